From an optimization exercise on the open Yosys and OpenROAD flow, aimed at small area, a short achievable clock period and few clock cycles; shortcuts taken in it are not production practice.
Only simulation tests tie the RTL to the original design; equivalence was not proved.
Order is by start time. A run may have started before the one above it ended, and the first run may already hold edits.
The series may have gaps, and a smaller design here may also do less where the tests do not look.

==> design/flow/design.v <==
module dsp_exec (
    input  wire        clk,
    input  wire        rst,         
    input  wire        in_valid,
    output wire        in_ready,
    input  wire [35:0] in_insn,
    output reg         out_valid,
    input  wire        out_ready,
    output reg  [31:0] out_d,
    output reg  [39:0] out_acc,
    output reg  [15:0] out_st
);
    localparam OP_LDI   = 6'h0A, OP_MOV   = 6'h0B, OP_MVR   = 6'h0C, OP_LDSI  = 6'h0D;
    localparam OP_ADD   = 6'h10, OP_SUB   = 6'h11, OP_AND   = 6'h12, OP_OR    = 6'h13;
    localparam OP_XOR   = 6'h14, OP_SHL   = 6'h15, OP_SHR   = 6'h16, OP_ASR   = 6'h17;
    localparam OP_CMP   = 6'h18, OP_PAR   = 6'h19, OP_ADDI  = 6'h1A, OP_ANDI  = 6'h1B;
    localparam OP_ORI   = 6'h1C, OP_XORI  = 6'h1D, OP_ADD32 = 6'h1E, OP_SUB32 = 6'h1F;
    localparam OP_MPY   = 6'h20, OP_MAC   = 6'h21, OP_MSU   = 6'h22;
    localparam OP_CLRA  = 6'h24, OP_SHA   = 6'h25, OP_STA   = 6'h26, OP_LDAC  = 6'h27;
    localparam OP_ADDA  = 6'h28, OP_SUBA  = 6'h29, OP_STAP  = 6'h2A;
    localparam SREG_ST = 5'd17;
    reg        [15:0] dreg [0:15];
    reg signed [39:0] areg [0:3];
    reg        [15:0] st;
    wire accept = in_valid && in_ready;
    assign in_ready = !out_valid || out_ready;
    wire [5:0]  op     = in_insn[35:30];
    wire [3:0]  f_d    = in_insn[29:26];
    wire [3:0]  f_a    = in_insn[25:22];
    wire [3:0]  f_b    = in_insn[21:18];
    wire [3:0]  f_sh4  = in_insn[17:14];
    wire [15:0] f_imm  = in_insn[15:0];
    wire [1:0]  f_acc  = in_insn[29:28];
    wire [3:0]  f_ma   = in_insn[27:24];    
    wire [3:0]  f_mb   = in_insn[23:20];    
    wire [1:0]  f_ab   = in_insn[27:26];    
    wire [1:0]  f_sacc = in_insn[25:24];    
    wire [4:0]  f_ssh  = in_insn[4:0];      
    wire [5:0]  f_ash  = in_insn[5:0];      
    wire        f_dir  = in_insn[25];
    wire [4:0]  f_sreg = in_insn[24:20];
    wire [3:0] pd = {f_d[3:1], 1'b0};
    wire [3:0] pa = {f_a[3:1], 1'b0};
    wire [3:0] pb = {f_b[3:1], 1'b0};
    wire [3:0] la = {f_ma[3:1], 1'b0};
    wire [15:0] da = dreg[f_a];
    wire [15:0] db = dreg[f_b];
    wire [31:0] pair_a = {dreg[pa | 4'd1], dreg[pa]};
    wire [31:0] pair_b = {dreg[pb | 4'd1], dreg[pb]};
    wire sata = st[11];
    wire [1:0] rnd_mode = st[13:12];
    wire [15:0] alu_b   = (op == OP_ADDI) ? f_imm : db;
    wire        alu_sub = (op == OP_SUB) || (op == OP_CMP);
    wire [16:0] add16   = alu_sub ? ({1'b0, da} + {1'b0, ~alu_b} + 17'd1)
                                  : ({1'b0, da} + {1'b0, alu_b});
    wire [15:0] add16_r = add16[15:0];
    wire        add16_c = add16[16];
    wire        add16_v = alu_sub ? ((da[15] ^ alu_b[15]) & (da[15] ^ add16_r[15]))
                                  : (~(da[15] ^ alu_b[15]) & (da[15] ^ add16_r[15]));
    wire [15:0] log_b = (op == OP_ANDI || op == OP_ORI || op == OP_XORI) ? f_imm : db;
    wire [31:0] shl_w = {16'd0, da} << f_sh4;
    wire [31:0] shr_w = {da, 16'd0} >> f_sh4;
    wire [31:0] asr_w = $signed({da, 16'd0}) >>> f_sh4;
    wire        sub32   = (op == OP_SUB32);
    wire [32:0] add32   = sub32 ? ({1'b0, pair_a} + {1'b0, ~pair_b} + 33'd1)
                                : ({1'b0, pair_a} + {1'b0, pair_b});
    wire [31:0] add32_r = add32[31:0];
    wire        add32_v = sub32 ? ((pair_a[31] ^ pair_b[31]) & (pair_a[31] ^ add32_r[31]))
                                : (~(pair_a[31] ^ pair_b[31]) & (pair_a[31] ^ add32_r[31]));
    wire signed [39:0] acc_cur = areg[f_acc];
    wire signed [39:0] acc_ab  = areg[f_ab];
    wire signed [31:0] prod    = $signed(dreg[f_ma]) * $signed(dreg[f_mb]);
    wire signed [40:0] mac_sum = (op == OP_MSU) ? ({acc_cur[39], acc_cur} - {{9{prod[31]}}, prod})
                                                : ({acc_cur[39], acc_cur} + {{9{prod[31]}}, prod});
    wire signed [40:0] aa_sum  = (op == OP_SUBA) ? ({acc_cur[39], acc_cur} - {acc_ab[39], acc_ab})
                                                 : ({acc_cur[39], acc_cur} + {acc_ab[39], acc_ab});
    wire signed [5:0]  ash      = f_ash;
    wire signed [70:0] sha_left = {{31{acc_cur[39]}}, acc_cur} <<< ash[4:0];
    wire signed [39:0] sha_rght = acc_cur >>> (6'd0 - f_ash);
    function [40:0] fit41;    
        input signed [40:0] v;
        input               sat;
        begin
            if (v[40] == v[39])
                fit41 = {1'b0, v[39:0]};
            else if (sat)
                fit41 = {1'b1, v[40] ? {1'b1, 39'd0} : {1'b0, {39{1'b1}}}};
            else
                fit41 = {1'b1, v[39:0]};
        end
    endfunction
    function [40:0] fit71;    
        input signed [70:0] v;
        input               sat;
        reg                 inr;
        begin
            inr = (v[70:39] == {32{1'b0}}) || (v[70:39] == {32{1'b1}});
            if (inr)
                fit71 = {1'b0, v[39:0]};
            else if (sat)
                fit71 = {1'b1, v[70] ? {1'b1, 39'd0} : {1'b0, {39{1'b1}}}};
            else
                fit71 = {1'b1, v[39:0]};
        end
    endfunction
    wire [40:0] mac_fit = fit41(mac_sum, sata);
    wire [40:0] aa_fit  = fit41(aa_sum, sata);
    wire [40:0] sha_fit = ash[5] ? {1'b0, sha_rght} : fit71(sha_left, sata);
    wire signed [39:0] sta_src = areg[f_sacc];
    wire signed [39:0] sta_q   = sta_src >>> f_ssh;
    wire [39:0] sta_low_mask   = (40'd1 << f_ssh) - 40'd1;
    wire [39:0] sta_rem        = sta_src & sta_low_mask;           
    wire [39:0] sta_half       = (f_ssh == 5'd0) ? 40'd0 : (40'd1 << (f_ssh - 5'd1));
    wire        sta_half_bit   = (f_ssh != 5'd0) && ((sta_rem & sta_half) != 40'd0);
    wire        sta_below_half = ((sta_rem & ~sta_half) != 40'd0);
    reg         sta_inc;
    always @(*) begin
        case (rnd_mode)
            2'd1:    sta_inc = sta_half_bit;
            2'd2:    sta_inc = sta_half_bit && (sta_below_half || sta_q[0]);
            default: sta_inc = 1'b0;
        endcase
    end
    wire signed [40:0] sta_r = {sta_q[39], sta_q} + {40'd0, sta_inc};
    wire sta_sat16_hi = (sta_r > 41'sd32767);
    wire sta_sat16_lo = (sta_r < -41'sd32768);
    wire sta_sat32_hi = (sta_r > 41'sd2147483647);
    wire sta_sat32_lo = (sta_r < -41'sd2147483648);
    wire [15:0] sta16 = sta_sat16_hi ? 16'h7FFF : sta_sat16_lo ? 16'h8000 : sta_r[15:0];
    wire [31:0] sta32 = sta_sat32_hi ? 32'h7FFFFFFF : sta_sat32_lo ? 32'h80000000 : sta_r[31:0];
    reg        wr_d;        
    reg        wr_pair;     
    reg [3:0]  wr_dn;       
    reg [31:0] wr_dv;
    reg        wr_a;
    reg [1:0]  wr_an;
    reg [39:0] wr_av;
    reg [15:0] st_next;
    reg        zf, nf;
    always @(*) begin
        wr_d    = 1'b0;
        wr_pair = 1'b0;
        wr_dn   = f_d;
        wr_dv   = 32'd0;
        wr_a    = 1'b0;
        wr_an   = f_acc;
        wr_av   = 40'd0;
        st_next = st;
        zf      = 1'b0;
        nf      = 1'b0;
        case (op)
            OP_LDI: begin
                wr_d = 1'b1; wr_dv = {16'd0, f_imm};
            end
            OP_MOV: begin
                wr_d = 1'b1; wr_dv = {16'd0, da};
            end
            OP_MVR: begin
                if (f_dir) begin
                    wr_d = 1'b1;
                    wr_dv = {16'd0, (f_sreg == SREG_ST) ? st : 16'd0};
                end else if (f_sreg == SREG_ST) begin
                    st_next = dreg[f_d] & 16'hFFEF;
                end
            end
            OP_LDSI: begin
                if (f_sreg == SREG_ST)
                    st_next = f_imm & 16'hFFEF;
            end
            OP_ADD, OP_SUB, OP_ADDI, OP_CMP: begin
                wr_d  = (op != OP_CMP);
                wr_dv = {16'd0, add16_r};
                st_next[0] = (add16_r == 16'd0);
                st_next[1] = add16_r[15];
                st_next[2] = add16_c;
                st_next[3] = add16_v;
            end
            OP_AND, OP_OR, OP_XOR, OP_ANDI, OP_ORI, OP_XORI: begin
                wr_d = 1'b1;
                case (op)
                    OP_AND, OP_ANDI: wr_dv = {16'd0, da & log_b};
                    OP_OR,  OP_ORI:  wr_dv = {16'd0, da | log_b};
                    default:         wr_dv = {16'd0, da ^ log_b};
                endcase
                st_next[0] = (wr_dv[15:0] == 16'd0);
                st_next[1] = wr_dv[15];
                st_next[2] = 1'b0;
                st_next[3] = 1'b0;
            end
            OP_SHL, OP_SHR, OP_ASR: begin
                wr_d = 1'b1;
                case (op)
                    OP_SHL: begin
                        wr_dv = {16'd0, shl_w[15:0]};
                        if (f_sh4 != 4'd0) st_next[2] = shl_w[16];
                    end
                    OP_SHR: begin
                        wr_dv = {16'd0, shr_w[31:16]};
                        if (f_sh4 != 4'd0) st_next[2] = shr_w[15];
                    end
                    default: begin
                        wr_dv = {16'd0, asr_w[31:16]};
                        if (f_sh4 != 4'd0) st_next[2] = asr_w[15];
                    end
                endcase
                st_next[0] = (wr_dv[15:0] == 16'd0);
                st_next[1] = wr_dv[15];
            end
            OP_PAR: begin
                wr_d  = 1'b1;
                wr_dv = {31'd0, ^(da & db)};
                st_next[0] = ~wr_dv[0];
            end
            OP_ADD32, OP_SUB32: begin
                wr_pair = 1'b1; wr_dn = pd; wr_dv = add32_r;
                st_next[0] = (add32_r == 32'd0);
                st_next[1] = add32_r[31];
                st_next[2] = add32[32];
                st_next[3] = add32_v;
            end
            OP_MPY: begin
                wr_a = 1'b1; wr_av = {{8{prod[31]}}, prod};
            end
            OP_MAC, OP_MSU: begin
                wr_a = 1'b1; wr_av = mac_fit[39:0];
                if (mac_fit[40]) st_next[5] = 1'b1;
            end
            OP_CLRA: begin
                wr_a = 1'b1; wr_av = 40'd0;
            end
            OP_SHA: begin
                wr_a = 1'b1; wr_av = sha_fit[39:0];
                if (sha_fit[40]) st_next[5] = 1'b1;
            end
            OP_LDAC: begin
                wr_a = 1'b1; wr_av = {{8{dreg[la | 4'd1][15]}}, dreg[la | 4'd1], dreg[la]};
            end
            OP_ADDA, OP_SUBA: begin
                wr_a = 1'b1; wr_av = aa_fit[39:0];
                if (aa_fit[40]) st_next[5] = 1'b1;
            end
            OP_STA: begin
                wr_d = 1'b1; wr_dv = {16'd0, sta16};
                if (sta_sat16_hi || sta_sat16_lo) st_next[5] = 1'b1;
            end
            OP_STAP: begin
                wr_pair = 1'b1; wr_dn = pd; wr_dv = sta32;
                if (sta_sat32_hi || sta_sat32_lo) st_next[5] = 1'b1;
            end
            default: ;
        endcase
    end
    integer i;
    always @(posedge clk) begin
        if (rst) begin
            for (i = 0; i < 16; i = i + 1) dreg[i] <= 16'd0;
            for (i = 0; i < 4; i = i + 1)  areg[i] <= 40'd0;
            st        <= 16'd0;
            out_valid <= 1'b0;
            out_d     <= 32'd0;
            out_acc   <= 40'd0;
            out_st    <= 16'd0;
        end else begin
            if (accept) begin
                if (wr_d)
                    dreg[wr_dn] <= wr_dv[15:0];
                if (wr_pair) begin
                    dreg[wr_dn]        <= wr_dv[15:0];
                    dreg[wr_dn | 4'd1] <= wr_dv[31:16];
                end
                if (wr_a)
                    areg[wr_an] <= wr_av;
                st        <= st_next;
                out_valid <= 1'b1;
                out_d     <= (wr_d || wr_pair) ? wr_dv : 32'd0;
                out_acc   <= wr_a ? wr_av : 40'd0;
                out_st    <= st_next;
            end else if (out_ready) begin
                out_valid <= 1'b0;
            end
        end
    end
endmodule
==> design/flow/run.sh <==
#!/bin/bash
# synth_recipe.tcl (not shown) runs the flow's synth.tcl, then flattens the netlist and writes it again
# the make line also repeats each setting of config.mk as NAME=value (left out here)
make -C /OpenROAD-flow-scripts/flow DESIGN_CONFIG=/design/flow/config.mk WORK_HOME=/design/flow/orfs CLKGATE_MAP_FILE= SYNTH_SCRIPT=/design/flow/synth_recipe.tcl finish
==> design/flow/config.mk <==
export PLATFORM = sky130hd
export DESIGN_NAME = dsp_exec
export DESIGN_NICKNAME = dsp_exec
export VERILOG_FILES = /design/flow/design.v
export SDC_FILE = /design/flow/constraint.sdc
export NUM_CORES = 4
export LEC_CHECK = 0
export CAP_MARGIN = 20
export CORE_MARGIN = 2
export CORE_UTILIZATION = 40
export SETUP_SLACK_MARGIN = 0.5
export SLEW_MARGIN = 20
==> design/flow/constraint.sdc <==
create_clock -name core_clock -period 17.0 [get_ports {clk}]
set_input_delay 3.4000 -clock core_clock [delete_from_list [all_inputs] [get_ports {clk}]]
set_output_delay 3.4000 -clock core_clock [all_outputs]
set_load 0.01 [all_outputs]
==> results.toml, run 1 <==
[critical_path]
critical-path-max-stage-delay_ns = 0.72
critPathMostFrequentCell = "fa_1"
path_class = "in -> reg"
cp_num_buf_inv = 8
rr_worst_depth = 35
critPathRequiredTime_ns = 17.39
path_max_fanout = 43
worstPathArrival_ns = 16.59
worst_setup_path_end_kind = "register"
crit_family = "adder cells"
rr_startpoint = "dreg[15][2]"
worstSetupStartpointType = "input port"
startpoint = "in_insn[21]"
path_depth = 38
slowest_stage = "a211oi_1"

[finish]
multi_input_area_um2 = 54800
area_delta_synth_final_pct = 9.58
final_cell_count_no_fill = 10260
fillers = 17348
nNetsFinal = 8445
final_area_um2 = 79900
drive_gt1_share_pct = 16.7
register_area_um2 = 14300

[logic_synthesis]
synth-xor-area-share_pct = 3.30
synthMuxAreaShare_pct = 25.8
synthAdderAreaFrac_pct = 12.6
yosys_warnings = 1
synth_edf_count = 416
synth.distinct_cells = 112
syn_area_um2 = 72900
ys_seq_area_share_pct = 19.6
synth_ff_type = "edfxtp_1"
yosys.area_share.simple_pct = 15.0
synth_comb_area_leader = "multiplexers"
yosysTopAreaCell = "mux4_2"
netlist_instances = 7885
synth_top_area_share_pct = 19.3
async_flop_share_pct = 0
synth_nets = 8499
netlist_top_cells_count = "866 x nor2_1, 791 x nand2_1, 623 x mux4_2, 495 x inv_1, 416 x edfxtp_1"
synth.area.top_cells = "mux4_2 19%, edfxtp_1 17%, fa_1 7.4%"
ys_seq_elements = 504
synth_compound_area_share_pct = 17.9
synth.avg_cell_area_um2 = 9.24
yosysMostFrequentCell = "nor2_1"

[sta]
whs_ns = 0.451
max_freq_ghz = 0.0617
final_hold_viol_count = 0
finalCritPeriodShare_pct = 95.3
relSlewSlack_pct = 11.7
fin_crit_ns = 16.20
worst-slew-pin-transition_ns = 1.32
setup_viol = 0
slew_viol_final = 0
tns_ns = 0
clock_skew_ns = 0.0594
rsz0062_at_grt = "no"

[clock_network]
root_buffer = "clkbuf_16"
cts-htree-levels = 2
clock_sinks = 504
clk_transition_reported_paths_ns = 0.06
cts_tree = "built"
clock_tree.buffer_depth = 3
cts_buffers = 54
worst_skew_pair.late_latency_ns = 0.72
cts_hold_buf = 0

[global_route]
grt_pass1_vias = 68148
antenna_found_initial = 28
grt_pass1_wl_um = 521000
grt_overflow = 0
grt_max_degree = 102
track_usage_pct = 39.1

[min_path]
hold_start = "out_d[9]"
hold_depth = 2
hold_class = "reg -> reg"

[floorplan]
start_util_pct = 40.3
dieHeight_um = 431
core_area_um2 = 181000
chipWidth_um = 431
rows = 156
dieArea_um2 = 186000
num_io_pins = 130

[place]
dp.cells = 10141
port_buffers = 128
dp_hpwl_um = 291000
gp_congestion = 1.06
place_area_um2 = 77900

[detailed_routing]
vias_per_cell = 7.07
drc = 0
drt_iter0_drc = 12090
vias = 72575
ant_nets = 0
dr.pass1.iters = 6
routedWlPerCell_um = 36.4
routed_wl_um = 374000

[status]
status = "no timing/DRC/antenna violations"

[run]
maxCapViolations = 0
## stage by stage
step,utilization [%],setup WS (ns)
after floorplan,-,0.514
after detailed placement,43.1,0.113
final,44.1,0.805
after global routing,44.1,0.516
after global placement,43.1,0.242
after CTS,44.1,0.738
## what timing repair did
item,in CTS,in global routing
endpoints found under the setup margin,0,114
setup buffers,0,0
gates resized for setup,0,6
## worst register-to-register path, delay by kind of cell, from the launching register on
family	cells	cell delay [ns]
adders and majority gates	8	3.86
DFF	1	0.59
and+or+nand+nor	9	2.31
xor gates and xnor gates	1	0.14
muxes	3	1.72
AOI/OAI and AO/OA	8	3.25
buffers and inverters	6	1.25
## worst paths after layout
path / to / slack [ns]
min: out_d[9] / 0.45
min reg2reg: out_d[9] / 0.45
max: areg[3][17] / 0.80
max reg2reg: areg[3][17] / 3.58
## sequential cells by signal (all words and copies together), names as in the netlist
signal     count
out_acc       40
st            15
dreg         256
out_d         32
areg         160
out_valid      1
## cells by family (layout without fill, tap and decap cells)
logic type,after synthesis,in the layout
muxes,1087,1087
buffers and inverters,1069,1060
and+or+nand+nor,2438,2438
xor gates and xnor gates,273,273
adders and majority gates,574,574
DFF,504,504
AOI/OAI and AO/OA,1939,1939
other,1,15
## area by class of cell
cell class,instances,area share (%)
Tap cell,2370,3.71
Multi-Input combinational cell,6312,68.7
Clock inverter,34,0.511
Inverter,504,2.37
Clock buffer,67,1.78
Sequential cell,504,17.8
Antenna cell,14,0.0439
Timing Repair Buffer,455,5.06
## placed cells by master (no fill, tap or decap), types with 52 or more instances in the layout
cell type	n
a211oi_1	81
a21o_1	92
a21oi_1	394
a221oi_1	77
a22oi_1	68
and2_1	84
and3_1	52
buf_4	306
clkbuf_16	54
clkdlybuf4s50_1	111
dfxtp_1	88
edfxtp_1	416
fa_1	268
ha_1	305
inv_1	493
mux2_2	119
mux2i_1	337
mux4_2	623
nand2_1	790
nand2b_1	70
nand3_1	151
nor2_1	864
nor2b_1	64
nor3_1	117
o211ai_1	62
o21ai_0	381
o22ai_1	170
o31ai_1	55
xnor2_1	179
xor2_1	90
## routing by layer
metal	wire (um)	part of all wire (%)	global-route usage (%)	vias up
met5	295	0.079	0.755	-
met4	22500	6.0	19.8	30
met3	60100	16	18.3	927
met2	150000	40	53.6	5622
met1	141000	38	50.9	36384
li1	-	-	-	29612
Testbench counts, summed over its fixed seeds: cycles 32,008.
Power of run 1 is left out: the tool's default activity adds up to more than one toggle a clock period on the data nets, which glitch-free logic cannot reach.
==> inputs of run 2 (changes only) <==
==> design/flow/design.v (replaced) <==
module dsp_exec (
    input  wire        clk,
    input  wire        rst,         
    input  wire        in_valid,
    output wire        in_ready,
    input  wire [35:0] in_insn,
    output reg         out_valid,
    input  wire        out_ready,
    output reg  [31:0] out_d,
    output reg  [39:0] out_acc,
    output reg  [15:0] out_st
);
    localparam OP_LDI   = 6'h0A, OP_MOV   = 6'h0B, OP_MVR   = 6'h0C, OP_LDSI  = 6'h0D;
    localparam OP_ADD   = 6'h10, OP_SUB   = 6'h11, OP_AND   = 6'h12, OP_OR    = 6'h13;
    localparam OP_XOR   = 6'h14, OP_SHL   = 6'h15, OP_SHR   = 6'h16, OP_ASR   = 6'h17;
    localparam OP_CMP   = 6'h18, OP_PAR   = 6'h19, OP_ADDI  = 6'h1A, OP_ANDI  = 6'h1B;
    localparam OP_ORI   = 6'h1C, OP_XORI  = 6'h1D, OP_ADD32 = 6'h1E, OP_SUB32 = 6'h1F;
    localparam OP_MPY   = 6'h20, OP_MAC   = 6'h21, OP_MSU   = 6'h22;
    localparam OP_CLRA  = 6'h24, OP_SHA   = 6'h25, OP_STA   = 6'h26, OP_LDAC  = 6'h27;
    localparam OP_ADDA  = 6'h28, OP_SUBA  = 6'h29, OP_STAP  = 6'h2A;
    reg [15:0] dreg [0:15];
    reg [15:0] dvld;
    reg [39:0] areg [0:3];
    reg [3:0]  avld;
    reg [15:0] st;
    reg        sk_valid;
    reg [35:0] sk_insn;
    assign in_ready = !sk_valid;
    wire accept = in_valid && !sk_valid;
    wire [35:0] nx_insn = sk_valid ? sk_insn : in_insn;
    wire [5:0]  nx_op   = nx_insn[35:30];
    wire        nx_mul  = (nx_op == OP_MPY) || (nx_op == OP_MAC) || (nx_op == OP_MSU) || (nx_op == OP_LDAC);
    wire        nx_mvr  = (nx_op == OP_MVR);
    wire        nx_a32  = (nx_op == OP_ADD32) || (nx_op == OP_SUB32);
    wire [3:0]  nx_aa   = nx_mul ? nx_insn[27:24] : nx_mvr ? nx_insn[29:26] :
                          {nx_insn[25:23], nx_insn[22] & !nx_a32};
    wire [3:0]  nx_ab   = nx_mul ? nx_insn[23:20] : {nx_insn[21:19], nx_insn[18] & !nx_a32};
    wire [1:0]  nx_ap   = (nx_op == OP_SHA) ? nx_insn[29:28] :
                          ((nx_op == OP_ADDA) || (nx_op == OP_SUBA)) ? nx_insn[27:26] : nx_insn[25:24];
    reg        ir_valid;
    reg [35:0] ir;
    reg [3:0]  ir_aa, ir_ab;
    reg [1:0]  ir_ap;
    wire [5:0]  op    = ir[35:30];
    wire [15:0] f_imm = ir[15:0];
    wire [3:0]  f_d   = ir[29:26];
    wire [3:0]  f_sh4 = ir[17:14];
    wire [1:0]  f_acc = ir[29:28];
    wire        f_dir = ir[25];
    wire        sreg17 = (ir[24:20] == 5'd17);
    wire is_ldi   = (op == OP_LDI);
    wire is_mov   = (op == OP_MOV);
    wire is_mvr   = (op == OP_MVR);
    wire is_ldsi  = (op == OP_LDSI);
    wire is_addsub = (op == OP_ADD) || (op == OP_SUB) || (op == OP_CMP) || (op == OP_ADDI);
    wire is_sub16 = (op == OP_SUB) || (op == OP_CMP);
    wire is_log   = (op == OP_AND) || (op == OP_OR) || (op == OP_XOR) ||
                    (op == OP_ANDI) || (op == OP_ORI) || (op == OP_XORI);
    wire is_limm  = (op == OP_ANDI) || (op == OP_ORI) || (op == OP_XORI);
    wire is_and   = (op == OP_AND) || (op == OP_ANDI);
    wire is_or    = (op == OP_OR)  || (op == OP_ORI);
    wire is_shl   = (op == OP_SHL);
    wire is_shr   = (op == OP_SHR);
    wire is_asr   = (op == OP_ASR);
    wire is_sh16  = is_shl || is_shr || is_asr;
    wire is_par   = (op == OP_PAR);
    wire is_a32   = (op == OP_ADD32) || (op == OP_SUB32);
    wire is_s32   = (op == OP_SUB32);
    wire is_mpy   = (op == OP_MPY);
    wire is_mac   = (op == OP_MAC);
    wire is_msu   = (op == OP_MSU);
    wire is_clra  = (op == OP_CLRA);
    wire is_sha   = (op == OP_SHA);
    wire is_sta   = (op == OP_STA);
    wire is_stap  = (op == OP_STAP);
    wire is_ldac  = (op == OP_LDAC);
    wire is_adda  = (op == OP_ADDA) || (op == OP_SUBA);
    wire is_suba  = (op == OP_SUBA);
    reg [31:0] pa, pb;
    integer k;
    always @(*) begin
        pa = 32'd0;
        pb = 32'd0;
        for (k = 0; k < 8; k = k + 1) begin
            pa[15:0]  = pa[15:0]  | ({16{(ir_aa[3:1] == k) && dvld[2*k]}}   & dreg[2*k]);
            pa[31:16] = pa[31:16] | ({16{(ir_aa[3:1] == k) && dvld[2*k+1]}} & dreg[2*k+1]);
            pb[15:0]  = pb[15:0]  | ({16{(ir_ab[3:1] == k) && dvld[2*k]}}   & dreg[2*k]);
            pb[31:16] = pb[31:16] | ({16{(ir_ab[3:1] == k) && dvld[2*k+1]}} & dreg[2*k+1]);
        end
    end
    wire [15:0] da = ir_aa[0] ? pa[31:16] : pa[15:0];
    wire [15:0] db = ir_ab[0] ? pb[31:16] : pb[15:0];
    reg [39:0] av;
    always @(*) begin
        av = 40'd0;
        for (k = 0; k < 4; k = k + 1)
            av = av | ({40{(ir_ap == k) && avld[k]}} & areg[k]);
    end
    wire [15:0] bsrc  = (op == OP_ADDI) ? f_imm : db;
    wire        dosub = is_sub16 || is_s32;
    wire [31:0] ax    = {pa[31:16], da};
    wire [31:0] bx    = {pb[31:16], bsrc} ^ {32{dosub}};
    wire [32:0] sum   = {1'b0, ax} + {1'b0, bx} + {32'd0, dosub};
    wire        c16   = sum[16] ^ ax[16] ^ bx[16];
    wire        v16   = (ax[15] == bx[15]) && (sum[15] != ax[15]);
    wire        v32   = (ax[31] == bx[31]) && (sum[31] != ax[31]);
    wire [15:0] lb    = is_limm ? f_imm : db;
    wire [15:0] logr  = is_and ? (da & lb) : is_or ? (da | lb) : (da ^ lb);
    wire        sha_left = !ir[5];
    wire [5:0]  sha_ramt = 6'd0 - ir[5:0];
    reg  [39:0] w;
    reg         fill;
    reg  [5:0]  amt;
    integer m;
    always @(*) begin
        if (is_sh16) begin
            for (m = 0; m < 16; m = m + 1)
                w[24+m] = is_shl ? da[15-m] : da[m];
            w[23:0] = 24'd0;
            fill = is_asr && da[15];
            amt  = {2'b00, f_sh4};
        end else if (is_sha && sha_left) begin
            for (m = 0; m < 40; m = m + 1)
                w[m] = av[39-m];
            fill = 1'b0;
            amt  = {1'b0, ir[4:0]};
        end else begin
            w    = av;
            fill = av[39];
            amt  = (is_sha) ? sha_ramt : {1'b0, ir[4:0]};
        end
    end
    wire [40:0] shx = {{32{fill}}, w, 1'b0} >> amt;    
    wire [39:0] q    = shx[40:1];
    wire        half = shx[0];
    reg  [39:0] q_rev;
    always @(*) for (m = 0; m < 40; m = m + 1) q_rev[m] = q[39-m];
    wire [15:0] shr16 = is_shl ? q_rev[15:0] : q[39:24];
    wire        shc   = q[23];
    reg         sha_ovf;
    always @(*) begin
        sha_ovf = 1'b0;
        for (m = 8; m < 39; m = m + 1)
            if ({1'b0, ir[4:0]} >= 6'd39 - m[5:0])
                sha_ovf = sha_ovf | (av[m] ^ av[39]);
    end
    wire [39:0] sha_val = sha_left ? q_rev : q;
    reg         sticky;
    always @(*) begin
        sticky = 1'b0;
        for (m = 0; m < 30; m = m + 1)
            if ({1'b0, ir[4:0]} >= m[5:0] + 6'd2)
                sticky = sticky | av[m];
    end
    wire [1:0]  rnd  = st[13:12];
    wire        inc  = ((rnd == 2'd1) && half) || ((rnd == 2'd2) && half && (sticky || q[0]));
    wire [31:0] qi   = q[31:0] + {31'd0, inc};
    wire        hi0_16 = (q[39:15] == 25'd0);
    wire        hi1_16 = (q[39:15] == {25{1'b1}});
    wire        fit16  = hi1_16 || (hi0_16 && !((q[14:0] == 15'h7FFF) && inc));
    wire        hi0_32 = (q[39:31] == 9'd0);
    wire        hi1_32 = (q[39:31] == 9'h1FF);
    wire        fit32  = hi1_32 || (hi0_32 && !((q[30:0] == 31'h7FFFFFFF) && inc));
    wire [15:0] sta16  = fit16 ? qi[15:0] : (q[39] ? 16'h8000 : 16'h7FFF);
    wire [31:0] sta32  = fit32 ? qi : (q[39] ? 32'h80000000 : 32'h7FFFFFFF);
    wire [40:0] mul_s, mul_c;
    dsp_booth u_booth (.a(da), .b(db), .neg(is_msu), .s(mul_s), .c(mul_c));
    reg         e2_valid;
    reg  [40:0] e2_s, e2_c;
    reg         e2_cin;
    reg         e2_usex;      
    reg  [1:0]  e2_acc;
    reg         e2_wra;       
    reg         e2_chk;       
    reg         e2_shaov;     
    reg         e2_shasg;     
    reg  [31:0] e2_d;         
    reg [39:0] xv;
    always @(*) begin
        xv = 40'd0;
        for (k = 0; k < 4; k = k + 1)
            xv = xv | ({40{(e2_acc == k) && avld[k]}} & areg[k]);
    end
    wire [40:0] xx   = e2_usex ? {xv[39], xv} : 41'd0;
    wire [40:0] cs_s = xx ^ e2_s ^ e2_c;
    wire [40:0] cs_c = {(xx[39:0] & e2_s[39:0]) | (xx[39:0] & e2_c[39:0]) | (e2_s[39:0] & e2_c[39:0]), e2_cin};
    wire [40:0] ex   = cs_s + cs_c;
    wire        sata = st[11];
    wire        ov   = e2_chk ? (ex[40] ^ ex[39]) : e2_shaov;
    wire        sgn  = e2_chk ? ex[40] : e2_shasg;
    wire [39:0] accr = (ov && sata) ? (sgn ? {1'b1, 39'd0} : {1'b0, {39{1'b1}}}) : ex[39:0];
    wire        e2_ovf = e2_valid && ov;
    wire out_free = !out_valid || out_ready;
    wire e2_free  = !e2_valid || out_free;
    wire hazard   = e2_valid && e2_wra && (is_sta || is_stap || is_sha || is_adda) && (ir_ap == e2_acc);
    wire ir_go    = ir_valid && e2_free && !hazard;
    wire ir_free  = !ir_valid || ir_go;
    wire [15:0] st_now = {st[15:6], st[5] | e2_ovf, st[4:0]};    
    reg         wr_d, wr_p;
    reg  [15:0] wlo, whi;
    reg  [15:0] st1;          
    always @(*) begin
        wr_d = 1'b0; wr_p = 1'b0;
        wlo  = 16'd0; whi = 16'd0;
        st1  = st_now;
        if (is_ldi) begin
            wr_d = 1'b1; wlo = f_imm;
        end
        if (is_mov) begin
            wr_d = 1'b1; wlo = da;
        end
        if (is_mvr) begin
            if (f_dir) begin
                wr_d = 1'b1; wlo = sreg17 ? st_now : 16'd0;
            end else if (sreg17)
                st1 = da & 16'hFFEF;
        end
        if (is_ldsi && sreg17)
            st1 = f_imm & 16'hFFEF;
        if (is_addsub) begin
            wr_d = (op != OP_CMP); wlo = sum[15:0];
            st1[0] = (sum[15:0] == 16'd0); st1[1] = sum[15]; st1[2] = c16; st1[3] = v16;
        end
        if (is_log) begin
            wr_d = 1'b1; wlo = logr;
            st1[0] = (logr == 16'd0); st1[1] = logr[15]; st1[2] = 1'b0; st1[3] = 1'b0;
        end
        if (is_sh16) begin
            wr_d = 1'b1; wlo = shr16;
            st1[0] = (shr16 == 16'd0); st1[1] = shr16[15];
            if (f_sh4 != 4'd0) st1[2] = shc;
        end
        if (is_par) begin
            wr_d = 1'b1; wlo = {15'd0, ^(da & db)};
            st1[0] = ~(^(da & db));
        end
        if (is_a32) begin
            wr_p = 1'b1; wlo = sum[15:0]; whi = sum[31:16];
            st1[0] = (sum[31:0] == 32'd0); st1[1] = sum[31]; st1[2] = sum[32]; st1[3] = v32;
        end
        if (is_sta) begin
            wr_d = 1'b1; wlo = sta16;
            if (!fit16) st1[5] = 1'b1;
        end
        if (is_stap) begin
            wr_p = 1'b1; wlo = sta32[15:0]; whi = sta32[31:16];
            if (!fit32) st1[5] = 1'b1;
        end
    end
    wire [15:0] whi_bus = wr_p ? whi : wlo;
    wire [40:0] s_in = (is_mpy || is_mac || is_msu) ? mul_s :
                       is_adda ? ({av[39], av} ^ {41{is_suba}}) :
                       is_sha  ? {1'b0, sha_val} :
                       is_ldac ? {{9{pa[31]}}, pa} : 41'd0;
    wire [40:0] c_in = (is_mpy || is_mac || is_msu) ? mul_c : 41'd0;
    integer n;
    always @(posedge clk) begin
        if (!sk_valid)
            sk_insn <= in_insn;
        if (ir_free) begin
            ir    <= nx_insn;
            ir_aa <= nx_aa;
            ir_ab <= nx_ab;
            ir_ap <= nx_ap;
        end
        for (n = 0; n < 16; n = n + 1) begin
            if (ir_go && ((wr_d && f_d == n) || (wr_p && f_d[3:1] == n[3:1]))) begin
                dreg[n] <= n[0] ? whi_bus : wlo;
            end
        end
        for (n = 0; n < 4; n = n + 1)
            if (e2_valid && out_free && e2_wra && e2_acc == n)
                areg[n] <= accr;
        if (e2_free) begin
            e2_s     <= s_in;
            e2_c     <= c_in;
            e2_cin   <= is_suba;
            e2_usex  <= is_mac || is_msu || is_adda;
            e2_acc   <= f_acc;
            e2_wra   <= is_mpy || is_mac || is_msu || is_clra || is_sha || is_ldac || is_adda;
            e2_chk   <= is_mac || is_msu || is_adda;
            e2_shaov <= is_sha && sha_left && sha_ovf;
            e2_shasg <= av[39];
            e2_d     <= {wr_p ? whi : 16'd0, (wr_d || wr_p) ? wlo : 16'd0};
        end
        if (out_free) begin
            out_d   <= e2_d;
            out_acc <= e2_wra ? accr : 40'd0;
            out_st  <= st_now;
        end
        if (rst) begin
            sk_valid  <= 1'b0;
            ir_valid  <= 1'b0;
            e2_valid  <= 1'b0;
            out_valid <= 1'b0;
            dvld      <= 16'd0;
            avld      <= 4'd0;
            st        <= 16'd0;
        end else begin
            sk_valid  <= sk_valid ? !ir_free : (accept && ir_valid && !ir_go);
            if (ir_free)
                ir_valid <= sk_valid || accept;
            if (e2_free)
                e2_valid <= ir_go;
            if (out_free)
                out_valid <= e2_valid;
            for (n = 0; n < 16; n = n + 1)
                if (ir_go && ((wr_d && f_d == n) || (wr_p && f_d[3:1] == n[3:1])))
                    dvld[n] <= 1'b1;
            for (n = 0; n < 4; n = n + 1)
                if (e2_valid && out_free && e2_wra && e2_acc == n)
                    avld[n] <= 1'b1;
            if (ir_go)
                st <= st1;
            else if (e2_valid && out_free)
                st <= st_now;
        end
    end
endmodule
module dsp_booth (
    input  wire [15:0] a,
    input  wire [15:0] b,
    input  wire        neg,    
    output wire [40:0] s,
    output wire [40:0] c
);
    wire [16:0] bx = {b, 1'b0};
    wire [16:0] ax = {a[15], a};
    wire b0_one = bx[1] ^ bx[0];
    wire b0_two = (bx[2] & ~bx[1] & ~bx[0]) | (~bx[2] & bx[1] & bx[0]);
    wire b0_neg = bx[2] ^ neg;
    wire [16:0] pp0 = (({17{b0_one}} & ax) | ({17{b0_two}} & {ax[15:0], 1'b0})) ^ {17{b0_neg}};
    wire b1_one = bx[3] ^ bx[2];
    wire b1_two = (bx[4] & ~bx[3] & ~bx[2]) | (~bx[4] & bx[3] & bx[2]);
    wire b1_neg = bx[4] ^ neg;
    wire [16:0] pp1 = (({17{b1_one}} & ax) | ({17{b1_two}} & {ax[15:0], 1'b0})) ^ {17{b1_neg}};
    wire b2_one = bx[5] ^ bx[4];
    wire b2_two = (bx[6] & ~bx[5] & ~bx[4]) | (~bx[6] & bx[5] & bx[4]);
    wire b2_neg = bx[6] ^ neg;
    wire [16:0] pp2 = (({17{b2_one}} & ax) | ({17{b2_two}} & {ax[15:0], 1'b0})) ^ {17{b2_neg}};
    wire b3_one = bx[7] ^ bx[6];
    wire b3_two = (bx[8] & ~bx[7] & ~bx[6]) | (~bx[8] & bx[7] & bx[6]);
    wire b3_neg = bx[8] ^ neg;
    wire [16:0] pp3 = (({17{b3_one}} & ax) | ({17{b3_two}} & {ax[15:0], 1'b0})) ^ {17{b3_neg}};
    wire b4_one = bx[9] ^ bx[8];
    wire b4_two = (bx[10] & ~bx[9] & ~bx[8]) | (~bx[10] & bx[9] & bx[8]);
    wire b4_neg = bx[10] ^ neg;
    wire [16:0] pp4 = (({17{b4_one}} & ax) | ({17{b4_two}} & {ax[15:0], 1'b0})) ^ {17{b4_neg}};
    wire b5_one = bx[11] ^ bx[10];
    wire b5_two = (bx[12] & ~bx[11] & ~bx[10]) | (~bx[12] & bx[11] & bx[10]);
    wire b5_neg = bx[12] ^ neg;
    wire [16:0] pp5 = (({17{b5_one}} & ax) | ({17{b5_two}} & {ax[15:0], 1'b0})) ^ {17{b5_neg}};
    wire b6_one = bx[13] ^ bx[12];
    wire b6_two = (bx[14] & ~bx[13] & ~bx[12]) | (~bx[14] & bx[13] & bx[12]);
    wire b6_neg = bx[14] ^ neg;
    wire [16:0] pp6 = (({17{b6_one}} & ax) | ({17{b6_two}} & {ax[15:0], 1'b0})) ^ {17{b6_neg}};
    wire b7_one = bx[15] ^ bx[14];
    wire b7_two = (bx[16] & ~bx[15] & ~bx[14]) | (~bx[16] & bx[15] & bx[14]);
    wire b7_neg = bx[16] ^ neg;
    wire [16:0] pp7 = (({17{b7_one}} & ax) | ({17{b7_two}} & {ax[15:0], 1'b0})) ^ {17{b7_neg}};
    wire t1 = pp0[10] ^ pp1[8];
    wire t2 = pp0[10] & pp1[8];
    wire t3 = pp0[11] ^ pp1[9];
    wire t4 = pp0[11] & pp1[9];
    wire t5 = pp0[12] ^ pp1[10] ^ pp2[8];
    wire t6 = (pp0[12] & pp1[10]) | (pp0[12] & pp2[8]) | (pp1[10] & pp2[8]);
    wire t7 = pp3[6] ^ pp4[4];
    wire t8 = pp3[6] & pp4[4];
    wire t9 = pp0[13] ^ pp1[11] ^ pp2[9];
    wire t10 = (pp0[13] & pp1[11]) | (pp0[13] & pp2[9]) | (pp1[11] & pp2[9]);
    wire t11 = pp3[7] ^ pp4[5];
    wire t12 = pp3[7] & pp4[5];
    wire t13 = pp0[14] ^ pp1[12] ^ pp2[10];
    wire t14 = (pp0[14] & pp1[12]) | (pp0[14] & pp2[10]) | (pp1[12] & pp2[10]);
    wire t15 = pp3[8] ^ pp4[6] ^ pp5[4];
    wire t16 = (pp3[8] & pp4[6]) | (pp3[8] & pp5[4]) | (pp4[6] & pp5[4]);
    wire t17 = pp6[2] ^ pp7[0];
    wire t18 = pp6[2] & pp7[0];
    wire t19 = pp0[15] ^ pp1[13] ^ pp2[11];
    wire t20 = (pp0[15] & pp1[13]) | (pp0[15] & pp2[11]) | (pp1[13] & pp2[11]);
    wire t21 = pp3[9] ^ pp4[7] ^ pp5[5];
    wire t22 = (pp3[9] & pp4[7]) | (pp3[9] & pp5[5]) | (pp4[7] & pp5[5]);
    wire t23 = pp6[3] ^ pp7[1];
    wire t24 = pp6[3] & pp7[1];
    wire t25 = ~pp0[16] ^ pp1[14] ^ pp2[12];
    wire t26 = (~pp0[16] & pp1[14]) | (~pp0[16] & pp2[12]) | (pp1[14] & pp2[12]);
    wire t27 = pp3[10] ^ pp4[8] ^ pp5[6];
    wire t28 = (pp3[10] & pp4[8]) | (pp3[10] & pp5[6]) | (pp4[8] & pp5[6]);
    wire t29 = pp6[4] ^ pp7[2] ^ 1'b1;
    wire t30 = (pp6[4] & pp7[2]) | (pp6[4] & 1'b1) | (pp7[2] & 1'b1);
    wire t31 = pp1[15] ^ pp2[13] ^ pp3[11];
    wire t32 = (pp1[15] & pp2[13]) | (pp1[15] & pp3[11]) | (pp2[13] & pp3[11]);
    wire t33 = pp4[9] ^ pp5[7] ^ pp6[5];
    wire t34 = (pp4[9] & pp5[7]) | (pp4[9] & pp6[5]) | (pp5[7] & pp6[5]);
    wire t35 = pp7[3] ^ 1'b1;
    wire t36 = pp7[3] & 1'b1;
    wire t37 = ~pp1[16] ^ pp2[14] ^ pp3[12];
    wire t38 = (~pp1[16] & pp2[14]) | (~pp1[16] & pp3[12]) | (pp2[14] & pp3[12]);
    wire t39 = pp4[10] ^ pp5[8] ^ pp6[6];
    wire t40 = (pp4[10] & pp5[8]) | (pp4[10] & pp6[6]) | (pp5[8] & pp6[6]);
    wire t41 = pp2[15] ^ pp3[13] ^ pp4[11];
    wire t42 = (pp2[15] & pp3[13]) | (pp2[15] & pp4[11]) | (pp3[13] & pp4[11]);
    wire t43 = pp5[9] ^ pp6[7];
    wire t44 = pp5[9] & pp6[7];
    wire t45 = ~pp2[16] ^ pp3[14] ^ pp4[12];
    wire t46 = (~pp2[16] & pp3[14]) | (~pp2[16] & pp4[12]) | (pp3[14] & pp4[12]);
    wire t47 = pp3[15] ^ pp4[13];
    wire t48 = pp3[15] & pp4[13];
    wire t49 = pp0[6] ^ pp1[4];
    wire t50 = pp0[6] & pp1[4];
    wire t51 = pp0[7] ^ pp1[5];
    wire t52 = pp0[7] & pp1[5];
    wire t53 = pp0[8] ^ pp1[6] ^ pp2[4];
    wire t54 = (pp0[8] & pp1[6]) | (pp0[8] & pp2[4]) | (pp1[6] & pp2[4]);
    wire t55 = pp3[2] ^ pp4[0];
    wire t56 = pp3[2] & pp4[0];
    wire t57 = pp0[9] ^ pp1[7] ^ pp2[5];
    wire t58 = (pp0[9] & pp1[7]) | (pp0[9] & pp2[5]) | (pp1[7] & pp2[5]);
    wire t59 = pp3[3] ^ pp4[1];
    wire t60 = pp3[3] & pp4[1];
    wire t61 = pp2[6] ^ pp3[4] ^ pp4[2];
    wire t62 = (pp2[6] & pp3[4]) | (pp2[6] & pp4[2]) | (pp3[4] & pp4[2]);
    wire t63 = pp5[0] ^ b5_neg ^ t1;
    wire t64 = (pp5[0] & b5_neg) | (pp5[0] & t1) | (b5_neg & t1);
    wire t65 = pp2[7] ^ pp3[5] ^ pp4[3];
    wire t66 = (pp2[7] & pp3[5]) | (pp2[7] & pp4[3]) | (pp3[5] & pp4[3]);
    wire t67 = pp5[1] ^ t2 ^ t3;
    wire t68 = (pp5[1] & t2) | (pp5[1] & t3) | (t2 & t3);
    wire t69 = pp5[2] ^ pp6[0] ^ b6_neg;
    wire t70 = (pp5[2] & pp6[0]) | (pp5[2] & b6_neg) | (pp6[0] & b6_neg);
    wire t71 = t4 ^ t5 ^ t7;
    wire t72 = (t4 & t5) | (t4 & t7) | (t5 & t7);
    wire t73 = pp5[3] ^ pp6[1] ^ t6;
    wire t74 = (pp5[3] & pp6[1]) | (pp5[3] & t6) | (pp6[1] & t6);
    wire t75 = t8 ^ t9 ^ t11;
    wire t76 = (t8 & t9) | (t8 & t11) | (t9 & t11);
    wire t77 = b7_neg ^ t10 ^ t12;
    wire t78 = (b7_neg & t10) | (b7_neg & t12) | (t10 & t12);
    wire t79 = t13 ^ t15 ^ t17;
    wire t80 = (t13 & t15) | (t13 & t17) | (t15 & t17);
    wire t81 = t14 ^ t16 ^ t18;
    wire t82 = (t14 & t16) | (t14 & t18) | (t16 & t18);
    wire t83 = t19 ^ t21 ^ t23;
    wire t84 = (t19 & t21) | (t19 & t23) | (t21 & t23);
    wire t85 = t20 ^ t22 ^ t24;
    wire t86 = (t20 & t22) | (t20 & t24) | (t22 & t24);
    wire t87 = t25 ^ t27 ^ t29;
    wire t88 = (t25 & t27) | (t25 & t29) | (t27 & t29);
    wire t89 = t26 ^ t28 ^ t30;
    wire t90 = (t26 & t28) | (t26 & t30) | (t28 & t30);
    wire t91 = t31 ^ t33 ^ t35;
    wire t92 = (t31 & t33) | (t31 & t35) | (t33 & t35);
    wire t93 = pp7[4] ^ t32 ^ t34;
    wire t94 = (pp7[4] & t32) | (pp7[4] & t34) | (t32 & t34);
    wire t95 = t36 ^ t37 ^ t39;
    wire t96 = (t36 & t37) | (t36 & t39) | (t37 & t39);
    wire t97 = pp7[5] ^ 1'b1 ^ t38;
    wire t98 = (pp7[5] & 1'b1) | (pp7[5] & t38) | (1'b1 & t38);
    wire t99 = t40 ^ t41 ^ t43;
    wire t100 = (t40 & t41) | (t40 & t43) | (t41 & t43);
    wire t101 = pp5[10] ^ pp6[8] ^ pp7[6];
    wire t102 = (pp5[10] & pp6[8]) | (pp5[10] & pp7[6]) | (pp6[8] & pp7[6]);
    wire t103 = t42 ^ t44 ^ t45;
    wire t104 = (t42 & t44) | (t42 & t45) | (t44 & t45);
    wire t105 = pp5[11] ^ pp6[9] ^ pp7[7];
    wire t106 = (pp5[11] & pp6[9]) | (pp5[11] & pp7[7]) | (pp6[9] & pp7[7]);
    wire t107 = 1'b1 ^ t46 ^ t47;
    wire t108 = (1'b1 & t46) | (1'b1 & t47) | (t46 & t47);
    wire t109 = ~pp3[16] ^ pp4[14] ^ pp5[12];
    wire t110 = (~pp3[16] & pp4[14]) | (~pp3[16] & pp5[12]) | (pp4[14] & pp5[12]);
    wire t111 = pp6[10] ^ pp7[8] ^ t48;
    wire t112 = (pp6[10] & pp7[8]) | (pp6[10] & t48) | (pp7[8] & t48);
    wire t113 = pp4[15] ^ pp5[13] ^ pp6[11];
    wire t114 = (pp4[15] & pp5[13]) | (pp4[15] & pp6[11]) | (pp5[13] & pp6[11]);
    wire t115 = pp7[9] ^ 1'b1;
    wire t116 = pp7[9] & 1'b1;
    wire t117 = ~pp4[16] ^ pp5[14] ^ pp6[12];
    wire t118 = (~pp4[16] & pp5[14]) | (~pp4[16] & pp6[12]) | (pp5[14] & pp6[12]);
    wire t119 = pp5[15] ^ pp6[13];
    wire t120 = pp5[15] & pp6[13];
    wire t121 = pp0[4] ^ pp1[2];
    wire t122 = pp0[4] & pp1[2];
    wire t123 = pp0[5] ^ pp1[3];
    wire t124 = pp0[5] & pp1[3];
    wire t125 = pp2[2] ^ pp3[0] ^ b3_neg;
    wire t126 = (pp2[2] & pp3[0]) | (pp2[2] & b3_neg) | (pp3[0] & b3_neg);
    wire t127 = pp2[3] ^ pp3[1] ^ t50;
    wire t128 = (pp2[3] & pp3[1]) | (pp2[3] & t50) | (pp3[1] & t50);
    wire t129 = b4_neg ^ t52 ^ t53;
    wire t130 = (b4_neg & t52) | (b4_neg & t53) | (t52 & t53);
    wire t131 = t54 ^ t56 ^ t57;
    wire t132 = (t54 & t56) | (t54 & t57) | (t56 & t57);
    wire t133 = t58 ^ t60 ^ t61;
    wire t134 = (t58 & t60) | (t58 & t61) | (t60 & t61);
    wire t135 = t62 ^ t64 ^ t65;
    wire t136 = (t62 & t64) | (t62 & t65) | (t64 & t65);
    wire t137 = t66 ^ t68 ^ t69;
    wire t138 = (t66 & t68) | (t66 & t69) | (t68 & t69);
    wire t139 = t70 ^ t72 ^ t73;
    wire t140 = (t70 & t72) | (t70 & t73) | (t72 & t73);
    wire t141 = t74 ^ t76 ^ t77;
    wire t142 = (t74 & t76) | (t74 & t77) | (t76 & t77);
    wire t143 = t78 ^ t80 ^ t81;
    wire t144 = (t78 & t80) | (t78 & t81) | (t80 & t81);
    wire t145 = t82 ^ t84 ^ t85;
    wire t146 = (t82 & t84) | (t82 & t85) | (t84 & t85);
    wire t147 = t86 ^ t88 ^ t89;
    wire t148 = (t86 & t88) | (t86 & t89) | (t88 & t89);
    wire t149 = t90 ^ t92 ^ t93;
    wire t150 = (t90 & t92) | (t90 & t93) | (t92 & t93);
    wire t151 = t94 ^ t96 ^ t97;
    wire t152 = (t94 & t96) | (t94 & t97) | (t96 & t97);
    wire t153 = t98 ^ t100 ^ t101;
    wire t154 = (t98 & t100) | (t98 & t101) | (t100 & t101);
    wire t155 = t102 ^ t104 ^ t105;
    wire t156 = (t102 & t104) | (t102 & t105) | (t104 & t105);
    wire t157 = t106 ^ t108 ^ t109;
    wire t158 = (t106 & t108) | (t106 & t109) | (t108 & t109);
    wire t159 = t110 ^ t112 ^ t113;
    wire t160 = (t110 & t112) | (t110 & t113) | (t112 & t113);
    wire t161 = pp7[10] ^ t114 ^ t116;
    wire t162 = (pp7[10] & t114) | (pp7[10] & t116) | (t114 & t116);
    wire t163 = pp7[11] ^ 1'b1 ^ t118;
    wire t164 = (pp7[11] & 1'b1) | (pp7[11] & t118) | (1'b1 & t118);
    wire t165 = ~pp5[16] ^ pp6[14] ^ pp7[12];
    wire t166 = (~pp5[16] & pp6[14]) | (~pp5[16] & pp7[12]) | (pp6[14] & pp7[12]);
    wire t167 = pp6[15] ^ pp7[13];
    wire t168 = pp6[15] & pp7[13];
    wire t169 = pp0[2] ^ pp1[0];
    wire t170 = pp0[2] & pp1[0];
    wire t171 = pp0[3] ^ pp1[1];
    wire t172 = pp0[3] & pp1[1];
    wire t173 = pp2[0] ^ b2_neg ^ t121;
    wire t174 = (pp2[0] & b2_neg) | (pp2[0] & t121) | (b2_neg & t121);
    wire t175 = pp2[1] ^ t122 ^ t123;
    wire t176 = (pp2[1] & t122) | (pp2[1] & t123) | (t122 & t123);
    wire t177 = t49 ^ t124 ^ t125;
    wire t178 = (t49 & t124) | (t49 & t125) | (t124 & t125);
    wire t179 = t51 ^ t126 ^ t127;
    wire t180 = (t51 & t126) | (t51 & t127) | (t126 & t127);
    wire t181 = t55 ^ t128 ^ t129;
    wire t182 = (t55 & t128) | (t55 & t129) | (t128 & t129);
    wire t183 = t59 ^ t130 ^ t131;
    wire t184 = (t59 & t130) | (t59 & t131) | (t130 & t131);
    wire t185 = t63 ^ t132 ^ t133;
    wire t186 = (t63 & t132) | (t63 & t133) | (t132 & t133);
    wire t187 = t67 ^ t134 ^ t135;
    wire t188 = (t67 & t134) | (t67 & t135) | (t134 & t135);
    wire t189 = t71 ^ t136 ^ t137;
    wire t190 = (t71 & t136) | (t71 & t137) | (t136 & t137);
    wire t191 = t75 ^ t138 ^ t139;
    wire t192 = (t75 & t138) | (t75 & t139) | (t138 & t139);
    wire t193 = t79 ^ t140 ^ t141;
    wire t194 = (t79 & t140) | (t79 & t141) | (t140 & t141);
    wire t195 = t83 ^ t142 ^ t143;
    wire t196 = (t83 & t142) | (t83 & t143) | (t142 & t143);
    wire t197 = t87 ^ t144 ^ t145;
    wire t198 = (t87 & t144) | (t87 & t145) | (t144 & t145);
    wire t199 = t91 ^ t146 ^ t147;
    wire t200 = (t91 & t146) | (t91 & t147) | (t146 & t147);
    wire t201 = t95 ^ t148 ^ t149;
    wire t202 = (t95 & t148) | (t95 & t149) | (t148 & t149);
    wire t203 = t99 ^ t150 ^ t151;
    wire t204 = (t99 & t150) | (t99 & t151) | (t150 & t151);
    wire t205 = t103 ^ t152 ^ t153;
    wire t206 = (t103 & t152) | (t103 & t153) | (t152 & t153);
    wire t207 = t107 ^ t154 ^ t155;
    wire t208 = (t107 & t154) | (t107 & t155) | (t154 & t155);
    wire t209 = t111 ^ t156 ^ t157;
    wire t210 = (t111 & t156) | (t111 & t157) | (t156 & t157);
    wire t211 = t115 ^ t158 ^ t159;
    wire t212 = (t115 & t158) | (t115 & t159) | (t158 & t159);
    wire t213 = t117 ^ t160 ^ t161;
    wire t214 = (t117 & t160) | (t117 & t161) | (t160 & t161);
    wire t215 = t119 ^ t162 ^ t163;
    wire t216 = (t119 & t162) | (t119 & t163) | (t162 & t163);
    wire t217 = t120 ^ t164 ^ t165;
    wire t218 = (t120 & t164) | (t120 & t165) | (t164 & t165);
    wire t219 = 1'b1 ^ t166 ^ t167;
    wire t220 = (1'b1 & t166) | (1'b1 & t167) | (t166 & t167);
    wire t221 = ~pp6[16] ^ pp7[14] ^ t168;
    wire t222 = (~pp6[16] & pp7[14]) | (~pp6[16] & t168) | (pp7[14] & t168);
    wire t223 = pp7[15] ^ 1'b1;
    wire t224 = pp7[15] & 1'b1;
    assign s = {1'b1, 1'b1, 1'b1, 1'b1, 1'b1, 1'b1, 1'b1, 1'b1, 1'b1, 1'b1, ~pp7[16], t222, t220, t218, t216, t214, t212, t210, t208, t206, t204, t202, t200, t198, t196, t194, t192, t190, t188, t186, t184, t182, t180, t178, t176, t174, t172, t170, b1_neg, pp0[1], pp0[0]};
    assign c = {1'b0, 1'b0, 1'b0, 1'b0, 1'b0, 1'b0, 1'b0, 1'b0, 1'b0, 1'b0, t224, t223, t221, t219, t217, t215, t213, t211, t209, t207, t205, t203, t201, t199, t197, t195, t193, t191, t189, t187, t185, t183, t181, t179, t177, t175, t173, t171, t169, 1'b0, b0_neg};
endmodule
==> run 2 against run 1 <==
Against the previous run: still clean on timing, DRC and antenna; non-clock buffer count fell by 127; clock-buffer cell count is 45 higher; clock skew fell by 0.021 ns; global-route usage fell by 4.4 points; cell count shrank 32%; synthesized cell count decreased by 33%; cell area decreased by 27%; critical path type is now reg -> reg; largest cell class unchanged; highest routed layer unchanged.
==> results.toml, run 2 <==
[clock_network]
clk_transition_reported_paths_ns = 0.06
cts_setup_buffers = 0
root_buffer = "clkbuf_16"
cts_buffers = 82
cts_hold_buf = 0
cts_resized = 0
cts_tree = "built"
worst_skew_pair.late_latency_ns = 0.72
cts-htree-levels = 3
clock_sinks = 732
clock_tree.buffer_depth = 3

[global_route]
grt_pass1_vias = 43815
track_usage_pct = 34.6
antenna_found_initial = 11
grt_pass1_wl_um = 329000
grt_max_degree = 64
grt_overflow = 0

[detailed_routing]
ant_nets = 0
dr.pass1.iters = 12
routed_wl_um = 235000
vias_per_cell = 6.75
routedWlPerCell_um = 33.4
vias = 47346
drt_iter0_drc = 8351
drc = 0

[logic_synthesis]
yosys_warnings = 3
synth.area.top_cells = "edfxtp_1 38%, fa_1 4.4%, xnor2_1 3.8%"
netlist_instances = 5260
synth.distinct_cells = 114
ys_seq_elements = 732
netlist_top_cells_count = "657 x edfxtp_1, 431 x nor2_1, 422 x nand2_1, 305 x a21oi_1, 279 x inv_1"
synth.avg_cell_area_um2 = 9.78
synth_top_area_share_pct = 38.4
async_flop_share_pct = 0
synth_nets = 5556
yosysMostFrequentCell = "edfxtp_1"
synth_ff_type = "edfxtp_1"
syn_area_um2 = 51400
yosysTopAreaCell = "edfxtp_1"
ys_seq_area_share_pct = 41.3
synth_edf_count = 657

[sta]
worst-slew-pin-transition_ns = 1.26
max_freq_ghz = 0.115
fin_crit_ns = 8.73
setup_viol = 0
tns_ns = 0
clock_skew_ns = 0.0381
relSlewSlack_pct = 15.7
final_hold_viol_count = 0
rsz0062_at_grt = "no"
finalCritPeriodShare_pct = 51.4
slew_viol_final = 0

[status]
status = "no timing/DRC/antenna violations"

[floorplan]
dieHeight_um = 363
num_io_pins = 130
core_area_um2 = 128000
rows = 131
dieArea_um2 = 131000
start_util_pct = 40.3
chipWidth_um = 363

[finish]
max_flop_register = "dreg"
layout_common_cells = "657 x edfxtp_1, 424 x nor2_1, 421 x nand2_1, 303 x a21oi_1, 279 x inv_1"
largestRegisters = "dreg: 256 flops, areg: 160 flops, e2_s: 41 flops"
largest_reg_flops = 256
area_delta_synth_final_pct = 12.7
nNetsFinal = 5583
drive_gt1_share_pct = 10.3
fillers = 12081
layout_commonest_cell = "edfxtp_1"

[critical_path]
worst_setup_path_end_kind = "register"
path_max_fanout = 41
worstSetupStartpointType = "register"
critPathRequiredTime_ns = 17.46
slowest_stage = "o311ai_0"
critical-path-max-stage-delay_ns = 0.98
worstPathArrival_ns = 9.19
critPathMostFrequentCell = "buf_4"
path_class = "reg -> reg"

[place]
gp_congestion = 1.06
port_buffers = 128
dp_hpwl_um = 170000

[run]
maxCapViolations = 0

[min_path]
hold_class = "reg -> reg"
## run 2: cell types whose count changed after synthesis, sizes merged, moves of 157 or more
cell    before  now
nand2      791  423
mux2i      344   64
mux4       623   17
o21ai      422  265
edfxtp     416  657
ha         306  142
nor2       867  432
inv        498  286
## run 2: path summary, 6_finish.rpt
kind                            startpoint  depth (start not counted)          to  slack (ns)
worst max-delay path               avld[2]                         28  out_acc[1]        8.27
worst max register to register     avld[2]                         28  out_acc[1]        8.27
worst min-delay path               e2_d[2]                          0    out_d[2]        0.42
worst min register to register     e2_d[2]                          0    out_d[2]        0.42
## run 2: cell type report
cell class              count  area (um^2)  share of cell area, %
repair buffers            328         2780                   4.79
inverters                 289         1090                   1.88
diodes                      2         5.00                0.00864
multi-input cells        3854        28000                   48.3
flip-flops and latches    732        21200                   36.6
well taps                1662         2080                   3.59
clock buffers             112         2280                   3.93
clock inverters            39          498                  0.859
## run 2: routing by layer
layer / global-route usage, % / wire, um / up-vias
li1: - / - / 19940
met3: 8.60 / 30300 / 774
met1: 46.0 / 88100 / 22898
met5: 0.111 / 63 / -
met4: 21.9 / 17600 / 8
met2: 50.4 / 98500 / 3726
## run 2: critical path: cells and delay by family (launching register included)
family | cells | cell delay, ns
xor gates and xnor gates | 1 | 0.15
AOI/OAI and AO/OA | 12 | 3.36
adders and majority gates | 3 | 0.93
muxes | 1 | 0.43
DFF | 1 | 0.56
and+or+nand+nor | 5 | 0.96
buffers and inverters | 6 | 2.00
## run 2: cell families (layout without fill, tap and decap cells)
kind of cell	after synthesis	count (layout)	synth area share [%]
multiplexers	131	131	3.09
flip-flops	732	732	41.3
other	1	3	0.00729
XOR/XNOR	348	348	5.93
AND/OR/NAND/NOR	1475	1475	14.3
buffers and inverters	674	768	5.25
adder cells (fa/ha/maj)	256	256	7.89
AO/OA/AOI/OAI	1643	1643	22.3
## run 2: per-stage QoR
stage	hold slack [ns]	area, um^2	worst slack, ns	util (%)	instances
2_1_floorplan	0.400	51400	4.81	-	5260
3_3_place_gp	0.404	55200	8.47	43.2	6865
3_5_place_dp	0.405	55200	8.62	43.3	6865
4_1_cts	0.419	57900	8.58	45.4	7016
5_1_grt	0.423	58000	7.79	45.4	7016
6_report	0.416	58000	8.27	45.4	7018
Testbench counts for the RTL of run 2, summed over its fixed seeds: cycles 32,773.
Power of run 2 is not shown: the default activity estimate is doubtful for this run.
==> inputs of run 3 (changes only) <==
==> design/flow/flow/run.sh (new file) <==
#!/bin/bash
# Standard ORFS layout (standard.sh), with the setup repair aiming
# for slack well beyond the 17 ns clock: SETUP_SLACK_MARGIN is raised so
# repair_timing works the paths down to about 6 ns.  The clock, constraints
# and every other step are unchanged.
set -euo pipefail
MARGIN=${MARGIN:-11}
bash standard.sh SETUP_SLACK_MARGIN=$MARGIN finish > flow_make.log 2>&1
==> design/flow/standard.sh (new file) <==
#!/bin/bash
# synth_recipe.tcl (not shown) runs the flow's synth.tcl, then flattens the netlist and writes it again
# the make line also repeats each setting of config.mk as NAME=value (left out here)
make -C /OpenROAD-flow-scripts/flow DESIGN_CONFIG=/design/flow/config.mk WORK_HOME=/design/flow/orfs CLKGATE_MAP_FILE= SYNTH_SCRIPT=/design/flow/synth_recipe.tcl "${@:-finish}"
removed: design/flow/run.sh
==> run 3 against run 2 <==
Against the previous run: non-clock buffer count up 476; area after synthesis unchanged; worst hold slack gained 0.00055 ns; setup slack gained 2.3 ns; cell area is 16% higher; die area unchanged; cell count grew 6.8%; sequential share of layout area decreased by 5.1 points; critical path depth down 1; flip-flop and latch count is the same.
==> results.toml, run 3 <==
[status]
status = "no timing/DRC/antenna violations"

[critical_path]
rr_worst_depth = 27
r2r_end = "st[0]"
rrSetupSlack_ns = 10.56
worstPathArrival_ns = 7.05
startpoint = "ir_ab[1]"
worst_setup_path_end_kind = "register"
critPathRequiredTime_ns = 17.60
crit_end = "st[0]"
path_class = "reg -> reg"
rr_startpoint = "ir_ab[1]"
path_max_fanout = 8
worstSetupStartpointType = "register"

[sta]
final_hold_viol_count = 0
slew_viol_final = 0
setup_viol = 0
fin_crit_ns = 6.44
max_freq_ghz = 0.155
rsz0062_at_grt = "yes"
worst-slew-pin-transition_ns = 1.24
clock_skew_ns = 0.0513
tns_ns = 0
finalCritPeriodShare_pct = 37.9
relSlewSlack_pct = 17.0
whs_ns = 0.417

[clock_network]
clk_transition_reported_paths_ns = 0.07
cts_tree = "built"
cts_buffers = 81
clock_tree.buffer_depth = 3
cts_hold_buf = 0
worst_skew_pair.late_latency_ns = 0.72
cts-htree-levels = 3
root_buffer = "clkbuf_16"
clock_sinks = 732

[logic_synthesis]
synth_edf_count = 657
synth_nets = 5556
async_flop_share_pct = 0
synth.distinct_cells = 114
ys_seq_elements = 732
synth.avg_cell_area_um2 = 9.78
yosysTopAreaCell = "edfxtp_1"
ys_seq_area_share_pct = 41.3
yosys_warnings = 3
netlist_instances = 5260
syn_area_um2 = 51400
netlist_top_cells_count = "657 x edfxtp_1, 431 x nor2_1, 422 x nand2_1, 305 x a21oi_1, 279 x inv_1"
synth.area.top_cells = "edfxtp_1 38%, fa_1 4.4%, xnor2_1 3.8%"
synth_ff_type = "edfxtp_1"
yosysMostFrequentCell = "edfxtp_1"
synth_top_area_share_pct = 38.4

[detailed_routing]
ant_nets = 0
dr.pass1.iters = 10
vias = 50821
vias_per_cell = 6.78
routed_wl_um = 254000
drt_iter0_drc = 8870
drc = 0
routedWlPerCell_um = 33.9

[global_route]
grt_pass1_wl_um = 348000
grt_overflow = 0
grt_max_degree = 69
track_usage_pct = 36.6
grt_pass1_vias = 46582
antenna_found_initial = 6

[min_path]
hold_class = "reg -> reg"

[floorplan]
rows = 131
dieArea_um2 = 131000
start_util_pct = 40.3
core_area_um2 = 128000
num_io_pins = 130
chipWidth_um = 363
dieHeight_um = 363

[finish]
largest_reg_flops = 256
finish.utilization_pct = 52.7
max_flop_register = "dreg"
largestRegisters = "dreg: 256 flops, areg: 160 flops, e2_s: 41 flops"
area_delta_synth_final_pct = 30.8
layout_commonest_cell = "edfxtp_1"
layout_common_cells = "657 x edfxtp_1, 480 x buf_4, 385 x nor2_1, 378 x nand2_1, 270 x inv_1"
drive_gt1_share_pct = 27.3
nNetsFinal = 6061

[place]
port_buffers = 128
gp_congestion = 1.06
dp_hpwl_um = 172000

[run]
maxCapViolations = 0
[run 3: cell counts after synthesis]
No cell type changed its count.
[run 3: logic make-up (layout without fill, tap and decap cells)]
group | count (synthesis) | in the layout | synth area share (%)
other | 1 | 4 | 0.00729
and+or+nand+nor | 1475 | 1476 | 14.3
muxes | 131 | 131 | 3.09
buffers and inverters | 674 | 1239 | 5.25
AOI/OAI and AO/OA | 1643 | 1644 | 22.3
xor gates and xnor gates | 348 | 348 | 5.93
adders and majority gates | 256 | 256 | 7.89
DFF | 732 | 732 | 41.3
[run 3: layout make-up]
| class | instances | area [um^2] |
|---|---|---|
| Clock buffer | 93 | 2130 |
| Timing Repair inverter | 1 | 5.00 |
| Multi-Input combinational cell | 3856 | 32100 |
| Inverter | 289 | 1140 |
| Clock inverter | 52 | 552 |
| Sequential cell | 732 | 21200 |
| Timing Repair Buffer | 804 | 8000 |
| Tap cell | 1662 | 2080 |
| Antenna cell | 3 | 7.51 |
| Fill cell | 11166 | 60300 |
[run 3: how the worst min path moves through the flow]
stage                 start       end  slack [ns]  cells past startpoint
floorplan           e2_d[0]  out_d[0]        0.40                      0
global placement    e2_d[1]  out_d[1]        0.41                      0
detailed placement  e2_d[8]  out_d[8]        0.41                      0
CTS                 e2_d[8]  out_d[8]        0.42                      0
global route        e2_d[9]  out_d[9]        0.42                      0
finish              e2_d[8]  out_d[8]        0.42                      0
[run 3: through the flow]
stage / setup WS [ns] / instances / area (um^2)
final: 10.56 / 7492 / 67200
after CTS: 10.82 / 7247 / 62900
after floorplan: 10.42 / 5260 / 51700
after detailed placement: 8.45 / 6850 / 55300
after global routing: 10.49 / 7489 / 67200
after global placement: 8.47 / 6848 / 55300
[run 3: layer usage]
layer | vias to the layer above | wire, um | track usage, %
met3 | 1049 | 32300 | 8.93
met5 | - | 49 | 0
met4 | 8 | 22200 | 24.6
met2 | 4218 | 106000 | 53.5
met1 | 24632 | 93800 | 48.0
li1 | 20914 | - | -
[run 3: critical path, cell delays in order (launching register included)]
cell,delay (ns)
edfxtp_1,0.37
buf_12,0.13
buf_8,0.12
and4b_4,0.25
a222oi_1,0.34
nand4_1,0.51
mux2i_4,0.41
buf_12,0.15
o21ai_4,0.06
xor2_2,0.17
fa_2,0.38
a21o_1,0.19
a21o_1,0.20
a211oi_4,0.29
o21ai_2,0.12
o311ai_2,0.25
a31oi_2,0.18
buf_4,0.18
buf_6,0.11
a211oi_4,0.25
or2_4,0.17
o21bai_1,0.08
a21o_1,0.23
xor2_4,0.21
nor4_4,0.28
and4_1,0.22
nand4_1,0.12
o41ai_2,0.32
[run 3: what timing repair did]
action,4_1_cts,5_1_grt
gates cloned,17,12
endpoints found under the setup margin,533,503
pin swaps,115,218
gates resized for setup,525,488
setup buffers,235,229
Power of run 3 is not shown: the default activity estimate is doubtful for this run.
==> inputs of run 4 (changes only) <==
--- a/design/flow/design.v
+++ b/design/flow/design.v
@@ -25,6 +25,7 @@
     reg [15:0] st;
     reg        sk_valid;
+    reg        in_rdy;        
     reg [35:0] sk_insn;
-    assign in_ready = !sk_valid;
+    assign in_ready = in_rdy;
     wire accept = in_valid && !sk_valid;
     wire [35:0] nx_insn = sk_valid ? sk_insn : in_insn;
@@ -49,32 +50,80 @@
     wire        f_dir = ir[25];
     wire        sreg17 = (ir[24:20] == 5'd17);
-    wire is_ldi   = (op == OP_LDI);
-    wire is_mov   = (op == OP_MOV);
-    wire is_mvr   = (op == OP_MVR);
-    wire is_ldsi  = (op == OP_LDSI);
-    wire is_addsub = (op == OP_ADD) || (op == OP_SUB) || (op == OP_CMP) || (op == OP_ADDI);
-    wire is_sub16 = (op == OP_SUB) || (op == OP_CMP);
-    wire is_log   = (op == OP_AND) || (op == OP_OR) || (op == OP_XOR) ||
-                    (op == OP_ANDI) || (op == OP_ORI) || (op == OP_XORI);
-    wire is_limm  = (op == OP_ANDI) || (op == OP_ORI) || (op == OP_XORI);
-    wire is_and   = (op == OP_AND) || (op == OP_ANDI);
-    wire is_or    = (op == OP_OR)  || (op == OP_ORI);
-    wire is_shl   = (op == OP_SHL);
-    wire is_shr   = (op == OP_SHR);
-    wire is_asr   = (op == OP_ASR);
-    wire is_sh16  = is_shl || is_shr || is_asr;
-    wire is_par   = (op == OP_PAR);
-    wire is_a32   = (op == OP_ADD32) || (op == OP_SUB32);
-    wire is_s32   = (op == OP_SUB32);
-    wire is_mpy   = (op == OP_MPY);
-    wire is_mac   = (op == OP_MAC);
-    wire is_msu   = (op == OP_MSU);
-    wire is_clra  = (op == OP_CLRA);
-    wire is_sha   = (op == OP_SHA);
-    wire is_sta   = (op == OP_STA);
-    wire is_stap  = (op == OP_STAP);
-    wire is_ldac  = (op == OP_LDAC);
-    wire is_adda  = (op == OP_ADDA) || (op == OP_SUBA);
-    wire is_suba  = (op == OP_SUBA);
+    localparam NF = 31;
+    function [NF-1:0] dec;
+        input [5:0] o;
+        input       b5;           
+        begin
+            dec = {NF{1'b0}};
+            dec[0]  = (o == OP_LDI);
+            dec[1]  = (o == OP_MOV);
+            dec[2]  = (o == OP_MVR);
+            dec[3]  = (o == OP_LDSI);
+            dec[4]  = (o == OP_ADD) || (o == OP_SUB) || (o == OP_CMP) || (o == OP_ADDI);
+            dec[5]  = (o == OP_SUB) || (o == OP_CMP) || (o == OP_SUB32);      
+            dec[6]  = (o == OP_AND) || (o == OP_OR) || (o == OP_XOR) ||
+                      (o == OP_ANDI) || (o == OP_ORI) || (o == OP_XORI);
+            dec[7]  = (o == OP_ANDI) || (o == OP_ORI) || (o == OP_XORI);
+            dec[8]  = (o == OP_AND) || (o == OP_ANDI);
+            dec[9]  = (o == OP_OR)  || (o == OP_ORI);
+            dec[10] = (o == OP_SHL);
+            dec[11] = (o == OP_ASR);
+            dec[12] = (o == OP_SHL) || (o == OP_SHR) || (o == OP_ASR);
+            dec[13] = (o == OP_PAR);
+            dec[14] = (o == OP_ADD32) || (o == OP_SUB32);
+            dec[15] = (o == OP_MPY) || (o == OP_MAC) || (o == OP_MSU);
+            dec[16] = (o == OP_MSU);
+            dec[17] = (o == OP_CLRA);
+            dec[18] = (o == OP_SHA);
+            dec[19] = (o == OP_STA);
+            dec[20] = (o == OP_STAP);
+            dec[21] = (o == OP_LDAC);
+            dec[22] = (o == OP_ADDA) || (o == OP_SUBA);
+            dec[23] = (o == OP_SUBA);
+            dec[24] = (o == OP_SHA) && !b5;                                    
+            dec[25] = (o == OP_CMP);
+            dec[26] = (o == OP_ADDI);
+            dec[27] = (o == OP_STA) || (o == OP_STAP) || (o == OP_SHA) ||
+                      (o == OP_ADDA) || (o == OP_SUBA);                       
+            dec[28] = (o == OP_MAC) || (o == OP_MSU) || (o == OP_ADDA) || (o == OP_SUBA);  
+            dec[29] = (o == OP_MPY) || (o == OP_MAC) || (o == OP_MSU) || (o == OP_CLRA) ||
+                      (o == OP_SHA) || (o == OP_LDAC) || (o == OP_ADDA) || (o == OP_SUBA);  
+            dec[30] = (o == OP_SHA) && b5;                                     
+        end
+    endfunction
+    wire [NF-1:0] nx_f = dec(nx_op, nx_insn[5]);
+    reg  [NF-1:0] ir_f;
+    wire is_ldi    = ir_f[0];
+    wire is_mov    = ir_f[1];
+    wire is_mvr    = ir_f[2];
+    wire is_ldsi   = ir_f[3];
+    wire is_addsub = ir_f[4];
+    wire dosub     = ir_f[5];
+    wire is_log    = ir_f[6];
+    wire is_limm   = ir_f[7];
+    wire is_and    = ir_f[8];
+    wire is_or     = ir_f[9];
+    wire is_shl    = ir_f[10];
+    wire is_asr    = ir_f[11];
+    wire is_sh16   = ir_f[12];
+    wire is_par    = ir_f[13];
+    wire is_a32    = ir_f[14];
+    wire is_mul    = ir_f[15];
+    wire is_msu    = ir_f[16];
+    wire is_clra   = ir_f[17];
+    wire is_sha    = ir_f[18];
+    wire is_sta    = ir_f[19];
+    wire is_stap   = ir_f[20];
+    wire is_ldac   = ir_f[21];
+    wire is_adda   = ir_f[22];
+    wire is_suba   = ir_f[23];
+    wire sha_left  = ir_f[24];
+    wire is_cmp    = ir_f[25];
+    wire is_addi   = ir_f[26];
+    wire rd_acc1   = ir_f[27];
+    wire use_x     = ir_f[28];
+    wire wr_acc    = ir_f[29];
+    wire sha_right = ir_f[30];
+    reg [7:0]  sa_lo, sa_hi, sb_lo, sb_hi;
     reg [31:0] pa, pb;
     integer k;
@@ -83,20 +132,20 @@
         pb = 32'd0;
         for (k = 0; k < 8; k = k + 1) begin
-            pa[15:0]  = pa[15:0]  | ({16{(ir_aa[3:1] == k) && dvld[2*k]}}   & dreg[2*k]);
-            pa[31:16] = pa[31:16] | ({16{(ir_aa[3:1] == k) && dvld[2*k+1]}} & dreg[2*k+1]);
-            pb[15:0]  = pb[15:0]  | ({16{(ir_ab[3:1] == k) && dvld[2*k]}}   & dreg[2*k]);
-            pb[31:16] = pb[31:16] | ({16{(ir_ab[3:1] == k) && dvld[2*k+1]}} & dreg[2*k+1]);
+            pa[15:0]  = pa[15:0]  | ({16{sa_lo[k]}} & dreg[2*k]);
+            pa[31:16] = pa[31:16] | ({16{sa_hi[k]}} & dreg[2*k+1]);
+            pb[15:0]  = pb[15:0]  | ({16{sb_lo[k]}} & dreg[2*k]);
+            pb[31:16] = pb[31:16] | ({16{sb_hi[k]}} & dreg[2*k+1]);
         end
     end
     wire [15:0] da = ir_aa[0] ? pa[31:16] : pa[15:0];
     wire [15:0] db = ir_ab[0] ? pb[31:16] : pb[15:0];
+    reg [3:0]  ap_sel;        
     reg [39:0] av;
     always @(*) begin
         av = 40'd0;
         for (k = 0; k < 4; k = k + 1)
-            av = av | ({40{(ir_ap == k) && avld[k]}} & areg[k]);
+            av = av | ({40{ap_sel[k]}} & areg[k]);
     end
-    wire [15:0] bsrc  = (op == OP_ADDI) ? f_imm : db;
-    wire        dosub = is_sub16 || is_s32;
+    wire [15:0] bsrc  = is_addi ? f_imm : db;
     wire [31:0] ax    = {pa[31:16], da};
     wire [31:0] bx    = {pb[31:16], bsrc} ^ {32{dosub}};
@@ -105,7 +154,9 @@
     wire        v16   = (ax[15] == bx[15]) && (sum[15] != ax[15]);
     wire        v32   = (ax[31] == bx[31]) && (sum[31] != ax[31]);
+    wire [31:0] zx    = (ax ^ bx) ^ {ax[30:0] | bx[30:0], dosub};
+    wire        z16   = (zx[15:0] == 16'd0);
+    wire        z32   = z16 && (zx[31:16] == 16'd0);
     wire [15:0] lb    = is_limm ? f_imm : db;
     wire [15:0] logr  = is_and ? (da & lb) : is_or ? (da | lb) : (da ^ lb);
-    wire        sha_left = !ir[5];
     wire [5:0]  sha_ramt = 6'd0 - ir[5:0];
     reg  [39:0] w;
@@ -114,11 +165,5 @@
     integer m;
     always @(*) begin
-        if (is_sh16) begin
-            for (m = 0; m < 16; m = m + 1)
-                w[24+m] = is_shl ? da[15-m] : da[m];
-            w[23:0] = 24'd0;
-            fill = is_asr && da[15];
-            amt  = {2'b00, f_sh4};
-        end else if (is_sha && sha_left) begin
+        if (sha_left) begin
             for (m = 0; m < 40; m = m + 1)
                 w[m] = av[39-m];
@@ -128,5 +173,5 @@
             w    = av;
             fill = av[39];
-            amt  = (is_sha) ? sha_ramt : {1'b0, ir[4:0]};
+            amt  = sha_right ? sha_ramt : {1'b0, ir[4:0]};
         end
     end
@@ -136,6 +181,11 @@
     reg  [39:0] q_rev;
     always @(*) for (m = 0; m < 40; m = m + 1) q_rev[m] = q[39-m];
-    wire [15:0] shr16 = is_shl ? q_rev[15:0] : q[39:24];
-    wire        shc   = q[23];
+    reg  [15:0] dsw;
+    always @(*) for (m = 0; m < 16; m = m + 1) dsw[m] = is_shl ? da[15-m] : da[m];
+    wire [16:0] sh16x = {{15{is_asr && da[15]}}, dsw, 1'b0} >> f_sh4;
+    reg  [15:0] sh16r;
+    always @(*) for (m = 0; m < 16; m = m + 1) sh16r[m] = sh16x[16-m];
+    wire [15:0] shr16 = is_shl ? sh16r : sh16x[16:1];
+    wire        shc   = sh16x[0];
     reg         sha_ovf;
     always @(*) begin
@@ -169,5 +219,5 @@
     reg  [40:0] e2_s, e2_c;
     reg         e2_cin;
-    reg         e2_usex;      
+    reg  [3:0]  e2_xsel;      
     reg  [1:0]  e2_acc;
     reg         e2_wra;       
@@ -180,7 +230,7 @@
         xv = 40'd0;
         for (k = 0; k < 4; k = k + 1)
-            xv = xv | ({40{(e2_acc == k) && avld[k]}} & areg[k]);
+            xv = xv | ({40{e2_xsel[k]}} & areg[k]);
     end
-    wire [40:0] xx   = e2_usex ? {xv[39], xv} : 41'd0;
+    wire [40:0] xx   = {xv[39], xv};
     wire [40:0] cs_s = xx ^ e2_s ^ e2_c;
     wire [40:0] cs_c = {(xx[39:0] & e2_s[39:0]) | (xx[39:0] & e2_c[39:0]) | (e2_s[39:0] & e2_c[39:0]), e2_cin};
@@ -193,5 +243,5 @@
     wire out_free = !out_valid || out_ready;
     wire e2_free  = !e2_valid || out_free;
-    wire hazard   = e2_valid && e2_wra && (is_sta || is_stap || is_sha || is_adda) && (ir_ap == e2_acc);
+    wire hazard   = e2_valid && e2_wra && rd_acc1 && (ir_ap == e2_acc);
     wire ir_go    = ir_valid && e2_free && !hazard;
     wire ir_free  = !ir_valid || ir_go;
@@ -219,6 +269,6 @@
             st1 = f_imm & 16'hFFEF;
         if (is_addsub) begin
-            wr_d = (op != OP_CMP); wlo = sum[15:0];
-            st1[0] = (sum[15:0] == 16'd0); st1[1] = sum[15]; st1[2] = c16; st1[3] = v16;
+            wr_d = !is_cmp; wlo = sum[15:0];
+            st1[0] = z16; st1[1] = sum[15]; st1[2] = c16; st1[3] = v16;
         end
         if (is_log) begin
@@ -237,5 +287,5 @@
         if (is_a32) begin
             wr_p = 1'b1; wlo = sum[15:0]; whi = sum[31:16];
-            st1[0] = (sum[31:0] == 32'd0); st1[1] = sum[31]; st1[2] = sum[32]; st1[3] = v32;
+            st1[0] = z32; st1[1] = sum[31]; st1[2] = sum[32]; st1[3] = v32;
         end
         if (is_sta) begin
@@ -249,9 +299,19 @@
     end
     wire [15:0] whi_bus = wr_p ? whi : wlo;
-    wire [40:0] s_in = (is_mpy || is_mac || is_msu) ? mul_s :
+    wire [40:0] s_in = is_mul ? mul_s :
                        is_adda ? ({av[39], av} ^ {41{is_suba}}) :
                        is_sha  ? {1'b0, sha_val} :
                        is_ldac ? {{9{pa[31]}}, pa} : 41'd0;
-    wire [40:0] c_in = (is_mpy || is_mac || is_msu) ? mul_c : 41'd0;
+    wire [40:0] c_in = is_mul ? mul_c : 41'd0;
+    reg  [3:0] avld_nx;
+    always @(*)
+        for (k = 0; k < 4; k = k + 1)
+            avld_nx[k] = avld[k] || (e2_valid && out_free && e2_wra && e2_acc == k);
+    wire [1:0] ap_nx = ir_free ? nx_ap : ir_ap;
+    reg  [15:0] wmask;
+    always @(*)
+        for (k = 0; k < 16; k = k + 1)
+            wmask[k] = (wr_d && f_d == k) || (wr_p && f_d[3:1] == k[3:1]);
+    wire [15:0] dvld_ld = dvld | (ir_valid ? wmask : 16'd0);
     integer n;
     always @(posedge clk) begin
@@ -263,7 +323,16 @@
             ir_ab <= nx_ab;
             ir_ap <= nx_ap;
+            ir_f  <= nx_f;
+            for (n = 0; n < 8; n = n + 1) begin
+                sa_lo[n] <= (nx_aa[3:1] == n) && dvld_ld[2*n];
+                sa_hi[n] <= (nx_aa[3:1] == n) && dvld_ld[2*n+1];
+                sb_lo[n] <= (nx_ab[3:1] == n) && dvld_ld[2*n];
+                sb_hi[n] <= (nx_ab[3:1] == n) && dvld_ld[2*n+1];
+            end
         end
+        for (n = 0; n < 4; n = n + 1)
+            ap_sel[n] <= (ap_nx == n) && avld_nx[n];
         for (n = 0; n < 16; n = n + 1) begin
-            if (ir_go && ((wr_d && f_d == n) || (wr_p && f_d[3:1] == n[3:1]))) begin
+            if (ir_go && wmask[n]) begin
                 dreg[n] <= n[0] ? whi_bus : wlo;
             end
@@ -276,8 +345,9 @@
             e2_c     <= c_in;
             e2_cin   <= is_suba;
-            e2_usex  <= is_mac || is_msu || is_adda;
+            for (n = 0; n < 4; n = n + 1)
+                e2_xsel[n] <= use_x && (f_acc == n) && avld_nx[n];
             e2_acc   <= f_acc;
-            e2_wra   <= is_mpy || is_mac || is_msu || is_clra || is_sha || is_ldac || is_adda;
-            e2_chk   <= is_mac || is_msu || is_adda;
+            e2_wra   <= wr_acc;
+            e2_chk   <= use_x;
             e2_shaov <= is_sha && sha_left && sha_ovf;
             e2_shasg <= av[39];
@@ -286,9 +356,10 @@
         if (out_free) begin
             out_d   <= e2_d;
-            out_acc <= e2_wra ? accr : 40'd0;
+            out_acc <= accr;    
             out_st  <= st_now;
         end
         if (rst) begin
             sk_valid  <= 1'b0;
+            in_rdy    <= 1'b1;
             ir_valid  <= 1'b0;
             e2_valid  <= 1'b0;
@@ -299,4 +370,5 @@
         end else begin
             sk_valid  <= sk_valid ? !ir_free : (accept && ir_valid && !ir_go);
+            in_rdy    <= sk_valid ? ir_free : !(accept && ir_valid && !ir_go);
             if (ir_free)
                 ir_valid <= sk_valid || accept;
@@ -306,5 +378,5 @@
                 out_valid <= e2_valid;
             for (n = 0; n < 16; n = n + 1)
-                if (ir_go && ((wr_d && f_d == n) || (wr_p && f_d[3:1] == n[3:1])))
+                if (ir_go && wmask[n])
                     dvld[n] <= 1'b1;
             for (n = 0; n < 4; n = n + 1)
==> run 4 against run 3 <==
Against the previous run: synthesized cell count grew 1.4%; maximum frequency grew 7.1%; worst hold slack lost 0.012 ns; setup slack gained 0.43 ns; critical path depth shrank 11; largest cell class unchanged; via count shrank 6.8%; sequential share of layout area grew 5.1 points.
==> results.toml, run 4 <==
[sta]
finalCritPeriodShare_pct = 35.4
rsz0062_at_grt = "yes"
fin_crit_ns = 6.01
worst-slew-pin-transition_ns = 1.18
slew_viol_final = 0
tns_ns = 0
final_hold_viol_count = 0
setup_viol = 0
max_freq_ghz = 0.166
clock_skew_ns = 0.0465
relSlewSlack_pct = 20.2

[critical_path]
worstSetupStartpointType = "register"
worstPathArrival_ns = 6.48
rr_worst_depth = 16
worstPathCellList = "buf_8 > nand2b_2 > o21a_1 > nor2_2 > buf_4 > nor2_1 > a22o_1 > nor2b_1 > o21ai_0 > nand4b_1 > nor4_2 > o211a_1 > nor3_2 > nor3_1 > o21ai_0 > buf_4"
r2r_end = "dreg[10][4]"
slowest_stage = "nor2_1"
path_class = "reg -> reg"
worst_setup_path_end_kind = "register"
critical-path-max-stage-delay_ns = 0.60
rrSetupSlack_ns = 10.99
critPathRequiredTime_ns = 17.47
rr_startpoint = "ir_f[24]"
crit_end = "dreg[10][4]"
startpoint = "ir_f[24]"
path_max_fanout = 53

[clock_network]
cts_buffers = 88
clk_transition_reported_paths_ns = 0.07
cts_hold_buf = 0
cts-htree-levels = 3
root_buffer = "clkbuf_16"
cts_tree = "built"
clock_tree.buffer_depth = 3
worst_skew_pair.late_latency_ns = 0.73
clock_sinks = 791

[place]
dp_hpwl_um = 162000
port_buffers = 128
gp_congestion = 1.02

[floorplan]
dieArea_um2 = 139000
num_io_pins = 130
rows = 135
core_area_um2 = 135000
start_util_pct = 40.2
dieHeight_um = 373
chipWidth_um = 373

[global_route]
antenna_found_initial = 4
grt_pass1_wl_um = 321000
grt_overflow = 0
grt_pass1_vias = 44002
grt_max_degree = 82
track_usage_pct = 31.5

[detailed_routing]
routed_wl_um = 228000
ant_nets = 0
routedWlPerCell_um = 31.3
drc = 0
vias_per_cell = 6.50
drt_iter0_drc = 7102
dr.pass1.iters = 7
vias = 47344

[min_path]
hold_class = "reg -> reg"

[logic_synthesis]
synth_nets = 5659
synth_top_area_share_pct = 39.1
synth.distinct_cells = 104
netlist_instances = 5332
yosys_warnings = 3
yosysTopAreaCell = "edfxtp_1"
yosysMostFrequentCell = "edfxtp_1"
synth.avg_cell_area_um2 = 10.2
async_flop_share_pct = 0
netlist_top_cells_count = "709 x edfxtp_1, 479 x a22oi_1, 387 x nor2_1, 337 x nand2_1, 325 x inv_1"
synth.area.top_cells = "edfxtp_1 39%, a22oi_1 6.6%, fa_1 4.2%"
ys_seq_area_share_pct = 42.2
synth_edf_count = 709
syn_area_um2 = 54400
synth_ff_type = "edfxtp_1"
ys_seq_elements = 791

[finish]
layout_common_cells = "709 x edfxtp_1, 474 x a22oi_1, 375 x nor2_1, 325 x nand2_1, 322 x inv_1"
layout_commonest_cell = "edfxtp_1"
drive_gt1_share_pct = 14.2
largestRegisters = "dreg: 256 flops, areg: 160 flops, e2_s: 41 flops"
fillers = 12552
max_flop_register = "dreg"
area_delta_synth_final_pct = 15.0
nNetsFinal = 5760
diodes = 0
largest_reg_flops = 256
multi_input_area_um2 = 29700
register_area_um2 = 22900

[status]
status = "no timing/DRC/antenna violations"

[run]
maxCapViolations = 0
run 4: stage by stage:
stage	hold slack (ns)	std cells	worst slack [ns]	util (%)	instance area (um^2)
finish	0.404	7283	10.99	46.3	62500
global route	0.418	7283	10.89	46.3	62500
CTS	0.406	7234	11.00	45.5	61500
detailed placement	0.405	7035	9.30	42.8	57800
global placement	0.403	7034	9.34	42.8	57800
floorplan	0.400	5332	10.87	-	54500
run 4: kinds of logic (layout without fill, tap and decap cells):
logic type,count (synthesis),after routing,share of synthesized area [%]
simple gates,1233,1235,10.8
buf+inv,721,889,5.33
compound gates,1660,1660,21.0
other cells,1,1,0.00690
flops,791,791,42.2
fa+ha+maj,287,287,8.18
xor+xnor,383,383,6.17
mux,256,256,6.33
run 4: how the worst min path moves through the flow:
stage	end	cells after the start	from	slack (ns)
after floorplan	e2_wra	0	ir_f[29]	0.40
after global placement	out_d[11]	0	e2_d[11]	0.40
after detailed placement	out_d[29]	0	e2_d[29]	0.40
after CTS	out_d[29]	0	e2_d[29]	0.41
after global routing	out_d[29]	0	e2_d[29]	0.42
final	out_d[29]	0	e2_d[29]	0.40
run 4: routing by layer:
| metal | global-route usage, % | wire length [um] | vias to the layer above |
|---|---|---|---|
| met1 | 42.4 | 88700 | 23259 |
| met2 | 47.1 | 97800 | 3163 |
| li1 | - | - | 20261 |
| met3 | 6.53 | 25700 | 653 |
| met5 | 0 | 58 | - |
| met4 | 17.9 | 15800 | 8 |
run 4: what timing repair did:
item                                    CTS  global route
gates cloned                              4             5
pin swaps                                23            33
endpoints found under the setup margin  596           512
setup buffers                            36            43
gates resized for setup                 152           135
run 4: area by class of cell:
class | instances | share of cell area, %
repair buffers | 387 | 5.63
inverters | 342 | 2.12
repair inverters | 1 | 0.0140
well taps | 1781 | 3.56
clock buffers | 111 | 3.69
multi-input cells | 3822 | 47.6
flip-flops and latches | 791 | 36.7
clock inverters | 48 | 0.707
run 4: critical path: cells and delay by family (launching register included):
| family | cells | cell delay, ns |
|---|---|---|
| buf+inv | 3 | 0.78 |
| compound gates | 5 | 1.93 |
| flops | 1 | 0.36 |
| simple gates | 8 | 2.63 |
Testbench counts for the RTL of run 4, summed over its fixed seeds: cycles 32,773.
Power of run 4 is not shown: the default activity estimate is doubtful for this run.
==> inputs of run 5 (changes only) <==
--- a/design/flow/design.v
+++ b/design/flow/design.v
@@ -37,4 +37,5 @@
                           {nx_insn[25:23], nx_insn[22] & !nx_a32};
     wire [3:0]  nx_ab   = nx_mul ? nx_insn[23:20] : {nx_insn[21:19], nx_insn[18] & !nx_a32};
+    wire [5:0]  nx_amt  = ((nx_op == OP_SHA) && nx_insn[5]) ? (6'd0 - nx_insn[5:0]) : {1'b0, nx_insn[4:0]};
     wire [1:0]  nx_ap   = (nx_op == OP_SHA) ? nx_insn[29:28] :
                           ((nx_op == OP_ADDA) || (nx_op == OP_SUBA)) ? nx_insn[27:26] : nx_insn[25:24];
@@ -43,4 +44,5 @@
     reg [3:0]  ir_aa, ir_ab;
     reg [1:0]  ir_ap;
+    reg [5:0]  ir_amt;        
     wire [5:0]  op    = ir[35:30];
     wire [15:0] f_imm = ir[15:0];
@@ -150,5 +152,6 @@
     wire [31:0] ax    = {pa[31:16], da};
     wire [31:0] bx    = {pb[31:16], bsrc} ^ {32{dosub}};
-    wire [32:0] sum   = {1'b0, ax} + {1'b0, bx} + {32'd0, dosub};
+    wire [33:0] sum2  = {1'b0, ax, dosub} + {1'b0, bx, dosub};     
+    wire [32:0] sum   = sum2[33:1];
     wire        c16   = sum[16] ^ ax[16] ^ bx[16];
     wire        v16   = (ax[15] == bx[15]) && (sum[15] != ax[15]);
@@ -159,5 +162,4 @@
     wire [15:0] lb    = is_limm ? f_imm : db;
     wire [15:0] logr  = is_and ? (da & lb) : is_or ? (da | lb) : (da ^ lb);
-    wire [5:0]  sha_ramt = 6'd0 - ir[5:0];
     reg  [39:0] w;
     reg         fill;
@@ -169,9 +171,9 @@
                 w[m] = av[39-m];
             fill = 1'b0;
-            amt  = {1'b0, ir[4:0]};
+            amt  = ir_amt;
         end else begin
             w    = av;
             fill = av[39];
-            amt  = sha_right ? sha_ramt : {1'b0, ir[4:0]};
+            amt  = ir_amt;
         end
     end
@@ -323,4 +325,5 @@
             ir_ab <= nx_ab;
             ir_ap <= nx_ap;
+            ir_amt <= nx_amt;
             ir_f  <= nx_f;
             for (n = 0; n < 8; n = n + 1) begin
==> design/flow/flow/run.sh (replaced) <==
#!/bin/bash
# Standard ORFS layout (standard.sh) with two changes to how it is made:
#  - setup repair aims for slack well beyond the 17 ns clock (SETUP_SLACK_MARGIN
#    raised), so repair_timing works the paths down to about 5.4 ns;
#  - the port buffers are buf_2 cells (resizable buf family) instead of the
#    default delay-buffer cell, which MATCH_CELL_FOOTPRINT keeps from resizing.
# Clock, constraints and every other step are unchanged.  Make's output goes to
# flow_make.log; ORFS writes each step's log under orfs/logs.
set -euo pipefail
MARGIN=${MARGIN:-11.6}
bash standard.sh SETUP_SLACK_MARGIN=$MARGIN "BUFFER_PORTS_ARGS=-buffer_cell sky130_fd_sc_hd__buf_2" finish > flow_make.log 2>&1
==> run 5 against run 4 <==
Against the previous run: maximum frequency rose by 9.7%; utilization is 2.3 points higher; still clean; flip-flop and latch count grew 4; worst hold slack better by 0.013 ns; highest routed layer unchanged; die area rose by 1.4%; area after synthesis up 1.4%.
==> results.toml, run 5 <==
[place]
place_area_um2 = 58000
dp_hpwl_um = 177000
gp_congestion = 1.06
dp.cells = 7200
port_buffers = 128

[detailed_routing]
drc = 0
vias = 51219
dr.pass1.iters = 9
top_layer_used = "met5"
drt_iter0_drc = 8062
ant_nets = 0
routed_wl_um = 253000
wl_met1_um = 99200
vias_per_cell = 6.65
wl_met2_um = 107000
routedWlPerCell_um = 32.9
met3_length_um = 30200

[critical_path]
path_class = "reg -> reg"
worst_setup_path_end_kind = "register"
critPathRequiredTime_ns = 17.44
rr_worst_depth = 17
path_max_fanout = 20
worstSetupStartpointType = "register"
worstPathArrival_ns = 5.92

[clock_network]
clock_tree.buffer_depth = 3
cts-htree-levels = 3
cts_buffers = 87
clk_transition_reported_paths_ns = 0.07
cts_tree = "built"
worst_skew_pair.late_latency_ns = 0.73
clock_sinks = 795
root_buffer = "clkbuf_16"

[sta]
final_hold_viol_count = 0
setup_viol = 0
relSlewSlack_pct = 17.1
tns_ns = 0
fin_crit_ns = 5.48
finalCritPeriodShare_pct = 32.2
clock_skew_ns = 0.0525
worst-slew-pin-transition_ns = 1.24
rsz0062_at_grt = "yes"
max_freq_ghz = 0.182
whs_ns = 0.417
slew_viol_final = 0

[logic_synthesis]
ys_seq_area_share_pct = 41.8
syn_area_um2 = 55200
yosysMostFrequentCell = "edfxtp_1"
ys_seq_elements = 795
synth.avg_cell_area_um2 = 10.0
yosysTopAreaCell = "edfxtp_1"
async_flop_share_pct = 0
synth.distinct_cells = 99
synth_top_area_share_pct = 38.8
netlist_top_cells_count = "713 x edfxtp_1, 478 x a22oi_1, 401 x nor2_1, 385 x nand2_1, 343 x inv_1"
synth_ff_type = "edfxtp_1"
synth.area.top_cells = "edfxtp_1 39%, a22oi_1 6.5%, fa_1 4.1%"
netlist_instances = 5512
synth_edf_count = 713
yosys_warnings = 3
synth_nets = 5836

[finish]
largestRegisters = "dreg: 256 flops, areg: 160 flops, e2_s: 41 flops"
layout_commonest_cell = "edfxtp_1"
layout_common_cells = "713 x edfxtp_1, 432 x a22oi_1, 402 x buf_4, 384 x nor2_1, 352 x nand2_1"
fillers = 12581
register_area_um2 = 23100
nNetsFinal = 6152
max_flop_register = "dreg"
final_area_um2 = 66600
area_delta_synth_final_pct = 20.8
multi_input_area_um2 = 31900
largest_reg_flops = 256
drive_gt1_share_pct = 22.6
final_cell_count_no_fill = 7698

[floorplan]
rows = 136
chipWidth_um = 375
core_area_um2 = 137000
start_util_pct = 40.2
dieArea_um2 = 141000
dieHeight_um = 375
num_io_pins = 130

[min_path]
hold_class = "reg -> reg"
hold_depth = 0

[run]
maxCapViolations = 0

[status]
status = "no timing/DRC/antenna violations"

[global_route]
grt_pass1_vias = 47178
antenna_found_initial = 11
grt_overflow = 0
grt_max_degree = 82
track_usage_pct = 34.5
grt_pass1_wl_um = 353000
-- run 5: changes by cell type in the layout (fill, tap and decap cells not counted), moves of 23 or more --
cell and delta:
nand2_1 +27, buf_2 +128, ha_1 -23, a221oi_1 -26, buf_4 +170, a22oi_1 -42
a22oi_2 +44, clkdlybuf4s50_1 -127, xnor2_1 -32
-- run 5: kinds of logic (layout without fill, tap and decap cells) --
family,count (synthesis),in the layout,synth area share (%)
xor+xnor,383,383,6.08
other cells,1,5,0.00680
compound gates,1761,1761,22.0
simple gates,1300,1302,11.0
mux,244,244,5.88
fa+ha+maj,285,285,8.00
buf+inv,743,1129,5.22
flops,795,795,41.8
-- run 5: worst max-delay path, stage by stage, from the launching register on --
cell      delay [ns]
edfxtp_1        0.51
buf_4           0.22
buf_4           0.15
a22oi_1         0.09
nand4_1         0.08
buf_4           0.16
inv_1           0.10
mux2i_2         0.15
buf_4           0.35
inv_1           0.28
mux4_2          0.56
nor2_1          0.19
a211o_1         0.16
a32oi_1         0.12
a2111o_1        0.45
a221oi_1        1.01
a21o_1          0.19
a21o_1          0.40
-- run 5: path summary, 6_finish.rpt --
check / start / to / slack [ns]
hold / removal: e2_d[1] / out_d[1] / 0.42
hold reg to reg: e2_d[1] / out_d[1] / 0.42
setup reg to reg: sa_hi[0] / dreg[10][0] / 11.52
setup / recovery: sa_hi[0] / dreg[10][0] / 11.52
-- run 5: per-stage QoR --
step / setup slack (ns) / util, %
2_1_floorplan: 10.89 / -
3_3_place_gp: 9.76 / 42.3
3_5_place_dp: 9.77 / 42.3
4_1_cts: 11.55 / 47.1
5_1_grt: 11.51 / 48.6
6_report: 11.52 / 48.6
-- run 5: layout make-up --
cell class,count,area share [%]
sequential,795,34.6
antenna,4,0.0150
inverter,355,2.04
tap,1794,3.37
timing repair buffer,612,7.78
timing repair inverter,1,0.00751
clock buffer,115,3.61
clock inverter,46,0.620
multi-input combinational,3976,47.9
-- run 5: repair_timing --
item	in CTS	in global routing
gates cloned	11	11
resized for setup	348	228
pin swaps	77	77
setup endpoints to repair	644	512
hold buffers	0	0
setup buffers	225	85
-- run 5: metal layers --
layer | up-vias | global-route usage [%]
met1 | 25169 | 47.6
met4 | 2 | 18.0
met3 | 729 | 7.37
met5 | - | 0
li1 | 21411 | -
met2 | 3908 | 50.7
Testbench counts for the RTL of run 5, summed over its fixed seeds: cycles 32,773.
Power of run 5 is not shown: the default activity estimate is doubtful for this run.
==> inputs of run 6 (changes only) <==
--- a/design/flow/config.mk
+++ b/design/flow/config.mk
@@ -8,5 +8,8 @@
 export CAP_MARGIN = 20
 export CORE_MARGIN = 2
-export CORE_UTILIZATION = 40
+export CORE_UTILIZATION = 60
+export CTS_CLUSTER_DIAMETER = 100
+export CTS_CLUSTER_SIZE = 30
+export PLACE_DENSITY = 0.72
 export SETUP_SLACK_MARGIN = 0.5
 export SLEW_MARGIN = 20
==> run 6 against run 5 <==
Against the previous run: still clean; utilization increased by 21 points; synthesized cell count did not move; setup slack got worse by 0.16 ns; cell area shrank 4.0%; maximum frequency shrank 2.8%; register-to-register slack worse by 0.16 ns; non-clock buffer count shrank 42; die area down 33%; area after synthesis unchanged.
==> results.toml, run 6 <==
[detailed_routing]
drc = 0
ant_nets = 0
routed_wl_um = 250000
vias_per_cell = 7.59
drt_iter0_drc = 9991
vias = 52889
dr.pass1.iters = 11
routedWlPerCell_um = 35.9

[place]
dp_hpwl_um = 172000
place_area_um2 = 57100
port_buffers = 128
gp_congestion = 1.08

[run]
maxCapViolations = 0

[logic_synthesis]
synth-xor-area-share_pct = 6.08
yosys.area_share.simple_pct = 11.0
synth.distinct_cells = 99
ys_seq_area_share_pct = 41.8
ys_seq_elements = 795
synth.avg_cell_area_um2 = 10.0
synth_top_area_share_pct = 38.8
synth_compound_area_share_pct = 22.0
yosysTopAreaCell = "edfxtp_1"
synth_comb_area_leader = "compound AO/OA/AOI/OAI gates"
netlist_top_cells_count = "713 x edfxtp_1, 478 x a22oi_1, 401 x nor2_1, 385 x nand2_1, 343 x inv_1"
async_flop_share_pct = 0
synth_nets = 5836
synth_ff_type = "edfxtp_1"
synthMuxAreaShare_pct = 5.88
netlist_instances = 5512
synth.area.top_cells = "edfxtp_1 39%, a22oi_1 6.5%, fa_1 4.1%"
synth_edf_count = 713
synthAdderAreaFrac_pct = 8.00
yosysMostFrequentCell = "edfxtp_1"
syn_area_um2 = 55200
yosys_warnings = 3

[clock_network]
cts_tree = "built"
clk_transition_reported_paths_ns = 0.12
cts-htree-levels = 2
clock_tree.buffer_depth = 3
worst_skew_pair.late_latency_ns = 0.72
cts_hold_buf = 0
clock_sinks = 795
root_buffer = "clkbuf_16"
cts_buffers = 39

[min_path]
hold_end = "out_d[19]"
hold_depth = 0
hold_class = "reg -> reg"
hold_start = "e2_d[19]"

[finish]
largestRegisters = "dreg: 256 flops, areg: 160 flops, e2_s: 41 flops"
area_delta_synth_final_pct = 15.9
max_flop_register = "dreg"
largest_reg_flops = 256
layout_commonest_cell = "edfxtp_1"
nNetsFinal = 6062
layout_common_cells = "713 x edfxtp_1, 429 x a22oi_1, 388 x nor2_1, 377 x buf_4, 350 x nand2_1"
drive_gt1_share_pct = 20.9
final_area_um2 = 63900

[sta]
finalCritPeriodShare_pct = 33.2
relSlewSlack_pct = 27.2
rsz0062_at_grt = "yes"
tns_ns = 0
clock_skew_ns = 0.0693
setup_viol = 0
max_freq_ghz = 0.177
final_hold_viol_count = 0
worst-slew-pin-transition_ns = 1.08
fin_crit_ns = 5.64
slew_viol_final = 0

[floorplan]
num_io_pins = 130
chipWidth_um = 307
start_util_pct = 60.4
dieHeight_um = 307
dieArea_um2 = 94400
rows = 111
core_area_um2 = 91400

[critical_path]
worst_setup_path_end_kind = "register"
rr_startpoint = "e2_xsel[0]"
worstSetupStartpointType = "register"
rr_worst_depth = 23
worstPathArrival_ns = 6.07
path_max_fanout = 7
path_class = "reg -> reg"
critPathRequiredTime_ns = 17.43
rrSetupSlack_ns = 11.36
r2r_end = "areg[3][16]"

[global_route]
grt_pass1_vias = 48078
track_usage_pct = 50.0
grt_pass1_wl_um = 341000
grt_max_degree = 82
antenna_found_initial = 10
grt_overflow = 0

[status]
status = "no timing/DRC/antenna violations"
## run 6: area by class of cell
| cell class | count | area, um^2 |
|---|---|---|
| diodes | 14 | 35.0 |
| clock inverters | 15 | 344 |
| inverters | 355 | 1360 |
| clock buffers | 57 | 1060 |
| fillers | 6590 | 27500 |
| multi-input cells | 3977 | 31900 |
| well taps | 1186 | 1480 |
| repair buffers | 570 | 4660 |
| flip-flops and latches | 795 | 23100 |
## run 6: critical path, cell delays in order (launching register included)
cell and delay (ns):
edfxtp_1 0.41, buf_6 0.16, buf_12 0.14, a22o_1 0.23
a221oi_1 0.63, fa_1 0.53, inv_1 0.07, ha_1 0.22
nand3_1 0.16, or3_1 0.47, nor2_1 0.22, o211ai_1 0.15
buf_4 0.19, a21oi_4 0.21, nor3_4 0.08, xnor2_2 0.21
xnor2_1 0.09, mux2_4 0.34, nand2_8 0.09, buf_12 0.13
nor2_4 0.04, buf_12 0.17, buf_12 0.15, a31o_4 0.24
## run 6: worst max path at each step
stage                    start      endpoint  slack, ns
detailed placement    sb_hi[7]  dreg[11][15]       9.76
global route          ir_f[10]      e2_d[12]      11.33
floorplan            out_ready    areg[1][0]      10.89
CTS                  ap_sel[3]   dreg[2][13]      11.51
finish              e2_xsel[0]   areg[3][16]      11.36
global placement      sb_hi[5]  dreg[11][15]       9.76
## run 6: cell families after synthesis
| kind of cell | Yosys count |
|---|---|
| multiplexers | 244 |
| XOR/XNOR | 383 |
| buffers and inverters | 743 |
| AND/OR/NAND/NOR | 1300 |
| AO/OA/AOI/OAI | 1761 |
| other | 1 |
| adder cells (fa/ha/maj) | 285 |
| flip-flops | 795 |
## run 6: timing repair
action	in CTS	in global routing
gates resized for setup	269	287
setup endpoints to repair	747	593
setup buffers	212	68
cloned	7	11
pin swaps	56	82
## run 6: through the flow
step	worst slack, ns	cells	hold WS (ns)	util [%]
after CTS	11.51	6876	0.426	67.4
after global routing	11.33	6957	0.438	69.9
after global placement	9.76	6584	0.405	62.5
final	11.36	6969	0.431	70.0
after detailed placement	9.76	6585	0.405	62.5
after floorplan	10.89	5512	0.400	-
## run 6: routing by layer
metal / up-vias / routed length [um] / track usage [%]
met5: - / 146 / 0.930
met4: 6 / 25100 / 34.6
met3: 1403 / 37200 / 14.3
met2: 5422 / 104000 / 74.3
met1: 24879 / 83400 / 63.2
li1: 21179 / - / -
Power of run 6 is not shown: the default activity estimate is doubtful for this run.
==> inputs of run 7 (changes only) <==
--- a/design/flow/design.v
+++ b/design/flow/design.v
@@ -306,9 +306,10 @@
                        is_ldac ? {{9{pa[31]}}, pa} : 41'd0;
     wire [40:0] c_in = is_mul ? mul_c : 41'd0;
-    reg  [3:0] avld_nx;
+    reg  [3:0] avld_e2, avld_ir;
     always @(*)
-        for (k = 0; k < 4; k = k + 1)
-            avld_nx[k] = avld[k] || (e2_valid && out_free && e2_wra && e2_acc == k);
-    wire [1:0] ap_nx = ir_free ? nx_ap : ir_ap;
+        for (k = 0; k < 4; k = k + 1) begin
+            avld_e2[k] = avld[k] || (e2_valid && e2_wra && e2_acc == k);
+            avld_ir[k] = avld_e2[k] || (ir_valid && wr_acc && f_acc == k);
+        end
     reg  [15:0] wmask;
     always @(*)
@@ -334,6 +335,7 @@
             end
         end
-        for (n = 0; n < 4; n = n + 1)
-            ap_sel[n] <= (ap_nx == n) && avld_nx[n];
+        if (ir_free)
+            for (n = 0; n < 4; n = n + 1)
+                ap_sel[n] <= (nx_ap == n) && avld_ir[n];
         for (n = 0; n < 16; n = n + 1) begin
             if (ir_go && wmask[n]) begin
@@ -349,5 +351,5 @@
             e2_cin   <= is_suba;
             for (n = 0; n < 4; n = n + 1)
-                e2_xsel[n] <= use_x && (f_acc == n) && avld_nx[n];
+                e2_xsel[n] <= use_x && (f_acc == n) && avld_e2[n];
             e2_acc   <= f_acc;
             e2_wra   <= wr_acc;
--- a/design/flow/config.mk
+++ b/design/flow/config.mk
@@ -14,2 +14,3 @@
 export SETUP_SLACK_MARGIN = 0.5
 export SLEW_MARGIN = 20
+export TNS_END_PERCENT = 10
==> run 7 against run 6 <==
Against the previous run: setup slack got worse by 0.071 ns; die area grew 1.9%; maximum frequency fell by 1.2%; synthesized cell count is 1.3% higher; critical endpoint is now areg[3][3]; still clean; register-to-register slack got worse by 0.07 ns; area after synthesis increased by 2.0%.
==> results.toml, run 7 <==
[clock_network]
worst_skew_pair.late_latency_ns = 0.73
cts-htree-levels = 2
cts_hold_buf = 0
cts_buffers = 37
cts_tree = "built"
root_buffer = "clkbuf_16"
clk_transition_reported_paths_ns = 0.11
clock_sinks = 795
clock_tree.buffer_depth = 3

[finish]
area_delta_synth_final_pct = 13.3
drive_gt1_share_pct = 19.5
layout_common_cells = "719 x edfxtp_1, 426 x a22oi_1, 420 x nor2_1, 349 x buf_4, 328 x inv_1"
max_flop_register = "dreg"
fillers = 7021
layout_commonest_cell = "edfxtp_1"
largestRegisters = "dreg: 256 flops, areg: 160 flops, e2_s: 41 flops"
largest_reg_flops = 256
nNetsFinal = 6064

[logic_synthesis]
synth.area.top_cells = "edfxtp_1 38%, a22oi_1 6.0%, xnor2_1 4.1%"
synth_edf_count = 719
ys_seq_area_share_pct = 41.1
async_flop_share_pct = 0
netlist_instances = 5583
synth_top_area_share_pct = 38.4
syn_area_um2 = 56300
ys_seq_elements = 795
synth_ff_type = "edfxtp_1"
yosysTopAreaCell = "edfxtp_1"
synth_nets = 5907
synth.distinct_cells = 112
netlist_top_cells_count = "719 x edfxtp_1, 446 x a22oi_1, 437 x nor2_1, 335 x inv_1, 331 x nand2_1"
synth.avg_cell_area_um2 = 10.1
yosysMostFrequentCell = "edfxtp_1"
yosys_warnings = 3

[floorplan]
rows = 112
core_area_um2 = 93200
chipWidth_um = 310
dieArea_um2 = 96200
start_util_pct = 60.4
dieHeight_um = 310
num_io_pins = 130

[critical_path]
path_max_fanout = 10
worstPathArrival_ns = 6.23
rr_worst_depth = 25
rr_startpoint = "e2_xsel[0]"
path_class = "reg -> reg"
r2r_end = "areg[3][3]"
critPathRequiredTime_ns = 17.52
worstSetupStartpointType = "register"
rrSetupSlack_ns = 11.29
worst_setup_path_end_kind = "register"

[sta]
slew_viol_final = 0
worst-slew-pin-transition_ns = 1.20
max_freq_ghz = 0.175
tns_ns = 0
fin_crit_ns = 5.71
final_hold_viol_count = 0
finalCritPeriodShare_pct = 33.6
relSlewSlack_pct = 19.9
clock_skew_ns = 0.0764
setup_viol = 0
rsz0062_at_grt = "yes"

[min_path]
hold_depth = 0
hold_start = "e2_d[13]"
hold_end = "out_d[13]"
hold_class = "reg -> reg"

[detailed_routing]
routedWlPerCell_um = 35.3
drt_iter0_drc = 10273
vias_per_cell = 7.52
routed_wl_um = 248000
ant_nets = 0
vias = 52859
drc = 0
dr.pass1.iters = 7

[run]
maxCapViolations = 0

[status]
status = "no timing/DRC/antenna violations"

[global_route]
grt_overflow = 0
antenna_found_initial = 17
grt_max_degree = 105
track_usage_pct = 49.5
grt_pass1_vias = 48016
grt_pass1_wl_um = 342000

[place]
gp_congestion = 1.09
port_buffers = 128
dp_hpwl_um = 170000
run 7: what timing repair did:
item | in CTS | in global routing
resized for setup | 203 | 200
pin swaps | 39 | 60
cloned | 12 | 7
setup endpoints to repair | 871 | 716
setup buffers | 159 | 96
run 7: worst max path at each step:
stage               start            to  slack [ns]  cells past startpoint
3_3_place_gp     sb_hi[4]  dreg[11][15]       10.00                     20
2_1_floorplan   out_ready    areg[0][0]       10.93                      4
4_1_cts          ir_f[24]    dreg[3][8]       11.39                     14
3_5_place_dp   e2_xsel[1]   out_acc[39]        9.91                     23
5_1_grt        e2_xsel[0]   areg[2][13]       11.28                     27
6_report       e2_xsel[0]    areg[3][3]       11.29                     25
run 7: worst max-delay path, stage by stage (launching register included):
cell and delay (ns):
edfxtp_1 0.39, buf_6 0.16, bufbuf_16 0.30, a22o_1 0.21, a221oi_1 0.39, fa_1 0.51
inv_1 0.08, ha_1 0.31, and4_1 0.31, o2111ai_1 0.18, a21oi_1 0.32, o21ai_4 0.14
o21a_1 0.20, o21ai_1 0.21, xnor2_2 0.16, xnor2_2 0.19, a21oi_4 0.25, buf_12 0.15
nand2_8 0.05, buf_12 0.16, nor2_4 0.20, buf_6 0.15, buf_6 0.10, buf_12 0.11
buf_16 0.13, a21o_1 0.18
run 7: area by class of cell:
cell class              count  area, um^2  area share (%)
repair buffers            528        4320            6.78
repair inverters            1        7.51          0.0118
inverters                 346        1320            2.07
diodes                      5        12.5          0.0196
clock buffers              53         996            1.56
multi-input cells        4031       32100            50.4
flip-flops and latches    795       23100            36.3
clock inverters            15         289           0.454
well taps                1254        1570            2.46
run 7: routing by layer:
layer / part of all wire, % / GRT usage (%) / wire, um / up-vias
met5: 0.033 / 0 / 81 / -
met1: 33 / 61.5 / 82300 / 25039
met2: 42 / 72.2 / 103000 / 5047
met3: 15 / 16.0 / 37500 / 1426
li1: - / - / - / 21333
met4: 10 / 36.7 / 24900 / 14
run 7: cell families (layout without fill, tap and decap cells):
family	Yosys count	in the layout	share of synthesized area (%)
compound gates	1781	1782	22.4
flops	795	795	41.1
buf+inv	759	943	5.34
mux	255	255	6.08
simple gates	1323	1324	11.2
xor+xnor	382	382	5.95
fa+ha+maj	287	287	7.88
other cells	1	6	0.00667
run 7: through the flow:
| step | utilization [%] | setup WS [ns] | cell area, um^2 | hold slack [ns] | cells |
|---|---|---|---|---|---|
| after floorplan | - | 10.93 | 56400 | 0.400 | 5583 |
| after global placement | 62.2 | 10.00 | 57900 | 0.402 | 6681 |
| after detailed placement | 62.2 | 9.91 | 58000 | 0.405 | 6681 |
| after CTS | 66.4 | 11.39 | 61900 | 0.435 | 6920 |
| after global routing | 68.4 | 11.28 | 63700 | 0.439 | 7023 |
| final | 68.4 | 11.29 | 63700 | 0.431 | 7028 |
Testbench counts for the RTL of run 7, summed over its fixed seeds: cycles 32,773.
Power of run 7 is not shown: the default activity estimate is doubtful for this run.
==> inputs of run 8 (changes only) <==
--- a/design/flow/design.v
+++ b/design/flow/design.v
@@ -31,10 +31,11 @@
     wire [35:0] nx_insn = sk_valid ? sk_insn : in_insn;
     wire [5:0]  nx_op   = nx_insn[35:30];
-    wire        nx_mul  = (nx_op == OP_MPY) || (nx_op == OP_MAC) || (nx_op == OP_MSU) || (nx_op == OP_LDAC);
+    wire        nx_mul  = nx_op[5];
+    wire        nx_mulb = (nx_op[5:2] == 4'b1000);
     wire        nx_mvr  = (nx_op == OP_MVR);
     wire        nx_a32  = (nx_op == OP_ADD32) || (nx_op == OP_SUB32);
     wire [3:0]  nx_aa   = nx_mul ? nx_insn[27:24] : nx_mvr ? nx_insn[29:26] :
                           {nx_insn[25:23], nx_insn[22] & !nx_a32};
-    wire [3:0]  nx_ab   = nx_mul ? nx_insn[23:20] : {nx_insn[21:19], nx_insn[18] & !nx_a32};
+    wire [3:0]  nx_ab   = nx_mulb ? nx_insn[23:20] : {nx_insn[21:19], nx_insn[18] & !nx_a32};
     wire [5:0]  nx_amt  = ((nx_op == OP_SHA) && nx_insn[5]) ? (6'd0 - nx_insn[5:0]) : {1'b0, nx_insn[4:0]};
     wire [1:0]  nx_ap   = (nx_op == OP_SHA) ? nx_insn[29:28] :
@@ -149,4 +150,11 @@
             av = av | ({40{ap_sel[k]}} & areg[k]);
     end
+    reg [3:0]  xs_sel;        
+    reg [39:0] xv1;
+    always @(*) begin
+        xv1 = 40'd0;
+        for (k = 0; k < 4; k = k + 1)
+            xv1 = xv1 | ({40{xs_sel[k]}} & areg[k]);
+    end
     wire [15:0] bsrc  = is_addi ? f_imm : db;
     wire [31:0] ax    = {pa[31:16], da};
@@ -190,30 +198,37 @@
     wire [15:0] shr16 = is_shl ? sh16r : sh16x[16:1];
     wire        shc   = sh16x[0];
-    reg         sha_ovf;
-    always @(*) begin
-        sha_ovf = 1'b0;
-        for (m = 8; m < 39; m = m + 1)
-            if ({1'b0, ir[4:0]} >= 6'd39 - m[5:0])
-                sha_ovf = sha_ovf | (av[m] ^ av[39]);
-    end
+    reg  [32:0] ts;
+    always @(*) for (m = 0; m < 33; m = m + 1) ts[m] = ({1'b0, ir[4:0]} >= m[5:0]);
+    reg  [38:0] ovm;          
+    always @(*) for (m = 0; m < 39; m = m + 1) ovm[m] = (m >= 8) ? ts[39-m] : 1'b0;
+    wire        sha_ovf = |((av[38:0] ^ {39{av[39]}}) & ovm);
     wire [39:0] sha_val = sha_left ? q_rev : q;
-    reg         sticky;
-    always @(*) begin
-        sticky = 1'b0;
-        for (m = 0; m < 30; m = m + 1)
-            if ({1'b0, ir[4:0]} >= m[5:0] + 6'd2)
-                sticky = sticky | av[m];
-    end
+    wire        sticky  = |(av[29:0] & ts[31:2]);
     wire [1:0]  rnd  = st[13:12];
     wire        inc  = ((rnd == 2'd1) && half) || ((rnd == 2'd2) && half && (sticky || q[0]));
     wire [31:0] qi   = q[31:0] + {31'd0, inc};
-    wire        hi0_16 = (q[39:15] == 25'd0);
-    wire        hi1_16 = (q[39:15] == {25{1'b1}});
-    wire        fit16  = hi1_16 || (hi0_16 && !((q[14:0] == 15'h7FFF) && inc));
-    wire        hi0_32 = (q[39:31] == 9'd0);
-    wire        hi1_32 = (q[39:31] == 9'h1FF);
-    wire        fit32  = hi1_32 || (hi0_32 && !((q[30:0] == 31'h7FFFFFFF) && inc));
-    wire [15:0] sta16  = fit16 ? qi[15:0] : (q[39] ? 16'h8000 : 16'h7FFF);
-    wire [31:0] sta32  = fit32 ? qi : (q[39] ? 32'h80000000 : 32'h7FFFFFFF);
+    wire [38:0] tchg = av[39:1] ^ av[38:0];      
+    reg  [39:0] ge, m16, m32, r15, r31;
+    always @(*) begin
+        for (m = 0; m < 40; m = m + 1) begin
+            ge[m]  = (m >= 31) ? 1'b1 : !ts[m+1];
+            m16[m] = (m >= 15) ? ge[m-15] : 1'b0;       
+            m32[m] = (m >= 31) ? ge[m-31] : 1'b0;       
+            r15[m] = ge[m] && !m16[m];                  
+            r31[m] = ge[m] && !m32[m];                  
+        end
+    end
+    wire        f16    = !(|(tchg & m16[38:0]));
+    wire        f32    = !(|(tchg & m32[38:0]));
+    wire        ones15 = &(av | ~r15);
+    wire        ones31 = &(av | ~r31);
+    wire        sat_hi16 = !av[39] && (!f16 || (ones15 && inc));
+    wire        sat_lo16 =  av[39] && !f16;
+    wire        sat_hi32 = !av[39] && (!f32 || (ones31 && inc));
+    wire        sat_lo32 =  av[39] && !f32;
+    wire        fit16  = !(sat_hi16 || sat_lo16);
+    wire        fit32  = !(sat_hi32 || sat_lo32);
+    wire [15:0] sta16  = sat_hi16 ? 16'h7FFF : sat_lo16 ? 16'h8000 : qi[15:0];
+    wire [31:0] sta32  = sat_hi32 ? 32'h7FFFFFFF : sat_lo32 ? 32'h80000000 : qi;
     wire [40:0] mul_s, mul_c;
     dsp_booth u_booth (.a(da), .b(db), .neg(is_msu), .s(mul_s), .c(mul_c));
@@ -221,25 +236,22 @@
     reg  [40:0] e2_s, e2_c;
     reg         e2_cin;
-    reg  [3:0]  e2_xsel;      
+    reg  [39:0] e2_x;         
     reg  [1:0]  e2_acc;
     reg         e2_wra;       
     reg         e2_chk;       
+    reg         e2_satc;      
+    reg         e2_sats;      
     reg         e2_shaov;     
     reg         e2_shasg;     
     reg  [31:0] e2_d;         
-    reg [39:0] xv;
-    always @(*) begin
-        xv = 40'd0;
-        for (k = 0; k < 4; k = k + 1)
-            xv = xv | ({40{e2_xsel[k]}} & areg[k]);
-    end
-    wire [40:0] xx   = {xv[39], xv};
+    wire [40:0] xx   = {e2_x[39], e2_x};
     wire [40:0] cs_s = xx ^ e2_s ^ e2_c;
     wire [40:0] cs_c = {(xx[39:0] & e2_s[39:0]) | (xx[39:0] & e2_c[39:0]) | (e2_s[39:0] & e2_c[39:0]), e2_cin};
     wire [40:0] ex   = cs_s + cs_c;
-    wire        sata = st[11];
-    wire        ov   = e2_chk ? (ex[40] ^ ex[39]) : e2_shaov;
+    wire        ov_a = ex[40] ^ ex[39];
+    wire        ov   = (e2_chk && ov_a) || e2_shaov;
+    wire        sat  = (e2_satc && ov_a) || e2_sats;
     wire        sgn  = e2_chk ? ex[40] : e2_shasg;
-    wire [39:0] accr = (ov && sata) ? (sgn ? {1'b1, 39'd0} : {1'b0, {39{1'b1}}}) : ex[39:0];
+    wire [39:0] accr = sat ? (sgn ? {1'b1, 39'd0} : {1'b0, {39{1'b1}}}) : ex[39:0];
     wire        e2_ovf = e2_valid && ov;
     wire out_free = !out_valid || out_ready;
@@ -336,6 +348,8 @@
         end
         if (ir_free)
-            for (n = 0; n < 4; n = n + 1)
+            for (n = 0; n < 4; n = n + 1) begin
                 ap_sel[n] <= (nx_ap == n) && avld_ir[n];
+                xs_sel[n] <= nx_f[28] && (nx_insn[29:28] == n) && avld_ir[n];
+            end
         for (n = 0; n < 16; n = n + 1) begin
             if (ir_go && wmask[n]) begin
@@ -350,6 +364,7 @@
             e2_c     <= c_in;
             e2_cin   <= is_suba;
-            for (n = 0; n < 4; n = n + 1)
-                e2_xsel[n] <= use_x && (f_acc == n) && avld_e2[n];
+            e2_x     <= (use_x && e2_valid && e2_wra && e2_acc == f_acc) ? accr : xv1;
+            e2_satc  <= use_x && st[11];
+            e2_sats  <= is_sha && sha_left && sha_ovf && st[11];
             e2_acc   <= f_acc;
             e2_wra   <= wr_acc;
==> design/flow/config.mk (replaced) <==
export PLATFORM = sky130hd
export DESIGN_NAME = dsp_exec
export DESIGN_NICKNAME = dsp_exec
export VERILOG_FILES = /design/flow/design.v
export SDC_FILE = /design/flow/constraint.sdc
export NUM_CORES = 4
export LEC_CHECK = 0
export CAP_MARGIN = 20
export CORE_MARGIN = 2
export CORE_UTILIZATION = 55
export PLACE_DENSITY = 0.68
export SETUP_SLACK_MARGIN = 0.5
export SLEW_MARGIN = 20
==> run 8 against run 7 <==
Against the previous run: setup slack better by 0.21 ns; critical path depth shrank 10; critical endpoint is now dreg[5][8]; utilization down 5.6 points; non-clock buffer count decreased by 145; clock skew fell by 0.020 ns.
==> results.toml, run 8 <==
[logic_synthesis]
netlist_top_cells_count = "761 x edfxtp_1, 537 x a22oi_1, 442 x nor2_1, 358 x nand2_1, 343 x clkbuf_1"
synth_edf_count = 761
async_flop_share_pct = 0
synth_nets = 5897
ys_seq_elements = 837
synth_top_area_share_pct = 40.2
yosys_warnings = 3
yosysTopAreaCell = "edfxtp_1"
synth_ff_type = "edfxtp_1"
syn_area_um2 = 56900
ys_seq_area_share_pct = 42.9
yosysMostFrequentCell = "edfxtp_1"
synth.distinct_cells = 97
synth.area.top_cells = "edfxtp_1 40%, a22oi_1 7.1%, fa_1 4.0%"
netlist_instances = 5573
synth.avg_cell_area_um2 = 10.2

[clock_network]
root_buffer = "clkbuf_16"
cts-htree-levels = 3
cts_hold_buf = 0
clock_sinks = 837
clock_tree.buffer_depth = 3
clk_transition_reported_paths_ns = 0.06
cts_buffers = 89
worst_skew_pair.late_latency_ns = 0.71
cts_tree = "built"

[min_path]
hold_start = "e2_d[8]"
hold_class = "reg -> reg"
hold_depth = 0
hold_end = "out_d[8]"

[detailed_routing]
routedWlPerCell_um = 34.3
vias = 51355
vias_per_cell = 7.25
ant_nets = 0
drc = 0
dr.pass1.iters = 13
routed_wl_um = 243000
drt_iter0_drc = 9256

[finish]
layout_commonest_cell = "edfxtp_1"
largest_reg_flops = 256
largestRegisters = "dreg: 256 flops, areg: 160 flops, e2_s: 41 flops"
drive_gt1_share_pct = 15.8
final_cell_count_no_fill = 7084
max_flop_register = "dreg"
area_delta_synth_final_pct = 12.9
fillers = 8437
layout_common_cells = "761 x edfxtp_1, 532 x a22oi_1, 425 x nor2_1, 332 x nand2_1, 308 x a21oi_1"
nNetsFinal = 5961

[floorplan]
chipWidth_um = 326
dieArea_um2 = 106000
core_area_um2 = 102000
start_util_pct = 55.6
dieHeight_um = 326
num_io_pins = 130
rows = 117

[sta]
setup_viol = 0
fin_crit_ns = 5.50
tns_ns = 0
relSlewSlack_pct = 16.7
final_hold_viol_count = 0
rsz0062_at_grt = "yes"
finalCritPeriodShare_pct = 32.3
max_freq_ghz = 0.182
slew_viol_final = 0
clock_skew_ns = 0.0568
worst-slew-pin-transition_ns = 1.24

[global_route]
track_usage_pct = 43.9
grt_max_degree = 109
grt_overflow = 0
antenna_found_initial = 12
grt_pass1_wl_um = 340000
grt_pass1_vias = 47393

[place]
dp.cells = 6828
gp_congestion = 1.08
dp_hpwl_um = 175000
port_buffers = 128

[critical_path]
rrSetupSlack_ns = 11.50
slowest_stage = "mux4_2"
crit_family = "compound AO/OA/AOI/OAI gates"
critPathRequiredTime_ns = 17.43
path_class = "reg -> reg"
critical-path-max-stage-delay_ns = 0.61
path_max_fanout = 21
worstSetupStartpointType = "register"
worst_setup_path_end_kind = "register"
worstPathArrival_ns = 5.92
worstPathCellList = "buf_4 > buf_12 > a22oi_1 > and2_1 > mux4_2 > a22oi_1 > o221ai_2 > mux4_2 > o21a_4 > or4_4 > or3_4 > nor2_1 > a31oi_1 > o31ai_1 > a21o_1"
cp_num_buf_inv = 2
rr_worst_depth = 15
r2r_end = "dreg[5][8]"
rr_startpoint = "ap_sel[2]"

[run]
maxCapViolations = 0

[status]
status = "no timing/DRC/antenna violations"
run 8: cell families (layout without fill, tap and decap cells):
logic type	after synthesis	after routing	synth area share, %
XOR/XNOR	400	400	6.19
AO/OA/AOI/OAI	1787	1788	21.6
AND/OR/NAND/NOR	1372	1375	11.4
buffers and inverters	646	781	4.43
multiplexers	245	245	5.80
other	1	5	0.00660
flip-flops	837	837	42.9
adder cells (fa/ha/maj)	285	285	7.76
run 8: stage by stage:
step | hold WS (ns) | setup WS [ns] | area (um^2) | util (%)
floorplan | 0.400 | 10.89 | 57200 | -
finish | 0.418 | 11.50 | 64200 | 62.8
global placement | 0.402 | 10.08 | 59300 | 58.0
CTS | 0.419 | 11.51 | 63200 | 61.8
global route | 0.421 | 11.49 | 64200 | 62.8
detailed placement | 0.405 | 9.86 | 59400 | 58.1
run 8: layout make-up:
type / instances / area [um^2] / area share, %
diodes: 4 / 10.0 / 0.0156
clock inverters: 50 / 484 / 0.755
clock buffers: 116 / 2420 / 3.77
repair buffers: 383 / 2900 / 4.51
flip-flops and latches: 837 / 24400 / 38.0
multi-input cells: 4094 / 31400 / 48.9
inverters: 232 / 885 / 1.38
well taps: 1368 / 1710 / 2.67
run 8: how the worst max path moves through the flow:
stage / startpoint / to / cells after the start
2_1_floorplan: out_ready / areg[0][0] / 4
3_3_place_gp: ir_amt[1] / dreg[11][13] / 17
3_5_place_dp: ir_amt[1] / dreg[11][13] / 17
4_1_cts: sb_lo[1] / dreg[11][5] / 18
5_1_grt: sb_lo[4] / dreg[3][12] / 18
6_report: ap_sel[2] / dreg[5][8] / 15
run 8: timing repair:
item                                    in CTS  in global routing
cloned                                       3                  6
pin swaps                                   24                 24
endpoints found under the hold margin        0                  0
setup buffers                               31                 44
gates resized for setup                    140                102
endpoints found under the setup margin     573                513
run 8: layer usage:
metal / global-route usage (%) / part of all wire, % / vias up
met5: 0 / 0.037 / -
met4: 30.5 / 9.1 / 12
met3: 10.7 / 13 / 1019
met2: 65.4 / 42 / 4352
met1: 56.6 / 35 / 24683
li1: - / - / 21289
Testbench counts for the RTL of run 8, summed over its fixed seeds: cycles 32,773.
Power of run 8 is not shown: the default activity estimate is doubtful for this run.
==> inputs of run 9 (changes only) <==
--- a/design/flow/config.mk
+++ b/design/flow/config.mk
@@ -8,6 +8,6 @@
 export CAP_MARGIN = 20
 export CORE_MARGIN = 2
-export CORE_UTILIZATION = 55
-export PLACE_DENSITY = 0.68
+export CORE_UTILIZATION = 60
+export PLACE_DENSITY = 0.72
 export SETUP_SLACK_MARGIN = 0.5
 export SLEW_MARGIN = 20
==> run 9 against run 8 <==
Against the previous run: synthesized cell count did not move; sequential share of layout area fell by 0.66 points; still clean on timing, DRC and antenna; worst hold slack improved by 0.0031 ns; flip-flop and latch count did not move; clock skew rose by 0.017 ns; maximum frequency fell by 0.10%; cell count fell by 0.35%; utilization rose by 7.0 points; highest routed layer unchanged; via count rose by 2.2%; global-route usage rose by 4.0 points.
==> results.toml, run 9 <==
[logic_synthesis]
async_flop_share_pct = 0
synth_top_area_share_pct = 40.2
synth_ff_type = "edfxtp_1"
yosysMostFrequentCell = "edfxtp_1"
netlist_top_cells_count = "761 x edfxtp_1, 537 x a22oi_1, 442 x nor2_1, 358 x nand2_1, 343 x clkbuf_1"
ys_seq_area_share_pct = 42.9
synth.avg_cell_area_um2 = 10.2
yosysTopAreaCell = "edfxtp_1"
syn_area_um2 = 56900
netlist_instances = 5573
synth_nets = 5897
yosys_warnings = 3
ys_seq_elements = 837
synth.distinct_cells = 97
synth_edf_count = 761
synth.area.top_cells = "edfxtp_1 40%, a22oi_1 7.1%, fa_1 4.0%"

[critical_path]
path_max_fanout = 16
rr_worst_depth = 21
critPathRequiredTime_ns = 17.43
critPathMostFrequentCell = "nand2_1"
critical-path-max-stage-delay_ns = 0.46
r2r_end = "dreg[5][10]"
worstSetupStartpointType = "register"
worstPathArrival_ns = 5.93
rrSetupSlack_ns = 11.50
worstPathCellList = "buf_12 > a22oi_1 > nand4_1 > mux2i_4 > buf_12 > nor2_1 > a21oi_1 > xnor2_1 > ha_1 > nand2_1 > o211ai_1 > a31oi_2 > buf_4 > o31ai_4 > xnor2_1 > nand2_1 > nand2_1 > o22ai_1 > a41oi_2 > a22o_1 > o21bai_2"
worst_setup_path_end_kind = "register"
rr_startpoint = "sb_lo[0]"
slowest_stage = "edfxtp_1"
path_class = "reg -> reg"

[global_route]
grt_pass1_wl_um = 340000
track_usage_pct = 47.9
grt_max_degree = 109
grt_pass1_vias = 48232
antenna_found_initial = 15
grt_overflow = 0

[sta]
clock_skew_ns = 0.0741
max_freq_ghz = 0.182
worst-slew-pin-transition_ns = 1.17
slew_viol_final = 0
relSlewSlack_pct = 19.7
setup_viol = 0
tns_ns = 0
finalCritPeriodShare_pct = 32.4
final_hold_viol_count = 0
rsz0062_at_grt = "yes"
fin_crit_ns = 5.50
whs_ns = 0.421

[detailed_routing]
vias_per_cell = 7.43
routedWlPerCell_um = 34.4
ant_nets = 0
vias = 52475
dr.pass1.iters = 11
drc = 0
routed_wl_um = 243000
drt_iter0_drc = 9919

[clock_network]
cts-htree-levels = 3
worst_skew_pair.late_latency_ns = 0.71
clock_sinks = 837
clk_transition_reported_paths_ns = 0.06
root_buffer = "clkbuf_16"
cts_buffers = 88
cts_tree = "built"
cts_hold_buf = 0
clock_tree.buffer_depth = 3

[floorplan]
rows = 112
chipWidth_um = 312
start_util_pct = 60.7
core_area_um2 = 93600
dieHeight_um = 312
dieArea_um2 = 97200
num_io_pins = 130

[min_path]
hold_class = "reg -> reg"
hold_depth = 0
hold_end = "out_d[0]"
hold_start = "e2_d[0]"

[finish]
layout_commonest_cell = "edfxtp_1"
max_flop_register = "dreg"
layout_common_cells = "761 x edfxtp_1, 521 x a22oi_1, 423 x nor2_1, 321 x nand2_1, 305 x buf_4"
register_area_um2 = 24400
drive_gt1_share_pct = 18.1
fillers = 7040
area_delta_synth_final_pct = 14.8
multi_input_area_um2 = 31700
nNetsFinal = 6056
largestRegisters = "dreg: 256 flops, areg: 160 flops, e2_s: 41 flops"
largest_reg_flops = 256
final_cell_count_no_fill = 7059

[place]
port_buffers = 128
dp.cells = 6707
gp_congestion = 1.09
dp_hpwl_um = 171000

[status]
status = "no timing/DRC/antenna violations"

[run]
maxCapViolations = 0
-- run 9: cell counts after synthesis --
No cell type changed its count.
-- run 9: worst max path at each step --
| stage | startpoint | endpoint | slack [ns] | cells after the start |
|---|---|---|---|---|
| after floorplan | out_ready | areg[0][0] | 10.89 | 4 |
| after global placement | ir_amt[1] | dreg[13][13] | 10.11 | 17 |
| after detailed placement | ir_amt[1] | dreg[13][13] | 10.00 | 17 |
| after CTS | sb_lo[0] | dreg[5][12] | 11.58 | 18 |
| after global routing | sb_lo[6] | dreg[15][12] | 11.55 | 19 |
| final | sb_lo[0] | dreg[5][10] | 11.50 | 21 |
-- run 9: through the flow --
stage | instance area [um^2] | setup WS, ns | utilization [%]
after floorplan | 57200 | 10.89 | -
after global routing | 65300 | 11.55 | 69.8
final | 65300 | 11.50 | 69.8
after CTS | 63700 | 11.58 | 68.0
after detailed placement | 59200 | 10.00 | 63.2
after global placement | 59100 | 10.11 | 63.2
-- run 9: critical path, delay by kind of cell, from the launching register on --
family                     cells  cell delay, ns
AOI/OAI and AO/OA              9            2.36
and+or+nand+nor                5            0.78
buffers and inverters          3            0.56
DFF                            1            0.46
adders and majority gates      1            0.37
muxes                          1            0.35
xor gates and xnor gates       2            0.33
-- run 9: timing repair --
action | 4_1_cts | 5_1_grt
cloned | 0 | 12
gates resized for setup | 147 | 178
pin swaps | 28 | 45
setup endpoints to repair | 613 | 496
setup buffers | 107 | 68
-- run 9: logic make-up after synthesis --
kind of cell / after synthesis / share of synthesized area, %
AND/OR/NAND/NOR: 1372 / 11.4
multiplexers: 245 / 5.80
flip-flops: 837 / 42.9
adder cells (fa/ha/maj): 285 / 7.76
AO/OA/AOI/OAI: 1787 / 21.6
XOR/XNOR: 400 / 6.19
other: 1 / 0.00660
buffers and inverters: 646 / 4.43
-- run 9: area by class of cell --
cell class                      instances  area share [%]
Antenna cell                            2         0.00766
Clock buffer                          116            3.64
Clock inverter                         45           0.784
Inverter                              232            1.37
Multi-Input combinational cell       4092            48.6
Sequential cell                       837            37.3
Tap cell                             1254            2.40
Timing Repair Buffer                  481            5.90
-- run 9: metal layers --
layer  share of wire, %  GRT usage [%]  wire length (um)
met2                 42           69.9            102000
met4                 10           35.3             24300
met1                 33           60.4             81100
met3                 15           14.6             35500
met5              0.035              0                86
Power of run 9 is not shown: the default activity estimate is doubtful for this run.
==> inputs of run 10 (changes only) <==
--- a/design/flow/config.mk
+++ b/design/flow/config.mk
@@ -9,4 +9,5 @@
 export CORE_MARGIN = 2
 export CORE_UTILIZATION = 60
+export CTS_BUF_LIST = sky130_fd_sc_hd__clkbuf_8
 export PLACE_DENSITY = 0.72
 export SETUP_SLACK_MARGIN = 0.5
==> run 10 against run 9 <==
Against the previous run: still clean on timing, DRC and antenna; worst hold slack barely moved; critical endpoint is now dreg[5][5]; sequential share of layout area fell by 0.051 points; global-route usage barely moved; maximum frequency fell by 2.8%; clock skew fell by 0.00084 ns.
==> results.toml, run 10 <==
[sta]
setup_viol = 0
clock_skew_ns = 0.0732
max_freq_ghz = 0.177
fin_crit_ns = 5.66
worst-slew-pin-transition_ns = 1.20
tns_ns = 0
rsz0062_at_grt = "yes"
slew_viol_final = 0
relSlewSlack_pct = 20.0
finalCritPeriodShare_pct = 33.3
final_hold_viol_count = 0

[logic_synthesis]
ys_seq_area_share_pct = 42.9
async_flop_share_pct = 0
netlist_top_cells_count = "761 x edfxtp_1, 537 x a22oi_1, 442 x nor2_1, 358 x nand2_1, 343 x clkbuf_1"
synth-xor-area-share_pct = 6.19
synth_ff_type = "edfxtp_1"
synth.area.top_cells = "edfxtp_1 40%, a22oi_1 7.1%, fa_1 4.0%"
synth_nets = 5897
yosysMostFrequentCell = "edfxtp_1"
synth_edf_count = 761
synth_top_area_share_pct = 40.2
synthAdderAreaFrac_pct = 7.76
synth.avg_cell_area_um2 = 10.2
synthMuxAreaShare_pct = 5.80
synth_comb_area_leader = "compound AO/OA/AOI/OAI gates"
synth.distinct_cells = 97
yosys.area_share.simple_pct = 11.4
synth_compound_area_share_pct = 21.6
yosys_warnings = 3
ys_seq_elements = 837
syn_area_um2 = 56900
yosysTopAreaCell = "edfxtp_1"
netlist_instances = 5573

[detailed_routing]
routedWlPerCell_um = 33.9
dr.pass1.iters = 9
drt_iter0_drc = 9731
routed_wl_um = 243000
ant_nets = 0
drc = 0
vias = 52746
vias_per_cell = 7.36

[clock_network]
cts-htree-levels = 4
clock_sinks = 837
clk_transition_reported_paths_ns = 0.06
root_buffer = "clkbuf_8"
cts_tree = "built"
cts_buffers = 138
worst_skew_pair.late_latency_ns = 0.90
clock_tree.buffer_depth = 3

[critical_path]
rr_startpoint = "sb_lo[0]"
worst_setup_path_end_kind = "register"
path_max_fanout = 15
critPathRequiredTime_ns = 17.59
worstSetupStartpointType = "register"
worstPathArrival_ns = 6.25
rr_worst_depth = 19
path_class = "reg -> reg"
r2r_end = "dreg[5][5]"
rrSetupSlack_ns = 11.34

[min_path]
hold_class = "reg -> reg"
hold_end = "out_d[0]"
hold_depth = 0
hold_start = "e2_d[0]"

[status]
status = "no timing/DRC/antenna violations"

[finish]
largestRegisters = "dreg: 256 flops, areg: 160 flops, e2_s: 41 flops"
fillers = 7081
drive_gt1_share_pct = 19.2
nNetsFinal = 6127
area_delta_synth_final_pct = 15.0
multi_input_area_um2 = 31800
layout_common_cells = "761 x edfxtp_1, 515 x a22oi_1, 421 x nor2_1, 321 x nand2_1, 319 x buf_4"
max_flop_register = "dreg"
register_area_um2 = 24400
layout_commonest_cell = "edfxtp_1"
largest_reg_flops = 256

[global_route]
grt_max_degree = 109
grt_pass1_wl_um = 339000
antenna_found_initial = 15
grt_overflow = 0
grt_pass1_vias = 48461
track_usage_pct = 48.0

[floorplan]
num_io_pins = 130
core_area_um2 = 93600
rows = 112
chipWidth_um = 312
start_util_pct = 60.7
dieHeight_um = 312
dieArea_um2 = 97200

[place]
port_buffers = 128
dp_hpwl_um = 171000
gp_congestion = 1.09

[run]
maxCapViolations = 0
run 10: changes by cell type in the layout (fill, tap and decap cells not counted), sizes merged, moves of 2 or more:
cell / delta
inv: +47
clkbuf: +27
buf: +23
clkinv: +10
diode: +4
bufinv: -2
run 10: metrics by stage:
stage / instance area [um^2] / setup WS (ns) / instances / util [%] / hold slack, ns
after floorplan: 57200 / 10.89 / 5573 / - / 0.400
after global placement: 59100 / 10.11 / 6704 / 63.2 / 0.410
after detailed placement: 59200 / 10.00 / 6707 / 63.2 / 0.409
after CTS: 63400 / 11.53 / 7042 / 67.7 / 0.423
after global routing: 65400 / 11.33 / 7162 / 69.8 / 0.434
final: 65400 / 11.34 / 7167 / 69.8 / 0.421
run 10: how the worst max path moves through the flow:
stage,startpoint,endpoint,slack [ns],cells past startpoint
finish,sb_lo[0],dreg[5][5],11.34,19
floorplan,out_ready,areg[0][0],10.89,4
global route,sb_lo[0],dreg[3][5],11.33,19
global placement,ir_amt[1],dreg[13][13],10.11,17
detailed placement,ir_amt[1],dreg[13][13],10.00,17
CTS,sb_lo[0],dreg[13][15],11.53,21
run 10: cells by family after synthesis:
group,count (synthesis)
other,1
AOI/OAI and AO/OA,1787
DFF,837
and+or+nand+nor,1372
muxes,245
xor gates and xnor gates,400
adders and majority gates,285
buffers and inverters,646
run 10: layout make-up:
type,instances,area share [%]
multi-input combinational,4091,48.6
inverter,232,1.36
tap,1254,2.40
clock inverter,99,1.03
antenna,6,0.0230
clock buffer,145,3.05
timing repair buffer,503,6.26
sequential,837,37.3
run 10: repair_timing:
item,CTS,global route
cloned,1,9
setup buffers,90,106
hold buffers,0,0
endpoints found under the setup margin,559,486
endpoints found under the hold margin,0,0
pin swaps,21,69
gates resized for setup,138,205
run 10: worst max-delay path, stage by stage, from the launching register on:
cell and delay (ns):
edfxtp_1 0.46, buf_12 0.20, a22oi_1 0.18, nand4_1 0.43, mux2i_4 0.36, buf_12 0.19, nor2_1 0.05, a21oi_1 0.16
xnor2_1 0.17, ha_2 0.36, and3_1 0.19, o211ai_1 0.14, o311ai_4 0.19, o21ai_0 0.24, xnor2_1 0.16, a21o_1 0.22
or4_1 0.52, a21oi_4 0.47, nor3_1 0.17, a221o_1 0.45
run 10: per-layer routing:
metal / track usage (%) / vias up / wire, um
li1: - / 21621 / -
met1: 59.8 / 25057 / 81700
met2: 70.2 / 4781 / 103000
met3: 14.9 / 1277 / 35500
met4: 35.6 / 10 / 23400
met5: 0 / - / 195
Power of run 10 is not shown: the default activity estimate is doubtful for this run.
==> inputs of run 11 (changes only) <==
==> design/flow/flow/run.sh (replaced) <==
#!/bin/bash
# Standard ORFS layout (standard.sh) with two changes to how it is made:
#  - setup repair aims for slack well beyond the 17 ns clock (SETUP_SLACK_MARGIN
#    raised), so repair_timing works the paths down to about 5.6 ns;
#  - the port buffers are buf_2 cells (resizable buf family) instead of the
#    default delay-buffer cell, which MATCH_CELL_FOOTPRINT keeps from resizing.
# Clock, constraints and every other step are unchanged.  Make's output goes to
# flow_make.log; ORFS writes each step's log under orfs/logs.
set -euo pipefail
MARGIN=${MARGIN:-11.4}
bash standard.sh SETUP_SLACK_MARGIN=$MARGIN "BUFFER_PORTS_ARGS=-buffer_cell sky130_fd_sc_hd__buf_2" finish > flow_make.log 2>&1
--- a/design/flow/config.mk
+++ b/design/flow/config.mk
@@ -8,7 +8,6 @@
 export CAP_MARGIN = 20
 export CORE_MARGIN = 2
-export CORE_UTILIZATION = 60
-export CTS_BUF_LIST = sky130_fd_sc_hd__clkbuf_8
-export PLACE_DENSITY = 0.72
+export CORE_UTILIZATION = 55
+export PLACE_DENSITY = 0.68
 export SETUP_SLACK_MARGIN = 0.5
 export SLEW_MARGIN = 20
==> run 11 against run 10 <==
Against the previous run: clock skew fell by 0.0039 ns; clock-buffer cell count fell by 45; non-clock buffer count fell by 147; critical endpoint is now e2_s[16].
==> results.toml, run 11 <==
[critical_path]
critPathRequiredTime_ns = 17.44
worstPathArrival_ns = 6.27
worst_setup_path_end_kind = "register"
worstSetupStartpointType = "register"
path_class = "reg -> reg"
path_max_fanout = 21

[logic_synthesis]
synth_nets = 5897
synth_top_area_share_pct = 40.2
synth.area.top_cells = "edfxtp_1 40%, a22oi_1 7.1%, fa_1 4.0%"
synth.distinct_cells = 97
ys_seq_elements = 837
ys_seq_area_share_pct = 42.9
yosysMostFrequentCell = "edfxtp_1"
yosysTopAreaCell = "edfxtp_1"
synth_ff_type = "edfxtp_1"
netlist_top_cells_count = "761 x edfxtp_1, 537 x a22oi_1, 442 x nor2_1, 358 x nand2_1, 343 x clkbuf_1"
synth_edf_count = 761
async_flop_share_pct = 0
synth.avg_cell_area_um2 = 10.2
netlist_instances = 5573
yosys_warnings = 3
syn_area_um2 = 56900

[finish]
layout_common_cells = "761 x edfxtp_1, 528 x a22oi_1, 426 x nor2_1, 334 x nand2_1, 316 x a21oi_1"
drive_gt1_share_pct = 15.3
area_delta_synth_final_pct = 12.3
largest_reg_flops = 256
layout_commonest_cell = "edfxtp_1"
nNetsFinal = 5930
max_flop_register = "dreg"
largestRegisters = "dreg: 256 flops, areg: 160 flops, e2_s: 41 flops"

[detailed_routing]
drc = 0
vias = 51071
drt_iter0_drc = 9148
vias_per_cell = 7.24
routed_wl_um = 240000
routedWlPerCell_um = 34.1
dr.pass1.iters = 9
ant_nets = 0

[floorplan]
dieArea_um2 = 106000
chipWidth_um = 326
rows = 117
dieHeight_um = 326
core_area_um2 = 102000
num_io_pins = 130
start_util_pct = 55.6

[run]
maxCapViolations = 0

[sta]
max_freq_ghz = 0.171
setup_viol = 0
rsz0062_at_grt = "yes"
clock_skew_ns = 0.0693
slew_viol_final = 0
finalCritPeriodShare_pct = 34.3
worst-slew-pin-transition_ns = 1.18
tns_ns = 0
fin_crit_ns = 5.83
final_hold_viol_count = 0
relSlewSlack_pct = 19.3

[global_route]
grt_pass1_wl_um = 340000
grt_max_degree = 109
grt_pass1_vias = 47631
track_usage_pct = 43.9
antenna_found_initial = 16
grt_overflow = 0

[clock_network]
clk_transition_reported_paths_ns = 0.06
root_buffer = "clkbuf_16"
cts-htree-levels = 3
cts_buffers = 89
clock_tree.buffer_depth = 3
worst_skew_pair.late_latency_ns = 0.72
clock_sinks = 837
cts_tree = "built"

[place]
dp_hpwl_um = 174000
gp_congestion = 1.08
port_buffers = 128

[status]
status = "no timing/DRC/antenna violations"

[min_path]
hold_class = "reg -> reg"
-- run 11: cell counts after synthesis --
No cell type changed its count.
-- run 11: final cells by class --
| cell class | instances | area, um^2 |
|---|---|---|
| Sequential cell | 837 | 24400 |
| Tap cell | 1368 | 1710 |
| Clock buffer | 100 | 2280 |
| Inverter | 232 | 880 |
| Multi-Input combinational cell | 4090 | 31300 |
| Timing Repair Buffer | 356 | 2610 |
| Fill cell | 8492 | 38300 |
| Antenna cell | 5 | 12.5 |
| Clock inverter | 68 | 712 |
-- run 11: path summary, 6_finish.rpt --
kind,start,to,slack [ns],depth (start not counted)
max,ap_sel[2],e2_s[16],11.17,13
min,e2_d[5],out_d[5],0.42,0
max reg2reg,ap_sel[2],e2_s[16],11.17,13
min reg2reg,e2_d[5],out_d[5],0.42,0
-- run 11: kinds of logic (layout without fill, tap and decap cells) --
logic type	after synthesis	after routing	share of synthesized area, %
AOI/OAI and AO/OA	1787	1787	21.6
and+or+nand+nor	1372	1372	11.4
DFF	837	837	42.9
buffers and inverters	646	756	4.43
xor gates and xnor gates	400	400	6.19
adders and majority gates	285	285	7.76
muxes	245	245	5.80
other	1	6	0.00660
-- run 11: metal layers --
metal / wire length (um) / track usage (%) / share of wire [%] / up-vias
met5: 121 / 0 / 0.050 / -
met4: 20000 / 28.7 / 8.3 / 18
met3: 32700 / 12.8 / 14 / 1043
met2: 103000 / 65.4 / 43 / 4400
met1: 84200 / 55.8 / 35 / 24436
li1: - / - / - / 21174
-- run 11: stage by stage --
stage / utilization, % / cell area (um^2) / setup slack [ns] / cells / hold slack, ns
after detailed placement: 58.1 / 59400 / 10.15 / 6828 / 0.406
after floorplan: - / 57200 / 10.89 / 5573 / 0.400
after CTS: 61.8 / 63100 / 11.36 / 7024 / 0.420
after global routing: 62.5 / 63800 / 11.30 / 7051 / 0.420
after global placement: 58.1 / 59300 / 10.25 / 6827 / 0.402
final: 62.5 / 63800 / 11.17 / 7056 / 0.419
-- run 11: timing repair --
item,in CTS,in global routing
resized for setup,121,99
endpoints found under the setup margin,417,328
hold buffers,0,0
pin swaps,7,14
cloned,1,3
endpoints found under the hold margin,0,0
setup buffers,27,19
-- run 11: critical path, cell delays in order (launching register included) --
cell and delay (ns):
edfxtp_1 0.50, bufbuf_16 0.36, a22oi_2 0.44, nand2_2 0.27
o22ai_1 0.78, nor2_1 0.11, mux4_2 0.61, a211o_1 0.38
o211a_1 0.31, nand2_1 0.10, o21ai_0 0.21, a221oi_1 0.81
a21oi_1 0.28, mux2_2 0.39
Power of run 11 is not shown: the default activity estimate is doubtful for this run.
==> inputs of run 12 (changes only) <==
==> design/flow/flow/run.sh (replaced) <==
#!/bin/bash
# Standard ORFS layout (standard.sh) with two changes to how it is made:
#  - setup repair aims for slack well beyond the 17 ns clock (SETUP_SLACK_MARGIN
#    raised), so repair_timing works the paths down to about 5.4 ns;
#  - the port buffers are buf_2 cells (resizable buf family) instead of the
#    default delay-buffer cell, which MATCH_CELL_FOOTPRINT keeps from resizing.
# Clock, constraints and every other step are unchanged.  Make's output goes to
# flow_make.log; ORFS writes each step's log under orfs/logs.
set -euo pipefail
MARGIN=${MARGIN:-11.6}
bash standard.sh SETUP_SLACK_MARGIN=$MARGIN "BUFFER_PORTS_ARGS=-buffer_cell sky130_fd_sc_hd__buf_2" finish > flow_make.log 2>&1
--- a/design/flow/config.mk
+++ b/design/flow/config.mk
@@ -6,4 +6,5 @@
 export NUM_CORES = 4
 export LEC_CHECK = 0
+export ABC_AREA = 1
 export CAP_MARGIN = 20
 export CORE_MARGIN = 2
==> run 12 against run 11 <==
Against the previous run: still clean; sequential share of layout area is 0.19 points lower; non-clock buffer count is 16 lower; clock-buffer cell count is 16 higher.
==> results.toml, run 12 <==
[critical_path]
crit_end = "dreg[10][6]"
slowest_stage = "a31oi_2"
rr_startpoint = "sa_lo[3]"
worstSetupStartpointType = "register"
r2r_end = "dreg[10][6]"
worstPathArrival_ns = 5.92
path_max_fanout = 23
startpoint = "sa_lo[3]"
critical-path-max-stage-delay_ns = 0.45
worst_setup_path_end_kind = "register"
rrSetupSlack_ns = 11.57
path_class = "reg -> reg"
critPathRequiredTime_ns = 17.48
rr_worst_depth = 22
worstPathCellList = "buf_4 > nand2_1 > nand2_1 > nor2_1 > nand3_2 > nand2_1 > buf_4 > inv_1 > ha_1 > a21oi_1 > nand2_1 > nand2_1 > nand3_1 > nand3_1 > nand2_1 > xor2_1 > nand2_1 > o211ai_1 > o2111ai_1 > a31oi_2 > nand2_1 > nand2_1"
critPathMostFrequentCell = "nand2_1"

[finish]
final_area_um2 = 64200
largestRegisters = "dreg: 256 flops, areg: 160 flops, e2_s: 41 flops"
layout_commonest_cell = "nand2_1"
drive_gt1_share_pct = 10.5
max_flop_register = "dreg"
nNetsFinal = 7685
finish.utilization_pct = 61.9
area_delta_synth_final_pct = 11.5
largest_reg_flops = 256
layout_common_cells = "2,185 x nand2_1, 761 x edfxtp_1, 656 x nand3_1, 575 x nor2_1, 563 x inv_1"

[clock_network]
cts-htree-levels = 3
root_buffer = "clkbuf_16"
clock_tree.buffer_depth = 3
clk_transition_reported_paths_ns = 0.07
cts_tree = "built"
worst_skew_pair.late_latency_ns = 0.73
clock_sinks = 837
cts_buffers = 91
cts_hold_buf = 0

[floorplan]
num_io_pins = 130
start_util_pct = 55.5
dieArea_um2 = 107000
chipWidth_um = 327
dieHeight_um = 327
rows = 118
core_area_um2 = 104000

[logic_synthesis]
synth-xor-area-share_pct = 4.07
yosysMostFrequentCell = "nand2_1"
synth_edf_count = 761
synth_comb_area_leader = "simple AND/OR/NAND/NOR gates"
netlist_instances = 7276
synth.area.top_cells = "edfxtp_1 40%, nand2_1 15%, nand3_1 5.9%"
synthMuxAreaShare_pct = 0.0522
synth_top_area_share_pct = 39.7
synthAdderAreaFrac_pct = 7.65
synth_nets = 7600
async_flop_share_pct = 0
yosys.area_share.simple_pct = 27.3
synth_ff_type = "edfxtp_1"
ys_seq_area_share_pct = 42.4
synth.avg_cell_area_um2 = 7.91
netlist_top_cells_count = "2,227 x nand2_1, 761 x edfxtp_1, 673 x nand3_1, 600 x nor2_1, 577 x inv_1"
syn_area_um2 = 57500
yosys_warnings = 3
ys_seq_elements = 837
synth_compound_area_share_pct = 12.0
yosysTopAreaCell = "edfxtp_1"
synth.distinct_cells = 67

[detailed_routing]
dr.pass1.iters = 8
routed_wl_um = 249000
vias_per_cell = 6.42
ant_nets = 0
routedWlPerCell_um = 28.2
vias = 56635
drc = 0
drt_iter0_drc = 8650

[place]
port_buffers = 128
place_ws_ns = 10.44
gp_congestion = 1.10
place_area_um2 = 59300
dp_hpwl_um = 183000

[sta]
fin_crit_ns = 5.43
final_hold_viol_count = 0
tns_ns = 0
worst-slew-pin-transition_ns = 1.28
finalCritPeriodShare_pct = 32.0
relSlewSlack_pct = 13.9
setup_viol = 0
max_freq_ghz = 0.184
clock_skew_ns = 0.0403
slew_viol_final = 0
fin_ws_ns = 11.57
rsz0062_at_grt = "yes"

[status]
status = "no timing/DRC/antenna violations"

[global_route]
grt_pass1_wl_um = 353000
grt_overflow = 0
track_usage_pct = 45.4
grt_max_degree = 72
grt_pass1_vias = 51550
antenna_found_initial = 10

[min_path]
hold_depth = 0
hold_class = "reg -> reg"

[run]
maxCapViolations = 0
-- run 12: changes by cell type in the layout (fill, tap and decap cells not counted), moves of 149 or more --
cell     delta
nand3_1   +550
o21ai_0   +158
inv_1     +340
a22oi_1   -519
nor2_1    +149
xnor2_1   -202
nand2_1  +1851
-- run 12: worst min-delay path by stage --
| stage | start | end |
|---|---|---|
| after global routing | e2_d[13] | out_d[13] |
| after CTS | e2_d[13] | out_d[13] |
| final | e2_d[13] | out_d[13] |
| after floorplan | e2_d[0] | out_d[0] |
| after global placement | e2_d[0] | out_d[0] |
| after detailed placement | e2_d[17] | out_d[17] |
-- run 12: stage by stage --
step                hold WS (ns)  instances
floorplan                  0.400       7276
global placement           0.401       8533
detailed placement         0.406       8536
CTS                        0.414       8771
global route               0.422       8819
finish                     0.413       8822
-- run 12: layout make-up --
cell class / instances / area [um^2]
Tap cell: 1380 / 1730
Timing Repair Buffer: 340 / 2520
Sequential cell: 837 / 24400
Clock inverter: 55 / 674
Multi-Input combinational cell: 5480 / 30100
Inverter: 611 / 2350
Antenna cell: 3 / 7.51
Fill cell: 8890 / 39500
Clock buffer: 116 / 2430
-- run 12: cell families after synthesis --
group           Yosys count
fa+ha+maj               284
compound gates         1183
mux                       3
simple gates           3745
xor+xnor                264
flops                   837
other cells               1
buf+inv                 959
-- run 12: metal layers --
metal / vias up / routed length [um] / global-route usage, %
met5: - / 97 / 0.311
met4: 10 / 22400 / 29.7
met3: 982 / 30700 / 10.7
met2: 4354 / 107000 / 69.0
met1: 26603 / 88600 / 57.9
li1: 24686 / - / -
-- run 12: repair_timing --
action / 4_1_cts / 5_1_grt
cloned: 0 / 0
endpoints found under the setup margin: 673 / 425
resized for setup: 54 / 118
pin swaps: 2 / 8
setup buffers: 64 / 48
-- run 12: worst max-delay path: cells and delay by family (launching register included) --
kind            cells  cell delay, ns
compound gates      4            0.94
simple gates       13            2.29
flops               1            0.42
xor+xnor            1            0.38
buf+inv             3            0.74
fa+ha+maj           1            0.39
Power of run 12 is not shown: the default activity estimate is doubtful for this run.
==> inputs of run 13 (changes only) <==
--- a/design/flow/config.mk
+++ b/design/flow/config.mk
@@ -6,8 +6,9 @@
 export NUM_CORES = 4
 export LEC_CHECK = 0
-export ABC_AREA = 1
 export CAP_MARGIN = 20
 export CORE_MARGIN = 2
 export CORE_UTILIZATION = 55
+export CTS_CLUSTER_DIAMETER = 60
+export CTS_CLUSTER_SIZE = 24
 export PLACE_DENSITY = 0.68
 export SETUP_SLACK_MARGIN = 0.5
==> run 13 against run 12 <==
Against the previous run: routed wire length down 3.1%; first-iteration DRC count up 3.0%; still clean on timing, DRC and antenna; largest cell class unchanged; synthesized cell count down 23%; cell count down 20%; cell area down 0.49%; non-clock buffer count up 43; critical path type unchanged; clock skew down 0.0097 ns; register-to-register slack worse by 0.16 ns.
==> results.toml, run 13 <==
[status]
status = "no timing/DRC/antenna violations"

[critical_path]
worst_setup_path_end_kind = "register"
rr_startpoint = "ap_sel[2]"
path_max_fanout = 21
r2r_end = "dreg[15][12]"
worstSetupStartpointType = "register"
rr_worst_depth = 16
crit_end = "dreg[15][12]"
startpoint = "ap_sel[2]"
path_class = "reg -> reg"
critPathRequiredTime_ns = 17.39
rrSetupSlack_ns = 11.41
worstPathArrival_ns = 5.98

[global_route]
grt_pass1_wl_um = 339000
grt_overflow = 0
track_usage_pct = 43.9
antenna_found_initial = 13
grt_max_degree = 88
grt_pass1_vias = 47224

[logic_synthesis]
synth.avg_cell_area_um2 = 10.2
async_flop_share_pct = 0
syn_area_um2 = 56900
netlist_top_cells_count = "761 x edfxtp_1, 537 x a22oi_1, 442 x nor2_1, 358 x nand2_1, 343 x clkbuf_1"
synth_top_area_share_pct = 40.2
ys_seq_elements = 837
yosys_warnings = 3
synth_ff_type = "edfxtp_1"
netlist_instances = 5573
yosysTopAreaCell = "edfxtp_1"
yosysMostFrequentCell = "edfxtp_1"
ys_seq_area_share_pct = 42.9
synth.distinct_cells = 97
synth.area.top_cells = "edfxtp_1 40%, a22oi_1 7.1%, fa_1 4.0%"
synth_nets = 5897
synth_edf_count = 761

[detailed_routing]
drc = 0
wl_met1_um = 84700
vias_per_cell = 7.26
drt_iter0_drc = 8910
top_layer_used = "met5"
ant_nets = 0
dr.pass1.iters = 9
vias = 51189
routed_wl_um = 241000
routedWlPerCell_um = 34.2
met3_length_um = 31900
wl_met2_um = 102000

[floorplan]
chipWidth_um = 326
core_area_um2 = 102000
num_io_pins = 130
dieArea_um2 = 106000
start_util_pct = 55.6
dieHeight_um = 326
rows = 117

[clock_network]
cts_buffers = 70
cts_tree = "built"
clock_tree.buffer_depth = 3
clk_transition_reported_paths_ns = 0.09
worst_skew_pair.late_latency_ns = 0.70
root_buffer = "clkbuf_16"
cts_hold_buf = 0
clock_sinks = 837
cts-htree-levels = 3

[sta]
fin_crit_ns = 5.59
slew_viol_final = 0
fin_ws_ns = 11.41
worst-slew-pin-transition_ns = 1.22
setup_viol = 0
max_freq_ghz = 0.179
tns_ns = 0
clock_skew_ns = 0.0306
relSlewSlack_pct = 17.8
final_hold_viol_count = 0
rsz0062_at_grt = "yes"
finalCritPeriodShare_pct = 32.9

[min_path]
hold_class = "reg -> reg"
hold_depth = 0

[run]
maxCapViolations = 0

[place]
dp_hpwl_um = 175000
port_buffers = 128
place_ws_ns = 9.86
dp.cells = 6828
gp_congestion = 1.08

[finish]
drive_gt1_share_pct = 15.9
final_cell_count_no_fill = 7047
max_flop_register = "dreg"
layout_commonest_cell = "edfxtp_1"
layout_common_cells = "761 x edfxtp_1, 527 x a22oi_1, 425 x nor2_1, 331 x nand2_1, 309 x a21oi_1"
area_delta_synth_final_pct = 12.3
nNetsFinal = 5942
finish.utilization_pct = 62.5
largestRegisters = "dreg: 256 flops, areg: 160 flops, e2_s: 41 flops"
largest_reg_flops = 256
## run 13: changes by cell type after synthesis, sizes merged, moves of 71 or more
cell / change
inv: -372
mux2i: +118
nand2: -1897
nand3: -576
o22ai: -97
o21ai: -205
clkbuf: +132
a21o: +97
xnor2: +206
xor2: -71
a22oi: +531
and2: +86
nor2: -217
## run 13: stage by stage
step / instance area [um^2] / hold WS, ns
global placement: 59300 / 0.402
detailed placement: 59400 / 0.405
CTS: 62900 / 0.425
finish: 63900 / 0.426
global route: 63800 / 0.431
floorplan: 57200 / 0.400
## run 13: area by class of cell
| type | count | area [um^2] |
|---|---|---|
| clock inverters | 54 | 801 |
| diodes | 4 | 10.0 |
| flip-flops and latches | 837 | 24400 |
| clock buffers | 75 | 1810 |
| repair buffers | 383 | 2880 |
| fillers | 8448 | 38300 |
| multi-input cells | 4094 | 31400 |
| well taps | 1368 | 1710 |
| inverters | 232 | 891 |
## run 13: logic make-up after synthesis
logic type,share of synthesized area (%)
mux,5.80
other cells,0.00660
buf+inv,4.43
xor+xnor,6.19
flops,42.9
fa+ha+maj,7.76
compound gates,21.6
simple gates,11.4
## run 13: per-layer routing
| metal | GRT usage [%] | vias up |
|---|---|---|
| li1 | - | 21256 |
| met1 | 55.9 | 24598 |
| met2 | 65.1 | 4282 |
| met3 | 11.7 | 1045 |
| met4 | 31.0 | 8 |
| met5 | 0 | - |
## run 13: worst min path at each step
stage                     startpoint        to  slack (ns)
final                        e2_d[8]  out_d[8]        0.43
after CTS                    e2_d[8]  out_d[8]        0.43
after global placement       e2_d[8]  out_d[8]        0.40
after floorplan              e2_d[0]  out_d[0]        0.40
after detailed placement     e2_d[8]  out_d[8]        0.40
after global routing         e2_d[9]  out_d[9]        0.43
## run 13: critical path, stage by stage, from the launching register on
cell      delay [ns]
edfxtp_1        0.40
buf_4           0.16
buf_12          0.16
a22oi_1         0.20
and2_1          0.67
a21boi_0        0.19
mux4_2          0.58
a311oi_1        0.37
nand4_1         0.68
nand4_1         0.42
nor4b_1         0.10
buf_4           0.17
nand3_1         0.26
nor4_4          0.09
xnor2_1         0.14
a221o_1         0.31
or2_1           0.38
## run 13: timing repair
| item | CTS | global route |
|---|---|---|
| setup endpoints to repair | 606 | 408 |
| setup buffers | 38 | 38 |
| pin swaps | 19 | 19 |
| gates resized for setup | 132 | 117 |
| cloned | 4 | 4 |
Power of run 13 is not shown: the default activity estimate is doubtful for this run.
==> inputs of run 14 (changes only) <==
--- a/design/flow/design.v
+++ b/design/flow/design.v
@@ -97,34 +97,35 @@
     wire [NF-1:0] nx_f = dec(nx_op, nx_insn[5]);
     reg  [NF-1:0] ir_f;
-    wire is_ldi    = ir_f[0];
-    wire is_mov    = ir_f[1];
-    wire is_mvr    = ir_f[2];
-    wire is_ldsi   = ir_f[3];
-    wire is_addsub = ir_f[4];
+    wire [NF-1:0] fdec = dec(op, ir[5]);
+    wire is_ldi    = fdec[0];
+    wire is_mov    = fdec[1];
+    wire is_mvr    = fdec[2];
+    wire is_ldsi   = fdec[3];
+    wire is_addsub = fdec[4];
     wire dosub     = ir_f[5];
-    wire is_log    = ir_f[6];
-    wire is_limm   = ir_f[7];
-    wire is_and    = ir_f[8];
-    wire is_or     = ir_f[9];
+    wire is_log    = fdec[6];
+    wire is_limm   = fdec[7];
+    wire is_and    = fdec[8];
+    wire is_or     = fdec[9];
     wire is_shl    = ir_f[10];
     wire is_asr    = ir_f[11];
     wire is_sh16   = ir_f[12];
-    wire is_par    = ir_f[13];
-    wire is_a32    = ir_f[14];
+    wire is_par    = fdec[13];
+    wire is_a32    = fdec[14];
     wire is_mul    = ir_f[15];
     wire is_msu    = ir_f[16];
-    wire is_clra   = ir_f[17];
-    wire is_sha    = ir_f[18];
-    wire is_sta    = ir_f[19];
-    wire is_stap   = ir_f[20];
-    wire is_ldac   = ir_f[21];
-    wire is_adda   = ir_f[22];
-    wire is_suba   = ir_f[23];
+    wire is_clra   = fdec[17];
+    wire is_sha    = fdec[18];
+    wire is_sta    = fdec[19];
+    wire is_stap   = fdec[20];
+    wire is_ldac   = fdec[21];
+    wire is_adda   = fdec[22];
+    wire is_suba   = fdec[23];
     wire sha_left  = ir_f[24];
-    wire is_cmp    = ir_f[25];
+    wire is_cmp    = fdec[25];
     wire is_addi   = ir_f[26];
     wire rd_acc1   = ir_f[27];
-    wire use_x     = ir_f[28];
-    wire wr_acc    = ir_f[29];
+    wire use_x     = fdec[28];
+    wire wr_acc    = fdec[29];
     wire sha_right = ir_f[30];
     reg [7:0]  sa_lo, sa_hi, sb_lo, sb_hi;
--- a/design/flow/config.mk
+++ b/design/flow/config.mk
@@ -9,6 +9,4 @@
 export CORE_MARGIN = 2
 export CORE_UTILIZATION = 55
-export CTS_CLUSTER_DIAMETER = 60
-export CTS_CLUSTER_SIZE = 24
 export PLACE_DENSITY = 0.68
 export SETUP_SLACK_MARGIN = 0.5
==> run 14 against run 13 <==
Against the previous run: routed wire length is 9.0% higher; clock-buffer cell count is 40 higher; cell area is 4.8% higher; non-clock buffer count is 193 higher; via count is 4.6% higher; critical endpoint is now dreg[7][13]; highest routed layer unchanged.
==> results.toml, run 14 <==
[finish]
max_flop_register = "dreg"
largest_reg_flops = 256
nNetsFinal = 6095
largestRegisters = "dreg: 256 flops, areg: 160 flops, e2_s: 41 flops"
drive_gt1_share_pct = 22.2
layout_common_cells = "747 x edfxtp_1, 505 x a22oi_1, 364 x nor2_1, 339 x buf_4, 328 x nand2_1"
finish.utilization_pct = 65.9
final_cell_count_no_fill = 7226
area_delta_synth_final_pct = 19.0
layout_commonest_cell = "edfxtp_1"

[logic_synthesis]
synthAdderAreaFrac_pct = 7.82
synth.area.top_cells = "edfxtp_1 40%, a22oi_1 7.3%, xnor2_1 4.5%"
synth-xor-area-share_pct = 6.28
synth_top_area_share_pct = 39.9
synth_edf_count = 747
ys_seq_elements = 823
netlist_top_cells_count = "747 x edfxtp_1, 546 x a22oi_1, 402 x nor2_1, 348 x nand2_1, 338 x clkbuf_1"
yosys_warnings = 3
yosys.area_share.simple_pct = 11.6
yosysTopAreaCell = "edfxtp_1"
synth.distinct_cells = 92
synth_compound_area_share_pct = 21.8
yosysMostFrequentCell = "edfxtp_1"
synthMuxAreaShare_pct = 5.42
syn_area_um2 = 56300
async_flop_share_pct = 0
synth_ff_type = "edfxtp_1"
synth_nets = 5836
synth_comb_area_leader = "compound AO/OA/AOI/OAI gates"
netlist_instances = 5512
ys_seq_area_share_pct = 42.6
synth.avg_cell_area_um2 = 10.2

[floorplan]
dieHeight_um = 324
dieArea_um2 = 105000
num_io_pins = 130
rows = 117
start_util_pct = 55.4
chipWidth_um = 324
core_area_um2 = 102000

[critical_path]
path_class = "reg -> reg"
worstSetupStartpointType = "register"
rr_worst_depth = 22
r2r_end = "dreg[7][13]"
critPathRequiredTime_ns = 17.45
rrSetupSlack_ns = 11.15
worst_setup_path_end_kind = "register"
rr_startpoint = "sb_lo[2]"
worstPathArrival_ns = 6.31
path_max_fanout = 11

[global_route]
antenna_found_initial = 23
grt_overflow = 0
grt_pass1_vias = 48471
grt_max_degree = 89
track_usage_pct = 48.0
grt_pass1_wl_um = 358000

[clock_network]
root_buffer = "clkbuf_16"
clk_transition_reported_paths_ns = 0.07
cts_buffers = 87
cts_tree = "built"
cts_hold_buf = 0
clock_sinks = 823
worst_skew_pair.late_latency_ns = 0.71
clock_tree.buffer_depth = 3
cts-htree-levels = 3

[run]
maxCapViolations = 0

[sta]
worst-slew-pin-transition_ns = 1.18
finalCritPeriodShare_pct = 34.4
relSlewSlack_pct = 21.2
fin_crit_ns = 5.85
clock_skew_ns = 0.0441
whs_ns = 0.416
slew_viol_final = 0
tns_ns = 0
rsz0062_at_grt = "yes"
setup_viol = 0
max_freq_ghz = 0.171
final_hold_viol_count = 0

[min_path]
hold_depth = 0
hold_class = "reg -> reg"
hold_start = "e2_d[9]"
hold_end = "out_d[9]"

[detailed_routing]
dr.pass1.iters = 9
vias = 53550
vias_per_cell = 7.41
drt_iter0_drc = 9034
routedWlPerCell_um = 36.4
routed_wl_um = 263000
ant_nets = 0
drc = 0

[status]
status = "no timing/DRC/antenna violations"

[place]
dp_hpwl_um = 183000
dp.cells = 6750
port_buffers = 128
gp_congestion = 1.11
-- run 14: worst max path at each step --
stage | start | endpoint | slack [ns] | cells past startpoint
2_1_floorplan | out_ready | areg[1][0] | 11.01 | 4
4_1_cts | ap_sel[0] | dreg[7][7] | 11.53 | 21
6_report | sb_lo[2] | dreg[7][13] | 11.15 | 22
5_1_grt | sb_lo[7] | dreg[7][13] | 11.17 | 22
3_5_place_dp | ap_sel[1] | dreg[1][3] | 9.74 | 16
3_3_place_gp | ap_sel[1] | dreg[1][3] | 9.82 | 16
-- run 14: cell families (layout without fill, tap and decap cells) --
kind of cell / count (synthesis) / count (layout)
buffers and inverters: 643 / 974
AO/OA/AOI/OAI: 1788 / 1788
flip-flops: 823 / 823
AND/OR/NAND/NOR: 1365 / 1367
adder cells (fa/ha/maj): 284 / 284
multiplexers: 206 / 206
XOR/XNOR: 402 / 402
other: 1 / 14
-- run 14: area by class of cell --
type                    count  area [um^2]
well taps                1368         1710
repair buffers            576         4930
diodes                     13         32.5
clock inverters            48          601
repair inverters            1         5.00
multi-input cells        4048        32400
clock buffers             115         2390
inverters                 234          908
fillers                  7813        34700
flip-flops and latches    823        24000
-- run 14: worst max-delay path, stage by stage (launching register included) --
cell and delay (ns):
edfxtp_1 0.44, buf_6 0.18, buf_12 0.13, a22oi_1 0.18, nand4_1 0.62, mux2i_1 0.47, buf_4 0.28, nor2_1 0.06
a21oi_1 0.16, xnor2_1 0.14, ha_4 0.41, nand4_1 0.16, nor2_1 0.26, a22oi_2 0.11, o21ai_2 0.25, a31o_2 0.20
o31ai_4 0.11, o41ai_4 0.43, a2111oi_1 0.15, a41o_1 0.24, a21oi_2 0.27, o32ai_4 0.14, buf_12 0.18
-- run 14: per-stage QoR --
stage               instance area [um^2]  setup slack (ns)
global placement                   58500              9.82
global route                       66900             11.17
finish                             66900             11.15
CTS                                64300             11.53
detailed placement                 58500              9.74
floorplan                          56500             11.01
-- run 14: what timing repair did --
item	4_1_cts	5_1_grt
gates resized for setup	274	322
endpoints found under the setup margin	816	633
setup buffers	169	107
hold endpoints to repair	0	0
pin swaps	67	138
gates cloned	10	13
-- run 14: layer usage --
layer  routed length (um)  vias to the layer above  track usage, %
li1                     -                    21547               -
met1                88600                    25804            59.0
met2               111000                     4906            70.1
met3                37600                     1273            15.4
met4                26000                       20            37.1
met5                  143                        -               0
Testbench counts for the RTL of run 14, summed over its fixed seeds: cycles 32,773.
Power of run 14 is not shown: the default activity estimate is doubtful for this run.
==> inputs of run 15 (changes only) <==
--- a/design/flow/config.mk
+++ b/design/flow/config.mk
@@ -6,4 +6,5 @@
 export NUM_CORES = 4
 export LEC_CHECK = 0
+export ABC_AREA = 1
 export CAP_MARGIN = 20
 export CORE_MARGIN = 2
==> run 15 against run 14 <==
Against the previous run: synthesized cell count grew 32%; cell count grew 22%; cell area shrank 5.2%; maximum frequency grew 6.7%; area after synthesis grew 1.9%; clock-buffer cell count shrank 1; utilization shrank 4.6 points; highest routed layer unchanged.
==> results.toml, run 15 <==
[clock_network]
cts_tree = "built"
cts_buffers = 87
root_buffer = "clkbuf_16"
worst_skew_pair.late_latency_ns = 0.72
clock_tree.buffer_depth = 3
cts-htree-levels = 3
clk_transition_reported_paths_ns = 0.06
cts_hold_buf = 0
clock_sinks = 823

[global_route]
grt_max_degree = 69
grt_pass1_vias = 51452
grt_overflow = 0
grt_pass1_wl_um = 350000
antenna_found_initial = 13
track_usage_pct = 45.1

[critical_path]
critPathMostFrequentCell = "nand2_1"
path_max_fanout = 16
cp_num_buf_inv = 2
worst_setup_path_end_kind = "register"
worstPathCellList = "nor2_4 > inv_1 > nor2_2 > inv_1 > nor2_2 > nand2_1 > nand2_1 > nor2_1 > o2111ai_1 > nor4_1 > nor3b_1 > nand2_1 > nand2_2 > nand2_2 > nand2_1 > nand2_1 > nand2_1 > nand2_1 > nand2_1"
crit_family = "simple AND/OR/NAND/NOR gates"
critPathRequiredTime_ns = 17.51
critical-path-max-stage-delay_ns = 0.89
path_class = "reg -> reg"
worstSetupStartpointType = "register"
worstPathArrival_ns = 5.99
slowest_stage = "edfxtp_1"

[sta]
max_freq_ghz = 0.182
clock_skew_ns = 0.0492
fin_crit_ns = 5.49
setup_viol = 0
finalCritPeriodShare_pct = 32.3
relSlewSlack_pct = 18.6
fin_ws_ns = 11.51
slew_viol_final = 0
worst-slew-pin-transition_ns = 1.21
rsz0062_at_grt = "yes"
final_hold_viol_count = 0
tns_ns = 0

[floorplan]
num_io_pins = 130
start_util_pct = 55.4
rows = 118
dieArea_um2 = 107000
core_area_um2 = 103000
dieHeight_um = 327
chipWidth_um = 327

[logic_synthesis]
synth.area.top_cells = "edfxtp_1 39%, nand2_1 15%, nand3_1 6.5%"
synth.avg_cell_area_um2 = 7.88
async_flop_share_pct = 0
yosys_warnings = 3
ys_seq_area_share_pct = 41.8
yosysMostFrequentCell = "nand2_1"
ys_seq_elements = 823
synth_ff_type = "edfxtp_1"
synth_edf_count = 747
netlist_top_cells_count = "2,224 x nand2_1, 747 x edfxtp_1, 741 x nand3_1, 623 x inv_1, 529 x nor2_1"
netlist_instances = 7278
syn_area_um2 = 57400
synth_nets = 7602
synth_top_area_share_pct = 39.1
synth.distinct_cells = 70
yosysTopAreaCell = "edfxtp_1"

[detailed_routing]
vias_per_cell = 6.35
routed_wl_um = 246000
drc = 0
dr.pass1.iters = 6
drt_iter0_drc = 8100
routedWlPerCell_um = 27.9
ant_nets = 0
vias = 55943

[finish]
layout_commonest_cell = "nand2_1"
max_flop_register = "dreg"
area_delta_synth_final_pct = 10.6
nNetsFinal = 7679
drive_gt1_share_pct = 9.98
largestRegisters = "dreg: 256 flops, areg: 160 flops, e2_s: 41 flops"
largest_reg_flops = 256
layout_common_cells = "2,194 x nand2_1, 747 x edfxtp_1, 723 x nand3_1, 598 x inv_1, 517 x nor2_1"
finish.utilization_pct = 61.3

[min_path]
hold_class = "reg -> reg"

[place]
port_buffers = 128
gp_congestion = 1.10
dp_hpwl_um = 181000
place_ws_ns = 9.97

[status]
status = "no timing/DRC/antenna violations"

[run]
maxCapViolations = 0
-- run 15: layout make-up --
type                    count  area (um^2)
fillers                  9181        40000
clock buffers             114         2360
diodes                      4         10.0
well taps                1380         1730
inverters                 665         2550
flip-flops and latches    823        24000
repair inverters            1         7.51
clock inverters            46          599
multi-input cells        5441        29900
repair buffers            336         2330
-- run 15: repair_timing --
action                                  CTS  global route
resized for setup                        52            75
gates cloned                              2             0
setup buffers                            86            17
pin swaps                                 2             4
endpoints found under the setup margin  451           389
-- run 15: worst reg2reg max path: stages, from the launching register on --
cell       delay, ns
edfxtp_1        0.89
nor2_4          0.13
inv_1           0.42
nor2_2          0.18
inv_1           0.25
nor2_2          0.17
nand2_1         0.13
nand2_1         0.05
nor2_1          0.47
o2111ai_1       0.27
nor4_1          0.35
nor3b_1         0.39
nand2_1         0.12
nand2_2         0.14
nand2_2         0.21
nand2_1         0.18
nand2_1         0.08
nand2_1         0.29
nand2_1         0.26
nand2_1         0.31
-- run 15: cell families after synthesis --
family / count (synthesis) / share of synthesized area, %
simple gates: 3731 / 27.4
compound gates: 1157 / 12.1
buf+inv: 1015 / 6.99
flops: 823 / 41.8
fa+ha+maj: 284 / 7.67
xor+xnor: 262 / 4.04
mux: 5 / 0.0873
other cells: 1 / 0.00654
-- run 15: final timing paths --
check | startpoint | endpoint | slack [ns] | depth (start not counted)
worst max register to register | ir[4] | dreg[11][3] | 11.51 | 19
worst min register to register | e2_d[31] | out_d[31] | 0.42 | 0
worst max-delay path | ir[4] | dreg[11][3] | 11.51 | 19
worst min-delay path | e2_d[31] | out_d[31] | 0.42 | 0
-- run 15: through the flow --
step                      hold slack [ns]  area, um^2  instances
after CTS                           0.424       63000       8789
final                               0.423       63500       8810
after detailed placement            0.405       59100       8541
after global routing                0.433       63500       8808
after floorplan                     0.400       57400       7278
after global placement              0.412       59100       8540
-- run 15: layer usage --
layer / GRT usage (%) / vias to the layer above / wire length [um]
li1: - / 24720 / -
met1: 54.2 / 26276 / 85100
met2: 71.0 / 3929 / 109000
met3: 8.61 / 1008 / 26300
met4: 36.6 / 10 / 25600
met5: 0 / - / 61
Power of run 15 is not shown: the default activity estimate is doubtful for this run.
==> inputs of run 16 (changes only) <==
--- a/design/flow/design.v
+++ b/design/flow/design.v
@@ -97,35 +97,34 @@
     wire [NF-1:0] nx_f = dec(nx_op, nx_insn[5]);
     reg  [NF-1:0] ir_f;
-    wire [NF-1:0] fdec = dec(op, ir[5]);
-    wire is_ldi    = fdec[0];
-    wire is_mov    = fdec[1];
-    wire is_mvr    = fdec[2];
-    wire is_ldsi   = fdec[3];
-    wire is_addsub = fdec[4];
+    wire is_ldi    = ir_f[0];
+    wire is_mov    = ir_f[1];
+    wire is_mvr    = ir_f[2];
+    wire is_ldsi   = ir_f[3];
+    wire is_addsub = ir_f[4];
     wire dosub     = ir_f[5];
-    wire is_log    = fdec[6];
-    wire is_limm   = fdec[7];
-    wire is_and    = fdec[8];
-    wire is_or     = fdec[9];
+    wire is_log    = ir_f[6];
+    wire is_limm   = ir_f[7];
+    wire is_and    = ir_f[8];
+    wire is_or     = ir_f[9];
     wire is_shl    = ir_f[10];
     wire is_asr    = ir_f[11];
     wire is_sh16   = ir_f[12];
-    wire is_par    = fdec[13];
-    wire is_a32    = fdec[14];
+    wire is_par    = ir_f[13];
+    wire is_a32    = ir_f[14];
     wire is_mul    = ir_f[15];
     wire is_msu    = ir_f[16];
-    wire is_clra   = fdec[17];
-    wire is_sha    = fdec[18];
-    wire is_sta    = fdec[19];
-    wire is_stap   = fdec[20];
-    wire is_ldac   = fdec[21];
-    wire is_adda   = fdec[22];
-    wire is_suba   = fdec[23];
+    wire is_clra   = ir_f[17];
+    wire is_sha    = ir_f[18];
+    wire is_sta    = ir_f[19];
+    wire is_stap   = ir_f[20];
+    wire is_ldac   = ir_f[21];
+    wire is_adda   = ir_f[22];
+    wire is_suba   = ir_f[23];
     wire sha_left  = ir_f[24];
-    wire is_cmp    = fdec[25];
+    wire is_cmp    = ir_f[25];
     wire is_addi   = ir_f[26];
     wire rd_acc1   = ir_f[27];
-    wire use_x     = fdec[28];
-    wire wr_acc    = fdec[29];
+    wire use_x     = ir_f[28];
+    wire wr_acc    = ir_f[29];
     wire sha_right = ir_f[30];
     reg [7:0]  sa_lo, sa_hi, sb_lo, sb_hi;
==> design/flow/flow/run.sh (replaced) <==
#!/bin/bash
# Standard ORFS layout (standard.sh) with two changes to how it is made:
#  - setup repair aims for slack well beyond the 17 ns clock (SETUP_SLACK_MARGIN
#    raised), so repair_timing works the paths down to about 5.2 ns;
#  - the port buffers are buf_2 cells (resizable buf family) instead of the
#    default delay-buffer cell, which MATCH_CELL_FOOTPRINT keeps from resizing.
# Clock, constraints and every other step are unchanged.  Make's output goes to
# flow_make.log; ORFS writes each step's log under orfs/logs.
set -euo pipefail
MARGIN=${MARGIN:-11.8}
bash standard.sh SETUP_SLACK_MARGIN=$MARGIN "BUFFER_PORTS_ARGS=-buffer_cell sky130_fd_sc_hd__buf_2" finish > flow_make.log 2>&1
==> run 16 against run 15 <==
Against the previous run: first-iteration DRC count rose by 2.1%; setup slack improved by 0.23 ns; routed wire length fell by 0.40%; clock skew rose by 0.0023 ns; synthesized cell count barely moved; utilization rose by 0.44 points; non-clock buffer count fell by 5; critical path type unchanged.
==> results.toml, run 16 <==
[status]
status = "no timing/DRC/antenna violations"

[floorplan]
rows = 118
start_util_pct = 55.5
chipWidth_um = 327
dieHeight_um = 327
num_io_pins = 130
core_area_um2 = 104000
dieArea_um2 = 107000

[logic_synthesis]
ys_seq_elements = 837
synth.distinct_cells = 67
yosys_warnings = 3
synth_ff_type = "edfxtp_1"
netlist_instances = 7276
yosysTopAreaCell = "edfxtp_1"
synth_top_area_share_pct = 39.7
ys_seq_area_share_pct = 42.4
synth_nets = 7600
netlist_top_cells_count = "2,227 x nand2_1, 761 x edfxtp_1, 673 x nand3_1, 600 x nor2_1, 577 x inv_1"
syn_area_um2 = 57500
synth.area.top_cells = "edfxtp_1 40%, nand2_1 15%, nand3_1 5.9%"
synth.avg_cell_area_um2 = 7.91
synth_edf_count = 761
async_flop_share_pct = 0
yosysMostFrequentCell = "nand2_1"

[detailed_routing]
vias_per_cell = 6.31
drc = 0
drt_iter0_drc = 8273
routed_wl_um = 245000
vias = 55529
routedWlPerCell_um = 27.8
dr.pass1.iters = 9
ant_nets = 0

[critical_path]
worstPathArrival_ns = 5.64
path_max_fanout = 17
crit_family = "adder cells"
critical-path-max-stage-delay_ns = 0.47
r2r_end = "e2_s[22]"
path_class = "reg -> reg"
critPathRequiredTime_ns = 17.39
critPathMostFrequentCell = "fa_1"
worst_setup_path_end_kind = "register"
cp_num_buf_inv = 5
slowest_stage = "fa_1"
startpoint = "ir_ab"
rr_worst_depth = 19
rr_startpoint = "ir_ab"
rrSetupSlack_ns = 11.75
worstPathCellList = "buf_6 > clkinvlp_4 > nand3_1 > nor2_1 > nand4_1 > nand2_4 > buf_4 > nor2_1 > inv_1 > nand2_2 > a21oi_1 > xor2_1 > fa_1 > fa_1 > inv_1 > fa_1 > fa_1 > nor2_1 > a31oi_1"
worstSetupStartpointType = "register"

[finish]
layout_commonest_cell = "nand2_1"
largestRegisters = "dreg: 256 flops, areg: 160 flops, e2_s: 41 flops"
max_flop_register = "dreg"
drive_gt1_share_pct = 10.6
nNetsFinal = 7675
final_area_um2 = 64000
largest_reg_flops = 256
area_delta_synth_final_pct = 11.3
layout_common_cells = "2,173 x nand2_1, 761 x edfxtp_1, 659 x nand3_1, 566 x nor2_1, 560 x inv_1"

[sta]
finalCritPeriodShare_pct = 30.9
clock_skew_ns = 0.0515
final_hold_viol_count = 0
rsz0062_at_grt = "yes"
setup_viol = 0
fin_crit_ns = 5.25
tns_ns = 0
slew_viol_final = 0
max_freq_ghz = 0.190
worst-slew-pin-transition_ns = 1.31
relSlewSlack_pct = 11.9

[global_route]
grt_max_degree = 96
grt_overflow = 0
grt_pass1_wl_um = 348000
antenna_found_initial = 6
track_usage_pct = 44.7
grt_pass1_vias = 50878

[min_path]
hold_class = "reg -> reg"
hold_end = "out_d[11]"
hold_start = "e2_d[11]"
hold_depth = 0

[clock_network]
clock_sinks = 837
root_buffer = "clkbuf_16"
cts_buffers = 90
worst_skew_pair.late_latency_ns = 0.73
cts-htree-levels = 3
clk_transition_reported_paths_ns = 0.06
cts_tree = "built"
clock_tree.buffer_depth = 3

[place]
place_area_um2 = 59400
port_buffers = 128
gp_congestion = 1.11
dp_hpwl_um = 180000

[run]
maxCapViolations = 0
[run 16: cell count changes in the layout (fill, tap and decap cells not counted), moves of 20 or more]
cell / change
a21oi_1: +37
a22o_1: -20
a31oi_1: +24
inv_1: -38
nand2_1: -21
nand3_1: -64
nor2_1: +49
o22ai_1: -38
[run 16: routing by layer]
metal  vias up  track usage [%]  wire length (um)
met1     26012             57.1             87700
met3       868             10.0             29900
met4         4             32.4             21700
met2      3955             67.0            106000
met5         -                0                25
li1      24690                -                 -
[run 16: how the worst max path moves through the flow]
| stage | cells after the start | endpoint | slack [ns] |
|---|---|---|---|
| floorplan | 8 | ap_sel[0] | 10.43 |
| global placement | 12 | in_rdy | 10.46 |
| detailed placement | 12 | in_rdy | 10.57 |
| CTS | 17 | e2_s[22] | 11.65 |
| global route | 20 | e2_s[22] | 11.67 |
| finish | 19 | e2_s[22] | 11.75 |
[run 16: layout make-up]
cell class              instances  area [um^2]
fillers                      9186        39600
multi-input cells            5480        30200
flip-flops and latches        837        24400
clock buffers                 108         2360
inverters                     611         2350
repair buffers                331         2340
well taps                    1380         1730
clock inverters                58          636
diodes                          2         5.00
[run 16: worst reg2reg max path, stage by stage (launching register included)]
cell and delay (ns):
edfxtp_1 0.40, buf_6 0.21, clkinvlp_4 0.23, nand3_1 0.11, nor2_1 0.11, nand4_1 0.38
nand2_4 0.30, buf_4 0.20, nor2_1 0.07, inv_1 0.07, nand2_2 0.25, a21oi_1 0.28
xor2_1 0.20, fa_1 0.47, fa_1 0.44, inv_1 0.09, fa_1 0.45, fa_1 0.43
nor2_1 0.19, a31oi_1 0.07
[run 16: cell families (layout without fill, tap and decap cells)]
family,Yosys count,in the layout,share of synthesized area [%]
flip-flops,837,837,42.4
XOR/XNOR,264,264,4.07
other,1,3,0.00652
AND/OR/NAND/NOR,3745,3745,27.3
AO/OA/AOI/OAI,1183,1183,12.0
multiplexers,3,3,0.0522
adder cells (fa/ha/maj),284,284,7.65
buffers and inverters,959,1108,6.59
[run 16: through the flow]
step | hold WS, ns | util [%] | setup WS (ns) | cells
after detailed placement | 0.405 | 57.3 | 10.57 | 8543
final | 0.419 | 61.8 | 11.75 | 8807
after floorplan | 0.400 | - | 10.43 | 7276
after CTS | 0.419 | 60.8 | 11.65 | 8747
after global routing | 0.420 | 61.7 | 11.67 | 8805
after global placement | 0.405 | 57.3 | 10.46 | 8543
[run 16: timing repair]
| item | 4_1_cts | 5_1_grt |
|---|---|---|
| pin swaps | 4 | 15 |
| resized for setup | 83 | 135 |
| setup buffers | 38 | 55 |
| hold buffers | 0 | 0 |
| setup endpoints to repair | 687 | 364 |
Testbench counts for the RTL of run 16, summed over its fixed seeds: cycles 32,773.
Power of run 16 is not shown: the default activity estimate is doubtful for this run.
==> inputs of run 17 (changes only) <==
==> design/flow/flow/run.sh (replaced) <==
#!/bin/bash
# Standard ORFS layout (standard.sh) with two changes to how it is made:
#  - setup repair aims for slack well beyond the 17 ns clock (SETUP_SLACK_MARGIN
#    raised), so repair_timing works the paths down to about 5.3 ns;
#  - the port buffers are buf_2 cells (resizable buf family) instead of the
#    default delay-buffer cell, which MATCH_CELL_FOOTPRINT keeps from resizing.
# Clock, constraints and every other step are unchanged.  Make's output goes to
# flow_make.log; ORFS writes each step's log under orfs/logs.
set -euo pipefail
MARGIN=${MARGIN:-11.7}
bash standard.sh SETUP_SLACK_MARGIN=$MARGIN "BUFFER_PORTS_ARGS=-buffer_cell sky130_fd_sc_hd__buf_2" finish > flow_make.log 2>&1
--- a/design/flow/config.mk
+++ b/design/flow/config.mk
@@ -9,6 +9,6 @@
 export CAP_MARGIN = 20
 export CORE_MARGIN = 2
-export CORE_UTILIZATION = 55
-export PLACE_DENSITY = 0.68
+export CORE_UTILIZATION = 52
+export PLACE_DENSITY = 0.65
 export SETUP_SLACK_MARGIN = 0.5
 export SLEW_MARGIN = 20
==> run 17 against run 16 <==
Against the previous run: still clean on timing, DRC and antenna; utilization down 3.8 points; critical path depth down 1; global-route usage down 1.9 points; clock-buffer cell count up 8; non-clock buffer count down 12; maximum frequency down 2.1%; setup slack worse by 0.11 ns; synthesized cell count unchanged; first-iteration DRC count down 7.3%; flip-flop and latch count unchanged; clock skew up 0.0021 ns; via count down 0.41%.
==> results.toml, run 17 <==
[status]
status = "no timing/DRC/antenna violations"

[sta]
tns_ns = 0
setup_viol = 0
slew_viol_final = 0
max_freq_ghz = 0.186
clock_skew_ns = 0.0536
worst-slew-pin-transition_ns = 1.26
rsz0062_at_grt = "yes"
fin_crit_ns = 5.36
final_hold_viol_count = 0
finalCritPeriodShare_pct = 31.5
relSlewSlack_pct = 15.2
whs_ns = 0.410

[logic_synthesis]
synth_ff_type = "edfxtp_1"
ys_seq_elements = 837
netlist_top_cells_count = "2,227 x nand2_1, 761 x edfxtp_1, 673 x nand3_1, 600 x nor2_1, 577 x inv_1"
ys_seq_area_share_pct = 42.4
synth_edf_count = 761
synth.avg_cell_area_um2 = 7.91
synth-xor-area-share_pct = 4.07
synth_compound_area_share_pct = 12.0
yosys_warnings = 3
syn_area_um2 = 57500
synth.distinct_cells = 67
synthAdderAreaFrac_pct = 7.65
synth_top_area_share_pct = 39.7
synth_nets = 7600
synthMuxAreaShare_pct = 0.0522
yosysMostFrequentCell = "nand2_1"
yosysTopAreaCell = "edfxtp_1"
async_flop_share_pct = 0
yosys.area_share.simple_pct = 27.3
netlist_instances = 7276
synth.area.top_cells = "edfxtp_1 40%, nand2_1 15%, nand3_1 5.9%"
synth_comb_area_leader = "simple AND/OR/NAND/NOR gates"

[critical_path]
worstPathArrival_ns = 5.77
worstSetupStartpointType = "register"
rrSetupSlack_ns = 11.64
critPathRequiredTime_ns = 17.40
worst_setup_path_end_kind = "register"
path_max_fanout = 52
path_class = "reg -> reg"

[finish]
area_delta_synth_final_pct = 11.0
max_flop_register = "dreg"
multi_input_area_um2 = 30100
drive_gt1_share_pct = 10.1
nNetsFinal = 7664
layout_commonest_cell = "nand2_1"
final_area_um2 = 63800
layout_common_cells = "2,186 x nand2_1, 761 x edfxtp_1, 660 x nand3_1, 571 x nor2_1, 561 x inv_1"
register_area_um2 = 24400
largest_reg_flops = 256
fillers = 10061
largestRegisters = "dreg: 256 flops, areg: 160 flops, e2_s: 41 flops"
final_cell_count_no_fill = 8903

[clock_network]
clock_sinks = 837
root_buffer = "clkbuf_16"
cts_hold_buf = 0
cts_buffers = 89
worst_skew_pair.late_latency_ns = 0.73
clock_tree.buffer_depth = 3
cts_tree = "built"
clk_transition_reported_paths_ns = 0.06
cts-htree-levels = 3

[floorplan]
start_util_pct = 52.2
chipWidth_um = 337
num_io_pins = 130
rows = 122
dieArea_um2 = 113000
dieHeight_um = 337
core_area_um2 = 110000

[place]
dp.cells = 8654
dp_hpwl_um = 184000
port_buffers = 128
gp_congestion = 1.11
place_area_um2 = 59500

[global_route]
antenna_found_initial = 9
grt_pass1_vias = 50075
grt_pass1_wl_um = 350000
grt_overflow = 0
grt_max_degree = 72
track_usage_pct = 42.8

[detailed_routing]
routedWlPerCell_um = 28.0
routed_wl_um = 249000
ant_nets = 0
dr.pass1.iters = 9
vias = 55300
drt_iter0_drc = 7668
vias_per_cell = 6.21
drc = 0

[run]
maxCapViolations = 0

[min_path]
hold_class = "reg -> reg"
run 17: cell type report:
cell class | instances | share of cell area [%]
antenna | 1 | 0.00392
clock buffer | 116 | 3.68
clock inverter | 49 | 0.837
inverter | 611 | 3.66
multi-input combinational | 5482 | 47.2
sequential | 837 | 38.2
tap | 1488 | 2.92
timing repair buffer | 319 | 3.52
run 17: timing repair:
action,in CTS,in global routing
endpoints found under the setup margin,451,379
setup buffers,37,43
endpoints found under the hold margin,0,0
gates resized for setup,66,118
cloned,1,1
pin swaps,3,12
run 17: cell families (layout without fill, tap and decap cells):
family / count (synthesis) / count (layout)
and+or+nand+nor: 3745 / 3747
AOI/OAI and AO/OA: 1183 / 1183
buffers and inverters: 959 / 1095
DFF: 837 / 837
adders and majority gates: 284 / 284
xor gates and xnor gates: 264 / 264
muxes: 3 / 3
other: 1 / 2
run 17: worst max-delay path, stage by stage, from the launching register on:
cell	delay (ns)
edfxtp_1	0.35
buf_4	0.35
inv_6	0.40
nand2_1	0.25
a21oi_1	0.52
inv_1	0.14
nand2_1	0.10
o2111ai_1	0.09
nor2_1	0.19
nand2_1	0.07
nor2_1	0.25
nand3_1	0.12
nand3_1	0.09
nand2_2	0.07
ha_2	0.31
inv_1	0.10
o21ai_0	0.60
nand2_1	0.32
a21oi_1	0.71
run 17: through the flow:
stage,util [%],setup WS [ns]
6_report,57.9,11.64
5_1_grt,57.9,11.60
4_1_cts,57.2,11.66
3_5_place_dp,54.0,10.21
3_3_place_gp,54.0,10.25
2_1_floorplan,-,10.43
run 17: path summary, 6_finish.rpt:
path / startpoint / to / depth (start not counted)
worst max register to register: ir_amt[0] / e2_d[0] / 18
worst max-delay path: ir_amt[0] / e2_d[0] / 18
worst min register to register: e2_d[21] / out_d[21] / 0
worst min-delay path: e2_d[21] / out_d[21] / 0
run 17: routing by layer:
layer | vias up | part of all wire (%) | global-route usage, %
met3 | 747 | 11 | 9.75
met4 | 6 | 8.2 | 28.6
met5 | - | 0.018 | 0
met2 | 3708 | 43 | 65.2
met1 | 26163 | 37 | 54.6
li1 | 24676 | - | -
Power of run 17 is not shown: the default activity estimate is doubtful for this run.
==> inputs of run 18 (changes only) <==
==> design/flow/flow/run.sh (replaced) <==
#!/bin/bash
# Standard ORFS layout (standard.sh) with two changes to how it is made:
#  - setup repair aims for slack well beyond the 17 ns clock (SETUP_SLACK_MARGIN
#    raised), so repair_timing works the paths down to about 5.1 ns;
#  - the port buffers are buf_2 cells (resizable buf family) instead of the
#    default delay-buffer cell, which MATCH_CELL_FOOTPRINT keeps from resizing.
# Clock, constraints and every other step are unchanged.  Make's output goes to
# flow_make.log; ORFS writes each step's log under orfs/logs.
set -euo pipefail
MARGIN=${MARGIN:-11.9}
bash standard.sh SETUP_SLACK_MARGIN=$MARGIN "BUFFER_PORTS_ARGS=-buffer_cell sky130_fd_sc_hd__buf_2" finish > flow_make.log 2>&1
--- a/design/flow/config.mk
+++ b/design/flow/config.mk
@@ -9,6 +9,6 @@
 export CAP_MARGIN = 20
 export CORE_MARGIN = 2
-export CORE_UTILIZATION = 52
-export PLACE_DENSITY = 0.65
+export CORE_UTILIZATION = 55
+export PLACE_DENSITY = 0.68
 export SETUP_SLACK_MARGIN = 0.5
 export SLEW_MARGIN = 20
==> run 18 against run 17 <==
Against the previous run: still clean on timing, DRC and antenna; sequential share of layout area down 0.44 points; maximum frequency increased by 3.9%; global-route usage grew 2.1 points; synthesized cell count unchanged; clock skew decreased by 0.0059 ns; cell count is 0.83% lower; critical endpoint is now dreg[10][4]; largest cell class unchanged; highest routed layer unchanged.
==> results.toml, run 18 <==
[status]
status = "no timing/DRC/antenna violations"

[detailed_routing]
ant_nets = 0
dr.pass1.iters = 10
drc = 0
routedWlPerCell_um = 27.9
vias_per_cell = 6.37
drt_iter0_drc = 8303
routed_wl_um = 246000
vias = 56225

[clock_network]
clock_sinks = 837
cts-htree-levels = 3
cts_buffers = 89
clock_tree.buffer_depth = 3
cts_tree = "built"
root_buffer = "clkbuf_16"
clk_transition_reported_paths_ns = 0.06
cts_hold_buf = 0
worst_skew_pair.late_latency_ns = 0.73

[sta]
max_freq_ghz = 0.194
relSlewSlack_pct = 20.1
fin_crit_ns = 5.16
tns_ns = 0
final_hold_viol_count = 0
clock_skew_ns = 0.0477
finalCritPeriodShare_pct = 30.4
setup_viol = 0
slew_viol_final = 0
rsz0062_at_grt = "yes"
worst-slew-pin-transition_ns = 1.19

[logic_synthesis]
netlist_top_cells_count = "2,227 x nand2_1, 761 x edfxtp_1, 673 x nand3_1, 600 x nor2_1, 577 x inv_1"
yosysMostFrequentCell = "nand2_1"
yosysTopAreaCell = "edfxtp_1"
synth_ff_type = "edfxtp_1"
synth.distinct_cells = 67
synth.avg_cell_area_um2 = 7.91
async_flop_share_pct = 0
synth.area.top_cells = "edfxtp_1 40%, nand2_1 15%, nand3_1 5.9%"
syn_area_um2 = 57500
netlist_instances = 7276
synth_edf_count = 761
synth_comb_area_leader = "simple AND/OR/NAND/NOR gates"
synth_compound_area_share_pct = 12.0
synth-xor-area-share_pct = 4.07
ys_seq_area_share_pct = 42.4
synth_nets = 7600
yosys_warnings = 3
ys_seq_elements = 837
synthMuxAreaShare_pct = 0.0522
synthAdderAreaFrac_pct = 7.65
yosys.area_share.simple_pct = 27.3
synth_top_area_share_pct = 39.7

[critical_path]
worstPathArrival_ns = 5.56
rr_worst_depth = 18
critPathMostFrequentCell = "nand2_1"
slowest_stage = "edfxtp_1"
path_class = "reg -> reg"
critPathRequiredTime_ns = 17.40
path_max_fanout = 11
worstPathCellList = "nand2_1 > a21oi_1 > nor2_1 > o22ai_1 > nor2_1 > nand3_1 > nor2_1 > nand3_1 > nand3_1 > nand2_2 > ha_1 > ha_1 > nand2_1 > nor2_4 > xor2_1 > o21ai_1 > nand2_1 > nand2_1"
worstSetupStartpointType = "register"
critical-path-max-stage-delay_ns = 0.71
worst_setup_path_end_kind = "register"

[finish]
layout_common_cells = "2,163 x nand2_1, 761 x edfxtp_1, 653 x nand3_1, 568 x nor2_1, 557 x inv_1"
largest_reg_flops = 256
layout_commonest_cell = "nand2_1"
area_delta_synth_final_pct = 12.3
max_flop_register = "dreg"
fillers = 8957
multi_input_area_um2 = 30500
register_area_um2 = 24400
largestRegisters = "dreg: 256 flops, areg: 160 flops, e2_s: 41 flops"
nNetsFinal = 7698
drive_gt1_share_pct = 11.6

[min_path]
hold_depth = 0
hold_class = "reg -> reg"

[global_route]
grt_pass1_vias = 52071
grt_overflow = 0
antenna_found_initial = 8
grt_max_degree = 96
grt_pass1_wl_um = 351000
track_usage_pct = 45.0

[floorplan]
chipWidth_um = 327
start_util_pct = 55.5
rows = 118
core_area_um2 = 104000
dieArea_um2 = 107000
dieHeight_um = 327
num_io_pins = 130

[place]
port_buffers = 128
dp_hpwl_um = 180000
gp_congestion = 1.09

[run]
maxCapViolations = 0
## run 18: cell types whose count changed in the layout (fill, tap and decap cells not counted), sizes merged, moves of 5 or more
cell / previous run / this run
inv: 601 / 595
buf: 317 / 355
bufinv: 5 / 12
clkinvlp: 12 / 17
clkinv: 42 / 47
clkbuf: 118 / 103
## run 18: worst paths after layout
check	from	end	slack, ns
max reg2reg	ir[2]	dreg[10][4]	11.84
min reg2reg	e2_d[13]	out_d[13]	0.42
min	e2_d[13]	out_d[13]	0.42
max	ir[2]	dreg[10][4]	11.84
## run 18: through the flow
| stage | setup WS (ns) | util (%) | hold WS [ns] | cell area [um^2] | std cells |
|---|---|---|---|---|---|
| final | 11.84 | 62.3 | 0.418 | 64600 | 8829 |
| after global routing | 11.83 | 62.3 | 0.424 | 64600 | 8826 |
| after CTS | 11.72 | 61.3 | 0.420 | 63600 | 8788 |
| after detailed placement | 10.58 | 57.2 | 0.405 | 59300 | 8530 |
| after global placement | 10.51 | 57.2 | 0.403 | 59300 | 8530 |
| after floorplan | 10.43 | - | 0.400 | 57700 | 7276 |
## run 18: kinds of logic after synthesis
| family | after synthesis |
|---|---|
| AOI/OAI and AO/OA | 1183 |
| buffers and inverters | 959 |
| and+or+nand+nor | 3745 |
| adders and majority gates | 284 |
| other | 1 |
| xor gates and xnor gates | 264 |
| muxes | 3 |
| DFF | 837 |
## run 18: cell type report
cell class                      count  area share [%]
Clock buffer                      103            3.55
Tap cell                         1380            2.67
Inverter                          611            3.65
Multi-Input combinational cell   5480            47.2
Antenna cell                        3          0.0116
Sequential cell                   837            37.7
Timing Repair Buffer              355            4.06
Clock inverter                     60            1.12
## run 18: repair_timing
item / 4_1_cts / 5_1_grt
gates cloned: 0 / 0
setup endpoints to repair: 761 / 351
resized for setup: 123 / 183
pin swaps: 6 / 32
setup buffers: 95 / 38
## run 18: critical path: cells and delay by family (launching register included)
family          cells  cell delay, ns
fa+ha+maj           2            0.47
simple gates       12            2.18
compound gates      3            1.09
flops               1            0.71
xor+xnor            1            0.39
## run 18: routing by layer
layer	GRT usage (%)	vias to the layer above	routed length, um
met2	67.7	4102	106000
met3	11.1	899	31000
met4	32.3	4	22000
met1	56.6	26497	87500
li1	-	24723	-
met5	0	-	33
Power of run 18 is not shown: the default activity estimate is doubtful for this run.

static timing again, ports no longer ideal:
In the flow no input, the clock included, has a driving cell. The finished layouts below were timed again as built, in two steps. Step 1 sets driving cells, clkbuf_16 on the clock port and buf_2 on the other inputs (assumed; they add their load-dependent delay and slew). Step 2 also shifts input and output timing later by t, the mid clock arrival at the registers, as if the neighbouring blocks saw the same clock. a / b / c = ideal / step 1 / step 2; a / b = the first two.
| run | shift t [ns] | setup slack, ns | worst setup path at the end |
|---|---|---|---|
| run 1 | 0.770 | 0.805 / 0.770 / 0.000 | input to register |
| run 2 | 0.778 | 8.270 / 8.270 / 8.270 | register to register |
| run 3 | 0.777 | 10.558 / 10.558 / 10.545 | input to register |
| run 4 | 0.790 | 10.988 / 10.988 / 10.452 | input to register |
| run 5 | 0.784 | 11.518 / 11.518 / 10.977 | input to register |
| run 6 | 0.762 | 11.363 / 11.363 / 10.896 | input to register |
| run 7 | 0.776 | 11.292 / 11.292 / 10.723 | input to register |
| run 8 | 0.756 | 11.504 / 11.504 / 10.966 | input to register |
| run 9 | 0.753 | 11.499 / 11.499 / 10.958 | input to register |
| run 10 | 0.938 | 11.339 / 11.339 / 10.799 | input to register |
| run 11 | 0.772 | 11.166 / 11.166 / 10.785 | input to register |
| run 12 | 0.790 | 11.566 / 11.566 / 10.943 | input to register |
| run 13 | 0.766 | 11.407 / 11.407 / 10.977 | input to register |
| run 14 | 0.784 | 11.149 / 11.149 / 10.736 | input to register |
| run 15 | 0.773 | 11.514 / 11.514 / 11.015 | input to register |
| run 16 | 0.782 | 11.748 / 11.748 / 11.201 | input to register |
| run 17 | 0.780 | 11.637 / 11.637 / 11.090 | input to register |
| run 18 | 0.781 | 11.840 / 11.840 / 11.248 | input to register |
For run 1, which loses most, drivers alone change the setup slack by -0.035 ns; drivers and shift together by -0.805 ns.
